What follows belongs to an exercise in optimizing a design on an open flow for small area and a short achievable clock period; a production flow would make more cautious choices. Where RTL was checked, it was by simulation tests only, not by an equivalence proof against the original. Runs are listed by start time; runs that overlapped did not see each other's results, and the first one shown may already differ from the original design. The series may have gaps, and a smaller design here may also do less where the tests do not look. No functional check of the RTL was part of runs 2 and 3. Power figures rest on the tool's default switching activity, not on a simulated workload.

File: run.sh
#!/bin/bash
# synth_recipe.tcl (not shown) runs the flow's synth.tcl, then flattens the netlist and writes it again
# the make line also repeats each setting of config.mk as NAME=value (left out here)
make -C /OpenROAD-flow-scripts/flow DESIGN_CONFIG=/design/flow/config.mk WORK_HOME=/design/flow/orfs CLKGATE_MAP_FILE= SYNTH_SCRIPT=/design/flow/synth_recipe.tcl finish
File: config.mk
export PLATFORM = sky130hd
export DESIGN_NAME = ca_channel
export DESIGN_NICKNAME = ca_channel
export VERILOG_FILES = /design/flow/design.v
export SDC_FILE = /design/flow/constraint.sdc
export NUM_CORES = 4
export LEC_CHECK = 0
export CAP_MARGIN = 20
export CORE_MARGIN = 2
export CORE_UTILIZATION = 40
export SLEW_MARGIN = 20
File: constraint.sdc
create_clock -name core_clock -period 10.0 [get_ports {clk}]
set_input_delay 2.0000 -clock core_clock [delete_from_list [all_inputs] [get_ports {clk}]]
set_output_delay 2.0000 -clock core_clock [all_outputs]
set_load 0.01 [all_outputs]
File: design.v
module ca_channel (
    input  wire        clk,
    input  wire        rst,         
    input  wire        start,       
    input  wire        upd,         
    input  wire [5:0]  prn,         
    input  wire [5:0]  noise_prn,   
    input  wire [1:0]  dsel,        
    input  wire [7:0]  moff,        
    input  wire [31:0] fc,          
    input  wire [31:0] fk,          
    input  wire        s_valid,
    input  wire [7:0]  s_i,
    input  wire [7:0]  s_q,
    output reg         dump_valid,
    output reg  [31:0] ve_i, ve_q,
    output reg  [31:0] e_i,  e_q,
    output reg  [31:0] p_i,  p_q,
    output reg  [31:0] l_i,  l_q,
    output reg  [31:0] vl_i, vl_q,
    output reg  [31:0] n_i,  n_q,
    output reg  [31:0] m_i,  m_q,
    output reg  [63:0] carr_phase,
    output reg  [31:0] code_frac
);
    localparam signed [31:0] FC_MIN = -32'sd225443840;
    localparam signed [31:0] FC_MAX = -32'sd224395264;
    localparam        [31:0] FK_MIN = 32'd26816795;
    localparam        [31:0] FK_MAX = 32'd26817867;
    function [31:0] clamp_fc(input [31:0] w);
        if ($signed(w) < FC_MIN)      clamp_fc = FC_MIN;
        else if ($signed(w) > FC_MAX) clamp_fc = FC_MAX;
        else                          clamp_fc = w;
    endfunction
    function [31:0] clamp_fk(input [31:0] w);
        if (w < FK_MIN)      clamp_fk = FK_MIN;
        else if (w > FK_MAX) clamp_fk = FK_MAX;
        else                 clamp_fk = w;
    endfunction
    function [7:0] g2_taps(input [5:0] p);    
        case (p)
            6'd1:  g2_taps = {4'd2, 4'd6};   6'd2:  g2_taps = {4'd3, 4'd7};
            6'd3:  g2_taps = {4'd4, 4'd8};   6'd4:  g2_taps = {4'd5, 4'd9};
            6'd5:  g2_taps = {4'd1, 4'd9};   6'd6:  g2_taps = {4'd2, 4'd10};
            6'd7:  g2_taps = {4'd1, 4'd8};   6'd8:  g2_taps = {4'd2, 4'd9};
            6'd9:  g2_taps = {4'd3, 4'd10};  6'd10: g2_taps = {4'd2, 4'd3};
            6'd11: g2_taps = {4'd3, 4'd4};   6'd12: g2_taps = {4'd5, 4'd6};
            6'd13: g2_taps = {4'd6, 4'd7};   6'd14: g2_taps = {4'd7, 4'd8};
            6'd15: g2_taps = {4'd8, 4'd9};   6'd16: g2_taps = {4'd9, 4'd10};
            6'd17: g2_taps = {4'd1, 4'd4};   6'd18: g2_taps = {4'd2, 4'd5};
            6'd19: g2_taps = {4'd3, 4'd6};   6'd20: g2_taps = {4'd4, 4'd7};
            6'd21: g2_taps = {4'd5, 4'd8};   6'd22: g2_taps = {4'd6, 4'd9};
            6'd23: g2_taps = {4'd1, 4'd3};   6'd24: g2_taps = {4'd4, 4'd6};
            6'd25: g2_taps = {4'd5, 4'd7};   6'd26: g2_taps = {4'd6, 4'd8};
            6'd27: g2_taps = {4'd7, 4'd9};   6'd28: g2_taps = {4'd8, 4'd10};
            6'd29: g2_taps = {4'd1, 4'd6};   6'd30: g2_taps = {4'd2, 4'd7};
            6'd31: g2_taps = {4'd3, 4'd8};   6'd32: g2_taps = {4'd4, 4'd9};
            6'd33: g2_taps = {4'd5, 4'd10};  6'd34: g2_taps = {4'd4, 4'd10};
            6'd35: g2_taps = {4'd1, 4'd7};   6'd36: g2_taps = {4'd2, 4'd8};
            6'd37: g2_taps = {4'd4, 4'd10};
            default: g2_taps = {4'd2, 4'd6};
        endcase
    endfunction
    function ca_chip(input [10:1] g1s, input [10:1] g2s, input [5:0] p);
        reg [7:0] t;
        begin
            t = g2_taps(p);
            ca_chip = g1s[10] ^ g2s[t[7:4]] ^ g2s[t[3:0]];
        end
    endfunction
    localparam [10:1] G1_1021 = 10'b0011111111, G2_1021 = 10'b1011111111;
    localparam [10:1] G1_1022 = 10'b0111111111, G2_1022 = 10'b0111111111;
    localparam [10:1] G1_0    = 10'b1111111111, G2_0    = 10'b1111111111;
    localparam [10:1] G1_1    = 10'b1111111110, G2_1    = 10'b1111111110;
    localparam [10:1] G1_2    = 10'b1111111100, G2_2    = 10'b1111111100;
    localparam [10:1] G1_3    = 10'b1111111000, G2_3    = 10'b1111111001;
    function [32:0] spacing_d(input [1:0] s);
        case (s)
            2'd0: spacing_d = 33'd429496730;     
            2'd1: spacing_d = 33'd858993459;     
            2'd2: spacing_d = 33'h080000000;     
            default: spacing_d = 33'h100000000;  
        endcase
    endfunction
    function [32:0] spacing_h(input [1:0] s);
        case (s)
            2'd0: spacing_h = 33'd214748365;     
            2'd1: spacing_h = 33'd429496730;     
            2'd2: spacing_h = 33'h040000000;     
            default: spacing_h = 33'h080000000;  
        endcase
    endfunction
    reg        running;
    reg [5:0]  prn_r, nprn_r;
    reg [31:0] fc_r, fk_r;
    reg [1:0]  dsel_r;
    reg [7:0]  moff_r;
    reg [31:0] fc_p, fk_p;
    reg [1:0]  dsel_p;
    reg [7:0]  moff_p;
    reg [63:0] cphase;          
    reg [9:0]  chip;            
    reg [31:0] frac;            
    reg [10:1] g1, g2;          
    reg [4:0]  win;             
    reg [2:0]  nwin;            
    reg signed [31:0] acc_i [0:6];
    reg signed [31:0] acc_q [0:6];
    reg [7:0] cs;    
    always @* begin
        case (cphase[31:27])
            5'd0:  cs = { 4'sd7,  4'sd1};  5'd1:  cs = { 4'sd7,  4'sd2};
            5'd2:  cs = { 4'sd6,  4'sd3};  5'd3:  cs = { 4'sd5,  4'sd4};
            5'd4:  cs = { 4'sd4,  4'sd5};  5'd5:  cs = { 4'sd3,  4'sd6};
            5'd6:  cs = { 4'sd2,  4'sd7};  5'd7:  cs = { 4'sd1,  4'sd7};
            5'd8:  cs = {-4'sd1,  4'sd7};  5'd9:  cs = {-4'sd2,  4'sd7};
            5'd10: cs = {-4'sd3,  4'sd6};  5'd11: cs = {-4'sd4,  4'sd5};
            5'd12: cs = {-4'sd5,  4'sd4};  5'd13: cs = {-4'sd6,  4'sd3};
            5'd14: cs = {-4'sd7,  4'sd2};  5'd15: cs = {-4'sd7,  4'sd1};
            5'd16: cs = {-4'sd7, -4'sd1};  5'd17: cs = {-4'sd7, -4'sd2};
            5'd18: cs = {-4'sd6, -4'sd3};  5'd19: cs = {-4'sd5, -4'sd4};
            5'd20: cs = {-4'sd4, -4'sd5};  5'd21: cs = {-4'sd3, -4'sd6};
            5'd22: cs = {-4'sd2, -4'sd7};  5'd23: cs = {-4'sd1, -4'sd7};
            5'd24: cs = { 4'sd1, -4'sd7};  5'd25: cs = { 4'sd2, -4'sd7};
            5'd26: cs = { 4'sd3, -4'sd6};  5'd27: cs = { 4'sd4, -4'sd5};
            5'd28: cs = { 4'sd5, -4'sd4};  5'd29: cs = { 4'sd6, -4'sd3};
            5'd30: cs = { 4'sd7, -4'sd2};  default: cs = { 4'sd7, -4'sd1};
        endcase
    end
    wire signed [3:0] c_cos  = cs[7:4];
    wire signed [3:0] c_sin  = cs[3:0];
    wire signed [7:0] si     = s_i;
    wire signed [7:0] sq     = s_q;
    wire signed [12:0] bb_i = si * c_cos + sq * c_sin;
    wire signed [12:0] bb_q = sq * c_cos - si * c_sin;
    wire [32:0] frac_sum  = {1'b0, frac} + {1'b0, fk_r};
    wire        chip_adv  = frac_sum[32];
    wire        boundary  = chip_adv && (chip == 10'd1022);
    wire [63:0] cphase_nx = cphase + {{32{fc_r[31]}}, fc_r};
    wire [32:0] sd = spacing_d(dsel_r);
    wire [32:0] sh = spacing_h(dsel_r);
    wire signed [34:0] off [0:4];
    assign off[0] = -$signed({2'b00, sd});
    assign off[1] = -$signed({2'b00, sh});
    assign off[2] = 35'sd0;
    assign off[3] =  $signed({2'b00, sh});
    assign off[4] =  $signed({2'b00, sd});
    wire signed [34:0] off_m = {{1{moff_r[7]}}, moff_r, 26'd0};
    function tap_chip(input [4:0] w, input [31:0] f, input signed [34:0] o);
        reg signed [34:0] t;
        reg [2:0]         idx;
        begin
            t = $signed({3'b000, f}) + o;
            idx = t[34:32] + 3'd2;     
            tap_chip = w[idx];
        end
    endfunction
    reg [6:0] tchip;    
    integer k;
    always @* begin
        for (k = 0; k < 5; k = k + 1)
            tchip[k] = tap_chip(win, frac, off[k]);
        tchip[5] = nwin[0];
        tchip[6] = tap_chip(win, frac, off_m);
    end
    reg signed [31:0] sum_i [0:6];
    reg signed [31:0] sum_q [0:6];
    always @* begin
        for (k = 0; k < 7; k = k + 1) begin
            sum_i[k] = tchip[k] ? acc_i[k] - bb_i : acc_i[k] + bb_i;
            sum_q[k] = tchip[k] ? acc_q[k] - bb_q : acc_q[k] + bb_q;
        end
    end
    wire g1_fb = g1[3] ^ g1[10];
    wire g2_fb = g2[2] ^ g2[3] ^ g2[6] ^ g2[8] ^ g2[9] ^ g2[10];
    wire take = running && s_valid && !start;
    always @(posedge clk) begin
        if (rst)
            running <= 1'b0;
        else if (start)
            running <= 1'b1;
    end
    always @(posedge clk) begin
        if (start) begin
            prn_r  <= prn;
            nprn_r <= noise_prn;
            fc_r   <= clamp_fc(fc);
            fk_r   <= clamp_fk(fk);
            dsel_r <= dsel;
            moff_r <= moff;
            fc_p   <= clamp_fc(fc);
            fk_p   <= clamp_fk(fk);
            dsel_p <= dsel;
            moff_p <= moff;
        end else begin
            if (upd) begin
                fc_p   <= clamp_fc(fc);
                fk_p   <= clamp_fk(fk);
                dsel_p <= dsel;
                moff_p <= moff;
            end
            if (take && boundary) begin
                fc_r   <= fc_p;
                fk_r   <= fk_p;
                dsel_r <= dsel_p;
                moff_r <= moff_p;
            end
        end
    end
    always @(posedge clk) begin
        if (start) begin
            cphase <= 64'd0;
            chip   <= 10'd0;
            frac   <= 32'd0;
            g1     <= G1_3;
            g2     <= G2_3;
            win    <= {ca_chip(G1_2, G2_2, prn), ca_chip(G1_1, G2_1, prn),
                       ca_chip(G1_0, G2_0, prn), ca_chip(G1_1022, G2_1022, prn),
                       ca_chip(G1_1021, G2_1021, prn)};
            nwin   <= {ca_chip(G1_2, G2_2, noise_prn), ca_chip(G1_1, G2_1, noise_prn),
                       ca_chip(G1_0, G2_0, noise_prn)};
        end else if (take) begin
            cphase <= cphase_nx;
            frac   <= frac_sum[31:0];
            if (chip_adv) begin
                chip <= (chip == 10'd1022) ? 10'd0 : chip + 10'd1;
                win  <= {ca_chip(g1, g2, prn_r), win[4:1]};
                nwin <= {ca_chip(g1, g2, nprn_r), nwin[2:1]};
                g1   <= {g1[9:1], g1_fb};
                g2   <= {g2[9:1], g2_fb};
            end
        end
    end
    always @(posedge clk) begin
        for (k = 0; k < 7; k = k + 1) begin
            if (start || (take && boundary)) begin
                acc_i[k] <= 32'sd0;
                acc_q[k] <= 32'sd0;
            end else if (take) begin
                acc_i[k] <= sum_i[k];
                acc_q[k] <= sum_q[k];
            end
        end
    end
    always @(posedge clk) begin
        dump_valid <= !rst && take && boundary;
        if (take && boundary) begin
            {ve_i, ve_q} <= {sum_i[0], sum_q[0]};
            {e_i,  e_q}  <= {sum_i[1], sum_q[1]};
            {p_i,  p_q}  <= {sum_i[2], sum_q[2]};
            {l_i,  l_q}  <= {sum_i[3], sum_q[3]};
            {vl_i, vl_q} <= {sum_i[4], sum_q[4]};
            {n_i,  n_q}  <= {sum_i[5], sum_q[5]};
            {m_i,  m_q}  <= {sum_i[6], sum_q[6]};
            carr_phase   <= cphase_nx;
            code_frac    <= frac_sum[31:0];
        end
    end
endmodule
==> impl_metrics.py, run 1 <==
metrics = {
    "detailed_routing": {
        "remaining_drc_errors": 0,
        "routedWlPerCell_um": 20.6,
        "vias_per_cell": 5.44,
        "ant_nets": 0,
        "first_pass_iters": 7,
        "first_iter_violations": 5690,
        "wl_um": 287000,
        "vias": 75700,
    },
    "clocking": {
        "clkSinkCount": 1312,
        "cts_buffers": 157,
        "cts_root_buffer": "clkbuf_16",
        "cts_htree_levels": 4,
        "cts.clk_slew.worst_paths_ns": 0.06,
        "clk_latency_ns": 0.86,
        "cts.path.max_buffers": 3,
        "cts_tree": "built",
        "hold_buffers": 0,
    },
    "timing": {
        "max-slew-margin-rel": 0.120,
        "setup_viol": 0,
        "fmax_mhz": 102,
        "report.final.slew_viol_count": 0,
        "hold_violations": 0,
        "min_period_over_period": 0.977,
        "finalCriticalPeriod_ns": 9.77,
        "worstMarginPinSlew_ns": 1.32,
        "hold_slack_ns": 0.456,
        "skew_ns": 0.0482,
    },
    "layout": {
        "seqCellArea_um2": 33400,
        "fillers": 19400,
        "nets": 11900,
        "drive_gt1_frac": 0.153,
        "multi_input_area_um2": 50100,
        "fin_cells": 13900,
        "areaGrowthSynthToFinish_pct": 27.9,
    },
    "place": {
        "hpwl_um": 214000,
        "place_inst": 13600,
        "port_buffers": 651,
        "place_congestion": 0.932,
    },
    "setup_path": {
        "crit_type": "in2reg",
        "required_ns": 10.75,
        "critPathLaunchType": "input pin",
        "slowest_delay_ns": 0.60,
        "cp_max_fo": 3,
        "cp.arrival_ns": 10.53,
        "cp_common_cell": "buf_4",
        "setup.worst_path.end_class": "flip-flop",
        "slowest_stage": "fa_2",
    },
    "synth": {
        "async_flop_share": 0,
        "yosysTopAreaCell": "edfxtp_1",
        "ys.flop_type": "edfxtp_1",
        "synth_edf_count": 712,
        "synth_area_leaders": "edfxtp_1 25%, dfxtp_1 14%, ha_1 11%, a21oi_1 6.0%, nand2_1 5.5%",
        "avgSynthCellArea_um2": 9.14,
        "seq_area_frac_synth": 0.390,
        "synthCells": 9366,
        "synth_warnings": 5,
        "yosysUniqueCellTypes": 109,
        "postSynthRegisterBits": 1312,
        "synth_area_um2": 85600,
        "yosysTopAreaCellShare": 0.250,
    },
    "grt": {
        "gr-total-overflow": 0,
        "grt_first_pass_wirelength_um": 433000,
        "grt_usage": 0.255,
        "grt_pass1_vias": 73700,
        "grt_max_degree": 177,
        "antenna_found_initial": 33,
    },
    "floorplan": {
        "pin_count": 652,
        "row_count": 169,
        "die_y_um": 467,
        "die_area_um2": 218000,
        "fp.dieW_um": 467,
        "start_util": 0.403,
        "fp.coreArea_um2": 213000,
    },
    "run_status": {
        "status": "complete, no violations",
    },
    "worst_hold_path": {
        "hp-class": "reg2reg",
    },
    "flow_run": {
        "cap_viol_max_count": 0,
    },
}
## stage by stage
step | util | setup TNS, ns | setup WS, ns | area [µm²]
detailed placement | 0.486 | -211.20 | -1.41 | 103000
finish | 0.515 | 0 | 0.227 | 109000
CTS | 0.513 | -0.187 | -0.0692 | 109000
floorplan | - | -517.60 | -0.951 | 85900
global placement | 0.486 | -188.90 | -1.38 | 103000
global route | 0.515 | -0.0171 | -0.0171 | 109000
## cell type report
type / instances / area share
multi-input combinational: 7282 / 0.458
sequential: 1312 / 0.305
timing repair buffer: 1791 / 0.140
clock buffer: 197 / 0.0391
tap: 2821 / 0.0322
inverter: 400 / 0.0139
clock inverter: 99 / 0.0115
antenna: 9 / 0.000206
## final timing paths
check / cells after the start / from / slack [ns] / to
setup / recovery: 35 / s_i[4] / 0.23 / acc_q[0][30]
hold / removal: 2 / cphase[25] / 0.46 / cphase[25]
setup reg to reg: 37 / cs[0] / 1.08 / acc_q[0][30]
hold reg to reg: 2 / cphase[25] / 0.46 / cphase[25]
## kinds of logic (layout without fill, tap and decap cells)
logic type	after synthesis	count (layout)	share of synthesized area
adder cells (fa/ha/maj)	874	874	0.139
AND/OR/NAND/NOR	2953	2953	0.158
other	2	40	0.0000877
AO/OA/AOI/OAI	2580	2580	0.187
XOR/XNOR	689	689	0.0708
buffers and inverters	801	2487	0.0357
multiplexers	155	155	0.0200
flip-flops	1312	1312	0.390
## placed cells by master, fill, tap and decap left out, drive strengths merged, types with 86 or more instances in the layout
cell type	n
nand2b	86
a21o	273
nand3	157
clkbuf	198
fa	123
buf	1140
clkdlybuf4s50	646
nor2b	118
nand2	1263
dfxtp	600
o21ai	471
edfxtp	712
nor3	167
o21a	105
xnor2	510
inv	413
xor2	178
ha	751
nor2	659
and2	113
mux2i	96
a21oi	1035
a211oi	108
## flip-flops by register name, indices dropped and copies added (netlist names), 64 cells and up, named ones only
signal	flops
acc_i	224
cphase	64
acc_q	224
carr_phase	64
## cell usage after synthesis, drive strengths merged (14+ instances only)
cell	instances
nor4	36
or3	55
a21oi	1035
o211ai	55
nor2	659
inv	397
a21boi	41
o31ai	46
a32o	14
nor3b	32
mux2	51
and2	113
clkbuf	330
nand3b	15
xor2	178
o21a	105
or4	16
a211oi	108
nor3	167
dfxtp	600
ha	751
nand2	1263
nor2b	118
o21ai	471
edfxtp	712
a21o	273
fa	123
nand2b	86
xnor2	510
nand3	157
o21bai	80
a31o	21
nand4	63
o2111ai	17
mux2i	96
o31a	17
a31oi	85
or2	47
o22ai	18
and3	76
a2111oi	27
a221oi	14
a211o	18
buf	71
## metal layers
metal / GRT usage / part of all wire
met5: 0 / 0.00038
met4: 0.0947 / 0.039
met3: 0.0434 / 0.063
met2: 0.413 / 0.46
met1: 0.341 / 0.44
## critical path: cells and delay by family
kind / cells / cell delay [ns]
buffers and inverters: 7 / 1.51
AOI/OAI and AO/OA: 8 / 1.41
adders and majority gates: 8 / 3.14
xor gates and xnor gates: 1 / 0.16
and+or+nand+nor: 11 / 2.28
## repair_timing
action | CTS | global route
hold endpoints to repair | 0 | 0
endpoints found under the setup margin | 66 | 177
pin swaps | 8 | 50
setup buffers | 3 | 9
gates resized for setup | 43 | 104
Power of run 1 is not shown: default switching activity piles up to over one toggle a cycle in this logic, so the estimate is an artifact.
==> inputs of run 2 (changes only) <==
==> design.v (replaced) <==
module ca_channel (
    input  wire        clk,
    input  wire        rst,         
    input  wire        start,       
    input  wire        upd,         
    input  wire [5:0]  prn,         
    input  wire [5:0]  noise_prn,   
    input  wire [1:0]  dsel,        
    input  wire [7:0]  moff,        
    input  wire [31:0] fc,          
    input  wire [31:0] fk,          
    input  wire        s_valid,
    input  wire [7:0]  s_i,
    input  wire [7:0]  s_q,
    output reg         dump_valid,
    output wire [31:0] ve_i, ve_q,
    output wire [31:0] e_i,  e_q,
    output wire [31:0] p_i,  p_q,
    output wire [31:0] l_i,  l_q,
    output wire [31:0] vl_i, vl_q,
    output wire [31:0] n_i,  n_q,
    output wire [31:0] m_i,  m_q,
    output wire [63:0] carr_phase,
    output wire [31:0] code_frac
);
    localparam signed [31:0] FC_MIN = -32'sd225443840;    
    localparam signed [31:0] FC_MAX = -32'sd224395264;    
    localparam        [31:0] FK_MIN = 32'd26816795;       
    localparam        [31:0] FK_MAX = 32'd26817867;       
    function [31:0] clamp_fc(input [31:0] w);
        if ($signed(w) < FC_MIN)      clamp_fc = FC_MIN;
        else if ($signed(w) > FC_MAX) clamp_fc = FC_MAX;
        else                          clamp_fc = w;
    endfunction
    function [31:0] clamp_fk(input [31:0] w);
        if (w < FK_MIN)      clamp_fk = FK_MIN;
        else if (w > FK_MAX) clamp_fk = FK_MAX;
        else                 clamp_fk = w;
    endfunction
    function [20:0] pack_fc(input [31:0] w);
        reg [31:0] c;
        begin
            c = clamp_fc(w);
            pack_fc = {c[21], c[19:0]};
        end
    endfunction
    function [10:0] pack_fk(input [31:0] w);
        reg [31:0] c;
        begin
            c = clamp_fk(w);
            pack_fk = c[10:0];
        end
    endfunction
    function [7:0] g2_taps(input [5:0] p);    
        case (p)
            6'd1:  g2_taps = {4'd2, 4'd6};   6'd2:  g2_taps = {4'd3, 4'd7};
            6'd3:  g2_taps = {4'd4, 4'd8};   6'd4:  g2_taps = {4'd5, 4'd9};
            6'd5:  g2_taps = {4'd1, 4'd9};   6'd6:  g2_taps = {4'd2, 4'd10};
            6'd7:  g2_taps = {4'd1, 4'd8};   6'd8:  g2_taps = {4'd2, 4'd9};
            6'd9:  g2_taps = {4'd3, 4'd10};  6'd10: g2_taps = {4'd2, 4'd3};
            6'd11: g2_taps = {4'd3, 4'd4};   6'd12: g2_taps = {4'd5, 4'd6};
            6'd13: g2_taps = {4'd6, 4'd7};   6'd14: g2_taps = {4'd7, 4'd8};
            6'd15: g2_taps = {4'd8, 4'd9};   6'd16: g2_taps = {4'd9, 4'd10};
            6'd17: g2_taps = {4'd1, 4'd4};   6'd18: g2_taps = {4'd2, 4'd5};
            6'd19: g2_taps = {4'd3, 4'd6};   6'd20: g2_taps = {4'd4, 4'd7};
            6'd21: g2_taps = {4'd5, 4'd8};   6'd22: g2_taps = {4'd6, 4'd9};
            6'd23: g2_taps = {4'd1, 4'd3};   6'd24: g2_taps = {4'd4, 4'd6};
            6'd25: g2_taps = {4'd5, 4'd7};   6'd26: g2_taps = {4'd6, 4'd8};
            6'd27: g2_taps = {4'd7, 4'd9};   6'd28: g2_taps = {4'd8, 4'd10};
            6'd29: g2_taps = {4'd1, 4'd6};   6'd30: g2_taps = {4'd2, 4'd7};
            6'd31: g2_taps = {4'd3, 4'd8};   6'd32: g2_taps = {4'd4, 4'd9};
            6'd33: g2_taps = {4'd5, 4'd10};  6'd34: g2_taps = {4'd4, 4'd10};
            6'd35: g2_taps = {4'd1, 4'd7};   6'd36: g2_taps = {4'd2, 4'd8};
            6'd37: g2_taps = {4'd4, 4'd10};
            default: g2_taps = {4'd2, 4'd6};
        endcase
    endfunction
    function ca_chip(input [10:1] g1s, input [10:1] g2s, input [5:0] p);
        reg [7:0] t;
        begin
            t = g2_taps(p);
            ca_chip = g1s[10] ^ g2s[t[7:4]] ^ g2s[t[3:0]];
        end
    endfunction
    localparam [10:1] G1_1021 = 10'b0011111111, G2_1021 = 10'b1011111111;
    localparam [10:1] G1_1022 = 10'b0111111111, G2_1022 = 10'b0111111111;
    localparam [10:1] G1_0    = 10'b1111111111, G2_0    = 10'b1111111111;
    localparam [10:1] G1_1    = 10'b1111111110, G2_1    = 10'b1111111110;
    localparam [10:1] G1_2    = 10'b1111111100, G2_2    = 10'b1111111100;
    localparam [10:1] G1_3    = 10'b1111111000, G2_3    = 10'b1111111001;
    function [32:0] spacing_d(input [1:0] s);
        case (s)
            2'd0: spacing_d = 33'd429496730;     
            2'd1: spacing_d = 33'd858993459;     
            2'd2: spacing_d = 33'h080000000;     
            default: spacing_d = 33'h100000000;  
        endcase
    endfunction
    function [32:0] spacing_h(input [1:0] s);
        case (s)
            2'd0: spacing_h = 33'd214748365;     
            2'd1: spacing_h = 33'd429496730;     
            2'd2: spacing_h = 33'h040000000;     
            default: spacing_h = 33'h080000000;  
        endcase
    endfunction
    reg        running;
    reg [5:0]  prn_r, nprn_r;
    reg [20:0] fc_r, fc_q;
    reg [10:0] fk_r, fk_q;
    reg [1:0]  dsel_r, dsel_q;
    reg [7:0]  moff_r, moff_q;
    reg [31:0] plo;             
    reg [31:0] phi;             
    reg        dec1;            
    reg [31:0] frac;            
    reg [10:1] g1, g2;          
    reg [4:0]  win;             
    reg [2:0]  nwin;            
    wire [31:0] fc_w = {10'b1111001010, fc_r[20], ~fc_r[20], fc_r[19:0]};
    wire [31:0] fk_w = {FK_MIN[31:11], fk_r};
    wire        take     = running && s_valid && !start && !rst;
    wire [32:0] frac_sum = {1'b0, frac} + {1'b0, fk_w};
    wire        chip_adv = frac_sum[32];
    wire        at_last  = (g1 == G1_2);          
    wire        bnd      = take && chip_adv && at_last;
    wire [32:0] plo_sum  = {1'b0, plo} + {1'b0, fc_w};
    wire g1_fb = g1[3] ^ g1[10];
    wire g2_fb = g2[2] ^ g2[3] ^ g2[6] ^ g2[8] ^ g2[9] ^ g2[10];
    always @(posedge clk) begin
        if (rst)
            running <= 1'b0;
        else if (start)
            running <= 1'b1;
    end
    always @(posedge clk) begin
        if (start || upd) begin
            fc_q   <= pack_fc(fc);
            fk_q   <= pack_fk(fk);
            dsel_q <= dsel;
            moff_q <= moff;
        end
        if (start) begin
            prn_r  <= prn;
            nprn_r <= noise_prn;
            fc_r   <= pack_fc(fc);
            fk_r   <= pack_fk(fk);
            dsel_r <= dsel;
            moff_r <= moff;
        end else if (bnd) begin
            fc_r   <= fc_q;
            fk_r   <= fk_q;
            dsel_r <= dsel_q;
            moff_r <= moff_q;
        end
    end
    always @(posedge clk) begin
        if (start) begin
            plo    <= 32'd0;
            frac   <= 32'd0;
            g1     <= G1_3;
            g2     <= G2_3;
            win    <= {ca_chip(G1_2, G2_2, prn), ca_chip(G1_1, G2_1, prn),
                       ca_chip(G1_0, G2_0, prn), ca_chip(G1_1022, G2_1022, prn),
                       ca_chip(G1_1021, G2_1021, prn)};
            nwin   <= {ca_chip(G1_2, G2_2, noise_prn), ca_chip(G1_1, G2_1, noise_prn),
                       ca_chip(G1_0, G2_0, noise_prn)};
        end else if (take) begin
            plo    <= plo_sum[31:0];
            frac   <= frac_sum[31:0];
            if (chip_adv) begin
                win  <= {ca_chip(g1, g2, prn_r), win[4:1]};
                nwin <= {ca_chip(g1, g2, nprn_r), nwin[2:1]};
                g1   <= {g1[9:1], g1_fb};
                g2   <= {g2[9:1], g2_fb};
            end
        end
    end
    reg [7:0] cs;    
    always @* begin
        case (plo[31:27])
            5'd0:  cs = { 4'sd7,  4'sd1};  5'd1:  cs = { 4'sd7,  4'sd2};
            5'd2:  cs = { 4'sd6,  4'sd3};  5'd3:  cs = { 4'sd5,  4'sd4};
            5'd4:  cs = { 4'sd4,  4'sd5};  5'd5:  cs = { 4'sd3,  4'sd6};
            5'd6:  cs = { 4'sd2,  4'sd7};  5'd7:  cs = { 4'sd1,  4'sd7};
            5'd8:  cs = {-4'sd1,  4'sd7};  5'd9:  cs = {-4'sd2,  4'sd7};
            5'd10: cs = {-4'sd3,  4'sd6};  5'd11: cs = {-4'sd4,  4'sd5};
            5'd12: cs = {-4'sd5,  4'sd4};  5'd13: cs = {-4'sd6,  4'sd3};
            5'd14: cs = {-4'sd7,  4'sd2};  5'd15: cs = {-4'sd7,  4'sd1};
            5'd16: cs = {-4'sd7, -4'sd1};  5'd17: cs = {-4'sd7, -4'sd2};
            5'd18: cs = {-4'sd6, -4'sd3};  5'd19: cs = {-4'sd5, -4'sd4};
            5'd20: cs = {-4'sd4, -4'sd5};  5'd21: cs = {-4'sd3, -4'sd6};
            5'd22: cs = {-4'sd2, -4'sd7};  5'd23: cs = {-4'sd1, -4'sd7};
            5'd24: cs = { 4'sd1, -4'sd7};  5'd25: cs = { 4'sd2, -4'sd7};
            5'd26: cs = { 4'sd3, -4'sd6};  5'd27: cs = { 4'sd4, -4'sd5};
            5'd28: cs = { 4'sd5, -4'sd4};  5'd29: cs = { 4'sd6, -4'sd3};
            5'd30: cs = { 4'sd7, -4'sd2};  default: cs = { 4'sd7, -4'sd1};
        endcase
    end
    wire [32:0] sd = spacing_d(dsel_r);
    wire [32:0] sh = spacing_h(dsel_r);
    wire        ve_lo = {1'b0, frac} < sd;                       
    wire        e_lo  = {1'b0, frac} < sh;
    wire [33:0] l_s   = {2'b00, frac} + {1'b0, sh};
    wire [33:0] vl_s  = {2'b00, frac} + {1'b0, sd};
    wire        l_hi  = l_s[33] | l_s[32];                       
    wire        vl_hi = vl_s[33] | vl_s[32];
    wire [8:0]  m_s   = {3'b000, frac[31:26]} + {moff_r[7], moff_r};
    wire [2:0]  m_ix  = m_s[8:6] + 3'd2;                         
    wire [6:0]  tb;     
    assign tb[0] = ve_lo ? win[1] : win[2];
    assign tb[1] = e_lo  ? win[1] : win[2];
    assign tb[2] = win[2];
    assign tb[3] = l_hi  ? win[3] : win[2];
    assign tb[4] = vl_hi ? win[3] : win[2];
    assign tb[5] = nwin[0];
    assign tb[6] = win[m_ix];
    reg st1;
    always @(posedge clk) begin
        st1  <= start;
        dec1 <= take && !plo_sum[32];
        if (st1)
            phi <= 32'd0;
        else
            phi <= phi - {31'd0, dec1};
    end
    reg               tk1, bnd1;
    reg signed [7:0]  si1, sq1;
    reg        [7:0]  cs1;
    reg        [6:0]  tb1;
    reg        [31:0] plo1, frac1;     
    always @(posedge clk) begin
        tk1   <= take;
        bnd1  <= bnd;
        si1   <= s_i;
        sq1   <= s_q;
        cs1   <= cs;
        tb1   <= tb;
        plo1  <= plo;
        frac1 <= frac;
    end
    wire signed [3:0]  c_cos = cs1[7:4];
    wire signed [3:0]  c_sin = cs1[3:0];
    wire signed [12:0] bb_i  = si1 * c_cos + sq1 * c_sin;
    wire signed [12:0] bb_q  = sq1 * c_cos - si1 * c_sin;
    reg               bnd2, st2;
    reg signed [11:0] bi2, bq2;        
    reg        [6:0]  tb2;
    always @(posedge clk) begin
        bnd2 <= bnd1;
        st2  <= st1;
        bi2  <= tk1 ? bb_i[11:0] : 12'd0;
        bq2  <= tk1 ? bb_q[11:0] : 12'd0;
        tb2  <= tk1 ? tb1 : 7'd0;
    end
    reg signed [28:0] acc_i [0:6];
    reg signed [28:0] acc_q [0:6];
    reg signed [28:0] sum_i [0:6];
    reg signed [28:0] sum_q [0:6];
    reg signed [28:0] out_i [0:6];
    reg signed [28:0] out_q [0:6];
    reg        [63:0] cp_r;
    reg        [31:0] cf_r;
    integer k;
    always @* begin
        for (k = 0; k < 7; k = k + 1) begin
            sum_i[k] = tb2[k] ? acc_i[k] - bi2 : acc_i[k] + bi2;
            sum_q[k] = tb2[k] ? acc_q[k] - bq2 : acc_q[k] + bq2;
        end
    end
    always @(posedge clk) begin
        for (k = 0; k < 7; k = k + 1) begin
            if (bnd2 || st2) begin
                acc_i[k] <= 29'sd0;
                acc_q[k] <= 29'sd0;
            end else begin
                acc_i[k] <= sum_i[k];
                acc_q[k] <= sum_q[k];
            end
        end
    end
    always @(posedge clk) begin
        dump_valid <= bnd2;
        if (bnd2) begin
            for (k = 0; k < 7; k = k + 1) begin
                out_i[k] <= sum_i[k];
                out_q[k] <= sum_q[k];
            end
            cp_r <= {phi, plo1};
            cf_r <= frac1;
        end
    end
    assign ve_i = {{3{out_i[0][28]}}, out_i[0]};  assign ve_q = {{3{out_q[0][28]}}, out_q[0]};
    assign e_i  = {{3{out_i[1][28]}}, out_i[1]};  assign e_q  = {{3{out_q[1][28]}}, out_q[1]};
    assign p_i  = {{3{out_i[2][28]}}, out_i[2]};  assign p_q  = {{3{out_q[2][28]}}, out_q[2]};
    assign l_i  = {{3{out_i[3][28]}}, out_i[3]};  assign l_q  = {{3{out_q[3][28]}}, out_q[3]};
    assign vl_i = {{3{out_i[4][28]}}, out_i[4]};  assign vl_q = {{3{out_q[4][28]}}, out_q[4]};
    assign n_i  = {{3{out_i[5][28]}}, out_i[5]};  assign n_q  = {{3{out_q[5][28]}}, out_q[5]};
    assign m_i  = {{3{out_i[6][28]}}, out_i[6]};  assign m_q  = {{3{out_q[6][28]}}, out_q[6]};
    assign carr_phase = cp_r;
    assign code_frac  = cf_r;
endmodule
==> run 2 against run 1 <==
Effect of this change:
- final area fell by 20%
- critical endpoint is now out_q[3][28]
- hold slack got worse by 0.12 ns
- critical path type is now reg2reg
- die area decreased by 14%
==> impl_metrics.py, run 2 <==
metrics = {
    "run_status": {
        "status": "complete, no violations",
    },
    "clocking": {
        "clk_latency_ns": 0.81,
        "cts_tree": "built",
        "clkSinkCount": 1277,
        "post_cts_buffers": 0,
        "hold_buffers": 0,
        "post_cts_resize_count": 0,
        "cts_buffers": 147,
        "cts.path.max_buffers": 3,
        "cts_htree_levels": 4,
        "cts_root_buffer": "clkbuf_16",
        "cts.clk_slew.worst_paths_ns": 0.06,
    },
    "setup_path": {
        "reg2reg_from": "bq2[0]",
        "crit_type": "reg2reg",
        "r2r_slack_ns": 3.16,
        "slowest_stage": "a2111oi_0",
        "setup.worst_path.end_class": "flip-flop",
        "cp.arrival_ns": 7.38,
        "required_ns": 10.53,
        "cp_max_fo": 9,
        "rr_worst_depth": 20,
        "critPathLaunchType": "flip-flop",
        "r2r_end": "out_q[3][28]",
        "path_cells": "inv_1 > ha_1 > nor3b_2 > nor3b_2 > nor3b_2 > nand2_1 > or3_1 > ha_1 > inv_1 > o21ai_0 > ha_1 > and3_1 > and3_1 > and2_1 > a41o_1 > o21ai_1 > a21oi_1 > a311o_1 > a2111oi_0 > nor3_1",
        "slowest_delay_ns": 0.56,
    },
    "timing": {
        "report.final.slew_viol_count": 0,
        "skew_ns": 0.0389,
        "hold_violations": 0,
        "finalSetupTns_ns": 0,
        "setup_viol": 0,
        "rsz0062_at_grt": "false",
        "finalCriticalPeriod_ns": 6.84,
        "worstMarginPinSlew_ns": 1.03,
        "fmax_mhz": 146,
        "min_period_over_period": 0.684,
        "max-slew-margin-rel": 0.292,
    },
    "synth": {
        "synth_area_um2": 73600,
        "synth_area_leaders": "edfxtp_1 25%, dfxtp_1 18%, ha_1 11%, xnor2_1 5.2%, a21oi_1 4.2%",
        "ys.flop_type": "dfxtp_1",
        "yosysTopAreaCellShare": 0.247,
        "avgSynthCellArea_um2": 10.1,
        "async_flop_share": 0,
        "synth_edf_count": 606,
        "yosysTopAreaCell": "edfxtp_1",
        "synthTopCellsByCount": "671 x dfxtp_1, 644 x ha_1, 622 x a21oi_1",
        "synth_most_common_cell": "dfxtp_1",
        "postSynthRegisterBits": 1277,
        "synth_warnings": 7,
        "yosysUniqueCellTypes": 102,
        "synthCells": 7306,
        "seq_area_frac_synth": 0.429,
    },
    "detailed_routing": {
        "ant_nets": 0,
        "vias_per_cell": 5.30,
        "wl_um": 210000,
        "remaining_drc_errors": 0,
        "first_pass_iters": 5,
        "routedWlPerCell_um": 20.1,
        "vias": 55400,
        "first_iter_violations": 3330,
    },
    "layout": {
        "areaGrowthSynthToFinish_pct": 18.6,
        "layout_commonest_cell": "dfxtp_1",
        "drive_gt1_frac": 0.0548,
        "layout_common_cells": "660 x dfxtp_1, 649 x clkdlybuf4s50_1, 644 x ha_1, 622 x a21oi_1, 606 x edfxtp_1",
        "nets": 8729,
    },
    "worst_hold_path": {
        "min_path_cells": 0,
        "worst_hold_path.endpoint": "bnd2",
        "hp-start": "bnd1",
        "hp-class": "reg2reg",
    },
    "floorplan": {
        "row_count": 157,
        "start_util": 0.402,
        "fp.dieW_um": 433,
        "fp.coreArea_um2": 183000,
        "die_area_um2": 188000,
        "pin_count": 652,
        "die_y_um": 433,
    },
    "place": {
        "hpwl_um": 156000,
        "place_congestion": 0.932,
        "port_buffers": 651,
    },
    "grt": {
        "grt_pass1_vias": 53900,
        "antenna_found_initial": 13,
        "gr-total-overflow": 0,
        "grt_usage": 0.218,
        "grt_max_degree": 92,
        "grt_first_pass_wirelength_um": 317000,
    },
    "flow_run": {
        "cap_viol_max_count": 0,
    },
}
run 2: changes by cell type after synthesis, sizes merged, moves of 51 or more:
cell,delta
nand2,-929
a21oi,-413
and2,+381
clkbuf,-133
o21ai,-133
ha,-107
edfxtp,-106
nor2,-91
dfxtp,+71
xnor2,-70
a211oi,-64
a21o,-51
nand3,-51
nor3,-51
run 2: layout make-up:
type	instances	area, µm²
clock inverter	81	916
inverter	378	1420
clock buffer	195	4050
sequential	1277	31700
antenna	2	5.00
fill	17000	95700
multi-input combinational	5364	39400
tap	2464	3080
timing repair buffer	694	6840
run 2: worst max path at each step:
stage	end	start	slack, ns
4_1_cts	out_q[3][28]	bq2[0]	3.19
3_5_place_dp	out_q[3][28]	bq2[0]	3.17
3_3_place_gp	out_q[3][28]	bq2[0]	3.41
5_1_grt	out_q[3][28]	bq2[0]	2.69
2_1_floorplan	acc_i[0][28]	bnd2	2.07
6_report	out_q[3][28]	bq2[0]	3.16
run 2: critical path: cells and delay by family, from the launching register on:
family	cells	cell delay (ns)
AND/OR/NAND/NOR	9	2.71
AO/OA/AOI/OAI	6	1.80
adder cells (fa/ha/maj)	3	0.96
buffers and inverters	2	0.58
flip-flops	1	0.52
run 2: cells by family (layout without fill, tap and decap cells):
logic type                 count (synthesis)  in the layout  share of synthesized area
other                                      0              2                          0
AOI/OAI and AO/OA                       1764           1764                      0.151
DFF                                     1277           1277                      0.429
xor gates and xnor gates                 600            600                     0.0714
adders and majority gates                760            760                      0.141
buffers and inverters                    665           1348                     0.0364
muxes                                    163            163                     0.0246
and+or+nand+nor                         2077           2077                      0.147
run 2: stage by stage:
step	util	setup slack [ns]	std cells	hold WS [ns]	cell area, µm²
2_1_floorplan	-	2.07	7306	0.310	73700
3_3_place_gp	0.450	3.41	10200	0.323	82300
3_5_place_dp	0.450	3.17	10200	0.326	82400
4_1_cts	0.477	3.19	10500	0.339	87300
5_1_grt	0.477	2.69	10500	0.338	87300
6_report	0.477	3.16	10500	0.335	87300
run 2: routing by layer:
metal  up-vias  track usage  wire, µm
met2      1370        0.383    103000
met4        16       0.0988     10300
li1      27100            -         -
met1     26600        0.261     85900
met5         -            0       113
met3       364       0.0369     10600
Power of run 2 is not shown: the default activity estimate is doubtful for this run.
==> inputs of run 3 (changes only) <==
--- a/config.mk
+++ b/config.mk
@@ -5,7 +5,9 @@
 export SDC_FILE = /design/flow/constraint.sdc
 export NUM_CORES = 4
 export LEC_CHECK = 0
+export ABC_CLOCK_PERIOD_IN_PS = 3000
 export CAP_MARGIN = 20
 export CORE_MARGIN = 2
-export CORE_UTILIZATION = 40
+export CORE_UTILIZATION = 55
+export SETUP_SLACK_MARGIN = 5
 export SLEW_MARGIN = 20
==> run 3 against run 2 <==
Effect of this change:
- still clean
- first-iteration DRC count is 23% higher
- wire length is 6.7% lower
- global-route usage rose by 6.0 points
- flip-flop and latch count is the same
- final area increased by 0.23%
- clock-buffer cell count shrank 10
- cell count down 6.2%
- fmax increased by 41%
- core utilization increased by 18 points
- hold slack improved by 0.046 ns
==> impl_metrics.py, run 3 <==
metrics = {
    "timing": {
        "worstMarginPinSlew_ns": 1.21,
        "hold_slack_ns": 0.381,
        "setup_viol": 0,
        "finalCriticalPeriod_ns": 4.87,
        "skew_ns": 0.0270,
        "min_period_over_period": 0.487,
        "finalSetupTns_ns": 0,
        "report.final.slew_viol_count": 0,
        "hold_violations": 0,
        "rsz0062_at_grt": "true",
        "max-slew-margin-rel": 0.195,
        "fmax_mhz": 205,
    },
    "setup_path": {
        "path_cells": "inv_1 > ha_4 > nor3b_4 > nor3b_4 > nor3b_4 > buf_4 > buf_4 > nor2_1 > xnor2_1 > ha_1 > a21oi_1 > o21ai_0 > a21o_1 > a221o_1 > o31ai_4 > o21ai_1 > a311oi_2 > a21oi_1 > xor2_1",
        "setup.worst_path.end_class": "flip-flop",
        "cp_common_cell": "nor3b_4",
        "crit_type": "reg2reg",
        "cp.arrival_ns": 5.39,
        "slowest_stage": "a221o_1",
        "r2r_slack_ns": 5.13,
        "reg2reg_from": "bq2[0]",
        "required_ns": 10.52,
        "rr_worst_depth": 19,
        "critPathLaunchType": "flip-flop",
        "r2r_end": "out_q[2][25]",
        "cp_max_fo": 9,
        "slowest_delay_ns": 0.41,
    },
    "grt": {
        "gr-total-overflow": 0,
        "grt_max_degree": 239,
        "grt_pass1_vias": 53200,
        "grt_usage": 0.279,
        "grt_first_pass_wirelength_um": 300000,
        "antenna_found_initial": 14,
    },
    "synth": {
        "postSynthRegisterBits": 1277,
        "ys.flop_type": "dfxtp_1",
        "synth_area_um2": 73600,
        "async_flop_share": 0,
        "seq_area_frac_synth": 0.429,
        "synth_warnings": 7,
        "yosysUniqueCellTypes": 102,
        "synthTopCellsByCount": "671 x dfxtp_1, 644 x ha_1, 622 x a21oi_1",
        "synth_edf_count": 606,
        "synthCells": 7306,
        "synth_most_common_cell": "dfxtp_1",
        "yosysTopAreaCellShare": 0.247,
        "yosysTopAreaCell": "edfxtp_1",
        "avgSynthCellArea_um2": 10.1,
        "synth_area_leaders": "edfxtp_1 25%, dfxtp_1 18%, ha_1 11%, xnor2_1 5.2%, a21oi_1 4.2%",
    },
    "clocking": {
        "cts_htree_levels": 4,
        "cts_buffers": 142,
        "cts.path.max_buffers": 3,
        "clk_latency_ns": 0.78,
        "cts_tree": "built",
        "clkSinkCount": 1277,
        "cts_root_buffer": "clkbuf_16",
        "hold_buffers": 0,
        "cts.clk_slew.worst_paths_ns": 0.06,
    },
    "detailed_routing": {
        "routedWlPerCell_um": 20.0,
        "ant_nets": 0,
        "remaining_drc_errors": 0,
        "first_pass_iters": 7,
        "wl_um": 196000,
        "vias_per_cell": 5.69,
        "vias": 55800,
        "first_iter_violations": 4108,
    },
    "worst_hold_path": {
        "hp-start": "plo[21]",
        "worst_hold_path.endpoint": "plo1[21]",
        "min_path_cells": 0,
        "hp-class": "reg2reg",
    },
    "floorplan": {
        "fp.coreArea_um2": 133000,
        "die_y_um": 370,
        "fp.dieW_um": 370,
        "row_count": 134,
        "pin_count": 652,
        "start_util": 0.553,
        "die_area_um2": 137000,
    },
    "layout": {
        "drive_gt1_frac": 0.0767,
        "layout_commonest_cell": "clkdlybuf4s50_1",
        "final_cell_area_um2": 87500,
        "areaGrowthSynthToFinish_pct": 18.9,
        "fillers": 10700,
        "layout_common_cells": "641 x clkdlybuf4s50_1, 640 x dfxtp_1, 629 x ha_1, 606 x edfxtp_1, 604 x a21oi_1",
        "fin_util": 0.658,
        "nets": 8778,
    },
    "place": {
        "place_congestion": 0.923,
        "placed_area_um2": 81500,
        "hpwl_um": 142000,
        "port_buffers": 651,
    },
    "run_status": {
        "status": "complete, no violations",
    },
    "flow_run": {
        "cap_viol_max_count": 0,
    },
}
run 3: cell counts after synthesis:
Identical to the previous run, type by type.
run 3: through the flow:
step	cells	setup slack, ns
after CTS	9768	4.95
after global routing	9808	4.90
after detailed placement	9469	3.59
after floorplan	7306	4.96
after global placement	9469	3.69
final	9809	5.13
run 3: what timing repair did:
action                     CTS  global route
setup endpoints to repair  492           193
resized for setup           71           114
gates cloned                 0             2
setup buffers               33            30
pin swaps                   10            32
run 3: how the worst max path moves through the flow:
stage                      start            to  slack [ns]  cells past startpoint
after floorplan             bnd2  acc_i[0][28]        4.96                      4
after global placement    prn[2]        win[4]        3.69                     15
after detailed placement  prn[2]        win[4]        3.59                     15
after CTS                 bq2[0]  out_q[4][27]        4.95                     21
after global routing      bq2[4]  acc_q[4][28]        4.90                     18
final                     bq2[0]  out_q[2][25]        5.13                     19
run 3: layout make-up:
| cell class | instances | area (µm²) | share of cell area |
|---|---|---|---|
| Multi-Input combinational cell | 5365 | 40000 | 0.457 |
| Timing Repair inverter | 1 | 5.00 | 0.0000572 |
| Inverter | 378 | 1460 | 0.0166 |
| Clock buffer | 185 | 4000 | 0.0456 |
| Antenna cell | 8 | 20.0 | 0.000229 |
| Clock inverter | 81 | 840 | 0.00959 |
| Sequential cell | 1277 | 31700 | 0.362 |
| Timing Repair Buffer | 746 | 7300 | 0.0833 |
| Tap cell | 1768 | 2210 | 0.0253 |
run 3: cells by family after synthesis:
family / count (synthesis) / synth area share
AND/OR/NAND/NOR: 2077 / 0.147
buffers and inverters: 665 / 0.0364
adder cells (fa/ha/maj): 760 / 0.141
flip-flops: 1277 / 0.429
multiplexers: 163 / 0.0246
XOR/XNOR: 600 / 0.0714
AO/OA/AOI/OAI: 1764 / 0.151
run 3: worst max-delay path: cells and delay by family, from the launching register on:
| kind | cells | cell delay, ns |
|---|---|---|
| compound gates | 8 | 1.95 |
| simple gates | 4 | 0.83 |
| xor+xnor | 2 | 0.50 |
| buf+inv | 3 | 0.42 |
| fa+ha+maj | 2 | 0.51 |
| flops | 1 | 0.40 |
run 3: metal layers:
metal | vias to the layer above | global-route usage | share of wire
li1 | 27200 | - | -
met3 | 328 | 0.0522 | 0.061
met5 | - | 0 | 0.00021
met4 | 6 | 0.104 | 0.036
met2 | 1515 | 0.452 | 0.47
met1 | 26800 | 0.371 | 0.44
Power of run 3 is not shown: the default activity estimate is doubtful for this run.
==> inputs of run 4 (changes only) <==
--- a/design.v
+++ b/design.v
@@ -51,43 +51,92 @@
             pack_fk = c[10:0];
         end
     endfunction
-    function [7:0] g2_taps(input [5:0] p);    
+    function [4:0] win_init(input [5:0] p);
         case (p)
-            6'd1:  g2_taps = {4'd2, 4'd6};   6'd2:  g2_taps = {4'd3, 4'd7};
-            6'd3:  g2_taps = {4'd4, 4'd8};   6'd4:  g2_taps = {4'd5, 4'd9};
-            6'd5:  g2_taps = {4'd1, 4'd9};   6'd6:  g2_taps = {4'd2, 4'd10};
-            6'd7:  g2_taps = {4'd1, 4'd8};   6'd8:  g2_taps = {4'd2, 4'd9};
-            6'd9:  g2_taps = {4'd3, 4'd10};  6'd10: g2_taps = {4'd2, 4'd3};
-            6'd11: g2_taps = {4'd3, 4'd4};   6'd12: g2_taps = {4'd5, 4'd6};
-            6'd13: g2_taps = {4'd6, 4'd7};   6'd14: g2_taps = {4'd7, 4'd8};
-            6'd15: g2_taps = {4'd8, 4'd9};   6'd16: g2_taps = {4'd9, 4'd10};
-            6'd17: g2_taps = {4'd1, 4'd4};   6'd18: g2_taps = {4'd2, 4'd5};
-            6'd19: g2_taps = {4'd3, 4'd6};   6'd20: g2_taps = {4'd4, 4'd7};
-            6'd21: g2_taps = {4'd5, 4'd8};   6'd22: g2_taps = {4'd6, 4'd9};
-            6'd23: g2_taps = {4'd1, 4'd3};   6'd24: g2_taps = {4'd4, 4'd6};
-            6'd25: g2_taps = {4'd5, 4'd7};   6'd26: g2_taps = {4'd6, 4'd8};
-            6'd27: g2_taps = {4'd7, 4'd9};   6'd28: g2_taps = {4'd8, 4'd10};
-            6'd29: g2_taps = {4'd1, 4'd6};   6'd30: g2_taps = {4'd2, 4'd7};
-            6'd31: g2_taps = {4'd3, 4'd8};   6'd32: g2_taps = {4'd4, 4'd9};
-            6'd33: g2_taps = {4'd5, 4'd10};  6'd34: g2_taps = {4'd4, 4'd10};
-            6'd35: g2_taps = {4'd1, 4'd7};   6'd36: g2_taps = {4'd2, 4'd8};
-            6'd37: g2_taps = {4'd4, 4'd10};
-            default: g2_taps = {4'd2, 4'd6};
+            6'd1: win_init = 5'b01100;
+            6'd2: win_init = 5'b11100;
+            6'd3: win_init = 5'b11100;
+            6'd4: win_init = 5'b11101;
+            6'd5: win_init = 5'b00101;
+            6'd6: win_init = 5'b01110;
+            6'd7: win_init = 5'b00100;
+            6'd8: win_init = 5'b01101;
+            6'd9: win_init = 5'b11110;
+            6'd10: win_init = 5'b01100;
+            6'd11: win_init = 5'b11100;
+            6'd12: win_init = 5'b11100;
+            6'd13: win_init = 5'b11100;
+            6'd14: win_init = 5'b11100;
+            6'd15: win_init = 5'b11101;
+            6'd16: win_init = 5'b11111;
+            6'd17: win_init = 5'b00100;
+            6'd18: win_init = 5'b01100;
+            6'd19: win_init = 5'b11100;
+            6'd20: win_init = 5'b11100;
+            6'd21: win_init = 5'b11100;
+            6'd22: win_init = 5'b11101;
+            6'd23: win_init = 5'b00100;
+            6'd24: win_init = 5'b11100;
+            6'd25: win_init = 5'b11100;
+            6'd26: win_init = 5'b11100;
+            6'd27: win_init = 5'b11101;
+            6'd28: win_init = 5'b11110;
+            6'd29: win_init = 5'b00100;
+            6'd30: win_init = 5'b01100;
+            6'd31: win_init = 5'b11100;
+            6'd32: win_init = 5'b11101;
+            6'd33: win_init = 5'b11110;
+            6'd34: win_init = 5'b11110;
+            6'd35: win_init = 5'b00100;
+            6'd36: win_init = 5'b01100;
+            6'd37: win_init = 5'b11110;
+            default: win_init = 5'b00000;
         endcase
     endfunction
-    function ca_chip(input [10:1] g1s, input [10:1] g2s, input [5:0] p);
-        reg [7:0] t;
-        begin
-            t = g2_taps(p);
-            ca_chip = g1s[10] ^ g2s[t[7:4]] ^ g2s[t[3:0]];
-        end
+    function [10:1] g2_mask(input [5:0] p);
+        case (p)
+            6'd1: g2_mask = 10'b0000100010;
+            6'd2: g2_mask = 10'b0001000100;
+            6'd3: g2_mask = 10'b0010001000;
+            6'd4: g2_mask = 10'b0100010000;
+            6'd5: g2_mask = 10'b0100000001;
+            6'd6: g2_mask = 10'b1000000010;
+            6'd7: g2_mask = 10'b0010000001;
+            6'd8: g2_mask = 10'b0100000010;
+            6'd9: g2_mask = 10'b1000000100;
+            6'd10: g2_mask = 10'b0000000110;
+            6'd11: g2_mask = 10'b0000001100;
+            6'd12: g2_mask = 10'b0000110000;
+            6'd13: g2_mask = 10'b0001100000;
+            6'd14: g2_mask = 10'b0011000000;
+            6'd15: g2_mask = 10'b0110000000;
+            6'd16: g2_mask = 10'b1100000000;
+            6'd17: g2_mask = 10'b0000001001;
+            6'd18: g2_mask = 10'b0000010010;
+            6'd19: g2_mask = 10'b0000100100;
+            6'd20: g2_mask = 10'b0001001000;
+            6'd21: g2_mask = 10'b0010010000;
+            6'd22: g2_mask = 10'b0100100000;
+            6'd23: g2_mask = 10'b0000000101;
+            6'd24: g2_mask = 10'b0000101000;
+            6'd25: g2_mask = 10'b0001010000;
+            6'd26: g2_mask = 10'b0010100000;
+            6'd27: g2_mask = 10'b0101000000;
+            6'd28: g2_mask = 10'b1010000000;
+            6'd29: g2_mask = 10'b0000100001;
+            6'd30: g2_mask = 10'b0001000010;
+            6'd31: g2_mask = 10'b0010000100;
+            6'd32: g2_mask = 10'b0100001000;
+            6'd33: g2_mask = 10'b1000010000;
+            6'd34: g2_mask = 10'b1000001000;
+            6'd35: g2_mask = 10'b0001000001;
+            6'd36: g2_mask = 10'b0010000010;
+            6'd37: g2_mask = 10'b1000001000;
+            default: g2_mask = 10'b0000000000;
+        endcase
     endfunction
-    localparam [10:1] G1_1021 = 10'b0011111111, G2_1021 = 10'b1011111111;
-    localparam [10:1] G1_1022 = 10'b0111111111, G2_1022 = 10'b0111111111;
-    localparam [10:1] G1_0    = 10'b1111111111, G2_0    = 10'b1111111111;
-    localparam [10:1] G1_1    = 10'b1111111110, G2_1    = 10'b1111111110;
-    localparam [10:1] G1_2    = 10'b1111111100, G2_2    = 10'b1111111100;
-    localparam [10:1] G1_3    = 10'b1111111000, G2_3    = 10'b1111111001;
+    localparam [10:1] G1_2 = 10'b1111111100;    
+    localparam [10:1] G1_3 = 10'b1111111000, G2_3 = 10'b1111111001;
     function [32:0] spacing_d(input [1:0] s);
         case (s)
             2'd0: spacing_d = 33'd429496730;     
@@ -105,7 +154,7 @@
         endcase
     endfunction
     reg        running;
-    reg [5:0]  prn_r, nprn_r;
+    reg [10:1] pmask, nmask;    
     reg [20:0] fc_r, fc_q;
     reg [10:0] fk_r, fk_q;
     reg [1:0]  dsel_r, dsel_q;
@@ -141,8 +190,8 @@
             moff_q <= moff;
         end
         if (start) begin
-            prn_r  <= prn;
-            nprn_r <= noise_prn;
+            pmask  <= g2_mask(prn);
+            nmask  <= g2_mask(noise_prn);
             fc_r   <= pack_fc(fc);
             fk_r   <= pack_fk(fk);
             dsel_r <= dsel;
@@ -160,17 +209,14 @@
             frac   <= 32'd0;
             g1     <= G1_3;
             g2     <= G2_3;
-            win    <= {ca_chip(G1_2, G2_2, prn), ca_chip(G1_1, G2_1, prn),
-                       ca_chip(G1_0, G2_0, prn), ca_chip(G1_1022, G2_1022, prn),
-                       ca_chip(G1_1021, G2_1021, prn)};
-            nwin   <= {ca_chip(G1_2, G2_2, noise_prn), ca_chip(G1_1, G2_1, noise_prn),
-                       ca_chip(G1_0, G2_0, noise_prn)};
+            win    <= win_init(prn);
+            nwin   <= win_init(noise_prn) >> 2;
         end else if (take) begin
             plo    <= plo_sum[31:0];
             frac   <= frac_sum[31:0];
             if (chip_adv) begin
-                win  <= {ca_chip(g1, g2, prn_r), win[4:1]};
-                nwin <= {ca_chip(g1, g2, nprn_r), nwin[2:1]};
+                win  <= {g1[10] ^ (^(g2 & pmask)), win[4:1]};
+                nwin <= {g1[10] ^ (^(g2 & nmask)), nwin[2:1]};
                 g1   <= {g1[9:1], g1_fb};
                 g2   <= {g2[9:1], g2_fb};
             end
@@ -261,22 +307,38 @@
     reg signed [28:0] out_q [0:6];
     reg        [63:0] cp_r;
     reg        [31:0] cf_r;
+    function [28:0] acc_step(input [28:0] a, input [11:0] b, input t);
+        reg [11:0] bx;
+        reg [12:0] lo;
+        reg        up, dn;
+        reg [16:0] ah, hi;
+        integer i;
+        begin
+            bx = b ^ {12{t}};
+            lo = {1'b0, a[11:0]} + {1'b0, bx} + {12'd0, t};
+            up = lo[12] & ~bx[11];
+            dn = bx[11] & ~lo[12];
+            ah = a[28:12];
+            hi[0] = ah[0] ^ (up | dn);
+            for (i = 1; i < 17; i = i + 1)
+                hi[i] = ah[i] ^ ((up & (&(ah | ~((17'd1 << i) - 17'd1)))) |
+                                 (dn & ~(|(ah & ((17'd1 << i) - 17'd1)))));
+            acc_step = {hi, lo[11:0]};
+        end
+    endfunction
+    reg clr3;
+    always @(posedge clk) clr3 <= bnd2 || st2;
     integer k;
     always @* begin
         for (k = 0; k < 7; k = k + 1) begin
-            sum_i[k] = tb2[k] ? acc_i[k] - bi2 : acc_i[k] + bi2;
-            sum_q[k] = tb2[k] ? acc_q[k] - bq2 : acc_q[k] + bq2;
+            sum_i[k] = acc_step(clr3 ? 29'd0 : acc_i[k], bi2, tb2[k]);
+            sum_q[k] = acc_step(clr3 ? 29'd0 : acc_q[k], bq2, tb2[k]);
         end
     end
     always @(posedge clk) begin
         for (k = 0; k < 7; k = k + 1) begin
-            if (bnd2 || st2) begin
-                acc_i[k] <= 29'sd0;
-                acc_q[k] <= 29'sd0;
-            end else begin
-                acc_i[k] <= sum_i[k];
-                acc_q[k] <= sum_q[k];
-            end
+            acc_i[k] <= sum_i[k];
+            acc_q[k] <= sum_q[k];
         end
     end
     always @(posedge clk) begin
--- a/config.mk
+++ b/config.mk
@@ -5,7 +5,6 @@
 export SDC_FILE = /design/flow/constraint.sdc
 export NUM_CORES = 4
 export LEC_CHECK = 0
-export ABC_CLOCK_PERIOD_IN_PS = 3000
 export CAP_MARGIN = 20
 export CORE_MARGIN = 2
 export CORE_UTILIZATION = 55
==> run 4 against run 3 <==
Effect of this change:
- still clean on timing, DRC and antenna
- clock-buffer cell count is 3 higher
- worst setup slack better by 0.041 ns
- first-iteration DRC count is 16% lower
- largest cell class unchanged
- highest routed layer unchanged
==> impl_metrics.py, run 4 <==
metrics = {
    "run_status": {
        "status": "complete, no violations",
    },
    "synth": {
        "synth_comb_area_leader": "simple AND/OR/NAND/NOR gates",
        "avgSynthCellArea_um2": 10.4,
        "synthXorXnorAreaFrac": 0.0770,
        "ys.flop_type": "dfxtp_1",
        "synth_edf_count": 614,
        "synth_fa_ha_area_frac": 0.112,
        "synth.area.mux_share": 0.0151,
        "synth_area_leaders": "edfxtp_1 28%, dfxtp_1 20%, ha_1 7.6%, xor2_1 3.9%, xnor2_1 3.8%",
        "synth_area_um2": 65700,
        "seq_area_frac_synth": 0.480,
        "synth_compound_area_frac": 0.110,
        "yosysTopAreaCell": "edfxtp_1",
        "postSynthRegisterBits": 1270,
        "yosysTopAreaCellShare": 0.280,
        "synth-simple-area-share": 0.168,
        "synthCells": 6295,
        "synthTopCellsByCount": "656 x dfxtp_1, 614 x edfxtp_1, 477 x nand2_1",
        "async_flop_share": 0,
        "synth_warnings": 7,
        "synth_most_common_cell": "dfxtp_1",
        "yosysUniqueCellTypes": 98,
    },
    "worst_hold_path": {
        "hp-class": "reg2reg",
        "worst_hold_path.endpoint": "bnd2",
        "hp-start": "bnd1",
        "min_path_cells": 0,
    },
    "floorplan": {
        "fp.coreArea_um2": 118000,
        "start_util": 0.556,
        "fp.dieW_um": 350,
        "die_y_um": 350,
        "row_count": 126,
        "pin_count": 652,
        "die_area_um2": 122000,
    },
    "timing": {
        "min_period_over_period": 0.483,
        "max-slew-margin-rel": 0.263,
        "hold_violations": 0,
        "report.final.slew_viol_count": 0,
        "worstMarginPinSlew_ns": 1.11,
        "fmax_mhz": 207,
        "finalSetupTns_ns": 0,
        "skew_ns": 0.0341,
        "setup_viol": 0,
        "finalCriticalPeriod_ns": 4.83,
        "rsz0062_at_grt": "true",
    },
    "detailed_routing": {
        "remaining_drc_errors": 0,
        "ant_nets": 0,
        "vias_per_cell": 5.66,
        "routedWlPerCell_um": 19.6,
        "vias": 48100,
        "wl_um": 166000,
        "first_pass_iters": 7,
        "first_iter_violations": 3443,
    },
    "clocking": {
        "cts.path.max_buffers": 3,
        "cts_tree": "built",
        "hold_buffers": 0,
        "cts_buffers": 138,
        "clkSinkCount": 1270,
        "cts_htree_levels": 4,
        "cts.clk_slew.worst_paths_ns": 0.06,
        "clk_latency_ns": 0.74,
        "cts_root_buffer": "clkbuf_16",
    },
    "place": {
        "placed_area_um2": 73100,
        "place_congestion": 0.917,
        "port_buffers": 651,
        "hpwl_um": 119000,
    },
    "setup_path": {
        "cp_max_fo": 8,
        "crit_family": "adder cells",
        "cp_num_buf_inv": 1,
        "r2r_slack_ns": 5.17,
        "crit_type": "reg2reg",
        "slowest_stage": "fa_1",
        "cp.arrival_ns": 5.44,
        "r2r_end": "bq2[10]",
        "cp_common_cell": "fa_1",
        "rr_worst_depth": 15,
        "slowest_delay_ns": 0.58,
        "reg2reg_from": "sq1[3]",
        "setup.worst_path.end_class": "flip-flop",
        "path_cells": "nand2_1 > fa_1 > fa_1 > ha_1 > inv_1 > fa_1 > fa_1 > ha_1 > a31oi_1 > nor2_1 > o21a_1 > o31a_1 > o41ai_1 > xnor2_1 > and2_1",
        "critPathLaunchType": "flip-flop",
        "required_ns": 10.61,
    },
    "pwr": {
        "powerDensity_nw_per_um2": 226,
        "power_leakage_nw": 31.4,
        "p_switching_mw": 5.76,
        "clkPwrFrac": 0.301,
        "swShare": 0.326,
        "internal-power_mw": 11.9,
        "peakVddDrop_mv": 0.246,
        "combPwrFrac": 0.294,
        "power.share.sequential": 0.405,
    },
    "layout": {
        "layout_common_cells": "649 x clkdlybuf4s50_1, 642 x dfxtp_1, 614 x edfxtp_1, 476 x nand2_1, 411 x nor2_1",
        "nets": 7470,
        "fillers": 9289,
        "final_cell_area_um2": 78400,
        "layout_commonest_cell": "clkdlybuf4s50_1",
        "seqCellArea_um2": 31600,
        "multi_input_area_um2": 31900,
        "areaGrowthSynthToFinish_pct": 19.3,
        "drive_gt1_frac": 0.0737,
    },
    "grt": {
        "antenna_found_initial": 3,
        "grt_max_degree": 135,
        "grt_pass1_vias": 46000,
        "gr-total-overflow": 0,
        "grt_first_pass_wirelength_um": 256000,
        "grt_usage": 0.267,
    },
    "flow_run": {
        "cap_viol_max_count": 0,
    },
}
run 4: kinds of logic (layout without fill, tap and decap cells):
logic type | Yosys count | count (layout)
and+or+nand+nor | 2082 | 2082
DFF | 1270 | 1270
AOI/OAI and AO/OA | 1156 | 1156
buffers and inverters | 600 | 1266
xor gates and xnor gates | 578 | 578
adders and majority gates | 517 | 517
muxes | 92 | 92
other | 0 | 1
run 4: area by class of cell:
class	instances	share of cell area
flip-flops and latches	1270	0.403
well taps	1536	0.0245
clock buffers	188	0.0501
multi-input cells	4425	0.407
diodes	1	0.0000319
inverters	312	0.0151
clock inverters	67	0.0106
repair buffers	699	0.0898
run 4: power groups by stage:
| stage | logic [mW] | clock network, mW | registers (mW) |
|---|---|---|---|
| floorplan | 4.25 | 0 | 6.88 |
| CTS | 5.19 | 5.41 | 7.15 |
| global placement | 5.02 | 0 | 7.23 |
| detailed placement | 5.13 | 0 | 7.24 |
| global route | 5.91 | 5.63 | 7.27 |
| finish | 5.21 | 5.32 | 7.16 |
run 4: repair_timing:
action	in CTS	in global routing
cloned	2	0
pin swaps	0	6
setup buffers	8	7
setup endpoints to repair	282	139
gates resized for setup	14	63
run 4: worst register-to-register path, delay by kind of cell, from the launching register on:
| family | cells | cell delay (ns) |
|---|---|---|
| adders and majority gates | 6 | 2.54 |
| buffers and inverters | 1 | 0.05 |
| xor gates and xnor gates | 1 | 0.11 |
| AOI/OAI and AO/OA | 4 | 1.09 |
| DFF | 1 | 0.55 |
| and+or+nand+nor | 3 | 0.37 |
run 4: worst max-delay path by stage:
stage	cells past startpoint	end	startpoint	slack, ns
2_1_floorplan	9	dsel_r[0]	start	5.00
3_3_place_gp	10	fc_r[7]	start	3.98
3_5_place_dp	10	fc_r[6]	start	3.97
4_1_cts	15	bq2[10]	cs1[6]	5.01
5_1_grt	16	out_q[5][28]	bq2[1]	4.88
6_report	15	bq2[10]	sq1[3]	5.17
run 4: layer usage:
layer	wire length (µm)	track usage
met1	71400	0.352
met2	77200	0.437
met3	10800	0.0453
met4	6980	0.115
met5	11	0
run 4: per-stage QoR:
stage / hold WS [ns] / cells / power, mW / setup slack, ns / util
detailed placement: 0.331 / 8225 / 12.4 / 3.97 / 0.618
floorplan: 0.309 / 6295 / 11.1 / 5.00 / -
finish: 0.346 / 8498 / 17.7 / 5.17 / 0.663
global route: 0.351 / 8497 / 18.8 / 4.88 / 0.663
global placement: 0.335 / 8225 / 12.3 / 3.98 / 0.618
CTS: 0.345 / 8490 / 17.7 / 5.01 / 0.661
==> inputs of run 5 (changes only) <==
==> flow/run.sh (new file) <==
#!/bin/bash
# Standard ORFS layout (standard.sh), with timing repair aimed at a
# 3.5 ns period: the setup margin asks repair_timing for 6.5 ns of slack
# against the 10 ns clock. The SDC and everything else are unchanged.
set -euo pipefail
bash standard.sh SETUP_SLACK_MARGIN=6.5 finish > standard_make.log 2>&1
==> standard.sh (new file) <==
#!/bin/bash
# synth_recipe.tcl (not shown) runs the flow's synth.tcl, then flattens the netlist and writes it again
# the make line also repeats each setting of config.mk as NAME=value (left out here)
make -C /OpenROAD-flow-scripts/flow DESIGN_CONFIG=/design/flow/config.mk WORK_HOME=/design/flow/orfs CLKGATE_MAP_FILE= SYNTH_SCRIPT=/design/flow/synth_recipe.tcl "${@:-finish}"
--- a/config.mk
+++ b/config.mk
@@ -8,5 +8,4 @@
 export CAP_MARGIN = 20
 export CORE_MARGIN = 2
 export CORE_UTILIZATION = 55
-export SETUP_SLACK_MARGIN = 5
 export SLEW_MARGIN = 20
removed: run.sh
==> run 5 against run 4 <==
Effect of this change:
- synthesized area did not move
- sequential power rose by 2%
- worst setup slack improved by 0.30 ns
- wire length rose by 15%
- synthesized cell count did not move
- combinational power rose by about 40%
- critical path depth rose by 4
- total power rose by 12%
- highest routed layer unchanged
==> impl_metrics.py, run 5 <==
metrics = {
    "grt": {
        "grt_usage": 0.295,
        "grt_first_pass_wirelength_um": 280000,
        "grt_pass1_vias": 50100,
        "grt_max_degree": 160,
        "antenna_found_initial": 14,
        "gr-total-overflow": 0,
    },
    "layout": {
        "final_cell_area_um2": 89000,
        "areaGrowthSynthToFinish_pct": 35.4,
        "drive_gt1_frac": 0.255,
        "layout_commonest_cell": "edfxtp_1",
        "layout_common_cells": "614 x edfxtp_1, 613 x dfxtp_1, 421 x nand2_1, 356 x nor2_1, 351 x ha_1",
        "nets": 8117,
        "fin_cells": 9146,
    },
    "run_status": {
        "status": "complete, no violations",
    },
    "synth": {
        "synth_edf_count": 614,
        "synth_area_leaders": "edfxtp_1 28%, dfxtp_1 20%, ha_1 7.6%, xor2_1 3.9%, xnor2_1 3.8%",
        "synth_warnings": 7,
        "synth_area_um2": 65700,
        "yosysTopAreaCell": "edfxtp_1",
        "yosysUniqueCellTypes": 98,
        "postSynthRegisterBits": 1270,
        "avgSynthCellArea_um2": 10.4,
        "synthTopCellsByCount": "656 x dfxtp_1, 614 x edfxtp_1, 477 x nand2_1",
        "seq_area_frac_synth": 0.480,
        "async_flop_share": 0,
        "synthCells": 6295,
        "synth_most_common_cell": "dfxtp_1",
        "yosysTopAreaCellShare": 0.280,
        "ys.flop_type": "dfxtp_1",
    },
    "timing": {
        "min_period_over_period": 0.453,
        "max-slew-margin-rel": 0.260,
        "hold_violations": 0,
        "skew_ns": 0.0283,
        "finalSetupTns_ns": 0,
        "worstMarginPinSlew_ns": 1.11,
        "finalCriticalPeriod_ns": 4.53,
        "rsz0062_at_grt": "true",
        "setup_viol": 0,
        "fmax_mhz": 221,
        "report.final.slew_viol_count": 0,
    },
    "place": {
        "place_congestion": 0.912,
        "place_inst": 8213,
        "port_buffers": 651,
        "hpwl_um": 118000,
        "placed_area_um2": 73800,
    },
    "clocking": {
        "cts_root_buffer": "clkbuf_16",
        "cts_htree_levels": 4,
        "hold_buffers": 0,
        "cts.path.max_buffers": 3,
        "cts_buffers": 138,
        "cts.clk_slew.worst_paths_ns": 0.06,
        "clk_latency_ns": 0.76,
        "cts_tree": "built",
        "clkSinkCount": 1270,
    },
    "setup_path": {
        "path_cells": "buf_16 > buf_6 > nand2b_4 > mux2i_4 > fa_2 > a21o_1 > a21oi_2 > o21bai_2 > a31oi_2 > o311a_1 > a21oi_4 > ha_4 > nand3_4 > nor4_4 > nand4_1 > nor3_2 > nand4_1 > mux2i_1 > mux2_4",
        "crit_type": "reg2reg",
        "slowest_delay_ns": 0.41,
        "rr_worst_depth": 19,
        "reg2reg_from": "clr3",
        "r2r_slack_ns": 5.47,
        "critPathLaunchType": "flip-flop",
        "required_ns": 10.50,
        "slowest_stage": "o311a_1",
        "setup.worst_path.end_class": "flip-flop",
        "r2r_end": "out_q[2][28]",
        "cp_max_fo": 6,
        "cp.arrival_ns": 5.03,
        "cp_common_cell": "nand4_1",
    },
    "detailed_routing": {
        "met2_length_um": 90900,
        "wl_met3_um": 14200,
        "routedWlPerCell_um": 21.0,
        "wl_met1_um": 76600,
        "vias": 52400,
        "wl_um": 192000,
        "first_iter_violations": 3854,
        "top_layer": "met5",
        "vias_per_cell": 5.73,
        "ant_nets": 0,
        "remaining_drc_errors": 0,
        "first_pass_iters": 8,
    },
    "floorplan": {
        "die_y_um": 350,
        "pin_count": 652,
        "die_area_um2": 122000,
        "start_util": 0.556,
        "row_count": 126,
        "fp.coreArea_um2": 118000,
        "fp.dieW_um": 350,
    },
    "pwr": {
        "power_leakage_nw": 37.4,
        "peakVddDrop_mv": 0.384,
        "powerDensity_nw_per_um2": 222,
    },
    "worst_hold_path": {
        "hp-class": "reg2reg",
        "min_path_cells": 0,
        "worst_hold_path.endpoint": "bnd2",
        "hp-start": "bnd1",
    },
    "flow_run": {
        "cap_viol_max_count": 0,
    },
}
## run 5: cell counts after synthesis
Identical to the previous run, type by type.
## run 5: how the worst max path moves through the flow
stage | startpoint | end | slack [ns]
after floorplan | start | dsel_r[0] | 5.07
after global placement | start | fc_r[7] | 4.09
after detailed placement | start | fc_r[5] | 3.99
after CTS | sq1[4] | bq2[10] | 5.63
after global routing | clr3 | out_q[2][28] | 5.31
final | clr3 | out_q[2][28] | 5.47
## run 5: power by group
part | internal [mW] | switching [mW] | leakage [nW]
clock | 3.01 | 2.10 | 2.23
sequential | 6.39 | 0.941 | 11.2
combinational | 3.54 | 3.73 | 24.0
total | 12.9 | 6.78 | 37.4
## run 5: metal layers
| layer | vias up | GRT usage |
|---|---|---|
| li1 | 24700 | - |
| met1 | 25300 | 0.372 |
| met2 | 1981 | 0.488 |
| met3 | 467 | 0.0541 |
| met4 | 4 | 0.145 |
| met5 | - | 0 |
## run 5: cell type report
class | count | area, µm²
sequential | 1270 | 31700
clock inverter | 61 | 609
clock buffer | 193 | 3930
timing repair buffer | 1341 | 13100
antenna | 3 | 7.51
fill | 7823 | 29200
inverter | 312 | 1250
multi-input combinational | 4427 | 36500
timing repair inverter | 3 | 41.3
tap | 1536 | 1920
## run 5: cells by family after synthesis
logic type	after synthesis	synth area share
buf+inv	600	0.0381
mux	92	0.0151
flops	1270	0.480
compound gates	1156	0.110
simple gates	2082	0.168
xor+xnor	578	0.0770
fa+ha+maj	517	0.112
## run 5: worst max-delay path, delay by kind of cell (launching register included)
family,cells,cell delay [ns]
compound gates,6,1.20
simple gates,6,1.19
mux,3,0.80
fa+ha+maj,2,0.43
flops,1,0.39
buf+inv,2,0.27
## run 5: metrics by stage
stage / setup slack, ns / utilization / hold slack, ns / total power, mW
floorplan: 5.07 / - / 0.309 / 11.3
global placement: 4.09 / 0.624 / 0.313 / 12.3
detailed placement: 3.99 / 0.624 / 0.313 / 12.5
CTS: 5.63 / 0.716 / 0.324 / 18.8
global route: 5.31 / 0.753 / 0.325 / 20.8
finish: 5.47 / 0.753 / 0.324 / 19.7
## run 5: repair_timing
item | CTS | global route
setup buffers | 431 | 215
endpoints found under the setup margin | 1292 | 605
resized for setup | 1706 | 664
pin swaps | 332 | 370
gates cloned | 27 | 3
==> inputs of run 6 (changes only) <==
--- a/design.v
+++ b/design.v
@@ -137,22 +137,27 @@
     endfunction
     localparam [10:1] G1_2 = 10'b1111111100;    
     localparam [10:1] G1_3 = 10'b1111111000, G2_3 = 10'b1111111001;
-    function [32:0] spacing_d(input [1:0] s);
-        case (s)
-            2'd0: spacing_d = 33'd429496730;     
-            2'd1: spacing_d = 33'd858993459;     
-            2'd2: spacing_d = 33'h080000000;     
-            default: spacing_d = 33'h100000000;  
-        endcase
-    endfunction
-    function [32:0] spacing_h(input [1:0] s);
-        case (s)
-            2'd0: spacing_h = 33'd214748365;     
-            2'd1: spacing_h = 33'd429496730;     
-            2'd2: spacing_h = 33'h040000000;     
-            default: spacing_h = 33'h080000000;  
-        endcase
-    endfunction
+    reg        rst0, start0, upd0, sv0;
+    reg [7:0]  si0, sq0;
+    reg [20:0] fc0;
+    reg [10:0] fk0;
+    reg [1:0]  dsel0;
+    reg [7:0]  moff0;
+    reg [5:0]  prn0, nprn0;
+    always @(posedge clk) begin
+        rst0   <= rst;
+        start0 <= start;
+        upd0   <= upd;
+        sv0    <= s_valid;
+        si0    <= s_i;
+        sq0    <= s_q;
+        fc0    <= pack_fc(fc);
+        fk0    <= pack_fk(fk);
+        dsel0  <= dsel;
+        moff0  <= moff;
+        prn0   <= prn;
+        nprn0  <= noise_prn;
+    end
     reg        running;
     reg [10:1] pmask, nmask;    
     reg [20:0] fc_r, fc_q;
@@ -161,14 +166,13 @@
     reg [7:0]  moff_r, moff_q;
     reg [31:0] plo;             
     reg [31:0] phi;             
-    reg        dec1;            
     reg [31:0] frac;            
     reg [10:1] g1, g2;          
     reg [4:0]  win;             
     reg [2:0]  nwin;            
     wire [31:0] fc_w = {10'b1111001010, fc_r[20], ~fc_r[20], fc_r[19:0]};
     wire [31:0] fk_w = {FK_MIN[31:11], fk_r};
-    wire        take     = running && s_valid && !start && !rst;
+    wire        take     = running && sv0 && !start0 && !rst0;
     wire [32:0] frac_sum = {1'b0, frac} + {1'b0, fk_w};
     wire        chip_adv = frac_sum[32];
     wire        at_last  = (g1 == G1_2);          
@@ -177,25 +181,23 @@
     wire g1_fb = g1[3] ^ g1[10];
     wire g2_fb = g2[2] ^ g2[3] ^ g2[6] ^ g2[8] ^ g2[9] ^ g2[10];
     always @(posedge clk) begin
-        if (rst)
+        if (rst0)
             running <= 1'b0;
-        else if (start)
+        else if (start0)
             running <= 1'b1;
     end
     always @(posedge clk) begin
-        if (start || upd) begin
-            fc_q   <= pack_fc(fc);
-            fk_q   <= pack_fk(fk);
-            dsel_q <= dsel;
-            moff_q <= moff;
-        end
-        if (start) begin
-            pmask  <= g2_mask(prn);
-            nmask  <= g2_mask(noise_prn);
-            fc_r   <= pack_fc(fc);
-            fk_r   <= pack_fk(fk);
-            dsel_r <= dsel;
-            moff_r <= moff;
+        if (start0 || upd0) begin
+            fc_q   <= fc0;
+            fk_q   <= fk0;
+            dsel_q <= dsel0;
+            moff_q <= moff0;
+        end
+        if (start0) begin
+            fc_r   <= fc0;
+            fk_r   <= fk0;
+            dsel_r <= dsel0;
+            moff_r <= moff0;
         end else if (bnd) begin
             fc_r   <= fc_q;
             fk_r   <= fk_q;
@@ -204,13 +206,15 @@
         end
     end
     always @(posedge clk) begin
-        if (start) begin
+        if (start0) begin
             plo    <= 32'd0;
             frac   <= 32'd0;
             g1     <= G1_3;
             g2     <= G2_3;
-            win    <= win_init(prn);
-            nwin   <= win_init(noise_prn) >> 2;
+            win    <= win_init(prn0);
+            nwin   <= win_init(nprn0) >> 2;
+            pmask  <= g2_mask(prn0);
+            nmask  <= g2_mask(nprn0);
         end else if (take) begin
             plo    <= plo_sum[31:0];
             frac   <= frac_sum[31:0];
@@ -222,35 +226,93 @@
             end
         end
     end
-    reg [7:0] cs;    
+    function [4:0] mul_ctl(input [2:0] m);
+        begin
+            mul_ctl[4:3] = m[2] ? (m[1] ? 2'd3 : 2'd2) : (m[1] ? (m[0] ? 2'd2 : 2'd1) : 2'd0);
+            mul_ctl[2]   = m[0] ? (m[2] | m[1]) : (m[2] & m[1]);    
+            mul_ctl[1]   = m[2] & m[1] & ~m[0];                    
+            mul_ctl[0]   = m[1];                                   
+        end
+    endfunction
+    function [11:0] rep_ctl(input [4:0] k);
+        reg [2:0] t_c, t_s, mag_c, mag_s;
+        reg       neg_c, neg_s;
+        begin
+            t_c = (k[2:0] == 3'd0) ? 3'd7 : -k[2:0];         
+            t_s = (k[2:0] == 3'd7) ? 3'd7 : k[2:0] + 3'd1;   
+            case (k[4:3])
+                2'd0: begin mag_c = t_c; neg_c = 1'b0; mag_s = t_s; neg_s = 1'b0; end
+                2'd1: begin mag_c = t_s; neg_c = 1'b1; mag_s = t_c; neg_s = 1'b0; end
+                2'd2: begin mag_c = t_c; neg_c = 1'b1; mag_s = t_s; neg_s = 1'b1; end
+                default: begin mag_c = t_s; neg_c = 1'b0; mag_s = t_c; neg_s = 1'b1; end
+            endcase
+            rep_ctl = {mul_ctl(mag_c), neg_c, mul_ctl(mag_s), neg_s};
+        end
+    endfunction
+    reg [11:0] rc;
+    always @(posedge clk) begin
+        if (start0)
+            rc <= rep_ctl(5'd0);
+        else if (take)
+            rc <= rep_ctl(plo_sum[31:27]);
+    end
+    wire [4:0] mc    = rc[11:7];
+    wire       neg_c = rc[6];
+    wire [4:0] ms    = rc[5:1];
+    wire       neg_s = rc[0];
+    function [12:0] term_a(input [7:0] x, input [4:0] c, input neg);
+        reg signed [12:0] v;
+        begin
+            v = $signed(x) <<< c[4:3];
+            term_a = v ^ {13{neg}};
+        end
+    endfunction
+    function [12:0] term_b(input [7:0] x, input [4:0] c, input neg);
+        reg signed [12:0] v;
+        begin
+            v = $signed(x) <<< c[1];
+            term_b = c[2] ? (v ^ {13{c[0] ^ neg}}) : 13'd0;
+        end
+    endfunction
+    function [2:0] term_ci(input [4:0] cx, input nx, input [4:0] cy, input ny);
+        term_ci = {2'b00, nx} + {2'b00, cx[2] & (cx[0] ^ nx)} +
+                  {2'b00, ny} + {2'b00, cy[2] & (cy[0] ^ ny)};
+    endfunction
+    function [25:0] csa5(input [12:0] a, input [12:0] b, input [12:0] c,
+                         input [12:0] d, input [2:0] e);
+        reg [12:0] s1, c1, s2, c2, s3, c3;
+        begin
+            s1 = a ^ b ^ c;
+            c1 = ((a & b) | (a & c) | (b & c)) << 1;
+            s2 = s1 ^ c1 ^ d;
+            c2 = ((s1 & c1) | (s1 & d) | (c1 & d)) << 1;
+            s3 = s2 ^ c2 ^ {10'd0, e};
+            c3 = ((s2 & c2) | (s2 & {10'd0, e}) | (c2 & {10'd0, e})) << 1;
+            csa5 = {s3, c3};
+        end
+    endfunction
+    wire [25:0] cs_i = csa5(term_a(si0, mc, neg_c), term_b(si0, mc, neg_c),
+                            term_a(sq0, ms, neg_s), term_b(sq0, ms, neg_s),
+                            term_ci(mc, neg_c, ms, neg_s));
+    wire [25:0] cs_q = csa5(term_a(sq0, mc, neg_c), term_b(sq0, mc, neg_c),
+                            term_a(si0, ms, ~neg_s), term_b(si0, ms, ~neg_s),
+                            term_ci(mc, neg_c, ms, ~neg_s));
+    wire lt_h0 = frac < 32'h0CCCCCCD;
+    wire lt_d0 = frac < 32'h1999999A;
+    wire lt_d1 = frac < 32'h33333333;
+    wire ge_h0 = frac >= 32'hF3333333;     
+    wire ge_d0 = frac >= 32'hE6666666;
+    wire ge_d1 = frac >= 32'hCCCCCCCD;
+    reg ve_lo, e_lo, l_hi, vl_hi;          
     always @* begin
-        case (plo[31:27])
-            5'd0:  cs = { 4'sd7,  4'sd1};  5'd1:  cs = { 4'sd7,  4'sd2};
-            5'd2:  cs = { 4'sd6,  4'sd3};  5'd3:  cs = { 4'sd5,  4'sd4};
-            5'd4:  cs = { 4'sd4,  4'sd5};  5'd5:  cs = { 4'sd3,  4'sd6};
-            5'd6:  cs = { 4'sd2,  4'sd7};  5'd7:  cs = { 4'sd1,  4'sd7};
-            5'd8:  cs = {-4'sd1,  4'sd7};  5'd9:  cs = {-4'sd2,  4'sd7};
-            5'd10: cs = {-4'sd3,  4'sd6};  5'd11: cs = {-4'sd4,  4'sd5};
-            5'd12: cs = {-4'sd5,  4'sd4};  5'd13: cs = {-4'sd6,  4'sd3};
-            5'd14: cs = {-4'sd7,  4'sd2};  5'd15: cs = {-4'sd7,  4'sd1};
-            5'd16: cs = {-4'sd7, -4'sd1};  5'd17: cs = {-4'sd7, -4'sd2};
-            5'd18: cs = {-4'sd6, -4'sd3};  5'd19: cs = {-4'sd5, -4'sd4};
-            5'd20: cs = {-4'sd4, -4'sd5};  5'd21: cs = {-4'sd3, -4'sd6};
-            5'd22: cs = {-4'sd2, -4'sd7};  5'd23: cs = {-4'sd1, -4'sd7};
-            5'd24: cs = { 4'sd1, -4'sd7};  5'd25: cs = { 4'sd2, -4'sd7};
-            5'd26: cs = { 4'sd3, -4'sd6};  5'd27: cs = { 4'sd4, -4'sd5};
-            5'd28: cs = { 4'sd5, -4'sd4};  5'd29: cs = { 4'sd6, -4'sd3};
-            5'd30: cs = { 4'sd7, -4'sd2};  default: cs = { 4'sd7, -4'sd1};
+        case (dsel_r)
+            2'd0: begin ve_lo = lt_d0; e_lo = lt_h0; l_hi = ge_h0; vl_hi = ge_d0; end
+            2'd1: begin ve_lo = lt_d1; e_lo = lt_d0; l_hi = ge_d0; vl_hi = ge_d1; end
+            2'd2: begin ve_lo = ~frac[31]; e_lo = ~|frac[31:30];
+                        l_hi = &frac[31:30]; vl_hi = frac[31]; end
+            default: begin ve_lo = 1'b1; e_lo = ~frac[31]; l_hi = frac[31]; vl_hi = 1'b1; end
         endcase
     end
-    wire [32:0] sd = spacing_d(dsel_r);
-    wire [32:0] sh = spacing_h(dsel_r);
-    wire        ve_lo = {1'b0, frac} < sd;                       
-    wire        e_lo  = {1'b0, frac} < sh;
-    wire [33:0] l_s   = {2'b00, frac} + {1'b0, sh};
-    wire [33:0] vl_s  = {2'b00, frac} + {1'b0, sd};
-    wire        l_hi  = l_s[33] | l_s[32];                       
-    wire        vl_hi = vl_s[33] | vl_s[32];
     wire [8:0]  m_s   = {3'b000, frac[31:26]} + {moff_r[7], moff_r};
     wire [2:0]  m_ix  = m_s[8:6] + 3'd2;                         
     wire [6:0]  tb;     
@@ -261,95 +323,109 @@
     assign tb[4] = vl_hi ? win[3] : win[2];
     assign tb[5] = nwin[0];
     assign tb[6] = win[m_ix];
-    reg st1;
+    reg st2, st3, dec2, dec3;
     always @(posedge clk) begin
-        st1  <= start;
-        dec1 <= take && !plo_sum[32];
-        if (st1)
+        st2  <= start0;
+        st3  <= st2;
+        dec2 <= take && !plo_sum[32];
+        dec3 <= dec2;
+        if (st3)
             phi <= 32'd0;
         else
-            phi <= phi - {31'd0, dec1};
+            phi <= phi - {31'd0, dec3};
     end
-    reg               tk1, bnd1;
-    reg signed [7:0]  si1, sq1;
-    reg        [7:0]  cs1;
-    reg        [6:0]  tb1;
-    reg        [31:0] plo1, frac1;     
-    always @(posedge clk) begin
-        tk1   <= take;
-        bnd1  <= bnd;
-        si1   <= s_i;
-        sq1   <= s_q;
-        cs1   <= cs;
-        tb1   <= tb;
-        plo1  <= plo;
-        frac1 <= frac;
-    end
-    wire signed [3:0]  c_cos = cs1[7:4];
-    wire signed [3:0]  c_sin = cs1[3:0];
-    wire signed [12:0] bb_i  = si1 * c_cos + sq1 * c_sin;
-    wire signed [12:0] bb_q  = sq1 * c_cos - si1 * c_sin;
-    reg               bnd2, st2;
-    reg signed [11:0] bi2, bq2;        
+    reg               tk2, bnd2;
+    reg        [25:0] cs2_i, cs2_q;
     reg        [6:0]  tb2;
+    reg        [31:0] plo_d, frac_d;   
     always @(posedge clk) begin
-        bnd2 <= bnd1;
-        st2  <= st1;
-        bi2  <= tk1 ? bb_i[11:0] : 12'd0;
-        bq2  <= tk1 ? bb_q[11:0] : 12'd0;
-        tb2  <= tk1 ? tb1 : 7'd0;
-    end
-    reg signed [28:0] acc_i [0:6];
-    reg signed [28:0] acc_q [0:6];
-    reg signed [28:0] sum_i [0:6];
-    reg signed [28:0] sum_q [0:6];
-    reg signed [28:0] out_i [0:6];
-    reg signed [28:0] out_q [0:6];
-    reg        [63:0] cp_r;
-    reg        [31:0] cf_r;
-    function [28:0] acc_step(input [28:0] a, input [11:0] b, input t);
-        reg [11:0] bx;
-        reg [12:0] lo;
-        reg        up, dn;
-        reg [16:0] ah, hi;
+        tk2   <= take;
+        bnd2  <= bnd;
+        cs2_i <= cs_i;
+        cs2_q <= cs_q;
+        tb2   <= tb;
+        if (bnd2) begin
+            plo_d  <= plo;
+            frac_d <= frac;
+        end
+    end
+    wire [12:0] bb_i = cs2_i[25:13] + cs2_i[12:0];
+    wire [12:0] bb_q = cs2_q[25:13] + cs2_q[12:0];
+    reg               bnd3;
+    reg signed [11:0] bi3, bq3;        
+    reg        [6:0]  tb3;
+    always @(posedge clk) begin
+        bnd3 <= bnd2;
+        bi3  <= tk2 ? bb_i[11:0] : 12'd0;
+        bq3  <= tk2 ? bb_q[11:0] : 12'd0;
+        tb3  <= tk2 ? tb2 : 7'd0;
+    end
+    reg clr4, cap4;
+    always @(posedge clk) begin
+        clr4 <= bnd3 || st3;
+        cap4 <= bnd3;
+    end
+    function [12:0] lo_step(input [11:0] a, input [11:0] b, input t);
+        lo_step = {1'b0, a} + {1'b0, b ^ {12{t}}} + {12'd0, t};
+    endfunction
+    function [16:0] hi_step(input [16:0] ah, input c, input s);
+        reg up, dn;
         integer i;
         begin
-            bx = b ^ {12{t}};
-            lo = {1'b0, a[11:0]} + {1'b0, bx} + {12'd0, t};
-            up = lo[12] & ~bx[11];
-            dn = bx[11] & ~lo[12];
-            ah = a[28:12];
-            hi[0] = ah[0] ^ (up | dn);
+            up = c & ~s;
+            dn = s & ~c;
+            hi_step[0] = ah[0] ^ (up | dn);
             for (i = 1; i < 17; i = i + 1)
-                hi[i] = ah[i] ^ ((up & (&(ah | ~((17'd1 << i) - 17'd1)))) |
-                                 (dn & ~(|(ah & ((17'd1 << i) - 17'd1)))));
-            acc_step = {hi, lo[11:0]};
+                hi_step[i] = ah[i] ^ ((up & (&(ah | ~((17'd1 << i) - 17'd1)))) |
+                                      (dn & ~(|(ah & ((17'd1 << i) - 17'd1)))));
         end
     endfunction
-    reg clr3;
-    always @(posedge clk) clr3 <= bnd2 || st2;
+    reg [11:0] lo_i [0:6];
+    reg [11:0] lo_q [0:6];
+    reg [16:0] hi_i [0:6];
+    reg [16:0] hi_q [0:6];
+    reg        cy_i [0:6];             
+    reg        cy_q [0:6];
+    reg        sg_i [0:6];             
+    reg        sg_q [0:6];
+    reg [12:0] lsum_i [0:6];
+    reg [12:0] lsum_q [0:6];
+    reg [16:0] hnx_i [0:6];
+    reg [16:0] hnx_q [0:6];
+    reg [28:0] out_i [0:6];
+    reg [28:0] out_q [0:6];
+    reg [63:0] cp_r;
+    reg [31:0] cf_r;
     integer k;
     always @* begin
         for (k = 0; k < 7; k = k + 1) begin
-            sum_i[k] = acc_step(clr3 ? 29'd0 : acc_i[k], bi2, tb2[k]);
-            sum_q[k] = acc_step(clr3 ? 29'd0 : acc_q[k], bq2, tb2[k]);
+            lsum_i[k] = lo_step(clr4 ? 12'd0 : lo_i[k], bi3, tb3[k]);
+            lsum_q[k] = lo_step(clr4 ? 12'd0 : lo_q[k], bq3, tb3[k]);
+            hnx_i[k]  = hi_step(hi_i[k], cy_i[k], sg_i[k]);
+            hnx_q[k]  = hi_step(hi_q[k], cy_q[k], sg_q[k]);
         end
     end
     always @(posedge clk) begin
         for (k = 0; k < 7; k = k + 1) begin
-            acc_i[k] <= sum_i[k];
-            acc_q[k] <= sum_q[k];
+            lo_i[k] <= lsum_i[k][11:0];
+            lo_q[k] <= lsum_q[k][11:0];
+            cy_i[k] <= lsum_i[k][12];
+            cy_q[k] <= lsum_q[k][12];
+            sg_i[k] <= bi3[11] ^ tb3[k];
+            sg_q[k] <= bq3[11] ^ tb3[k];
+            hi_i[k] <= clr4 ? 17'd0 : hnx_i[k];
+            hi_q[k] <= clr4 ? 17'd0 : hnx_q[k];
         end
     end
     always @(posedge clk) begin
-        dump_valid <= bnd2;
-        if (bnd2) begin
+        dump_valid <= cap4;
+        if (cap4) begin
             for (k = 0; k < 7; k = k + 1) begin
-                out_i[k] <= sum_i[k];
-                out_q[k] <= sum_q[k];
+                out_i[k] <= {hnx_i[k], lo_i[k]};
+                out_q[k] <= {hnx_q[k], lo_q[k]};
             end
-            cp_r <= {phi, plo1};
-            cf_r <= frac1;
+            cp_r <= {phi, plo_d};
+            cf_r <= frac_d;
         end
     end
     assign ve_i = {{3{out_i[0][28]}}, out_i[0]};  assign ve_q = {{3{out_q[0][28]}}, out_q[0]};
==> flow/run.sh (replaced) <==
#!/bin/bash
# The standard ORFS layout (standard.sh, standard synthesis), with:
#  - timing repair aimed at a 6.7 ns setup margin against the design's 10 ns clock
#    (SDC unchanged), so the layout closes well under the clock period;
#  - resizing not held to the same cell footprint;
#  - ports buffered with buf_1 instead of the default delay buffer.
set -euo pipefail
bash standard.sh SETUP_SLACK_MARGIN=6.7 MATCH_CELL_FOOTPRINT=0 \
  "BUFFER_PORTS_ARGS=-buffer_cell sky130_fd_sc_hd__buf_1" finish > standard_make.log 2>&1
==> run 6 against run 5 <==
Effect of this change:
- worst setup slack better by 0.96 ns
- via count down 17%
- sequential share of layout area up 10 points
- clock skew increased by 0.0037 ns
- critical path type unchanged
==> impl_metrics.py, run 6 <==
metrics = {
    "layout": {
        "areaGrowthSynthToFinish_pct": 17.1,
        "layout_common_cells": "717 x dfxtp_1, 678 x edfxtp_1, 438 x nor2b_1, 387 x xnor2_1, 361 x nor2_1",
        "nets": 6896,
        "largestRegisters": "out_i (203), out_q (203)",
        "n_antenna_cell": 0,
        "drive_gt1_frac": 0.154,
        "layout_commonest_cell": "dfxtp_1",
        "fillers": 9374,
    },
    "grt": {
        "antenna_found_initial": 9,
        "busiest_layer": "met2",
        "grt_util_met1": 0.318,
        "use_met2": 0.388,
        "grt_usage": 0.239,
        "use_met3": 0.0502,
        "grt_max_degree": 179,
        "grt_pass1_vias": 40600,
        "grt_first_pass_wirelength_um": 229000,
        "gr-total-overflow": 0,
    },
    "detailed_routing": {
        "vias": 43300,
        "first_pass_iters": 5,
        "first_iter_violations": 2550,
        "ant_nets": 0,
        "remaining_drc_errors": 0,
        "routedWlPerCell_um": 18.6,
        "vias_per_cell": 5.35,
        "wl_um": 150000,
    },
    "setup_path": {
        "cp_num_buf_inv": 1,
        "cp_max_fo": 6,
        "required_ns": 10.64,
        "r2r_slack_ns": 6.43,
        "r2r_end": "rc[4]",
        "slowest_delay_ns": 0.41,
        "critPathLaunchType": "flip-flop",
        "crit_family": "compound AO/OA/AOI/OAI gates",
        "path_cells": "ha_4 > inv_2 > fa_2 > nor2b_1 > o21a_1 > o21ai_4 > a211oi_2 > o211a_1 > o21ai_2 > o21ai_2 > or3_4 > xor2_4 > ha_4 > or2_4 > nand4_1 > nand2_1 > a32o_1",
        "cp.arrival_ns": 4.21,
        "setup.worst_path.end_class": "flip-flop",
        "crit_type": "reg2reg",
        "reg2reg_from": "fc_r[0]",
        "rr_worst_depth": 17,
        "critical_path_cell_count": 17,
        "slowest_stage": "edfxtp_1",
    },
    "clocking": {
        "cts_root_buffer": "clkbuf_16",
        "cts_htree_levels": 4,
        "cts_buffers": 153,
        "clkSinkCount": 1417,
        "cts_tree": "built",
        "clk_latency_ns": 0.76,
        "cts.path.max_buffers": 3,
        "cts.clk_slew.worst_paths_ns": 0.06,
    },
    "timing": {
        "skew_ns": 0.0321,
        "min_period_over_period": 0.357,
        "finalSetupTns_ns": 0,
        "hold_violations": 0,
        "setup_viol": 0,
        "fmax_mhz": 280,
        "finalCriticalPeriod_ns": 3.57,
        "max-slew-margin-rel": 0.293,
        "rsz0062_at_grt": "true",
        "report.final.slew_viol_count": 0,
        "worstMarginPinSlew_ns": 1.06,
    },
    "flow_run": {
        "cap_viol_max_count": 0,
    },
    "synth": {
        "seq_area_frac_synth": 0.538,
        "synthCells": 5857,
        "async_flop_share": 0,
        "synth_most_common_cell": "dfxtp_1",
        "ys.flop_type": "dfxtp_1",
        "avgSynthCellArea_um2": 11.2,
        "synth_area_leaders": "edfxtp_1 31%, dfxtp_1 23%, ha_1 5.5%, xnor2_1 5.2%, xor2_1 4.3%",
        "yosysTopAreaCell": "edfxtp_1",
        "synth_edf_count": 678,
        "synthTopCellsByCount": "739 x dfxtp_1, 678 x edfxtp_1, 443 x nor2b_1",
        "yosysTopAreaCellShare": 0.311,
        "postSynthRegisterBits": 1417,
        "synth_area_um2": 65400,
        "synth_warnings": 15,
        "yosysUniqueCellTypes": 81,
    },
    "floorplan": {
        "fp.dieW_um": 349,
        "die_area_um2": 122000,
        "row_count": 126,
        "die_y_um": 349,
        "fp.coreArea_um2": 118000,
        "start_util": 0.555,
        "pin_count": 652,
    },
    "worst_hold_path": {
        "hp-class": "reg2reg",
        "worst_hold_path.endpoint": "dec3",
        "min_path_cells": 0,
        "hp-start": "dec2",
    },
    "pwr": {
        "totalPowerFinal_mw": 14.3,
        "powerDensity_nw_per_um2": 187,
        "power_leakage_nw": 31.3,
        "peakVddDrop_mv": 0.175,
    },
    "place": {
        "hpwl_um": 103000,
        "place_congestion": 0.854,
        "port_buffers": 651,
    },
    "run_status": {
        "status": "complete, no violations",
    },
}
-- run 6: cell types whose count changed after synthesis, sizes merged, moves of 56 or more --
| cell | before | now |
|---|---|---|
| nor2b | 246 | 443 |
| nand2 | 477 | 306 |
| o21ai | 332 | 180 |
| nand3 | 198 | 75 |
| ha | 401 | 287 |
| xnor2 | 287 | 391 |
| dfxtp | 656 | 739 |
| clkbuf | 147 | 214 |
| edfxtp | 614 | 678 |
| nor2 | 428 | 364 |
| inv | 311 | 255 |
-- run 6: area by class of cell --
class	instances	area [µm²]	share of cell area
repair buffers	726	4450	0.0581
clock inverters	71	830	0.0108
flip-flops and latches	1417	35200	0.460
multi-input cells	3882	28700	0.375
clock buffers	215	4450	0.0581
inverters	256	965	0.0126
well taps	1536	1920	0.0251
-- run 6: per-layer routing --
layer,vias to the layer above,wire length (µm)
met2,994,70200
met1,20500,66700
met5,-,73
li1,21600,-
met4,10,5130
met3,244,8420
-- run 6: cells by family after synthesis --
kind of cell,count (synthesis),synth area share
flip-flops,1417,0.538
XOR/XNOR,711,0.0956
AND/OR/NAND/NOR,1782,0.146
AO/OA/AOI/OAI,883,0.0849
multiplexers,152,0.0265
buffers and inverters,559,0.0346
adder cells (fa/ha/maj),353,0.0751
-- run 6: report_power, final --
part / switching (mW) / total, mW / internal, mW
logic: 0.873 / 1.69 / 0.813
registers: 0.293 / 6.77 / 6.48
clock network: 2.30 / 5.83 / 3.53
total: 3.47 / 14.3 / 10.8
-- run 6: worst max path at each step --
stage / to / start
2_1_floorplan: cf_r[0] / cap4
3_3_place_gp: fc0[3] / fc[3]
3_5_place_dp: lo_i[6][11] / clr4
4_1_cts: rc[7] / fc_r[0]
5_1_grt: rc[8] / fc_r[6]
6_report: rc[4] / fc_r[0]
-- run 6: stage by stage --
step                 util  cells  setup WS [ns]  instance area, µm²  hold slack [ns]
floorplan               -   5857           5.87               65700            0.310
CTS                 0.640   8073           6.37               75500            0.327
global route        0.649   8103           6.27               76600            0.338
finish              0.649   8103           6.43               76600            0.327
detailed placement  0.585   7765           5.68               69000            0.312
global placement    0.585   7765           5.76               69000            0.312
-- run 6: what timing repair did --
action | CTS | global route
hold endpoints to repair | 0 | 0
cloned | 4 | 2
endpoints found under the setup margin | 633 | 699
resized for setup | 691 | 291
pin swaps | 16 | 24
hold buffers | 0 | 0
setup buffers | 18 | 28
==> inputs of run 7 (changes only) <==
==> flow/run.sh (replaced) <==
#!/bin/bash
# The standard ORFS layout (standard.sh, standard synthesis), with:
#  - timing repair aimed at a 6.3 ns setup margin against the design's 10 ns clock
#    (SDC unchanged), so the layout closes well under the clock period;
#  - resizing not held to the same cell footprint;
#  - ports buffered with buf_1 instead of the default delay buffer.
set -euo pipefail
bash standard.sh SETUP_SLACK_MARGIN=6.3 MATCH_CELL_FOOTPRINT=0 \
  "BUFFER_PORTS_ARGS=-buffer_cell sky130_fd_sc_hd__buf_1" finish > standard_make.log 2>&1
==> run 7 against run 6 <==
Effect of this change:
- via count fell by 0.71%
- flip-flop and latch count unchanged
- sequential power hardly changed
- critical path depth decreased by 4
- core utilization down 1.7 points
- synthesized area stayed put
- synthesized cell count is the same
- cell count shrank 0.41%
- register-to-register slack worse by 0.098 ns
- first-iteration DRC count up 1.8%
- die area unchanged
- largest cell class unchanged
==> impl_metrics.py, run 7 <==
metrics = {
    "run_status": {
        "status": "complete, no violations",
    },
    "detailed_routing": {
        "remaining_drc_errors": 0,
        "routedWlPerCell_um": 18.1,
        "first_pass_iters": 6,
        "first_iter_violations": 2595,
        "ant_nets": 0,
        "vias": 43000,
        "vias_per_cell": 5.33,
        "wl_um": 146000,
    },
    "setup_path": {
        "cp_max_fo": 6,
        "critPathLaunchType": "flip-flop",
        "path_cells": "ha_1 > a2111oi_1 > a211oi_1 > nand2_2 > o211ai_1 > a31oi_2 > nor4b_4 > xnor2_2 > inv_1 > ha_4 > or2_4 > a311oi_1 > o31ai_1",
        "required_ns": 10.58,
        "cp.arrival_ns": 4.25,
        "setup.worst_path.end_class": "flip-flop",
        "r2r_slack_ns": 6.33,
        "cp_num_buf_inv": 1,
        "crit_family": "compound AO/OA/AOI/OAI gates",
        "reg2reg_from": "fc_r[6]",
        "crit_type": "reg2reg",
        "rr_worst_depth": 13,
        "slowest_delay_ns": 0.43,
        "r2r_end": "rc[10]",
        "slowest_stage": "a2111oi_1",
    },
    "timing": {
        "finalCriticalPeriod_ns": 3.67,
        "finalSetupTns_ns": 0,
        "min_period_over_period": 0.367,
        "skew_ns": 0.0293,
        "fmax_mhz": 273,
        "setup_viol": 0,
        "rsz0062_at_grt": "true",
        "max-slew-margin-rel": 0.213,
        "worstMarginPinSlew_ns": 1.18,
        "report.final.slew_viol_count": 0,
        "hold_violations": 0,
    },
    "worst_hold_path": {
        "hp-start": "st2",
        "worst_hold_path.endpoint": "st3",
        "min_path_cells": 0,
        "hp-class": "reg2reg",
    },
    "synth": {
        "postSynthRegisterBits": 1417,
        "yosysTopAreaCellShare": 0.311,
        "yosysTopAreaCell": "edfxtp_1",
        "synth_warnings": 15,
        "yosysUniqueCellTypes": 81,
        "synth_edf_count": 678,
        "synth_area_um2": 65400,
        "synth_most_common_cell": "dfxtp_1",
        "synth_area_leaders": "edfxtp_1 31%, dfxtp_1 23%, ha_1 5.5%, xnor2_1 5.2%, xor2_1 4.3%",
        "ys.flop_type": "dfxtp_1",
        "synthCells": 5857,
        "async_flop_share": 0,
        "avgSynthCellArea_um2": 11.2,
        "seq_area_frac_synth": 0.538,
        "synthTopCellsByCount": "739 x dfxtp_1, 678 x edfxtp_1, 443 x nor2b_1",
    },
    "layout": {
        "layout_common_cells": "722 x dfxtp_1, 678 x edfxtp_1, 651 x buf_1, 443 x nor2b_1, 387 x xnor2_1",
        "n_antenna_cell": 0,
        "largestRegisters": "out_i (203), out_q (203)",
        "layout_commonest_cell": "dfxtp_1",
        "multi_input_area_um2": 28400,
        "drive_gt1_frac": 0.0716,
        "seqCellArea_um2": 35200,
        "fillers": 9618,
        "areaGrowthSynthToFinish_pct": 14.0,
        "nets": 6865,
    },
    "place": {
        "hpwl_um": 102000,
        "place_congestion": 0.866,
        "port_buffers": 651,
    },
    "floorplan": {
        "fp.coreArea_um2": 118000,
        "pin_count": 652,
        "start_util": 0.555,
        "die_y_um": 349,
        "die_area_um2": 122000,
        "fp.dieW_um": 349,
        "row_count": 126,
    },
    "grt": {
        "grt_pass1_vias": 41000,
        "grt_first_pass_wirelength_um": 226000,
        "gr-total-overflow": 0,
        "grt_usage": 0.235,
        "grt_max_degree": 174,
        "antenna_found_initial": 8,
    },
    "clocking": {
        "cts_tree": "built",
        "cts_buffers": 151,
        "cts.path.max_buffers": 3,
        "hold_buffers": 0,
        "clkSinkCount": 1417,
        "clk_latency_ns": 0.74,
        "cts_root_buffer": "clkbuf_16",
        "cts.clk_slew.worst_paths_ns": 0.06,
        "cts_htree_levels": 4,
    },
    "pwr": {
        "powerDensity_nw_per_um2": 189,
        "clkPwrFrac": 0.400,
        "internal-power_mw": 10.6,
        "power.share.sequential": 0.482,
        "totalPowerFinal_mw": 14.1,
        "p_switching_mw": 3.41,
        "combPwrFrac": 0.118,
        "peakVddDrop_mv": 0.166,
        "power_leakage_nw": 29.4,
        "swShare": 0.243,
    },
    "flow_run": {
        "cap_viol_max_count": 0,
    },
}
run 7: changes by cell type in the layout (fill, tap and decap cells not counted), sizes merged:
cell / before / now
inv: 259 / 258
clkinvlp: 9 / 4
bufinv: 16 / 13
buf: 455 / 690
nor2: 364 / 365
clkbuf: 486 / 212
clkinv: 43 / 57
run 7: timing repair:
action                     4_1_cts  5_1_grt
hold endpoints to repair         0        0
setup buffers                    9        6
cloned                           4        4
setup endpoints to repair       53       73
resized for setup               40       46
pin swaps                        5       19
run 7: how the worst max path moves through the flow:
| stage | end | slack, ns | depth (start not counted) | from |
|---|---|---|---|---|
| after floorplan | cf_r[0] | 5.87 | 0 | cap4 |
| after global placement | cy_i[4] | 5.33 | 14 | clr4 |
| after detailed placement | cy_i[4] | 5.32 | 13 | clr4 |
| after CTS | lo_q[1][11] | 6.30 | 10 | tb3[1] |
| final | rc[10] | 6.33 | 13 | fc_r[6] |
| after global routing | rc[10] | 6.17 | 13 | fc_r[6] |
run 7: layout make-up:
class / count / share of cell area
flip-flops and latches: 1417 / 0.472
multi-input cells: 3883 / 0.381
clock buffers: 206 / 0.0578
repair buffers: 696 / 0.0403
well taps: 1536 / 0.0258
inverters: 256 / 0.0129
clock inverters: 76 / 0.0104
run 7: power by group through the flow:
| stage | Sequential (mW) | Clock [mW] | Combinational [mW] |
|---|---|---|---|
| 3_5_place_dp | 6.90 | 0 | 1.62 |
| 5_1_grt | 6.82 | 5.98 | 1.89 |
| 4_1_cts | 6.78 | 5.76 | 1.66 |
| 6_report | 6.77 | 5.62 | 1.66 |
| 3_3_place_gp | 6.89 | 0 | 1.60 |
| 2_1_floorplan | 6.74 | 0 | 1.39 |
run 7: kinds of logic (layout without fill, tap and decap cells):
family | count (synthesis) | count (layout) | synth area share
adders and majority gates | 353 | 353 | 0.0751
DFF | 1417 | 1417 | 0.538
xor gates and xnor gates | 711 | 711 | 0.0956
and+or+nand+nor | 1782 | 1784 | 0.146
muxes | 152 | 152 | 0.0265
buffers and inverters | 559 | 1234 | 0.0346
AOI/OAI and AO/OA | 883 | 883 | 0.0849
run 7: worst reg2reg max path: stages (launching register included):
cell,delay (ns)
edfxtp_1,0.37
ha_1,0.38
a2111oi_1,0.43
a211oi_1,0.12
nand2_2,0.13
o211ai_1,0.15
a31oi_2,0.30
nor4b_4,0.34
xnor2_2,0.22
inv_1,0.13
ha_4,0.21
or2_4,0.29
a311oi_1,0.32
o31ai_1,0.13
run 7: layer usage:
layer | vias up | share of wire | wire length (µm) | track usage
li1 | 21600 | - | - | -
met1 | 20400 | 0.45 | 65500 | 0.311
met2 | 882 | 0.47 | 69200 | 0.391
met3 | 210 | 0.051 | 7420 | 0.0447
met4 | 10 | 0.027 | 3920 | 0.0713
met5 | - | 0.00044 | 64 | 0
run 7: metrics by stage:
step | setup slack, ns | std cells | util | hold WS (ns) | instance area (µm²)
floorplan | 5.87 | 5857 | - | 0.310 | 65400
global placement | 5.33 | 7765 | 0.583 | 0.311 | 68800
detailed placement | 5.32 | 7765 | 0.583 | 0.312 | 68800
CTS | 6.30 | 8060 | 0.629 | 0.323 | 74200
global route | 6.17 | 8070 | 0.632 | 0.336 | 74500
finish | 6.33 | 8070 | 0.632 | 0.324 | 74500
==> inputs of run 8 (changes only) <==
--- a/design.v
+++ b/design.v
@@ -27,22 +27,14 @@
     localparam signed [31:0] FC_MAX = -32'sd224395264;    
     localparam        [31:0] FK_MIN = 32'd26816795;       
     localparam        [31:0] FK_MAX = 32'd26817867;       
-    function [31:0] clamp_fc(input [31:0] w);
-        if ($signed(w) < FC_MIN)      clamp_fc = FC_MIN;
-        else if ($signed(w) > FC_MAX) clamp_fc = FC_MAX;
-        else                          clamp_fc = w;
-    endfunction
     function [31:0] clamp_fk(input [31:0] w);
         if (w < FK_MIN)      clamp_fk = FK_MIN;
         else if (w > FK_MAX) clamp_fk = FK_MAX;
         else                 clamp_fk = w;
     endfunction
     function [20:0] pack_fc(input [31:0] w);
-        reg [31:0] c;
-        begin
-            c = clamp_fc(w);
-            pack_fc = {c[21], c[19:0]};
-        end
+        pack_fc = {$signed(w[31:20]) > $signed(12'hF29),
+                   (w[31:20] == 12'hF29) ? w[19:0] : 20'd0};
     endfunction
     function [10:0] pack_fk(input [31:0] w);
         reg [31:0] c;
@@ -137,7 +129,7 @@
     endfunction
     localparam [10:1] G1_2 = 10'b1111111100;    
     localparam [10:1] G1_3 = 10'b1111111000, G2_3 = 10'b1111111001;
-    reg        rst0, start0, upd0, sv0;
+    reg        rst0, start0, upd0;
     reg [7:0]  si0, sq0;
     reg [20:0] fc0;
     reg [10:0] fk0;
@@ -148,7 +140,6 @@
         rst0   <= rst;
         start0 <= start;
         upd0   <= upd;
-        sv0    <= s_valid;
         si0    <= s_i;
         sq0    <= s_q;
         fc0    <= pack_fc(fc);
@@ -172,7 +163,9 @@
     reg [2:0]  nwin;            
     wire [31:0] fc_w = {10'b1111001010, fc_r[20], ~fc_r[20], fc_r[19:0]};
     wire [31:0] fk_w = {FK_MIN[31:11], fk_r};
-    wire        take     = running && sv0 && !start0 && !rst0;
+    reg         take;
+    always @(posedge clk)
+        take <= s_valid && !start && !rst && (rst0 ? 1'b0 : start0 ? 1'b1 : running);
     wire [32:0] frac_sum = {1'b0, frac} + {1'b0, fk_w};
     wire        chip_adv = frac_sum[32];
     wire        at_last  = (g1 == G1_2);          
@@ -249,12 +242,17 @@
             rep_ctl = {mul_ctl(mag_c), neg_c, mul_ctl(mag_s), neg_s};
         end
     endfunction
-    reg [11:0] rc;
+    reg        [11:0] rc;
+    reg        [7:0]  si2, sq2;
+    reg               tk2, bnd2;
+    reg        [6:0]  tb2;
     always @(posedge clk) begin
-        if (start0)
-            rc <= rep_ctl(5'd0);
-        else if (take)
-            rc <= rep_ctl(plo_sum[31:27]);
+        rc   <= rep_ctl(plo[31:27]);
+        si2  <= si0;
+        sq2  <= sq0;
+        tk2  <= take;
+        bnd2 <= bnd;
+        tb2  <= tb;
     end
     wire [4:0] mc    = rc[11:7];
     wire       neg_c = rc[6];
@@ -291,11 +289,11 @@
             csa5 = {s3, c3};
         end
     endfunction
-    wire [25:0] cs_i = csa5(term_a(si0, mc, neg_c), term_b(si0, mc, neg_c),
-                            term_a(sq0, ms, neg_s), term_b(sq0, ms, neg_s),
+    wire [25:0] cs_i = csa5(term_a(si2, mc, neg_c), term_b(si2, mc, neg_c),
+                            term_a(sq2, ms, neg_s), term_b(sq2, ms, neg_s),
                             term_ci(mc, neg_c, ms, neg_s));
-    wire [25:0] cs_q = csa5(term_a(sq0, mc, neg_c), term_b(sq0, mc, neg_c),
-                            term_a(si0, ms, ~neg_s), term_b(si0, ms, ~neg_s),
+    wire [25:0] cs_q = csa5(term_a(sq2, mc, neg_c), term_b(sq2, mc, neg_c),
+                            term_a(si2, ms, ~neg_s), term_b(si2, ms, ~neg_s),
                             term_ci(mc, neg_c, ms, ~neg_s));
     wire lt_h0 = frac < 32'h0CCCCCCD;
     wire lt_d0 = frac < 32'h1999999A;
@@ -323,47 +321,49 @@
     assign tb[4] = vl_hi ? win[3] : win[2];
     assign tb[5] = nwin[0];
     assign tb[6] = win[m_ix];
-    reg st2, st3, dec2, dec3;
+    reg st2, st3, st4, dec2, dec3, dec4;
     always @(posedge clk) begin
         st2  <= start0;
         st3  <= st2;
+        st4  <= st3;
         dec2 <= take && !plo_sum[32];
         dec3 <= dec2;
-        if (st3)
+        dec4 <= dec3;
+        if (st4)
             phi <= 32'd0;
         else
-            phi <= phi - {31'd0, dec3};
+            phi <= phi - {31'd0, dec4};
     end
-    reg               tk2, bnd2;
-    reg        [25:0] cs2_i, cs2_q;
-    reg        [6:0]  tb2;
+    reg               tk3, bnd3;
+    reg        [25:0] cs3_i, cs3_q;
+    reg        [6:0]  tb3;
     reg        [31:0] plo_d, frac_d;   
     always @(posedge clk) begin
-        tk2   <= take;
-        bnd2  <= bnd;
-        cs2_i <= cs_i;
-        cs2_q <= cs_q;
-        tb2   <= tb;
+        tk3   <= tk2;
+        bnd3  <= bnd2;
+        cs3_i <= cs_i;
+        cs3_q <= cs_q;
+        tb3   <= tb2;
         if (bnd2) begin
             plo_d  <= plo;
             frac_d <= frac;
         end
     end
-    wire [12:0] bb_i = cs2_i[25:13] + cs2_i[12:0];
-    wire [12:0] bb_q = cs2_q[25:13] + cs2_q[12:0];
-    reg               bnd3;
-    reg signed [11:0] bi3, bq3;        
-    reg        [6:0]  tb3;
-    always @(posedge clk) begin
-        bnd3 <= bnd2;
-        bi3  <= tk2 ? bb_i[11:0] : 12'd0;
-        bq3  <= tk2 ? bb_q[11:0] : 12'd0;
-        tb3  <= tk2 ? tb2 : 7'd0;
+    wire [12:0] bb_i = cs3_i[25:13] + cs3_i[12:0];
+    wire [12:0] bb_q = cs3_q[25:13] + cs3_q[12:0];
+    reg               bnd4;
+    reg signed [11:0] bi4, bq4;        
+    reg        [6:0]  tb4;
+    always @(posedge clk) begin
+        bnd4 <= bnd3;
+        bi4  <= tk3 ? bb_i[11:0] : 12'd0;
+        bq4  <= tk3 ? bb_q[11:0] : 12'd0;
+        tb4  <= tk3 ? tb3 : 7'd0;
     end
-    reg clr4, cap4;
+    reg clr5, cap5;
     always @(posedge clk) begin
-        clr4 <= bnd3 || st3;
-        cap4 <= bnd3;
+        clr5 <= bnd4 || st4;
+        cap5 <= bnd4;
     end
     function [12:0] lo_step(input [11:0] a, input [11:0] b, input t);
         lo_step = {1'b0, a} + {1'b0, b ^ {12{t}}} + {12'd0, t};
@@ -399,8 +399,8 @@
     integer k;
     always @* begin
         for (k = 0; k < 7; k = k + 1) begin
-            lsum_i[k] = lo_step(clr4 ? 12'd0 : lo_i[k], bi3, tb3[k]);
-            lsum_q[k] = lo_step(clr4 ? 12'd0 : lo_q[k], bq3, tb3[k]);
+            lsum_i[k] = lo_step(clr5 ? 12'd0 : lo_i[k], bi4, tb4[k]);
+            lsum_q[k] = lo_step(clr5 ? 12'd0 : lo_q[k], bq4, tb4[k]);
             hnx_i[k]  = hi_step(hi_i[k], cy_i[k], sg_i[k]);
             hnx_q[k]  = hi_step(hi_q[k], cy_q[k], sg_q[k]);
         end
@@ -411,15 +411,15 @@
             lo_q[k] <= lsum_q[k][11:0];
             cy_i[k] <= lsum_i[k][12];
             cy_q[k] <= lsum_q[k][12];
-            sg_i[k] <= bi3[11] ^ tb3[k];
-            sg_q[k] <= bq3[11] ^ tb3[k];
-            hi_i[k] <= clr4 ? 17'd0 : hnx_i[k];
-            hi_q[k] <= clr4 ? 17'd0 : hnx_q[k];
+            sg_i[k] <= bi4[11] ^ tb4[k];
+            sg_q[k] <= bq4[11] ^ tb4[k];
+            hi_i[k] <= clr5 ? 17'd0 : hnx_i[k];
+            hi_q[k] <= clr5 ? 17'd0 : hnx_q[k];
         end
     end
     always @(posedge clk) begin
-        dump_valid <= cap4;
-        if (cap4) begin
+        dump_valid <= cap5;
+        if (cap5) begin
             for (k = 0; k < 7; k = k + 1) begin
                 out_i[k] <= {hnx_i[k], lo_i[k]};
                 out_q[k] <= {hnx_q[k], lo_q[k]};
==> flow/run.sh (replaced) <==
#!/bin/bash
# The standard ORFS layout (standard.sh, standard synthesis), with:
#  - timing repair aimed at a 6.7 ns setup margin against the design's 10 ns clock
#    (SDC unchanged), so the layout closes well under the clock period;
#  - resizing not held to the same cell footprint;
#  - ports buffered with buf_1 instead of the default delay buffer.
# make's output goes to standard_make.log; ORFS keeps each step's log under orfs/logs.
set -euo pipefail
bash standard.sh SETUP_SLACK_MARGIN=6.7 MATCH_CELL_FOOTPRINT=0 \
  "BUFFER_PORTS_ARGS=-buffer_cell sky130_fd_sc_hd__buf_1" finish > standard_make.log 2>&1
--- a/config.mk
+++ b/config.mk
@@ -7,5 +7,7 @@
 export LEC_CHECK = 0
 export CAP_MARGIN = 20
 export CORE_MARGIN = 2
-export CORE_UTILIZATION = 55
+export CORE_UTILIZATION = 72
+export CTS_CLUSTER_DIAMETER = 60
+export CTS_CLUSTER_SIZE = 24
 export SLEW_MARGIN = 20
==> run 8 against run 7 <==
Effect of this change:
- first-iteration DRC count rose by 31%
- still clean
- flip-flop and latch count up 27
- final area fell by 2.3%
- largest power group unchanged
- largest cell class unchanged
- combinational power grew 23%
- sequential share of layout area up 1.8 points
- via count grew 2.6%
- synthesized area up 0.83%
- clock skew fell by 0.0023 ns
==> impl_metrics.py, run 8 <==
metrics = {
    "run_status": {
        "status": "complete, no violations",
    },
    "clocking": {
        "cts.path.max_buffers": 3,
        "cts_buffers": 92,
        "cts_tree": "built",
        "clkSinkCount": 1444,
        "clk_latency_ns": 0.69,
        "cts_htree_levels": 3,
        "cts_root_buffer": "clkbuf_16",
        "cts.clk_slew.worst_paths_ns": 0.09,
    },
    "timing": {
        "rsz0062_at_grt": "true",
        "min_period_over_period": 0.342,
        "finalCriticalPeriod_ns": 3.42,
        "setup_viol": 0,
        "fmax_mhz": 293,
        "layout_setup_ws_ns": 6.58,
        "max-slew-margin-rel": 0.243,
        "worstMarginPinSlew_ns": 1.14,
        "hold_violations": 0,
        "report.final.slew_viol_count": 0,
        "skew_ns": 0.0271,
        "finalSetupTns_ns": 0,
    },
    "layout": {
        "final_cell_area_um2": 72800,
        "layout_commonest_cell": "dfxtp_1",
        "nets": 6814,
        "drive_gt1_frac": 0.0767,
        "n_antenna_cell": 0,
        "largestRegisters": "out_i (203), out_q (203)",
        "layout_common_cells": "751 x dfxtp_1, 678 x edfxtp_1, 478 x buf_1, 445 x nor2b_1, 435 x nor2_1",
        "areaGrowthSynthToFinish_pct": 10.5,
    },
    "synth": {
        "seq_area_frac_synth": 0.541,
        "synth_area_leaders": "edfxtp_1 31%, dfxtp_1 23%, ha_1 5.5%, xnor2_1 5.2%, xor2_1 4.7%",
        "synth_area_um2": 65900,
        "yosysTopAreaCell": "edfxtp_1",
        "yosysUniqueCellTypes": 78,
        "avgSynthCellArea_um2": 11.3,
        "synth_most_common_cell": "dfxtp_1",
        "postSynthRegisterBits": 1444,
        "yosysTopAreaCellShare": 0.309,
        "synthTopCellsByCount": "766 x dfxtp_1, 678 x edfxtp_1, 446 x nor2b_1",
        "ys.flop_type": "dfxtp_1",
        "synth_warnings": 15,
        "synthCells": 5850,
        "synth_edf_count": 678,
        "async_flop_share": 0,
    },
    "place": {
        "placed_area_um2": 68900,
        "place_congestion": 0.878,
        "port_buffers": 651,
        "hpwl_um": 102000,
        "post-place-ws_ns": 5.49,
    },
    "setup_path": {
        "slowest_delay_ns": 0.54,
        "cp_num_buf_inv": 1,
        "crit_start": "out_q[1][0]",
        "required_ns": 8.00,
        "cp.arrival_ns": 1.42,
        "crit_type": "reg2out",
        "crit_family": "flip-flops",
        "setup.worst_path.end_class": "primary output",
        "reg2reg_from": "fk_r[0]",
        "critPathLaunchType": "flip-flop",
        "slowest_stage": "edfxtp_1",
        "cp_max_fo": 1,
        "path_cells": "buf_1",
    },
    "detailed_routing": {
        "ant_nets": 0,
        "remaining_drc_errors": 0,
        "vias": 44100,
        "first_pass_iters": 6,
        "routedWlPerCell_um": 19.3,
        "vias_per_cell": 5.80,
        "wl_um": 147000,
        "first_iter_violations": 3388,
    },
    "floorplan": {
        "die_area_um2": 94000,
        "fp.dieW_um": 307,
        "row_count": 110,
        "fp.coreArea_um2": 90400,
        "start_util": 0.729,
        "pin_count": 652,
        "die_y_um": 307,
    },
    "grt": {
        "antenna_found_initial": 1,
        "grt_max_degree": 178,
        "grt_usage": 0.306,
        "gr-total-overflow": 0,
        "grt_first_pass_wirelength_um": 228000,
        "grt_pass1_vias": 42600,
    },
    "worst_hold_path": {
        "hp-start": "tb2[2]",
        "hp-class": "reg2reg",
    },
    "pwr": {
        "peakVddDrop_mv": 0.153,
        "totalPowerFinal_mw": 13.1,
        "power_leakage_nw": 29.4,
        "powerDensity_nw_per_um2": 180,
    },
    "flow_run": {
        "cap_viol_max_count": 0,
    },
}
-- run 8: cell types whose count changed after synthesis, sizes merged, moves of 27 or more --
cell   change
nor2      +71
and3      +29
mux2i     +36
xor2      +34
nand2     -58
inv       -34
dfxtp     +27
o31ai     +32
-- run 8: layer usage --
metal,track usage,up-vias,routed length [µm]
met1,0.384,21000,58300
met4,0.173,2,8920
li1,-,21300,-
met2,0.504,1383,70300
met3,0.0520,386,9330
met5,0,-,13
-- run 8: report_power, final --
group,switching [mW],leakage [nW],internal (mW)
registers,0.328,12.6,6.62
clock network,2.13,1.58,2.02
logic,1.08,15.2,0.971
-- run 8: final timing paths --
kind | to | slack (ns) | depth (start not counted)
max | e_q[0] | 6.58 | 1
min | tb3[2] | 0.33 | 0
max reg2reg | frac[12] | 6.82 | 10
min reg2reg | tb3[2] | 0.33 | 0
-- run 8: what timing repair did --
| item | in CTS | in global routing |
|---|---|---|
| cloned | 5 | 3 |
| setup endpoints to repair | 324 | 216 |
| hold buffers | 0 | 0 |
| gates resized for setup | 173 | 99 |
| setup buffers | 10 | 0 |
| pin swaps | 2 | 2 |
-- run 8: worst reg2reg max path, stage by stage, from the launching register on --
cell      delay [ns]
edfxtp_1        0.37
ha_1            0.25
fa_1            0.41
a21o_1          0.18
a21o_1          0.23
a2111o_1        0.47
a31oi_2         0.28
o21ai_0         0.18
a21oi_1         0.24
o21ai_0         0.13
mux2_2          0.33
-- run 8: stage by stage --
stage	hold slack [ns]	utilization	instances
after detailed placement	0.312	0.762	7416
after floorplan	0.310	-	5850
after CTS	0.330	0.803	7602
final	0.329	0.806	7605
after global routing	0.332	0.806	7605
after global placement	0.310	0.762	7416
-- run 8: kinds of logic after synthesis --
kind of cell    count (synthesis)  synth area share
compound gates                831            0.0795
xor+xnor                      745            0.0990
fa+ha+maj                     355            0.0749
buf+inv                       509            0.0314
flops                        1444             0.541
mux                           184            0.0309
simple gates                 1782             0.143
-- run 8: cell type report --
type	instances	area (µm²)
flip-flops and latches	1444	35700
multi-input cells	3901	28400
fillers	5490	17600
repair buffers	692	3210
clock buffers	112	2520
well taps	1176	1470
inverters	221	830
clock inverters	59	713
==> inputs of run 9 (changes only) <==
--- a/config.mk
+++ b/config.mk
@@ -7,7 +7,5 @@
 export LEC_CHECK = 0
 export CAP_MARGIN = 20
 export CORE_MARGIN = 2
-export CORE_UTILIZATION = 72
-export CTS_CLUSTER_DIAMETER = 60
-export CTS_CLUSTER_SIZE = 24
+export CORE_UTILIZATION = 65
 export SLEW_MARGIN = 20
==> run 9 against run 8 <==
Effect of this change:
- non-clock buffer count grew 11
- die area increased by 11%
- first-iteration DRC count fell by 18%
- sequential power about the same
- final area increased by 4.2%
- hold slack worse by 0.0042 ns
- total power up 11%
- critical path type unchanged
- largest cell class unchanged
- highest routed layer is now met4
==> impl_metrics.py, run 9 <==
metrics = {
    "synth": {
        "synth_edf_count": 678,
        "synthCells": 5850,
        "yosysUniqueCellTypes": 78,
        "ys.flop_type": "dfxtp_1",
        "yosysTopAreaCellShare": 0.309,
        "synth_area_leaders": "edfxtp_1 31%, dfxtp_1 23%, ha_1 5.5%, xnor2_1 5.2%, xor2_1 4.7%",
        "synth_area_um2": 65900,
        "synthTopCellsByCount": "766 x dfxtp_1, 678 x edfxtp_1, 446 x nor2b_1",
        "postSynthRegisterBits": 1444,
        "avgSynthCellArea_um2": 11.3,
        "seq_area_frac_synth": 0.541,
        "async_flop_share": 0,
        "synth_most_common_cell": "dfxtp_1",
        "synth_warnings": 15,
        "yosysTopAreaCell": "edfxtp_1",
    },
    "timing": {
        "rsz0062_at_grt": "true",
        "fmax_mhz": 291,
        "worstMarginPinSlew_ns": 1.20,
        "hold_slack_ns": 0.324,
        "report.final.slew_viol_count": 0,
        "layout_setup_ws_ns": 6.57,
        "max-slew-margin-rel": 0.197,
        "setup_viol": 0,
        "finalCriticalPeriod_ns": 3.43,
        "min_period_over_period": 0.343,
        "skew_ns": 0.0273,
        "hold_violations": 0,
        "finalSetupTns_ns": 0,
    },
    "place": {
        "port_buffers": 651,
        "place_inst": 7595,
        "hpwl_um": 101000,
        "post-place-ws_ns": 5.91,
        "placed_area_um2": 69100,
        "place_congestion": 0.882,
    },
    "flow_run": {
        "cap_viol_max_count": 0,
    },
    "floorplan": {
        "row_count": 116,
        "fp.coreArea_um2": 100000,
        "fp.dieW_um": 323,
        "die_y_um": 323,
        "die_area_um2": 104000,
        "start_util": 0.657,
        "pin_count": 652,
    },
    "detailed_routing": {
        "ant_nets": 0,
        "routedWlPerCell_um": 18.7,
        "first_iter_violations": 2777,
        "wl_um": 148000,
        "remaining_drc_errors": 0,
        "vias": 43800,
        "vias_per_cell": 5.54,
        "first_pass_iters": 5,
    },
    "layout": {
        "fin_cells": 7902,
        "n_antenna_cell": 0,
        "nets": 6881,
        "layout_common_cells": "748 x dfxtp_1, 678 x edfxtp_1, 445 x nor2b_1, 435 x nor2_1, 391 x xnor2_1",
        "final_cell_area_um2": 75900,
        "layout_commonest_cell": "dfxtp_1",
        "drive_gt1_frac": 0.132,
        "largestRegisters": "out_i (203), out_q (203)",
        "areaGrowthSynthToFinish_pct": 15.1,
    },
    "clocking": {
        "clkSinkCount": 1444,
        "cts.path.max_buffers": 3,
        "hold_buffers": 0,
        "cts_htree_levels": 4,
        "cts.clk_slew.worst_paths_ns": 0.06,
        "cts_buffers": 147,
        "cts_tree": "built",
        "cts_root_buffer": "clkbuf_16",
        "clk_latency_ns": 0.76,
    },
    "setup_path": {
        "cp_num_buf_inv": 1,
        "critPathLaunchType": "flip-flop",
        "cp.arrival_ns": 1.43,
        "setup.worst_path.end_class": "primary output",
        "crit_family": "flip-flops",
        "required_ns": 8.00,
        "cp_max_fo": 1,
        "slowest_delay_ns": 0.51,
        "crit_type": "reg2out",
        "slowest_stage": "edfxtp_1",
        "path_cells": "buf_1",
    },
    "pwr": {
        "power_leakage_nw": 31.4,
        "peakVddDrop_mv": 0.147,
        "powerDensity_nw_per_um2": 192,
    },
    "worst_hold_path": {
        "hp-class": "reg2reg",
    },
    "grt": {
        "antenna_found_initial": 1,
        "grt_pass1_vias": 41400,
        "grt_max_degree": 182,
        "grt_first_pass_wirelength_um": 224000,
        "gr-total-overflow": 0,
        "grt_usage": 0.275,
    },
    "run_status": {
        "status": "complete, no violations",
    },
}
[run 9: logic make-up after synthesis]
logic type | after synthesis | share of synthesized area
DFF | 1444 | 0.541
buffers and inverters | 509 | 0.0314
muxes | 184 | 0.0309
xor gates and xnor gates | 745 | 0.0990
adders and majority gates | 355 | 0.0749
AOI/OAI and AO/OA | 831 | 0.0795
and+or+nand+nor | 1782 | 0.143
[run 9: per-layer routing]
| layer | global-route usage | up-vias | routed length [µm] |
|---|---|---|---|
| li1 | - | 21500 | - |
| met1 | 0.350 | 20800 | 61500 |
| met2 | 0.455 | 1217 | 71000 |
| met3 | 0.0522 | 279 | 8750 |
| met4 | 0.131 | 0 | 6360 |
| met5 | 0 | - | 0 |
[run 9: cell type report]
cell class / instances / area (µm²)
Clock buffer: 214 / 4380
Clock inverter: 61 / 626
Inverter: 221 / 833
Multi-Input combinational cell: 3902 / 28300
Tap cell: 1357 / 1700
Fill cell: 6756 / 24400
Sequential cell: 1444 / 35700
Timing Repair Buffer: 703 / 4290
[run 9: worst paths after layout]
kind | endpoint | startpoint | cells past startpoint | slack [ns]
worst max register to register | fk_r[3] | fk_r[0] | 11 | 6.83
worst min register to register | tb3[1] | tb2[1] | 0 | 0.32
worst max-delay path | e_q[11] | out_q[1][11] | 1 | 6.57
worst min-delay path | tb3[1] | tb2[1] | 0 | 0.32
[run 9: through the flow]
step	total power, mW	util
2_1_floorplan	8.58	-
3_3_place_gp	9.00	0.689
3_5_place_dp	9.07	0.689
4_1_cts	14.7	0.750
5_1_grt	15.2	0.757
6_report	14.6	0.757
[run 9: timing repair]
| item | 4_1_cts | 5_1_grt |
|---|---|---|
| endpoints found under the setup margin | 623 | 779 |
| pin swaps | 2 | 3 |
| gates resized for setup | 700 | 220 |
| setup buffers | 10 | 13 |
| cloned | 2 | 7 |
[run 9: worst register-to-register path: stages (launching register included)]
cell	delay, ns
edfxtp_1	0.37
ha_1	0.26
fa_2	0.37
a21o_1	0.17
a21o_1	0.24
a211oi_2	0.28
o21ai_1	0.14
o211ai_1	0.22
buf_4	0.16
a311oi_4	0.11
and4_4	0.30
or2_4	0.32
[run 9: where the power goes]
part | leakage, nW | switching, mW | internal (mW) | total [mW]
registers | 12.6 | 0.342 | 6.63 | 6.97
logic | 16.3 | 1.06 | 0.970 | 2.03
clock network | 2.44 | 2.28 | 3.30 | 5.57
total | 31.4 | 3.68 | 10.9 | 14.6
==> inputs of run 10 (changes only) <==
--- a/config.mk
+++ b/config.mk
@@ -7,5 +7,7 @@
 export LEC_CHECK = 0
 export CAP_MARGIN = 20
 export CORE_MARGIN = 2
-export CORE_UTILIZATION = 65
+export CORE_UTILIZATION = 78
+export CTS_CLUSTER_DIAMETER = 64
+export CTS_CLUSTER_SIZE = 28
 export SLEW_MARGIN = 20
==> run 10 against run 9 <==
Effect of this change:
- total power shrank 12%
- first-iteration DRC count grew 29%
- clock skew grew 0.014 ns
- synthesized area is the same
- cell count shrank 4.6%
- non-clock buffer count shrank 8
- via count grew 2.7%
- still clean on timing, DRC and antenna
- wire length grew 3.3%
- clock power shrank 33%
- critical endpoint is now l_i[0]
- critical path type unchanged
- sequential power is essentially flat
- global-route usage grew 6.5 points
==> impl_metrics.py, run 10 <==
metrics = {
    "run_status": {
        "status": "complete, no violations",
    },
    "detailed_routing": {
        "wl_met1_um": 57300,
        "top_layer": "met4",
        "first_pass_iters": 6,
        "wl_met3_um": 11400,
        "ant_nets": 0,
        "remaining_drc_errors": 0,
        "vias_per_cell": 5.97,
        "routedWlPerCell_um": 20.2,
        "first_iter_violations": 3583,
        "met2_length_um": 73800,
        "vias": 45000,
        "wl_um": 152000,
    },
    "layout": {
        "nets": 6800,
        "largestRegisters": "out_i (203), out_q (203)",
        "layout_common_cells": "750 x dfxtp_1, 678 x edfxtp_1, 520 x buf_1, 445 x nor2b_1, 435 x nor2_1",
        "areaGrowthSynthToFinish_pct": 9.46,
        "final_cell_area_um2": 72200,
        "layout_commonest_cell": "dfxtp_1",
        "drive_gt1_frac": 0.0658,
    },
    "clocking": {
        "clk_latency_ns": 0.69,
        "cts.clk_slew.worst_paths_ns": 0.10,
        "clkSinkCount": 1444,
        "cts_htree_levels": 3,
        "hold_buffers": 0,
        "cts.path.max_buffers": 3,
        "cts_root_buffer": "clkbuf_16",
        "cts_buffers": 76,
        "cts_tree": "built",
    },
    "synth": {
        "yosysTopAreaCell": "edfxtp_1",
        "yosysTopAreaCellShare": 0.309,
        "synthCells": 5850,
        "synth_most_common_cell": "dfxtp_1",
        "yosysUniqueCellTypes": 78,
        "seq_area_frac_synth": 0.541,
        "synthTopCellsByCount": "766 x dfxtp_1, 678 x edfxtp_1, 446 x nor2b_1",
        "synth_area_leaders": "edfxtp_1 31%, dfxtp_1 23%, ha_1 5.5%, xnor2_1 5.2%, xor2_1 4.7%",
        "avgSynthCellArea_um2": 11.3,
        "synth_edf_count": 678,
        "async_flop_share": 0,
        "postSynthRegisterBits": 1444,
        "synth_warnings": 15,
        "synth_area_um2": 65900,
        "ys.flop_type": "dfxtp_1",
    },
    "grt": {
        "antenna_found_initial": 3,
        "grt_usage": 0.340,
        "grt_first_pass_wirelength_um": 231000,
        "grt_pass1_vias": 43000,
        "gr-total-overflow": 0,
        "grt_max_degree": 198,
    },
    "floorplan": {
        "pin_count": 652,
        "die_y_um": 295,
        "fp.dieW_um": 295,
        "row_count": 106,
        "fp.coreArea_um2": 83700,
        "start_util": 0.788,
        "die_area_um2": 86900,
    },
    "timing": {
        "max-slew-margin-rel": 0.183,
        "fmax_mhz": 296,
        "report.final.slew_viol_count": 0,
        "hold_violations": 0,
        "finalSetupTns_ns": 0,
        "worstMarginPinSlew_ns": 1.23,
        "setup_viol": 0,
        "hold_slack_ns": 0.331,
        "finalCriticalPeriod_ns": 3.38,
        "skew_ns": 0.0414,
        "min_period_over_period": 0.338,
        "rsz0062_at_grt": "true",
    },
    "setup_path": {
        "crit_start": "out_i[3][0]",
        "reg2reg_from": "fc_r[0]",
        "setup.worst_path.end_class": "primary output",
        "crit_type": "reg2out",
        "crit_family": "flip-flops",
        "slowest_delay_ns": 0.53,
        "r2r_slack_ns": 6.78,
        "cp_max_fo": 2,
        "required_ns": 8.00,
        "cp_num_buf_inv": 1,
        "critPathLaunchType": "flip-flop",
        "cp.arrival_ns": 1.38,
        "slowest_stage": "edfxtp_1",
        "path_cells": "buf_1",
    },
    "flow_run": {
        "cap_viol_max_count": 0,
    },
    "place": {
        "port_buffers": 651,
        "place_congestion": 0.922,
        "placed_area_um2": 68800,
        "hpwl_um": 105000,
    },
    "worst_hold_path": {
        "hp-start": "tb2[0]",
        "hp-class": "reg2reg",
    },
    "pwr": {
        "power_leakage_nw": 29.0,
        "powerDensity_nw_per_um2": 177,
        "peakVddDrop_mv": 0.149,
    },
}
[run 10: cell count changes in the layout (fill, tap and decap cells not counted), moves of 14 or more]
cell and delta:
buf_1 +329, buf_2 -48, buf_6 -97, clkbuf_1 -20, clkbuf_16 -81, clkbuf_2 -183, clkbuf_8 -21, clkinv_2 -14
[run 10: timing repair]
item                       CTS  global route
gates resized for setup    114            90
pin swaps                    3             4
setup buffers                7            11
setup endpoints to repair  352           279
gates cloned                 5             2
[run 10: routing by layer]
metal / track usage / vias to the layer above
met2: 0.573 / 1759
li1: - / 21300
met5: 0 / -
met4: 0.198 / 0
met3: 0.0590 / 457
met1: 0.412 / 21500
[run 10: kinds of logic after synthesis]
kind of cell             Yosys count  synth area share
AND/OR/NAND/NOR                 1782             0.143
buffers and inverters            509            0.0314
flip-flops                      1444             0.541
XOR/XNOR                         745            0.0990
AO/OA/AOI/OAI                    831            0.0795
adder cells (fa/ha/maj)          355            0.0749
multiplexers                     184            0.0309
[run 10: path summary, 6_finish.rpt]
check                           endpoint  cells past startpoint
worst min-delay path              tb3[0]                      0
worst min register to register    tb3[0]                      0
worst max-delay path              l_i[0]                      1
worst max register to register   plo[28]                     10
[run 10: cell type report]
class	count	area, µm²
antenna	4	10.0
clock buffer	92	1990
clock inverter	50	688
fill	4306	11500
inverter	221	830
multi-input combinational	3900	28300
sequential	1444	35700
tap	1134	1420
timing repair buffer	695	3190
[run 10: worst register-to-register path, cell delays in order, from the launching register on]
cell and delay (ns):
edfxtp_1 0.38, ha_1 0.26, fa_1 0.44, a211oi_1 0.29, o21ai_0 0.29, o211ai_1 0.35
nand3_1 0.29, a41oi_2 0.39, o21ai_0 0.15, xnor2_1 0.20, nor2_1 0.05
[run 10: power by group]
group / switching [mW] / internal (mW)
clock: 2.08 / 1.63
combinational: 1.11 / 0.972
sequential: 0.337 / 6.62
[run 10: stage by stage]
stage | setup slack (ns) | util | total power [mW] | instances
finish | 6.62 | 0.862 | 12.8 | 7540
global route | 6.58 | 0.862 | 13.3 | 7538
CTS | 6.60 | 0.859 | 12.8 | 7523
detailed placement | 5.78 | 0.823 | 9.09 | 7369
global placement | 5.88 | 0.823 | 8.95 | 7369
floorplan | 5.87 | - | 8.58 | 5850
==> inputs of run 11 (changes only) <==
==> flow/run.sh (replaced) <==
#!/bin/bash
# The standard ORFS layout (standard.sh, standard synthesis), with:
#  - timing repair aimed at a 6.55 ns setup margin against the design's 10 ns clock
#    (SDC unchanged), so the layout closes well under the clock period;
#  - resizing not held to the same cell footprint;
#  - ports buffered with buf_1 instead of the default delay buffer.
# make's output goes to standard_make.log; ORFS keeps each step's log under orfs/logs.
set -euo pipefail
bash standard.sh SETUP_SLACK_MARGIN=6.55 MATCH_CELL_FOOTPRINT=0 \
  "BUFFER_PORTS_ARGS=-buffer_cell sky130_fd_sc_hd__buf_1" finish > standard_make.log 2>&1
--- a/config.mk
+++ b/config.mk
@@ -7,7 +7,7 @@
 export LEC_CHECK = 0
 export CAP_MARGIN = 20
 export CORE_MARGIN = 2
-export CORE_UTILIZATION = 78
-export CTS_CLUSTER_DIAMETER = 64
-export CTS_CLUSTER_SIZE = 28
+export CORE_UTILIZATION = 72
+export CTS_CLUSTER_DIAMETER = 60
+export CTS_CLUSTER_SIZE = 24
 export SLEW_MARGIN = 20
==> run 11 against run 10 <==
Effect of this change:
- still clean
- cell count grew 0.92%
- non-clock buffer count decreased by 9
- core utilization shrank 6.0 points
- combinational power shrank 2%
- sequential share of layout area is 0.28 points lower
- critical path depth unchanged
- critical endpoint is now e_q[5]
==> impl_metrics.py, run 11 <==
metrics = {
    "run_status": {
        "status": "complete, no violations",
    },
    "synth": {
        "synth_compound_area_frac": 0.0795,
        "synth_fa_ha_area_frac": 0.0749,
        "synth_most_common_cell": "dfxtp_1",
        "synth_edf_count": 678,
        "yosysTopAreaCellShare": 0.309,
        "avgSynthCellArea_um2": 11.3,
        "yosysUniqueCellTypes": 78,
        "seq_area_frac_synth": 0.541,
        "synth.area.mux_share": 0.0309,
        "yosysTopAreaCell": "edfxtp_1",
        "synth_warnings": 15,
        "synthXorXnorAreaFrac": 0.0990,
        "synth_area_leaders": "edfxtp_1 31%, dfxtp_1 23%, ha_1 5.5%, xnor2_1 5.2%, xor2_1 4.7%",
        "async_flop_share": 0,
        "synth_comb_area_leader": "simple AND/OR/NAND/NOR gates",
        "synth_area_um2": 65900,
        "postSynthRegisterBits": 1444,
        "synth-simple-area-share": 0.143,
        "synthTopCellsByCount": "766 x dfxtp_1, 678 x edfxtp_1, 446 x nor2b_1",
        "synthCells": 5850,
        "ys.flop_type": "dfxtp_1",
    },
    "grt": {
        "grt_usage": 0.304,
        "grt_pass1_vias": 42000,
        "antenna_found_initial": 2,
        "grt_max_degree": 188,
        "grt_first_pass_wirelength_um": 226000,
        "gr-total-overflow": 0,
    },
    "timing": {
        "worstMarginPinSlew_ns": 1.12,
        "fmax_mhz": 292,
        "finalSetupTns_ns": 0,
        "hold_violations": 0,
        "setup_viol": 0,
        "rsz0062_at_grt": "false",
        "finalCriticalPeriod_ns": 3.43,
        "max-slew-margin-rel": 0.250,
        "report.final.slew_viol_count": 0,
        "min_period_over_period": 0.343,
        "skew_ns": 0.0287,
    },
    "worst_hold_path": {
        "min_path_cells": 0,
        "hp-class": "reg2reg",
    },
    "layout": {
        "drive_gt1_frac": 0.0504,
        "areaGrowthSynthToFinish_pct": 10.1,
        "fillers": 5554,
        "layout_common_cells": "751 x dfxtp_1, 678 x edfxtp_1, 646 x buf_1, 445 x nor2b_1, 435 x nor2_1",
        "fin_cells": 7609,
        "nets": 6811,
        "final_cell_area_um2": 72600,
        "largestRegisters": "out_i (203), out_q (203)",
        "layout_commonest_cell": "dfxtp_1",
    },
    "detailed_routing": {
        "vias": 44000,
        "remaining_drc_errors": 0,
        "ant_nets": 0,
        "first_iter_violations": 3570,
        "vias_per_cell": 5.78,
        "routedWlPerCell_um": 19.2,
        "first_pass_iters": 8,
        "wl_um": 146000,
    },
    "clocking": {
        "cts.clk_slew.worst_paths_ns": 0.09,
        "cts_tree": "built",
        "hold_buffers": 0,
        "clkSinkCount": 1444,
        "clk_latency_ns": 0.70,
        "cts_htree_levels": 3,
        "cts.path.max_buffers": 3,
        "cts_buffers": 96,
        "cts_root_buffer": "clkbuf_16",
    },
    "setup_path": {
        "rr_worst_depth": 7,
        "cp.arrival_ns": 1.43,
        "crit_family": "flip-flops",
        "cp_num_buf_inv": 1,
        "slowest_stage": "edfxtp_1",
        "slowest_delay_ns": 0.53,
        "critical_path_cell_count": 1,
        "critPathLaunchType": "flip-flop",
        "cp_max_fo": 1,
        "required_ns": 8.00,
        "setup.worst_path.end_class": "primary output",
        "path_cells": "buf_1",
        "crit_type": "reg2out",
    },
    "place": {
        "place_inst": 7415,
        "place_congestion": 0.893,
        "placed_area_um2": 68900,
        "hpwl_um": 103000,
        "port_buffers": 651,
    },
    "floorplan": {
        "pin_count": 652,
        "start_util": 0.729,
        "row_count": 110,
        "die_y_um": 307,
        "fp.coreArea_um2": 90400,
        "die_area_um2": 94000,
        "fp.dieW_um": 307,
    },
    "pwr": {
        "peakVddDrop_mv": 0.162,
        "power_leakage_nw": 28.9,
        "powerDensity_nw_per_um2": 183,
    },
    "flow_run": {
        "cap_viol_max_count": 0,
    },
}
run 11: cell types whose count changed in the layout (fill, tap and decap cells not counted), moves of 6 or more:
cell | previous run | this run
buf_1 | 520 | 646
clkbuf_2 | 116 | 5
clkbuf_16 | 80 | 100
clkinv_8 | 7 | 21
buf_6 | 12 | 2
buf_2 | 6 | 0
clkinv_4 | 3 | 9
inv_8 | 5 | 11
run 11: final timing paths:
path	startpoint	endpoint	slack, ns
min	sq0[7]	sq2[7]	0.33
max	out_q[1][5]	e_q[5]	6.57
max reg2reg	rc[5]	cs3_q[15]	6.70
min reg2reg	sq0[7]	sq2[7]	0.33
run 11: per-stage QoR:
step | hold WS, ns | total power [mW] | util | setup WS (ns)
after floorplan | 0.310 | 8.58 | - | 5.87
after global placement | 0.310 | 8.98 | 0.762 | 6.08
after detailed placement | 0.312 | 9.09 | 0.762 | 5.99
after CTS | 0.332 | 13.3 | 0.801 | 6.51
after global routing | 0.337 | 13.9 | 0.803 | 6.55
final | 0.332 | 13.3 | 0.803 | 6.57
run 11: cells by family after synthesis:
family,Yosys count
AOI/OAI and AO/OA,831
buffers and inverters,509
adders and majority gates,355
DFF,1444
muxes,184
xor gates and xnor gates,745
and+or+nand+nor,1782
run 11: worst register-to-register path: cells and delay by family (launching register included):
| kind | cells | cell delay [ns] |
|---|---|---|
| buf+inv | 1 | 0.06 |
| simple gates | 1 | 0.31 |
| xor+xnor | 1 | 0.20 |
| flops | 1 | 0.99 |
| compound gates | 1 | 0.11 |
| fa+ha+maj | 3 | 1.51 |
run 11: where the power goes:
group	internal, mW	switching, mW	leakage [nW]	total [mW]
Clock	1.99	2.27	1.65	4.26
Combinational	0.963	1.08	14.6	2.04
Sequential	6.62	0.330	12.6	6.95
Total	9.58	3.68	28.9	13.3
run 11: what timing repair did:
action | CTS | global route
pin swaps | 1 | 0
setup endpoints to repair | 118 | 75
gates cloned | 2 | 3
setup buffers | 3 | 4
gates resized for setup | 13 | 17
run 11: layout make-up:
class | count | area (µm²) | area share
sequential | 1444 | 35700 | 0.492
inverter | 221 | 830 | 0.0114
clock buffer | 109 | 2510 | 0.0346
clock inverter | 72 | 903 | 0.0124
multi-input combinational | 3900 | 28300 | 0.390
timing repair buffer | 686 | 2850 | 0.0392
tap | 1176 | 1470 | 0.0203
antenna | 1 | 2.50 | 0.0000345
run 11: per-layer routing:
metal,vias up,GRT usage,share of wire
li1,21300,-,-
met1,21000,0.384,0.40
met2,1373,0.511,0.48
met3,317,0.0499,0.066
met4,0,0.146,0.049
met5,-,0,0
==> inputs of run 12 (changes only) <==
==> flow/run.sh (replaced) <==
#!/bin/bash
# The standard ORFS layout (standard.sh, standard synthesis), with:
#  - timing repair aimed at a 6.7 ns setup margin against the design's 10 ns clock
#    (SDC unchanged), so the layout closes well under the clock period;
#  - resizing not held to the same cell footprint;
#  - ports buffered with buf_1 instead of the default delay buffer.
# make's output goes to standard_make.log; ORFS keeps each step's log under orfs/logs.
set -euo pipefail
bash standard.sh SETUP_SLACK_MARGIN=6.7 MATCH_CELL_FOOTPRINT=0 \
  "BUFFER_PORTS_ARGS=-buffer_cell sky130_fd_sc_hd__buf_1" finish > standard_make.log 2>&1
--- a/config.mk
+++ b/config.mk
@@ -7,7 +7,8 @@
 export LEC_CHECK = 0
 export CAP_MARGIN = 20
 export CORE_MARGIN = 2
-export CORE_UTILIZATION = 72
-export CTS_CLUSTER_DIAMETER = 60
-export CTS_CLUSTER_SIZE = 24
+export CORE_UTILIZATION = 80
+export CTS_CLUSTER_DIAMETER = 64
+export CTS_CLUSTER_SIZE = 28
+export PLACE_DENSITY = 0.85
 export SLEW_MARGIN = 20
==> run 12 against run 11 <==
Effect of this change:
- final area shrank 0.57%
- via count rose by 3.9%
- highest routed layer is now met5
- cell count is 1.9% lower
- still clean on timing, DRC and antenna
- worst setup slack better by 0.021 ns
- first-iteration DRC count rose by 7.8%
- critical path depth unchanged
- fmax is 0.63% higher
- synthesized area is the same
- global-route usage grew 6.0 points
- core utilization grew 7.9 points
==> impl_metrics.py, run 12 <==
metrics = {
    "clocking": {
        "cts_htree_levels": 3,
        "clkSinkCount": 1444,
        "cts_tree": "built",
        "cts_buffers": 75,
        "cts.clk_slew.worst_paths_ns": 0.11,
        "cts_root_buffer": "clkbuf_16",
        "hold_buffers": 0,
        "cts.path.max_buffers": 3,
        "clk_latency_ns": 0.69,
    },
    "layout": {
        "layout_commonest_cell": "dfxtp_1",
        "drive_gt1_frac": 0.0658,
        "largestRegisters": "out_i (203), out_q (203)",
        "areaGrowthSynthToFinish_pct": 9.43,
        "nets": 6796,
        "layout_common_cells": "750 x dfxtp_1, 678 x edfxtp_1, 521 x buf_1, 445 x nor2b_1, 435 x nor2_1",
        "fin_util": 0.882,
    },
    "synth": {
        "seq_area_frac_synth": 0.541,
        "synth_area_leaders": "edfxtp_1 31%, dfxtp_1 23%, ha_1 5.5%, xnor2_1 5.2%, xor2_1 4.7%",
        "synth_edf_count": 678,
        "avgSynthCellArea_um2": 11.3,
        "yosysTopAreaCell": "edfxtp_1",
        "ys.flop_type": "dfxtp_1",
        "postSynthRegisterBits": 1444,
        "synth_area_um2": 65900,
        "yosysTopAreaCellShare": 0.309,
        "synth_warnings": 15,
        "synth_most_common_cell": "dfxtp_1",
        "yosysUniqueCellTypes": 78,
        "synthCells": 5850,
        "async_flop_share": 0,
        "synthTopCellsByCount": "766 x dfxtp_1, 678 x edfxtp_1, 446 x nor2b_1",
    },
    "worst_hold_path": {
        "hp-class": "reg2reg",
    },
    "timing": {
        "skew_ns": 0.0465,
        "finalCriticalPeriod_ns": 3.41,
        "fmax_mhz": 293,
        "hold_violations": 0,
        "max-slew-margin-rel": 0.324,
        "min_period_over_period": 0.341,
        "hold_slack_ns": 0.332,
        "rsz0062_at_grt": "true",
        "finalSetupTns_ns": 0,
        "setup_viol": 0,
        "worstMarginPinSlew_ns": 1.01,
        "report.final.slew_viol_count": 0,
    },
    "floorplan": {
        "row_count": 105,
        "die_y_um": 291,
        "fp.coreArea_um2": 81800,
        "die_area_um2": 84700,
        "start_util": 0.806,
        "fp.dieW_um": 291,
        "pin_count": 652,
    },
    "setup_path": {
        "critical_path_cell_count": 1,
        "r2r_slack_ns": 6.76,
        "r2r_end": "plo[24]",
        "critPathLaunchType": "flip-flop",
        "required_ns": 8.00,
        "crit_family": "flip-flops",
        "cp_num_buf_inv": 1,
        "rr_worst_depth": 10,
        "endpoint": "e_q[10]",
        "setup.worst_path.end_class": "primary output",
        "crit_type": "reg2out",
        "slowest_delay_ns": 0.54,
        "cp_max_fo": 1,
        "slowest_stage": "edfxtp_1",
        "reg2reg_from": "fc_r[0]",
        "cp.arrival_ns": 1.41,
        "path_cells": "clkbuf_2",
        "crit_start": "out_q[1][10]",
    },
    "flow_run": {
        "cap_viol_max_count": 0,
    },
    "detailed_routing": {
        "ant_nets": 0,
        "wl_um": 158000,
        "remaining_drc_errors": 0,
        "first_iter_violations": 3847,
        "first_pass_iters": 6,
        "vias_per_cell": 6.12,
        "vias": 45700,
        "routedWlPerCell_um": 21.2,
    },
    "grt": {
        "antenna_found_initial": 1,
        "grt_max_degree": 165,
        "gr-total-overflow": 0,
        "grt_pass1_vias": 44500,
        "grt_usage": 0.363,
        "grt_first_pass_wirelength_um": 243000,
    },
    "pwr": {
        "powerDensity_nw_per_um2": 177,
        "peakVddDrop_mv": 0.176,
        "totalPowerFinal_mw": 12.8,
        "power_leakage_nw": 29.0,
    },
    "place": {
        "port_buffers": 651,
        "hpwl_um": 106000,
        "place_congestion": 0.941,
    },
    "run_status": {
        "status": "complete, no violations",
    },
}
-- run 12: cell counts after synthesis --
No cell type changed its count.
-- run 12: power by group --
part | internal (mW) | total [mW] | switching (mW)
Combinational | 0.978 | 2.11 | 1.13
Sequential | 6.62 | 6.97 | 0.345
Clock | 1.61 | 3.70 | 2.09
Total | 9.21 | 12.8 | 3.57
-- run 12: cell type report --
class                   count  area (µm²)
inverters                 221         830
clock buffers              88        1950
repair buffers            690        3180
well taps                1070        1340
fillers                  3791        9690
multi-input cells        3902       28400
diodes                      1        2.50
clock inverters            52         754
flip-flops and latches   1444       35700
-- run 12: worst min path at each step --
stage	startpoint	endpoint	cells after the start	slack, ns
floorplan	bnd3	bnd4	0	0.31
finish	tb2[6]	tb3[6]	0	0.33
global placement	sq0[0]	sq2[0]	0	0.31
CTS	tb2[6]	tb3[6]	0	0.32
detailed placement	si0[0]	si2[0]	0	0.31
global route	tb2[6]	tb3[6]	0	0.34
-- run 12: what timing repair did --
action	in CTS	in global routing
pin swaps	2	2
cloned	6	4
resized for setup	120	112
setup endpoints to repair	307	216
setup buffers	12	0
-- run 12: logic make-up (layout without fill, tap and decap cells) --
logic type	Yosys count	count (layout)	share of synthesized area
flip-flops	1444	1444	0.541
XOR/XNOR	745	745	0.0990
other	0	1	0
multiplexers	184	184	0.0309
AND/OR/NAND/NOR	1782	1787	0.143
AO/OA/AOI/OAI	831	831	0.0795
adder cells (fa/ha/maj)	355	355	0.0749
buffers and inverters	509	1051	0.0314
-- run 12: per-stage QoR --
stage	instances	cell area [µm²]	worst slack, ns
after floorplan	5850	66000	5.87
after global placement	7305	68800	5.45
after detailed placement	7305	68800	5.25
after CTS	7463	71900	6.58
after global routing	7467	72200	6.58
final	7468	72200	6.59
-- run 12: per-layer routing --
metal | GRT usage | up-vias | wire length (µm)
met5 | 0 | - | 13
met4 | 0.209 | 2 | 10400
met3 | 0.0562 | 485 | 12300
met2 | 0.613 | 2127 | 77100
met1 | 0.446 | 21900 | 58400
li1 | - | 21200 | -
==> inputs of run 13 (changes only) <==
--- a/config.mk
+++ b/config.mk
@@ -7,8 +7,8 @@
 export LEC_CHECK = 0
 export CAP_MARGIN = 20
 export CORE_MARGIN = 2
-export CORE_UTILIZATION = 80
+export CORE_UTILIZATION = 78
 export CTS_CLUSTER_DIAMETER = 64
 export CTS_CLUSTER_SIZE = 28
-export PLACE_DENSITY = 0.85
+export PLACE_DENSITY = 0.75
 export SLEW_MARGIN = 20
==> run 13 against run 12 <==
Effect of this change:
- first-iteration DRC count is 6.9% lower
- worst setup slack better by 0.026 ns
- register-to-register slack better by 0.02 ns
- critical path type unchanged
- cell count is 0.96% higher
==> impl_metrics.py, run 13 <==
metrics = {
    "run_status": {
        "status": "complete, no violations",
    },
    "synth": {
        "seq_area_frac_synth": 0.541,
        "async_flop_share": 0,
        "yosysTopAreaCellShare": 0.309,
        "synth_area_leaders": "edfxtp_1 31%, dfxtp_1 23%, ha_1 5.5%, xnor2_1 5.2%, xor2_1 4.7%",
        "synth_area_um2": 65900,
        "ys.flop_type": "dfxtp_1",
        "yosysTopAreaCell": "edfxtp_1",
        "yosysUniqueCellTypes": 78,
        "postSynthRegisterBits": 1444,
        "synthTopCellsByCount": "766 x dfxtp_1, 678 x edfxtp_1, 446 x nor2b_1",
        "synth_warnings": 15,
        "synth_most_common_cell": "dfxtp_1",
        "avgSynthCellArea_um2": 11.3,
        "synthCells": 5850,
        "synth_edf_count": 678,
    },
    "timing": {
        "rsz0062_at_grt": "true",
        "min_period_over_period": 0.338,
        "worstMarginPinSlew_ns": 1.23,
        "fmax_mhz": 296,
        "max-slew-margin-rel": 0.183,
        "finalSetupTns_ns": 0,
        "finalCriticalPeriod_ns": 3.38,
        "skew_ns": 0.0414,
        "setup_viol": 0,
        "report.final.slew_viol_count": 0,
        "hold_violations": 0,
    },
    "clocking": {
        "clk_latency_ns": 0.69,
        "cts_htree_levels": 3,
        "clkSinkCount": 1444,
        "cts.clk_slew.worst_paths_ns": 0.10,
        "cts_buffers": 76,
        "cts_tree": "built",
        "cts.path.max_buffers": 3,
        "cts_root_buffer": "clkbuf_16",
    },
    "setup_path": {
        "critPathLaunchType": "flip-flop",
        "required_ns": 8.00,
        "setup.worst_path.end_class": "primary output",
        "crit_family": "flip-flops",
        "critical_path_cell_count": 1,
        "path_cells": "buf_1",
        "slowest_stage": "edfxtp_1",
        "crit_type": "reg2out",
        "cp_max_fo": 2,
        "cp.arrival_ns": 1.38,
        "rr_worst_depth": 10,
        "cp_num_buf_inv": 1,
        "slowest_delay_ns": 0.53,
    },
    "detailed_routing": {
        "first_pass_iters": 6,
        "routedWlPerCell_um": 20.2,
        "first_iter_violations": 3583,
        "ant_nets": 0,
        "vias_per_cell": 5.97,
        "wl_um": 152000,
        "remaining_drc_errors": 0,
        "vias": 45000,
    },
    "floorplan": {
        "fp.dieW_um": 295,
        "start_util": 0.788,
        "pin_count": 652,
        "fp.coreArea_um2": 83700,
        "die_area_um2": 86900,
        "row_count": 106,
        "die_y_um": 295,
    },
    "layout": {
        "layout_common_cells": "750 x dfxtp_1, 678 x edfxtp_1, 520 x buf_1, 445 x nor2b_1, 435 x nor2_1",
        "drive_gt1_frac": 0.0658,
        "layout_commonest_cell": "dfxtp_1",
        "final_cell_area_um2": 72200,
        "areaGrowthSynthToFinish_pct": 9.46,
        "nets": 6800,
        "largestRegisters": "out_i (203), out_q (203)",
        "fillers": 4306,
    },
    "pwr": {
        "totalPowerFinal_mw": 12.8,
        "combPwrFrac": 0.163,
        "power.share.sequential": 0.545,
        "internal-power_mw": 9.23,
        "peakVddDrop_mv": 0.149,
        "power_leakage_nw": 29.0,
        "clkPwrFrac": 0.291,
        "p_switching_mw": 3.53,
        "swShare": 0.277,
        "powerDensity_nw_per_um2": 177,
    },
    "grt": {
        "antenna_found_initial": 3,
        "grt_max_degree": 198,
        "gr-total-overflow": 0,
        "grt_pass1_vias": 43000,
        "grt_usage": 0.340,
        "grt_first_pass_wirelength_um": 231000,
    },
    "flow_run": {
        "cap_viol_max_count": 0,
    },
    "worst_hold_path": {
        "min_path_cells": 0,
        "hp-class": "reg2reg",
    },
    "place": {
        "hpwl_um": 105000,
        "placed_area_um2": 68800,
        "port_buffers": 651,
        "place_congestion": 0.922,
    },
}
run 13: cell counts after synthesis:
No cell type changed its count.
run 13: worst reg2reg max path: stages, from the launching register on:
cell and delay [ns]:
edfxtp_1 0.38, ha_1 0.26, fa_1 0.44, a211oi_1 0.29, o21ai_0 0.29, o211ai_1 0.35
nand3_1 0.29, a41oi_2 0.39, o21ai_0 0.15, xnor2_1 0.20, nor2_1 0.05
run 13: logic make-up after synthesis:
group / after synthesis / share of synthesized area
buf+inv: 509 / 0.0314
fa+ha+maj: 355 / 0.0749
simple gates: 1782 / 0.143
xor+xnor: 745 / 0.0990
flops: 1444 / 0.541
compound gates: 831 / 0.0795
mux: 184 / 0.0309
run 13: what timing repair did:
action,in CTS,in global routing
cloned,5,2
hold buffers,0,0
setup buffers,7,11
endpoints found under the setup margin,352,279
pin swaps,3,4
gates resized for setup,114,90
run 13: area by class of cell:
type / count / area [µm²] / area share
sequential: 1444 / 35700 / 0.495
multi-input combinational: 3900 / 28300 / 0.392
timing repair buffer: 695 / 3190 / 0.0441
clock buffer: 92 / 1990 / 0.0276
tap: 1134 / 1420 / 0.0197
inverter: 221 / 830 / 0.0115
clock inverter: 50 / 688 / 0.00953
antenna: 4 / 10.0 / 0.000139
run 13: layer usage:
layer	wire, µm	track usage
met1	57300	0.412
met2	73800	0.573
met3	11400	0.0590
met4	9910	0.198
met5	0	0
run 13: worst paths after layout:
| path | slack [ns] | to | startpoint |
|---|---|---|---|
| setup / recovery | 6.62 | l_i[0] | out_i[3][0] |
| hold / removal | 0.33 | tb3[0] | tb2[0] |
| setup reg to reg | 6.78 | plo[28] | fc_r[0] |
| hold reg to reg | 0.33 | tb3[0] | tb2[0] |
run 13: stage by stage:
stage / std cells / setup WS [ns] / utilization / hold slack (ns)
floorplan: 5850 / 5.87 / - / 0.310
global placement: 7369 / 5.88 / 0.823 / 0.311
detailed placement: 7369 / 5.78 / 0.823 / 0.312
CTS: 7523 / 6.60 / 0.859 / 0.333
global route: 7538 / 6.58 / 0.862 / 0.342
finish: 7540 / 6.62 / 0.862 / 0.331
run 13: power by group through the flow:
| stage | clock network, mW | registers, mW | logic, mW |
|---|---|---|---|
| after global routing | 3.94 | 7.00 | 2.34 |
| after floorplan | 0 | 6.90 | 1.69 |
| after global placement | 0 | 7.06 | 1.89 |
| after CTS | 3.74 | 6.95 | 2.08 |
| after detailed placement | 0 | 7.08 | 2.01 |
| final | 3.71 | 6.96 | 2.09 |
==> inputs of run 14 (changes only) <==
--- a/design.v
+++ b/design.v
@@ -369,15 +369,16 @@
         lo_step = {1'b0, a} + {1'b0, b ^ {12{t}}} + {12'd0, t};
     endfunction
     function [16:0] hi_step(input [16:0] ah, input c, input s);
-        reg up, dn;
+        reg   up, dn;
         integer i;
         begin
-            up = c & ~s;
-            dn = s & ~c;
-            hi_step[0] = ah[0] ^ (up | dn);
-            for (i = 1; i < 17; i = i + 1)
-                hi_step[i] = ah[i] ^ ((up & (&(ah | ~((17'd1 << i) - 17'd1)))) |
-                                      (dn & ~(|(ah & ((17'd1 << i) - 17'd1)))));
+            up = c & ~s;     
+            dn = s & ~c;     
+            for (i = 0; i < 17; i = i + 1) begin
+                hi_step[i] = ah[i] ^ (up | dn);
+                up = up & ah[i];
+                dn = dn & ~ah[i];
+            end
         end
     endfunction
     reg [11:0] lo_i [0:6];
--- a/config.mk
+++ b/config.mk
@@ -10,5 +10,4 @@
 export CORE_UTILIZATION = 78
 export CTS_CLUSTER_DIAMETER = 64
 export CTS_CLUSTER_SIZE = 28
-export PLACE_DENSITY = 0.75
 export SLEW_MARGIN = 20
==> run 14 against run 13 <==
Effect of this change:
- flip-flop and latch count did not move
- first-iteration DRC count shrank 9.4%
- cell count down 2.6%
- clock power about the same
- core utilization is 0.12 points higher
- clock skew is 0.0011 ns lower
- critical endpoint is now p_i[0]
- still clean on timing, DRC and antenna
==> impl_metrics.py, run 14 <==
metrics = {
    "run_status": {
        "status": "complete, no violations",
    },
    "synth": {
        "async_flop_share": 0,
        "synth_area_leaders": "edfxtp_1 31%, dfxtp_1 23%, ha_1 5.5%, xnor2_1 5.4%, xor2_1 4.8%",
        "seq_area_frac_synth": 0.547,
        "synth_most_common_cell": "dfxtp_1",
        "postSynthRegisterBits": 1444,
        "yosysTopAreaCellShare": 0.312,
        "yosysUniqueCellTypes": 80,
        "avgSynthCellArea_um2": 11.5,
        "synth_edf_count": 678,
        "synthCells": 5686,
        "yosysTopAreaCell": "edfxtp_1",
        "synth_area_um2": 65300,
        "synthTopCellsByCount": "766 x dfxtp_1, 678 x edfxtp_1, 458 x nor2b_1",
        "ys.flop_type": "dfxtp_1",
        "synth_warnings": 15,
    },
    "layout": {
        "largestRegisters": "out_i (203), out_q (203)",
        "layout_commonest_cell": "dfxtp_1",
        "n_antenna_cell": 0,
        "layout_common_cells": "749 x dfxtp_1, 678 x edfxtp_1, 570 x buf_1, 456 x nor2b_1, 400 x xnor2_1",
        "drive_gt1_frac": 0.0749,
        "nets": 6664,
        "areaGrowthSynthToFinish_pct": 10.2,
        "fillers": 4273,
        "fin_cells": 7345,
    },
    "setup_path": {
        "setup.worst_path.end_class": "primary output",
        "cp_num_buf_inv": 1,
        "slowest_delay_ns": 0.60,
        "reg2reg_from": "fk_r[0]",
        "slowest_stage": "edfxtp_1",
        "crit_family": "flip-flops",
        "path_cells": "buf_2",
        "rr_worst_depth": 12,
        "r2r_end": "moff_r[1]",
        "r2r_slack_ns": 6.68,
        "required_ns": 8.00,
        "endpoint": "p_i[0]",
        "critical_path_cell_count": 1,
        "crit_type": "reg2out",
        "critPathLaunchType": "flip-flop",
        "crit_start": "out_i[2][0]",
        "cp_max_fo": 1,
        "cp.arrival_ns": 1.47,
    },
    "grt": {
        "grt_usage": 0.335,
        "grt_pass1_vias": 41900,
        "grt_max_degree": 198,
        "grt_first_pass_wirelength_um": 227000,
        "antenna_found_initial": 1,
        "gr-total-overflow": 0,
    },
    "clocking": {
        "clk_latency_ns": 0.68,
        "hold_buffers": 0,
        "cts_tree": "built",
        "cts.path.max_buffers": 3,
        "clkSinkCount": 1444,
        "cts_buffers": 75,
        "cts_root_buffer": "clkbuf_16",
        "cts_htree_levels": 3,
        "cts.clk_slew.worst_paths_ns": 0.10,
    },
    "timing": {
        "report.final.slew_viol_count": 0,
        "rsz0062_at_grt": "true",
        "hold_violations": 0,
        "finalCriticalPeriod_ns": 3.47,
        "setup_viol": 0,
        "worstMarginPinSlew_ns": 1.09,
        "finalSetupTns_ns": 0,
        "skew_ns": 0.0403,
        "hold_slack_ns": 0.325,
        "fmax_mhz": 288,
        "min_period_over_period": 0.347,
        "max-slew-margin-rel": 0.273,
    },
    "detailed_routing": {
        "vias_per_cell": 5.98,
        "vias": 43900,
        "remaining_drc_errors": 0,
        "ant_nets": 0,
        "first_pass_iters": 6,
        "routedWlPerCell_um": 20.3,
        "wl_um": 149000,
        "first_iter_violations": 3246,
    },
    "floorplan": {
        "pin_count": 652,
        "fp.dieW_um": 293,
        "die_y_um": 293,
        "die_area_um2": 86000,
        "start_util": 0.784,
        "row_count": 106,
        "fp.coreArea_um2": 83300,
    },
    "worst_hold_path": {
        "hp-start": "tb2[1]",
        "hp-class": "reg2reg",
    },
    "pwr": {
        "power_leakage_nw": 29.5,
        "peakVddDrop_mv": 0.155,
        "powerDensity_nw_per_um2": 176,
    },
    "place": {
        "place_inst": 7165,
        "hpwl_um": 102000,
        "port_buffers": 651,
        "place_congestion": 0.896,
    },
    "flow_run": {
        "cap_viol_max_count": 0,
    },
}
==> run 14: cell types whose count changed in the layout (fill, tap and decap cells not counted), sizes merged, moves of 28 or more <==
cell,delta
a21oi,-29
buf,+49
clkbuf,-31
inv,-34
nand2,+28
nor2,-93
nor3,-53
o31ai,-28
==> run 14: how the worst min path moves through the flow <==
| stage | to | slack, ns | depth (start not counted) |
|---|---|---|---|
| after floorplan | bnd4 | 0.31 | 0 |
| after global placement | st3 | 0.31 | 0 |
| after detailed placement | sq2[3] | 0.31 | 0 |
| after CTS | tb3[1] | 0.33 | 0 |
| after global routing | tb3[1] | 0.33 | 0 |
| final | tb3[1] | 0.32 | 0 |
==> run 14: per-stage QoR <==
step	power, mW	util	instance area [µm²]	setup WS [ns]
2_1_floorplan	8.50	-	65300	5.87
4_1_cts	12.6	0.856	71300	6.50
3_3_place_gp	8.87	0.818	68100	5.41
5_1_grt	13.2	0.864	71900	6.51
6_report	12.6	0.864	71900	6.53
3_5_place_dp	8.98	0.818	68100	5.37
==> run 14: where the power goes <==
part | switching [mW] | internal (mW)
Clock | 2.01 | 1.68
Sequential | 0.346 | 6.61
Combinational | 1.04 | 0.946
==> run 14: cells by family after synthesis <==
kind of cell	share of synthesized area
muxes	0.0311
adders and majority gates	0.0756
and+or+nand+nor	0.142
AOI/OAI and AO/OA	0.0731
buffers and inverters	0.0299
xor gates and xnor gates	0.101
DFF	0.547
==> run 14: layout make-up <==
cell class                      instances  area [µm²]  area share
Clock buffer                           96        2070      0.0288
Tap cell                             1080        1350      0.0188
Multi-Input combinational cell       3774       28100       0.391
Clock inverter                         44         606     0.00842
Inverter                              198         743      0.0103
Timing Repair Buffer                  709        3320      0.0461
Sequential cell                      1444       35700       0.497
==> run 14: what timing repair did <==
item                                    in CTS  in global routing
setup buffers                               11                 10
gates resized for setup                    110                116
pin swaps                                    9                 18
endpoints found under the setup margin     265                212
gates cloned                                13                  5
==> run 14: metal layers <==
layer | up-vias | wire length, µm | global-route usage
met2 | 1628 | 73800 | 0.578
met3 | 319 | 10900 | 0.0559
met4 | 0 | 6750 | 0.145
met5 | - | 0 | 0
li1 | 20700 | - | -
met1 | 21300 | 57800 | 0.420
==> inputs of run 15 (changes only) <==
--- a/config.mk
+++ b/config.mk
@@ -7,7 +7,7 @@
 export LEC_CHECK = 0
 export CAP_MARGIN = 20
 export CORE_MARGIN = 2
-export CORE_UTILIZATION = 78
-export CTS_CLUSTER_DIAMETER = 64
-export CTS_CLUSTER_SIZE = 28
+export CORE_UTILIZATION = 75
+export CTS_CLUSTER_DIAMETER = 60
+export CTS_CLUSTER_SIZE = 26
 export SLEW_MARGIN = 20
==> run 15 against run 14 <==
Effect of this change:
- wire length is 0.55% lower
- die area is 3.9% higher
- core utilization shrank 2.5 points
- total power increased by 4.5%
- combinational power about the same
- final area up 0.87%
- clock power up 16%
==> impl_metrics.py, run 15 <==
metrics = {
    "run_status": {
        "status": "complete, no violations",
    },
    "timing": {
        "worstMarginPinSlew_ns": 1.11,
        "finalSetupTns_ns": 0,
        "hold_violations": 0,
        "skew_ns": 0.0266,
        "max-slew-margin-rel": 0.261,
        "report.final.slew_viol_count": 0,
        "finalCriticalPeriod_ns": 3.39,
        "fmax_mhz": 295,
        "min_period_over_period": 0.339,
        "rsz0062_at_grt": "true",
        "setup_viol": 0,
    },
    "floorplan": {
        "die_y_um": 299,
        "pin_count": 652,
        "die_area_um2": 89400,
        "row_count": 108,
        "start_util": 0.755,
        "fp.dieW_um": 299,
        "fp.coreArea_um2": 86500,
    },
    "grt": {
        "antenna_found_initial": 5,
        "grt_usage": 0.324,
        "grt_pass1_vias": 42200,
        "grt_first_pass_wirelength_um": 228000,
        "gr-total-overflow": 0,
        "grt_max_degree": 180,
    },
    "clocking": {
        "cts.path.max_buffers": 3,
        "cts.clk_slew.worst_paths_ns": 0.10,
        "clkSinkCount": 1444,
        "cts_htree_levels": 3,
        "clk_latency_ns": 0.68,
        "cts_tree": "built",
        "cts_buffers": 93,
        "cts_root_buffer": "clkbuf_16",
    },
    "place": {
        "place_inst": 7235,
        "place_congestion": 0.897,
        "hpwl_um": 102000,
        "port_buffers": 651,
    },
    "detailed_routing": {
        "ant_nets": 0,
        "first_iter_violations": 3738,
        "first_pass_iters": 8,
        "vias": 43700,
        "vias_per_cell": 5.87,
        "wl_um": 148000,
        "remaining_drc_errors": 0,
        "routedWlPerCell_um": 19.9,
    },
    "synth": {
        "synth_most_common_cell": "dfxtp_1",
        "synth_warnings": 15,
        "yosysUniqueCellTypes": 80,
        "yosysTopAreaCell": "edfxtp_1",
        "seq_area_frac_synth": 0.547,
        "synth_area_leaders": "edfxtp_1 31%, dfxtp_1 23%, ha_1 5.5%, xnor2_1 5.4%, xor2_1 4.8%",
        "synth_area_um2": 65300,
        "avgSynthCellArea_um2": 11.5,
        "synth_edf_count": 678,
        "ys.flop_type": "dfxtp_1",
        "yosysTopAreaCellShare": 0.312,
        "synthTopCellsByCount": "766 x dfxtp_1, 678 x edfxtp_1, 458 x nor2b_1",
        "postSynthRegisterBits": 1444,
        "synthCells": 5686,
        "async_flop_share": 0,
    },
    "pwr": {
        "p_switching_mw": 3.63,
        "power_leakage_nw": 29.8,
        "powerDensity_nw_per_um2": 182,
        "swShare": 0.275,
        "internal-power_mw": 9.57,
        "combPwrFrac": 0.149,
        "power.share.sequential": 0.527,
        "peakVddDrop_mv": 0.172,
        "clkPwrFrac": 0.324,
    },
    "setup_path": {
        "rr_worst_depth": 12,
        "cp_max_fo": 1,
        "setup.worst_path.end_class": "primary output",
        "critPathLaunchType": "flip-flop",
        "slowest_delay_ns": 0.52,
        "cp_num_buf_inv": 1,
        "cp.arrival_ns": 1.39,
        "reg2reg_from": "fk_r[0]",
        "crit_family": "flip-flops",
        "crit_type": "reg2out",
        "r2r_end": "fc_r[6]",
        "r2r_slack_ns": 6.72,
        "required_ns": 8.00,
        "slowest_stage": "edfxtp_1",
        "path_cells": "buf_1",
    },
    "layout": {
        "layout_commonest_cell": "dfxtp_1",
        "largestRegisters": "out_i (203), out_q (203)",
        "fin_cells": 7440,
        "layout_common_cells": "747 x dfxtp_1, 678 x edfxtp_1, 546 x buf_1, 458 x nor2b_1, 401 x xnor2_1",
        "areaGrowthSynthToFinish_pct": 11.2,
        "fin_util": 0.839,
        "drive_gt1_frac": 0.0794,
        "nets": 6669,
    },
    "worst_hold_path": {
        "min_path_cells": 0,
        "worst_hold_path.endpoint": "si2[1]",
        "hp-class": "reg2reg",
        "hp-start": "si0[1]",
    },
    "flow_run": {
        "cap_viol_max_count": 0,
    },
}
==> run 15: changes by cell type in the layout (fill, tap and decap cells not counted), sizes merged, moves of 2 or more <==
cell	before	now
clkbuf	181	204
diode	0	2
clkinv	22	19
bufinv	4	2
inv	215	235
buf	624	602
clkinvlp	1	4
==> run 15: final cells by class <==
cell class | instances | area [µm²]
timing repair buffer | 697 | 3210
sequential | 1444 | 35700
clock buffer | 109 | 2510
inverter | 198 | 743
fill | 4872 | 13900
clock inverter | 62 | 867
multi-input combinational | 3773 | 28000
antenna | 2 | 5.00
tap | 1155 | 1450
==> run 15: routing by layer <==
metal | share of wire | vias up | routed length (µm) | GRT usage
met4 | 0.047 | 4 | 6930 | 0.142
met5 | 0.00022 | - | 33 | 0
met3 | 0.070 | 357 | 10300 | 0.0449
met2 | 0.49 | 1557 | 72400 | 0.548
met1 | 0.40 | 21000 | 58700 | 0.419
li1 | - | 20800 | - | -
==> run 15: how the worst max path moves through the flow <==
stage / startpoint / endpoint / slack, ns / depth (start not counted)
6_report: out_q[2][0] / p_q[0] / 6.61 / 1
5_1_grt: out_q[2][0] / p_q[0] / 6.57 / 1
4_1_cts: out_q[2][6] / p_q[6] / 6.60 / 1
3_5_place_dp: clr5 / cy_i[3] / 5.68 / 13
3_3_place_gp: clr5 / cy_i[3] / 5.83 / 13
2_1_floorplan: cap5 / cf_r[0] / 5.87 / 0
==> run 15: what timing repair did <==
action	4_1_cts	5_1_grt
cloned	12	1
hold buffers	0	0
endpoints found under the hold margin	0	0
setup buffers	11	8
setup endpoints to repair	266	257
pin swaps	9	15
gates resized for setup	127	117
==> run 15: kinds of logic (layout without fill, tap and decap cells) <==
logic type,after synthesis,after routing,share of synthesized area
other,0,2,0
AO/OA/AOI/OAI,757,757,0.0731
multiplexers,184,184,0.0311
flip-flops,1444,1444,0.547
buffers and inverters,477,1066,0.0299
XOR/XNOR,755,755,0.101
adder cells (fa/ha/maj),355,355,0.0756
AND/OR/NAND/NOR,1714,1722,0.142
==> run 15: stage by stage <==
| stage | area, µm² | total power, mW | hold slack, ns | setup WS [ns] |
|---|---|---|---|---|
| 2_1_floorplan | 65300 | 8.50 | 0.310 | 5.87 |
| 3_3_place_gp | 68200 | 8.89 | 0.311 | 5.83 |
| 3_5_place_dp | 68200 | 8.99 | 0.312 | 5.68 |
| 4_1_cts | 72100 | 13.2 | 0.332 | 6.60 |
| 5_1_grt | 72600 | 13.8 | 0.338 | 6.57 |
| 6_report | 72600 | 13.2 | 0.330 | 6.61 |
==> run 15: power by group through the flow <==
| stage | clock network [mW] | logic (mW) | registers (mW) |
|---|---|---|---|
| CTS | 4.32 | 1.96 | 6.95 |
| floorplan | 0 | 1.60 | 6.90 |
| finish | 4.28 | 1.96 | 6.96 |
| detailed placement | 0 | 1.91 | 7.08 |
| global route | 4.53 | 2.23 | 7.00 |
| global placement | 0 | 1.82 | 7.06 |
==> inputs of run 16 (changes only) <==
==> flow/run.sh (replaced) <==
#!/bin/bash
# The standard ORFS layout (standard.sh, standard synthesis), with:
#  - timing repair aimed at a 7.0 ns setup margin against the design's 10 ns clock
#    (SDC unchanged), so the layout closes well under the clock period;
#  - resizing not held to the same cell footprint;
#  - ports buffered with buf_1 instead of the default delay buffer.
# make's output goes to standard_make.log; ORFS keeps each step's log under orfs/logs.
set -euo pipefail
bash standard.sh SETUP_SLACK_MARGIN=7.0 MATCH_CELL_FOOTPRINT=0 \
  "BUFFER_PORTS_ARGS=-buffer_cell sky130_fd_sc_hd__buf_1" finish > standard_make.log 2>&1
--- a/config.mk
+++ b/config.mk
@@ -7,7 +7,7 @@
 export LEC_CHECK = 0
 export CAP_MARGIN = 20
 export CORE_MARGIN = 2
-export CORE_UTILIZATION = 75
-export CTS_CLUSTER_DIAMETER = 60
-export CTS_CLUSTER_SIZE = 26
+export CORE_UTILIZATION = 78
+export CTS_CLUSTER_DIAMETER = 64
+export CTS_CLUSTER_SIZE = 28
 export SLEW_MARGIN = 20
==> run 16 against run 15 <==
Effect of this change:
- clock power fell by 14%
- synthesized area did not move
- flip-flop and latch count did not move
- sequential power barely moved
- die area fell by 3.8%
- first-iteration DRC count rose by 28%
- final area rose by 3.5%
- worst setup slack got worse by 0.060 ns
- critical path type unchanged
- largest power group unchanged
- highest routed layer unchanged
==> impl_metrics.py, run 16 <==
metrics = {
    "run_status": {
        "status": "complete, no violations",
    },
    "timing": {
        "max-slew-margin-rel": 0.303,
        "setup_viol": 0,
        "report.final.slew_viol_count": 0,
        "finalCriticalPeriod_ns": 3.45,
        "skew_ns": 0.0298,
        "finalSetupTns_ns": 0,
        "min_period_over_period": 0.345,
        "worstMarginPinSlew_ns": 1.05,
        "rsz0062_at_grt": "true",
        "hold_violations": 0,
        "fmax_mhz": 290,
    },
    "pwr": {
        "power_leakage_nw": 31.7,
        "peakVddDrop_mv": 0.171,
        "powerDensity_nw_per_um2": 171,
    },
    "setup_path": {
        "cp_max_fo": 4,
        "critPathLaunchType": "flip-flop",
        "reg2reg_from": "sg_q[5]",
        "slowest_delay_ns": 0.57,
        "crit_type": "reg2out",
        "setup.worst_path.end_class": "primary output",
        "cp.arrival_ns": 1.45,
        "required_ns": 8.00,
        "slowest_stage": "edfxtp_1",
        "crit_start": "out_i[1][28]",
        "path_cells": "clkbuf_2",
        "cp_num_buf_inv": 1,
        "crit_family": "flip-flops",
    },
    "clocking": {
        "cts.path.max_buffers": 3,
        "clkSinkCount": 1444,
        "hold_buffers": 0,
        "clk_latency_ns": 0.68,
        "cts_buffers": 75,
        "cts_root_buffer": "clkbuf_16",
        "cts_htree_levels": 3,
        "cts_tree": "built",
        "cts.clk_slew.worst_paths_ns": 0.10,
    },
    "synth": {
        "yosysTopAreaCellShare": 0.312,
        "synth_area_um2": 65300,
        "yosysTopAreaCell": "edfxtp_1",
        "synth_comb_area_leader": "simple AND/OR/NAND/NOR gates",
        "synth_most_common_cell": "dfxtp_1",
        "synth_edf_count": 678,
        "ys.flop_type": "dfxtp_1",
        "async_flop_share": 0,
        "avgSynthCellArea_um2": 11.5,
        "synth_warnings": 15,
        "synth_fa_ha_area_frac": 0.0756,
        "synthCells": 5686,
        "synth_area_leaders": "edfxtp_1 31%, dfxtp_1 23%, ha_1 5.5%, xnor2_1 5.4%, xor2_1 4.8%",
        "synth-simple-area-share": 0.142,
        "seq_area_frac_synth": 0.547,
        "synth.area.mux_share": 0.0311,
        "postSynthRegisterBits": 1444,
        "synthXorXnorAreaFrac": 0.101,
        "synthTopCellsByCount": "766 x dfxtp_1, 678 x edfxtp_1, 458 x nor2b_1",
        "yosysUniqueCellTypes": 80,
        "synth_compound_area_frac": 0.0731,
    },
    "place": {
        "place_congestion": 0.911,
        "hpwl_um": 102000,
        "port_buffers": 651,
    },
    "detailed_routing": {
        "vias": 46600,
        "wl_um": 173000,
        "remaining_drc_errors": 0,
        "first_iter_violations": 4776,
        "ant_nets": 0,
        "first_pass_iters": 6,
        "routedWlPerCell_um": 23.3,
        "vias_per_cell": 6.26,
    },
    "layout": {
        "largestRegisters": "out_i (203), out_q (203)",
        "drive_gt1_frac": 0.192,
        "layout_common_cells": "724 x dfxtp_1, 678 x edfxtp_1, 429 x nor2b_1, 393 x xnor2_1, 379 x clkbuf_2",
        "layout_commonest_cell": "dfxtp_1",
        "fin_util": 0.902,
        "areaGrowthSynthToFinish_pct": 15.1,
        "nets": 6759,
    },
    "grt": {
        "grt_usage": 0.349,
        "grt_first_pass_wirelength_um": 236000,
        "antenna_found_initial": 5,
        "grt_max_degree": 151,
        "gr-total-overflow": 0,
        "grt_pass1_vias": 43400,
    },
    "floorplan": {
        "pin_count": 652,
        "row_count": 106,
        "fp.dieW_um": 293,
        "die_y_um": 293,
        "fp.coreArea_um2": 83300,
        "die_area_um2": 86000,
        "start_util": 0.784,
    },
    "flow_run": {
        "cap_viol_max_count": 0,
    },
    "worst_hold_path": {
        "hp-class": "reg2reg",
        "hp-start": "st3",
    },
}
-- run 16: cell counts after synthesis --
No cell type changed its count.
-- run 16: cells by family (layout without fill, tap and decap cells) --
logic type | after synthesis | after routing
AND/OR/NAND/NOR | 1714 | 1722
adder cells (fa/ha/maj) | 355 | 355
AO/OA/AOI/OAI | 757 | 757
buffers and inverters | 477 | 1141
multiplexers | 184 | 184
XOR/XNOR | 755 | 755
other | 0 | 3
flip-flops | 1444 | 1444
-- run 16: report_power, final --
group	leakage (nW)	total, mW	switching [mW]	internal [mW]
clock network	1.25	3.66	2.08	1.58
registers	12.6	6.99	0.380	6.61
logic	17.9	2.18	1.16	1.02
total	31.7	12.8	3.62	9.21
-- run 16: repair_timing --
action,4_1_cts,5_1_grt
resized for setup,780,512
pin swaps,38,114
setup buffers,51,64
gates cloned,16,7
endpoints found under the setup margin,891,942
-- run 16: cell type report --
| class | instances | area [µm²] |
|---|---|---|
| Multi-Input combinational cell | 3773 | 29400 |
| Antenna cell | 3 | 7.51 |
| Timing Repair Buffer | 805 | 5290 |
| Tap cell | 1080 | 1350 |
| Fill cell | 3411 | 8150 |
| Clock buffer | 91 | 2010 |
| Inverter | 198 | 752 |
| Clock inverter | 47 | 578 |
| Sequential cell | 1444 | 35800 |
-- run 16: stage by stage --
step | instances | hold slack [ns] | setup WS [ns] | total power, mW | area (µm²)
final | 7441 | 0.326 | 6.55 | 12.8 | 75100
after global placement | 7162 | 0.310 | 5.42 | 8.91 | 68200
after CTS | 7367 | 0.332 | 6.59 | 12.6 | 72900
after global routing | 7438 | 0.334 | 6.54 | 13.3 | 75100
after floorplan | 5686 | 0.310 | 5.87 | 8.51 | 65400
after detailed placement | 7162 | 0.312 | 5.15 | 9.02 | 68200
-- run 16: final timing paths --
kind                      end  slack, ns  depth (start not counted)
setup / recovery      e_i[29]       6.55                          1
hold / removal            st4       0.33                          0
setup reg to reg  hi_q[5][16]       6.71                         10
hold reg to reg           st4       0.33                          0
-- run 16: layer usage --
layer	GRT usage	wire length [µm]	up-vias
li1	-	-	20900
met1	0.421	60200	22500
met5	0	32	-
met3	0.0703	16100	624
met2	0.597	85500	2567
met4	0.180	11500	4
==> inputs of run 17 (changes only) <==
==> flow/run.sh (replaced) <==
#!/bin/bash
# The standard ORFS layout (standard.sh, standard synthesis), with:
#  - timing repair aimed at a 6.7 ns setup margin against the design's 10 ns clock
#    (SDC unchanged), so the layout closes well under the clock period;
#  - resizing not held to the same cell footprint;
#  - ports buffered with buf_1 instead of the default delay buffer.
# make's output goes to standard_make.log; ORFS keeps each step's log under orfs/logs.
set -euo pipefail
bash standard.sh SETUP_SLACK_MARGIN=6.7 MATCH_CELL_FOOTPRINT=0 \
  "BUFFER_PORTS_ARGS=-buffer_cell sky130_fd_sc_hd__buf_1" finish > standard_make.log 2>&1
--- a/config.mk
+++ b/config.mk
@@ -7,7 +7,7 @@
 export LEC_CHECK = 0
 export CAP_MARGIN = 20
 export CORE_MARGIN = 2
-export CORE_UTILIZATION = 78
-export CTS_CLUSTER_DIAMETER = 64
-export CTS_CLUSTER_SIZE = 28
+export CORE_UTILIZATION = 70
+export CTS_CLUSTER_DIAMETER = 60
+export CTS_CLUSTER_SIZE = 24
 export SLEW_MARGIN = 20
==> run 17 against run 16 <==
Effect of this change:
- non-clock buffer count decreased by 101
- combinational power decreased by 9.2%
- register-to-register slack improved by 0.03 ns
- first-iteration DRC count decreased by 27%
- clock power increased by 15%
- hold slack improved by 0.0011 ns
==> impl_metrics.py, run 17 <==
metrics = {
    "synth": {
        "yosysUniqueCellTypes": 80,
        "seq_area_frac_synth": 0.547,
        "async_flop_share": 0,
        "postSynthRegisterBits": 1444,
        "ys.flop_type": "dfxtp_1",
        "yosysTopAreaCellShare": 0.312,
        "avgSynthCellArea_um2": 11.5,
        "synthCells": 5686,
        "yosysTopAreaCell": "edfxtp_1",
        "synth_area_um2": 65300,
        "synth_area_leaders": "edfxtp_1 31%, dfxtp_1 23%, ha_1 5.5%, xnor2_1 5.4%, xor2_1 4.8%",
        "synthTopCellsByCount": "766 x dfxtp_1, 678 x edfxtp_1, 458 x nor2b_1",
        "synth_edf_count": 678,
        "synth_most_common_cell": "dfxtp_1",
        "synth_warnings": 15,
    },
    "setup_path": {
        "r2r_end": "fc_r[10]",
        "cp_max_fo": 1,
        "crit_type": "reg2out",
        "slowest_delay_ns": 0.53,
        "path_cells": "buf_1",
        "slowest_stage": "edfxtp_1",
        "setup.worst_path.end_class": "primary output",
        "rr_worst_depth": 11,
        "required_ns": 8.00,
        "cp.arrival_ns": 1.42,
        "crit_family": "flip-flops",
        "critPathLaunchType": "flip-flop",
        "r2r_slack_ns": 6.74,
        "reg2reg_from": "frac[3]",
        "cp_num_buf_inv": 1,
    },
    "timing": {
        "finalSetupTns_ns": 0,
        "fmax_mhz": 293,
        "layout_setup_ws_ns": 6.58,
        "min_period_over_period": 0.342,
        "skew_ns": 0.0319,
        "report.final.slew_viol_count": 0,
        "setup_viol": 0,
        "rsz0062_at_grt": "true",
        "hold_violations": 0,
        "max-slew-margin-rel": 0.340,
        "worstMarginPinSlew_ns": 0.990,
        "finalCriticalPeriod_ns": 3.42,
    },
    "floorplan": {
        "die_y_um": 309,
        "fp.coreArea_um2": 92100,
        "fp.dieW_um": 309,
        "row_count": 111,
        "die_area_um2": 95700,
        "pin_count": 652,
        "start_util": 0.709,
    },
    "pwr": {
        "combPwrFrac": 0.150,
        "totalPowerFinal_mw": 13.2,
        "power.share.sequential": 0.529,
        "power_leakage_nw": 30.1,
        "swShare": 0.273,
        "powerDensity_nw_per_um2": 180,
        "clkPwrFrac": 0.321,
        "p_switching_mw": 3.59,
        "peakVddDrop_mv": 0.178,
        "internal-power_mw": 9.57,
    },
    "detailed_routing": {
        "first_pass_iters": 6,
        "vias_per_cell": 5.68,
        "wl_um": 146000,
        "vias": 42800,
        "first_iter_violations": 3497,
        "remaining_drc_errors": 0,
        "routedWlPerCell_um": 19.4,
        "ant_nets": 0,
    },
    "layout": {
        "fin_util": 0.792,
        "areaGrowthSynthToFinish_pct": 11.7,
        "nets": 6677,
        "layout_common_cells": "746 x dfxtp_1, 678 x edfxtp_1, 456 x nor2b_1, 439 x buf_1, 401 x xnor2_1",
        "fin_cells": 7541,
        "layout_commonest_cell": "dfxtp_1",
        "largestRegisters": "out_i (203), out_q (203)",
        "drive_gt1_frac": 0.0980,
    },
    "place": {
        "port_buffers": 651,
        "post-place-ws_ns": 5.70,
        "hpwl_um": 102000,
        "place_congestion": 0.910,
        "place_inst": 7325,
    },
    "grt": {
        "grt_pass1_vias": 40600,
        "grt_usage": 0.298,
        "gr-total-overflow": 0,
        "grt_first_pass_wirelength_um": 223000,
        "antenna_found_initial": 5,
        "grt_max_degree": 140,
    },
    "worst_hold_path": {
        "worst_hold_path.endpoint": "tb3[4]",
        "hp-class": "reg2reg",
        "hp-start": "tb2[4]",
        "min_path_cells": 0,
    },
    "clocking": {
        "clkSinkCount": 1444,
        "cts_buffers": 94,
        "cts.clk_slew.worst_paths_ns": 0.09,
        "hold_buffers": 0,
        "cts.path.max_buffers": 3,
        "cts_tree": "built",
        "cts_root_buffer": "clkbuf_16",
        "clk_latency_ns": 0.71,
        "cts_htree_levels": 3,
    },
    "flow_run": {
        "cap_viol_max_count": 0,
    },
    "run_status": {
        "status": "complete, no violations",
    },
}
[run 17: worst reg2reg max path: stages (launching register included)]
cell and delay [ns]:
dfxtp_1 0.50, ha_1 0.35, o21ai_0 0.37, o21bai_2 0.16
a211oi_2 0.26, o21bai_2 0.11, o31a_1 0.31, a21oi_4 0.19
nor4_4 0.07, buf_8 0.14, and3_4 0.23, or2_4 0.31
[run 17: through the flow]
stage	hold slack [ns]	area, µm²
2_1_floorplan	0.310	65300
3_3_place_gp	0.310	68300
3_5_place_dp	0.312	68300
4_1_cts	0.327	72300
5_1_grt	0.324	72900
6_report	0.328	72900
[run 17: worst max-delay path by stage]
stage,slack (ns),from,cells after the start,end
2_1_floorplan,5.87,cap5,0,cf_r[0]
3_3_place_gp,5.83,clr5,13,cy_i[2]
3_5_place_dp,5.70,clr5,13,cy_i[3]
4_1_cts,6.57,cf_r[21],1,code_frac[21]
5_1_grt,6.53,bq4[0],12,cy_q[0]
6_report,6.58,cf_r[21],1,code_frac[21]
[run 17: power groups by stage]
stage          clock network [mW]  logic (mW)  registers (mW)
4_1_cts                      4.28        1.98            6.95
2_1_floorplan                   0        1.60            6.90
3_3_place_gp                    0        1.87            7.07
6_report                     4.22        1.98            6.95
3_5_place_dp                    0        1.93            7.08
5_1_grt                      4.49        2.24            7.00
[run 17: cell families after synthesis]
group	share of synthesized area
xor+xnor	0.101
compound gates	0.0731
mux	0.0311
flops	0.547
fa+ha+maj	0.0756
buf+inv	0.0299
simple gates	0.142
[run 17: repair_timing]
item                                    CTS  global route
endpoints found under the setup margin  414           300
cloned                                   12             0
pin swaps                                 9            14
resized for setup                       255           153
setup buffers                            10            15
[run 17: area by class of cell]
class	count	area (µm²)
well taps	1243	1560
multi-input cells	3773	28000
flip-flops and latches	1444	35700
clock inverters	69	906
diodes	2	5.00
inverters	198	746
fillers	5784	19100
repair buffers	704	3500
clock buffers	108	2450
[run 17: layer usage]
| layer | share of wire | wire (µm) | track usage | up-vias |
|---|---|---|---|---|
| met1 | 0.40 | 59300 | 0.381 | 20500 |
| met3 | 0.069 | 10100 | 0.0517 | 232 |
| met5 | 0.00014 | 21 | 0 | - |
| met2 | 0.49 | 71500 | 0.511 | 1288 |
| li1 | - | - | - | 20800 |
| met4 | 0.038 | 5590 | 0.110 | 4 |

## port drivers added, routing unchanged
Ports are ideal in the flow. The routed layouts listed here were re-timed in OpenROAD.
Step 1: set_driving_cell puts a clkbuf_16 on clk and a buf_2 on each other input, an assumption about the parent block.
Step 2, shift: input delay + t, output delay - t, t = (earliest + latest rising clock arrival at the registers) / 2. This alone moves slack from input paths to output paths.
Slacks: no drivers / after step 1 / after step 2; pairs: no drivers / after step 1.
run	t (ns)	slack for setup (ns)	worst setup path at the end	clock arrival spread, ns
run 1	0.919	0.227 / 0.158 / -0.761	input to register	0.049 / 0.049
run 2	0.873	3.157 / 3.157 / 3.157	register to register	0.041 / 0.041
run 3	0.852	5.132 / 5.132 / 4.376	input to register	0.029 / 0.030
run 4	0.805	5.173 / 5.173 / 4.560	input to register	0.035 / 0.034
run 5	0.820	5.474 / 5.474 / 5.474	register to register	0.031 / 0.031
run 6	0.814	6.433 / 6.433 / 6.084	input to register	0.033 / 0.034
run 7	0.807	6.335 / 6.335 / 6.041	input to register	0.032 / 0.032
run 8	0.744	6.582 / 6.510 / 6.185	input to register	0.029 / 0.029
run 9	0.818	6.568 / 6.494 / 6.210	input to register	0.031 / 0.032
run 10	0.744	6.618 / 6.544 / 6.126	input to register	0.046 / 0.047
run 11	0.768	6.570 / 6.495 / 6.098	input to register	0.033 / 0.033
run 12	0.748	6.592 / 6.521 / 6.176	input to register	0.061 / 0.061
run 13	0.744	6.618 / 6.544 / 6.126	input to register	0.046 / 0.047
run 14	0.727	6.530 / 6.458 / 6.208	input to register	0.043 / 0.044
run 15	0.742	6.611 / 6.539 / 6.230	input to register	0.030 / 0.030
run 16	0.738	6.551 / 6.475 / 6.200	input to register	0.031 / 0.031
run 17	0.766	6.583 / 6.509 / 6.232	input to register	0.037 / 0.037
With both steps, setup timing fails in run 1, where it was met with ideal ports. For run 1, which loses most, drivers alone change the setup slack by -0.069 ns; drivers and shift together by -0.988 ns.
